Context: an optimization exercise on an open-source flow, tuned for small area and a short achievable clock period. The choices shown serve that exercise and are no tape-out recipe. RTL that was checked went through simulation tests only; none was proved equivalent to the original. The runs stand in the order in which they began. Some may have run side by side, so a run need not build on the results above it, and the first need not be the original design. Some runs may be left out. An edit can pass the tests and still lose a function that they never use. Function not checked in run 1: the RTL went through the layout flow alone. No activity file was given, so power comes from the tool's default toggle rates.

`flow/design.v`:
```
module fox_cond (
    input  wire [3:0] cond,
    input  wire [4:0] flg,       
    output reg        holds
);
    wire tf = flg[4];
    wire n  = flg[3];
    wire z  = flg[2];
    wire c  = flg[1];
    wire v  = flg[0];
    always @(*) begin
        case (cond)
            4'd0:  holds = 1'b1;             
            4'd1:  holds = z;                
            4'd2:  holds = !z;               
            4'd3:  holds = c;                
            4'd4:  holds = !c;               
            4'd5:  holds = n;                
            4'd6:  holds = !n;               
            4'd7:  holds = v;                
            4'd8:  holds = !v;               
            4'd9:  holds = c && !z;          
            4'd10: holds = !c || z;          
            4'd11: holds = (n == v);         
            4'd12: holds = (n != v);         
            4'd13: holds = !z && (n == v);   
            4'd14: holds = z || (n != v);    
            default: holds = tf;             
        endcase
    end
endmodule
module fox_dec #(
    parameter LONG   = 1,
    parameter SLOT_B = 0
) (
    input  wire [46:0] word,
    output reg  [3:0]  cond,
    output reg  [5:0]  opc,
    output reg  [3:0]  rd,
    output reg  [3:0]  ra,
    output reg  [3:0]  rb,
    output reg  [23:0] imm,
    output reg         b_imm,      
    output reg         ill,        
    output reg         dst_w,      
    output reg         dst_flg,
    output reg         dst_tf,
    output reg         dst_mul
);
    reg [6:0] lop;
    function automatic writes_wd(input [5:0] o);
        writes_wd = (o >= 6'h01 && o <= 6'h0C) || o == 6'h0F ||
                    (o >= 6'h11 && o <= 6'h1C) || o == 6'h1F ||
                    (o >= 6'h20 && o <= 6'h2D) || o == 6'h36 || o == 6'h3C;
    endfunction
    function automatic writes_flg(input [5:0] o);
        writes_flg = (o >= 6'h01 && o <= 6'h0E) || (o >= 6'h11 && o <= 6'h1E) ||
                     (o >= 6'h20 && o <= 6'h2B) || o == 6'h2E || o == 6'h36;
    endfunction
    always @(*) begin
        cond  = 4'd0;
        opc   = 6'h00;
        rd    = 4'd0;
        ra    = 4'd0;
        rb    = 4'd0;
        imm   = 24'd0;
        b_imm = 1'b0;
        ill   = 1'b0;
        lop   = 7'h00;
        if (LONG) begin
            cond = word[46:43];
            lop  = word[42:36];
            opc  = lop[5:0];
            if (lop == 7'h00) begin
                ill = (word[35:0] != 36'd0);
            end else if ((lop >= 7'h01 && lop <= 7'h0F) || (lop >= 7'h20 && lop <= 7'h23) ||
                         (lop >= 7'h28 && lop <= 7'h2B)) begin
                rd  = word[35:32];
                ra  = word[31:28];
                rb  = word[27:24];
                ill = (word[23:0] != 24'd0);
                if ((lop == 7'h0D || lop == 7'h0E) && rd != 4'd0) ill = 1'b1;
                if ((lop == 7'h0F || (lop >= 7'h28 && lop <= 7'h2B)) && rb != 4'd0) ill = 1'b1;
            end else if (lop >= 7'h11 && lop <= 7'h1F) begin
                rd    = word[35:32];
                ra    = word[31:28];
                imm   = word[23:0];
                b_imm = 1'b1;
                ill   = (word[27:24] != 4'd0);
                if ((lop == 7'h1D || lop == 7'h1E) && rd != 4'd0) ill = 1'b1;
                if (lop == 7'h1F && ra != 4'd0) ill = 1'b1;
            end else if ((lop >= 7'h24 && lop <= 7'h27) || (lop >= 7'h2C && lop <= 7'h2E)) begin
                rd    = word[35:32];
                ra    = word[31:28];
                imm   = {19'd0, word[4:0]};
                b_imm = 1'b1;
                ill   = (word[27:24] != 4'd0) || (word[23:5] != 19'd0) || (word[4:0] >= 5'd24);
                if (lop == 7'h2E && rd != 4'd0) ill = 1'b1;
            end else if (lop == 7'h2F) begin
                imm   = {20'd0, word[27:24]};
                b_imm = 1'b1;
                ill   = (word[35:28] != 8'd0) || (word[23:0] != 24'd0);
            end else if (lop >= 7'h30 && lop <= 7'h35) begin
                ra  = word[31:28];
                rb  = word[27:24];
                ill = (word[35:32] != 4'd0) || (word[23:0] != 24'd0);
            end else if (lop == 7'h36) begin
                rd    = word[35:32];
                imm   = {18'd0, word[5:0]};
                b_imm = 1'b1;
                ill   = (word[31:6] != 26'd0) || (word[5:0] >= 6'd48);
            end else if (lop == 7'h3C || lop == 7'h3D) begin
                rd    = word[35:32];
                ra    = word[35:32];
                imm   = {20'd0, word[27:24]};
                b_imm = 1'b1;
                ill   = (word[31:28] != 4'd0) || (word[23:0] != 24'd0) ||
                        !(word[27:24] == 4'd0 || (word[27:24] >= 4'd6 && word[27:24] <= 4'd8));
            end else begin
                ill = 1'b1;
            end
        end else begin
            cond = (word[22:20] == 3'd7) ? 4'd15 : {1'b0, word[22:20]};
            opc  = word[19:14];
            if (opc == 6'h00) begin
                ill = (word[13:0] != 14'd0);
            end else if ((opc >= 6'h01 && opc <= 6'h0F) || (opc >= 6'h20 && opc <= 6'h23) ||
                         (opc >= 6'h28 && opc <= 6'h2B)) begin
                rd  = word[13:10];
                ra  = word[9:6];
                rb  = word[5:2];
                ill = (word[1:0] != 2'd0);
                if ((opc == 6'h0D || opc == 6'h0E) && rd != 4'd0) ill = 1'b1;
                if ((opc == 6'h0F || (opc >= 6'h28 && opc <= 6'h2B)) && rb != 4'd0) ill = 1'b1;
            end else if (opc >= 6'h11 && opc <= 6'h1F) begin
                rd    = word[13:10];
                ra    = word[13:10];
                imm   = {{14{word[9]}}, word[9:0]};
                b_imm = 1'b1;
            end else if ((opc >= 6'h24 && opc <= 6'h27) || (opc >= 6'h2C && opc <= 6'h2E)) begin
                rd    = word[13:10];
                ra    = word[9:6];
                imm   = {19'd0, word[5:1]};
                b_imm = 1'b1;
                ill   = word[0] || (word[5:1] >= 5'd24);
                if (opc == 6'h2E && rd != 4'd0) ill = 1'b1;
            end else if (opc >= 6'h30 && opc <= 6'h35) begin
                ra  = word[9:6];
                rb  = word[5:2];
                ill = (word[13:10] != 4'd0) || (word[1:0] != 2'd0);
            end else if (opc == 6'h3C || opc == 6'h3D) begin
                rd    = word[13:10];
                ra    = word[13:10];
                imm   = {20'd0, word[9:6]};
                b_imm = 1'b1;
                ill   = (word[5:0] != 6'd0) ||
                        !(word[9:6] == 4'd0 || (word[9:6] >= 4'd6 && word[9:6] <= 4'd8));
            end else begin
                ill = 1'b1;
            end
            if (SLOT_B && (opc == 6'h0D || opc == 6'h0E || opc == 6'h1D || opc == 6'h1E))
                ill = 1'b1;
        end
        dst_w   = writes_wd(opc);
        dst_flg = (writes_flg(opc) && !SLOT_B) || (opc == 6'h3D && imm[3:0] == 4'd0);
        dst_tf  = (opc == 6'h2E) || (opc == 6'h2F) || (opc == 6'h3D && imm[3:0] == 4'd0);
        dst_mul = (opc >= 6'h30 && opc <= 6'h35) ||
                  (opc == 6'h3D && imm[3:0] >= 4'd6 && imm[3:0] <= 4'd8);
    end
endmodule
module fox_alu #(
    parameter LONG_OPS = 1           
) (
    input  wire [5:0]  opc,
    input  wire [23:0] a,
    input  wire [23:0] b,
    input  wire [4:0]  flg,          
    input  wire [71:0] acc,          
    output reg  [23:0] d,
    output reg  [4:0]  fmask,        
    output reg  [4:0]  fval          
);
    wire cin = flg[1];
    wire [5:0] bop = (opc >= 6'h11 && opc <= 6'h1E) ? (opc - 6'h10) : opc;
    reg  [23:0] add_x, add_y;
    reg         add_c;
    reg         is_sub;
    wire [24:0] add_r = {1'b0, add_x} + {1'b0, add_y} + {24'd0, add_c};
    wire [23:0] add_d = add_r[23:0];
    wire lt_s = ($signed(a) < $signed(b));
    wire lt_u = (a < b);
    wire tfc_holds;
    fox_cond u_tfc (.cond(b[3:0]), .flg(flg), .holds(tfc_holds));
    reg [4:0] clz;
    integer i;
    always @(*) begin
        clz = 5'd24;
        for (i = 0; i < 24; i = i + 1)
            if (a[i]) clz = 5'd23 - i[4:0];
    end
    wire [4:0]  n = b[4:0];
    reg  [23:0] sh_d;
    reg         sh_c;
    reg         sh_cw;           
    reg  [4:0]  t;
    always @(*) begin
        sh_d  = a;
        sh_c  = 1'b0;
        sh_cw = 1'b0;
        t     = (n >= 5'd24) ? (n - 5'd24) : n;
        case (bop[1:0])
            2'd0: begin  
                if (n == 5'd0) begin
                    sh_d = a;
                end else if (n <= 5'd24) begin
                    sh_d  = a << n;
                    sh_c  = a[5'd24 - n];
                    sh_cw = 1'b1;
                end else begin
                    sh_d  = 24'd0;
                    sh_c  = 1'b0;
                    sh_cw = 1'b1;
                end
            end
            2'd1: begin  
                if (n == 5'd0) begin
                    sh_d = a;
                end else if (n <= 5'd24) begin
                    sh_d  = a >> n;
                    sh_c  = a[n - 5'd1];
                    sh_cw = 1'b1;
                end else begin
                    sh_d  = 24'd0;
                    sh_c  = 1'b0;
                    sh_cw = 1'b1;
                end
            end
            2'd2: begin  
                if (n == 5'd0) begin
                    sh_d = a;
                end else if (n <= 5'd23) begin
                    sh_d  = $signed(a) >>> n;
                    sh_c  = a[n - 5'd1];
                    sh_cw = 1'b1;
                end else begin
                    sh_d  = {24{a[23]}};
                    sh_c  = a[23];
                    sh_cw = 1'b1;
                end
            end
            default: begin  
                if (t == 5'd0) begin
                    sh_d = a;
                end else begin
                    sh_d  = (a >> t) | (a << (5'd24 - t));
                    sh_c  = sh_d[23];
                    sh_cw = 1'b1;
                end
            end
        endcase
    end
    wire [71:0] exa_t   = $signed(acc) >>> b[5:0];
    wire        exa_ok  = (exa_t[71:23] == {49{1'b0}}) || (exa_t[71:23] == {49{1'b1}});
    wire [23:0] exa_d   = exa_ok ? exa_t[23:0] : (exa_t[71] ? 24'h800000 : 24'h7FFFFF);
    reg [23:0] sp_d;
    always @(*) begin
        case (b[3:0])
            4'd0:    sp_d = {19'd0, flg};
            4'd6:    sp_d = acc[23:0];
            4'd7:    sp_d = acc[47:24];
            default: sp_d = acc[71:48];
        endcase
    end
    reg c_new, v_new;
    always @(*) begin
        add_x  = a;
        add_y  = b;
        add_c  = 1'b0;
        is_sub = 1'b0;
        case (bop)
            6'h02: add_c = cin;
            6'h03, 6'h0D: begin add_y = ~b; add_c = 1'b1; is_sub = 1'b1; end
            6'h04: begin add_y = ~b; add_c = cin; is_sub = 1'b1; end
            6'h28: begin add_x = 24'd0; add_y = ~a; add_c = 1'b1; is_sub = 1'b1; end
            default: ;
        endcase
    end
    always @(*) begin
        d     = 24'd0;
        fmask = 5'b00000;
        c_new = 1'b0;
        v_new = 1'b0;
        case (bop)
            6'h01, 6'h02, 6'h03, 6'h04, 6'h0D, 6'h28: begin
                d     = add_d;
                c_new = add_r[24];
                if (is_sub)
                    v_new = (add_x[23] != ~add_y[23]) && (add_d[23] != add_x[23]);
                else
                    v_new = (add_x[23] == add_y[23]) && (add_d[23] != add_x[23]);
                fmask = 5'b01111;
            end
            6'h05, 6'h0E: begin d = a & b;  fmask = 5'b01100; end
            6'h06:        begin d = a | b;  fmask = 5'b01100; end
            6'h07:        begin d = a ^ b;  fmask = 5'b01100; end
            6'h08:        begin d = a & ~b; fmask = 5'b01100; end
            6'h09:        begin d = lt_s ? a : b;  fmask = 5'b01100; end   
            6'h0A:        begin d = lt_s ? b : a;  fmask = 5'b01100; end   
            6'h0B:        begin d = lt_u ? a : b;  fmask = 5'b01100; end   
            6'h0C:        begin d = lt_u ? b : a;  fmask = 5'b01100; end   
            6'h0F:        begin d = a; end                                 
            6'h1F:        begin d = b; end                                 
            6'h20, 6'h21, 6'h22, 6'h23, 6'h24, 6'h25, 6'h26, 6'h27: begin
                d     = sh_d;
                c_new = sh_c;
                fmask = {3'b011, sh_cw, 1'b0};
            end
            6'h29:        begin d = ~a; fmask = 5'b01100; end              
            6'h2A: begin                                                   
                if (a == 24'h800000) begin
                    d = 24'h7FFFFF; v_new = 1'b1;
                end else if (a[23]) begin
                    d = 24'd0 - a;
                end else begin
                    d = a;
                end
                fmask = 5'b01101;
            end
            6'h2B:        begin d = {19'd0, clz}; fmask = 5'b01100; end    
            6'h2C:        begin d = a | (24'd1 << n); end                  
            6'h2D:        begin d = a & ~(24'd1 << n); end                 
            6'h2E:        begin d = a; fmask = 5'b10100; end               
            6'h2F:        begin if (LONG_OPS) fmask = 5'b10000; end        
            6'h36: begin                                                   
                if (LONG_OPS) begin
                    d     = exa_d;
                    v_new = !exa_ok;
                    fmask = 5'b01101;
                end
            end
            6'h3C:        begin d = sp_d; end                              
            default: ;
        endcase
        fval[4] = (bop == 6'h2F) ? tfc_holds : a[n];
        fval[3] = (bop == 6'h2B) ? 1'b0 : d[23];
        fval[2] = (bop == 6'h2E) ? !a[n] : (d == 24'd0);
        fval[1] = c_new;
        fval[0] = v_new;
    end
endmodule
module fox_xu (
    input  wire        clk,
    input  wire        rst,           
    input  wire        in_valid,
    input  wire [47:0] in_word,
    output reg         wa_en,
    output reg  [3:0]  wa_idx,
    output reg  [23:0] wa_data,
    output reg         wb_en,
    output reg  [3:0]  wb_idx,
    output reg  [23:0] wb_data,
    output reg         trap,
    output reg  [1:0]  trap_cause,    
    output reg  [4:0]  flg,           
    output reg  [71:0] acc            
);
    reg [23:0] w [0:15];
    reg        s1_v, s2_v;
    reg [71:0] s1_r, s2_r;
    wire is_long = !in_word[47];
    wire [3:0]  l_cond, a_cond, b_cond;
    wire [5:0]  l_opc,  a_opc,  b_opc;
    wire [3:0]  l_rd, l_ra, l_rb, a_rd, a_ra, a_rb, b_rd, b_ra, b_rb;
    wire [23:0] l_imm, a_imm, b_imm;
    wire        l_bi, a_bi, b_bi;
    wire        l_ill, a_ill, b_ill;
    wire        l_dw, l_df, l_dt, l_dm;
    wire        a_dw, a_df, a_dt, a_dm;
    wire        b_dw, b_df, b_dt, b_dm;
    fox_dec #(.LONG(1), .SLOT_B(0)) u_dec_l (
        .word(in_word[46:0]), .cond(l_cond), .opc(l_opc), .rd(l_rd), .ra(l_ra), .rb(l_rb),
        .imm(l_imm), .b_imm(l_bi), .ill(l_ill),
        .dst_w(l_dw), .dst_flg(l_df), .dst_tf(l_dt), .dst_mul(l_dm));
    fox_dec #(.LONG(0), .SLOT_B(0)) u_dec_a (
        .word({24'd0, in_word[46:24]}), .cond(a_cond), .opc(a_opc), .rd(a_rd), .ra(a_ra), .rb(a_rb),
        .imm(a_imm), .b_imm(a_bi), .ill(a_ill),
        .dst_w(a_dw), .dst_flg(a_df), .dst_tf(a_dt), .dst_mul(a_dm));
    fox_dec #(.LONG(0), .SLOT_B(1)) u_dec_b (
        .word({24'd0, in_word[23:1]}), .cond(b_cond), .opc(b_opc), .rd(b_rd), .ra(b_ra), .rb(b_rb),
        .imm(b_imm), .b_imm(b_bi), .ill(b_ill),
        .dst_w(b_dw), .dst_flg(b_df), .dst_tf(b_dt), .dst_mul(b_dm));
    wire [3:0]  x_cond = is_long ? l_cond : a_cond;
    wire [5:0]  x_opc  = is_long ? l_opc  : a_opc;
    wire [3:0]  x_rd   = is_long ? l_rd   : a_rd;
    wire [3:0]  x_ra   = is_long ? l_ra   : a_ra;
    wire [3:0]  x_rb   = is_long ? l_rb   : a_rb;
    wire [23:0] x_imm  = is_long ? l_imm  : a_imm;
    wire        x_bi   = is_long ? l_bi   : a_bi;
    wire        x_dw   = is_long ? l_dw   : a_dw;
    wire        y_live = !is_long;
    wire ill      = is_long ? l_ill : (a_ill || b_ill || in_word[0]);
    wire conflict = !is_long && !ill &&
                    ((a_dw && b_dw && a_rd == b_rd) || (a_df && b_df) ||
                     (a_dt && b_dt) || (a_dm && b_dm));
    wire word_ok  = in_valid && !ill && !conflict;
    wire x_holds, y_holds;
    fox_cond u_cond_x (.cond(x_cond), .flg(flg), .holds(x_holds));
    fox_cond u_cond_y (.cond(b_cond), .flg(flg), .holds(y_holds));
    wire x_ex = word_ok && x_holds;
    wire y_ex = word_ok && y_live && y_holds;
    wire [23:0] x_a = w[x_ra];
    wire [23:0] x_b = x_bi ? x_imm : w[x_rb];
    wire [23:0] y_a = w[b_ra];
    wire [23:0] y_b = b_bi ? b_imm : w[b_rb];
    wire [23:0] x_d, y_d;
    wire [4:0]  x_fm, x_fv, y_fm, y_fv;
    fox_alu #(.LONG_OPS(1)) u_alu_x (
        .opc(x_opc), .a(x_a), .b(x_b), .flg(flg), .acc(acc),
        .d(x_d), .fmask(x_fm), .fval(x_fv));
    fox_alu #(.LONG_OPS(0)) u_alu_y (
        .opc(b_opc), .a(y_a), .b(y_b), .flg(flg), .acc(acc),
        .d(y_d), .fmask(y_fm), .fval(y_fv));
    wire [4:0] y_fm_b = y_fm & 5'b10000;
    wire x_mw = x_ex && (x_opc == 6'h3D);
    wire y_mw = y_ex && y_live && (b_opc == 6'h3D);
    wire        flg_w   = (x_mw && x_imm[3:0] == 4'd0) || (y_mw && b_imm[3:0] == 4'd0);
    wire [4:0]  flg_val = (x_mw && x_imm[3:0] == 4'd0) ? x_a[4:0] : y_a[4:0];
    wire        acc_w   = (x_mw && x_imm[3:0] != 4'd0) || (y_mw && b_imm[3:0] != 4'd0);
    wire [3:0]  acc_sp  = (x_mw && x_imm[3:0] != 4'd0) ? x_imm[3:0] : b_imm[3:0];
    wire [23:0] acc_val = (x_mw && x_imm[3:0] != 4'd0) ? x_a : y_a;
    wire x_mul = (x_opc >= 6'h30 && x_opc <= 6'h35);
    wire y_mul = y_live && (b_opc >= 6'h30 && b_opc <= 6'h35);
    wire        m_issue = (x_ex && x_mul) || (y_ex && y_mul);
    wire [5:0]  m_opc   = x_mul ? x_opc : b_opc;
    wire [23:0] m_a     = x_mul ? x_a : y_a;
    wire [23:0] m_b     = x_mul ? w[x_rb] : w[b_rb];
    wire        m_signed = (m_opc != 6'h31) && (m_opc != 6'h33);
    wire signed [24:0] m_xa = {m_signed & m_a[23], m_a};
    wire signed [24:0] m_xb = {m_signed & m_b[23], m_b};
    wire signed [49:0] m_p  = m_xa * m_xb;
    wire [71:0] m_p72 = {{22{m_p[49]}}, m_p};
    wire [71:0] m_base = s1_v ? s1_r : (s2_v ? s2_r : acc);
    reg [71:0] m_res;
    always @(*) begin
        case (m_opc)
            6'h30, 6'h31: m_res = {m_base[71:48], m_p[47:0]};    
            6'h32, 6'h33: m_res = m_base + m_p72;                
            6'h34:        m_res = m_base - m_p72;                
            default:      m_res = m_p72;                         
        endcase
    end
    integer k;
    always @(posedge clk) begin
        if (rst) begin
            for (k = 0; k < 16; k = k + 1)
                w[k] <= 24'd0;
            flg        <= 5'd0;
            acc        <= 72'd0;
            s1_v       <= 1'b0;
            s1_r       <= 72'd0;
            s2_v       <= 1'b0;
            s2_r       <= 72'd0;
            wa_en      <= 1'b0;
            wa_idx     <= 4'd0;
            wa_data    <= 24'd0;
            wb_en      <= 1'b0;
            wb_idx     <= 4'd0;
            wb_data    <= 24'd0;
            trap       <= 1'b0;
            trap_cause <= 2'd0;
        end else begin
            if (x_ex && x_dw)
                w[x_rd] <= x_d;
            if (y_ex && b_dw)
                w[b_rd] <= y_d;
            if (flg_w)
                flg <= flg_val;
            else
                flg <= (flg & ~((x_ex ? x_fm : 5'd0) | (y_ex ? y_fm_b : 5'd0)))
                     | ((x_ex ? x_fm & x_fv : 5'd0) | (y_ex ? y_fm_b & y_fv : 5'd0));
            s1_v <= m_issue;
            s1_r <= m_res;
            s2_v <= s1_v;
            s2_r <= s1_r;
            if (s2_v)
                acc <= s2_r;
            else if (acc_w && acc_sp == 4'd6)
                acc[23:0] <= acc_val;
            else if (acc_w && acc_sp == 4'd7)
                acc[47:24] <= acc_val;
            else if (acc_w && acc_sp == 4'd8)
                acc[71:48] <= acc_val;
            wa_en      <= x_ex && x_dw;
            wa_idx     <= x_rd;
            wa_data    <= x_d;
            wb_en      <= y_ex && b_dw;
            wb_idx     <= b_rd;
            wb_data    <= y_d;
            trap       <= in_valid && (ill || conflict);
            trap_cause <= ill ? 2'd1 : 2'd2;
        end
    end
endmodule
```
`flow/constraint.sdc`:
```
create_clock -name core_clock -period 21.0 [get_ports {clk}]
set_input_delay 4.2000 -clock core_clock [delete_from_list [all_inputs] [get_ports {clk}]]
set_output_delay 4.2000 -clock core_clock [all_outputs]
set_load 0.01 [all_outputs]
```
`flow/run.sh`:
```
#!/bin/bash
# synth_recipe.tcl (not shown) runs the flow's synth.tcl, then flattens the netlist and writes it again
# the make line also repeats each setting of config.mk as NAME=value (left out here)
make -C /OpenROAD-flow-scripts/flow DESIGN_CONFIG=/design/flow/config.mk WORK_HOME=/design/flow/orfs CLKGATE_MAP_FILE= SYNTH_SCRIPT=/design/flow/synth_recipe.tcl finish
```
`flow/config.mk`:
```
export PLATFORM = sky130hd
export DESIGN_NAME = fox_xu
export DESIGN_NICKNAME = fox_xu
export VERILOG_FILES = /design/flow/design.v
export SDC_FILE = /design/flow/constraint.sdc
export NUM_CORES = 4
export LEC_CHECK = 0
export CAP_MARGIN = 20
export CELL_PAD_IN_SITES_DETAIL_PLACEMENT = 1
export CELL_PAD_IN_SITES_GLOBAL_PLACEMENT = 2
export CORE_MARGIN = 2
export CORE_UTILIZATION = 30
export PLACE_DENSITY = 0.5
export SLEW_MARGIN = 20
```
==> impl_table.tex, run 1 <==
\begin{tabular}{lr}
\hline
Metric & Value \\
\hline
\multicolumn{2}{l}{\textbf{Synth}} \\
\quad Share of synthesized registers carrying an async set or reset & 0 \\
\quad Synthesized net count & 14200 \\
\quad Proportion of synthesized chip area in sequential cells & 0.1711 \\
\quad Fraction of post-synthesis cell area in the top cell type by area & 0.1319 \\
\quad Synthesized area per cell & 7.655 sq um \\
\quad Cell types with the highest counts after synthesis & nand2\_1, nor2\_1, clkbuf\_1 \\
\quad Number of distinct library cell variants in the gate-level netlist after synthesis & 115 \\
\quad Most common cell in the netlist & nand2\_1 \\
\quad Count of yosys warnings during synthesis & 7 \\
\quad Cell type with the largest total area after synthesis & fa\_1 \\
\quad Predominant post-synthesis flop cell & edfxtp\_1 \\
\quad Post-Syn Instances & between 10000 and 15000 \\
\quad Yosys reg bits & roughly 670 \\
\quad Cell types with the largest area share after synthesis & fa\_1, edfxtp\_1, nand2\_1, dfxtp\_1, mux2i\_1 \\
\quad Count of flip-flops with a built-in enable after synthesis & 384 \\
\quad Netlist area before placement & 0.1006 sq mm \\
\multicolumn{2}{l}{\textbf{Finish}} \\
\quad Share of post-route cells with drive strength above 1 & 0.1420 \\
\quad Core utilization of the finished layout & 0.3541 \\
\quad Layout Area Growth over Synthesis & 17.42\% \\
\quad Fin nets & roughly 15000 \\
\multicolumn{2}{l}{\textbf{STA}} \\
\quad Final Max Slew Viols & 0 \\
\quad Final WS setup & 419.0 ps \\
\quad Fin Clk Skew & roughly 120 ps \\
\quad Fraction of the cycle the final worst path needs & 0.9800 \\
\quad Setup TNS after final layout & 0 ps \\
\quad Worst-Margin Slew & between 1000 and 1500 ps \\
\quad Final Critical Period & about 20000 ps \\
\quad Min Hold Slack & 438.6 ps \\
\quad Endpoints failing setup & 0 \\
\quad Final Hold Vio Count & 0 \\
\quad Normalized max-slew margin & 0.1299 \\
\quad Maximum achievable frequency & between 40 and 50 MHz \\
\multicolumn{2}{l}{\textbf{Critical path}} \\
\quad CP Depth & roughly 60 \\
\quad Delay of the slowest cell on the worst path & 1050 ps \\
\quad Critical path endpoint category & flip-flop \\
\quad Required time of the worst setup path & 21700 ps \\
\quad Critical path peak fanout & 18 \\
\quad Critical path class & input pin to flip-flop \\
\quad Arrival time at the worst endpoint & roughly 21000 ps \\
\quad R2R cell count & 51 \\
\quad Crit path buf inv count & 14 \\
\quad Slowest CP cell & o311ai\_0 \\
\quad Category of the worst setup path launch point & input pin \\
\quad Delay-heaviest family, CP & compound AO/OA/AOI/OAI gates \\
\multicolumn{2}{l}{\textbf{Job}} \\
\quad Max capacitance violation total & 0 \\
\multicolumn{2}{l}{\textbf{Drt}} \\
\quad Highest routed metal layer & met5 \\
\quad Detailed Route WL & 788800 um \\
\quad Detailed-routed wire length on met3 & 97050 um \\
\quad Via count normalized by instance count & about 6.8 \\
\quad DRT antenna net count & 0 \\
\quad Vias & between 100k and 150k \\
\quad Length of routed wiring on met1 & 324300 um \\
\quad First-pass iteration count of the detailed router & 9 \\
\quad Average detailed-routed wire length per instance & 43.78 um \\
\quad DR iter-0 viols & 18340 \\
\quad Routed wire length on met2 & 305200 um \\
\quad Remaining design rule violation count & 0 \\
\multicolumn{2}{l}{\textbf{Clock tree}} \\
\quad Clock tree from TritonCTS & done \\
\quad Depth of the CTS H-tree & 3 \\
\quad Clock buffers created by TritonCTS & between 90 and 100 \\
\quad Clock-pin slew on the worst setup and hold paths & approximately 60 ps \\
\quad Latest clock arrival within the worst-skew pair & about 900 ps \\
\quad Clock Path Buffers & 4 \\
\quad Root Buffer Master & clkbuf\_16 \\
\quad Sinks on Clock Net & roughly 670 \\
\quad Hold-fix buffers at CTS & 0 \\
\multicolumn{2}{l}{\textbf{Status}} \\
\quad Outcome & finished clean \\
\multicolumn{2}{l}{\textbf{Global route}} \\
\quad Number of antenna violations at the first check in global routing & 93 \\
\quad Wire length of the first global-routing pass & 1057000 um \\
\quad Number of global-route vias before repair & 118800 \\
\quad All-Layer GR Usage & 0.4489 \\
\quad Maximum number of pins on one net before global-route repair & between 100 and 150 \\
\quad Overflow after GRT & 0 \\
\multicolumn{2}{l}{\textbf{Die}} \\
\quad Floorplan die area & 0.3401 sq mm \\
\quad Area inside the core boundary & 0.3337 sq mm \\
\quad Width of the die & around 580 um \\
\quad FP Rows & 212 \\
\quad Effective utilization at floorplan & 0.3016 \\
\quad Vert. Die Dim & 583.2 um \\
\quad Top-Level Pins & 189 \\
\multicolumn{2}{l}{\textbf{Placement}} \\
\quad Post-DP HPWL & 607600 um \\
\quad Setup slack after placement & -535.0 ps \\
\quad Number of port buffers & about 190 \\
\quad Final GP Congestion & approximately 1.0 \\
\multicolumn{2}{l}{\textbf{Hold path}} \\
\quad Type of the most critical hold path & flip-flop to flip-flop \\
\quad Cell count of the worst hold path & 1 \\
\hline
\end{tabular}
-- flip-flops by register name, summed over array words and instances (netlist names), 2 cells and up --
register,flops
s2_r,72
wb_idx,4
w,384
trap_cause,2
flg,5
s1_r,72
wa_idx,4
acc,72
wb_data,24
wa_data,24
-- stage by stage --
step,instances,area (sq um)
floorplan,13150,100600
global placement,17780,114600
detailed placement,17780,114700
CTS,17950,117600
global route,17980,118100
finish,18020,118200
-- cells by family (layout without fill, tap and decap cells) --
family,count (synthesis),count (layout),share of synthesized area
simple gates,4420,4421,0.1977
compound gates,4199,4199,0.2865
xor+xnor,227,227,0.01976
buf+inv,2024,2457,0.07882
mux,609,609,0.07237
fa+ha+maj,1000,1000,0.1738
flops,668,668,0.1711
other cells,0,47,0
-- layer usage --
metal,vias to the layer above,GRT usage
li1,48680,-
met1,62900,0.6010
met2,8485,0.6068
met3,1979,0.1484
met4,42,0.2949
met5,-,0.005245
-- cell usage in the layout, fill, tap and decap left out, drive strengths merged, types with 284 or more instances in the layout --
| master | synthesis | final |
|---|---|---|
| edfxtp | 384 | 384 |
| buf | 331 | 1253 |
| dfxtp | 284 | 284 |
| mux2i | 431 | 431 |
| o21ai | 824 | 824 |
| nand3 | 398 | 398 |
| nand2 | 1884 | 1884 |
| fa | 663 | 663 |
| nor2 | 1029 | 1029 |
| inv | 843 | 846 |
| ha | 337 | 337 |
| a21oi | 795 | 795 |
-- final cells by class --
class	instances	area, sq um
fillers	39720	215500
multi-input cells	10460	77030
flip-flops and latches	668	17230
repair buffers	1436	12160
well taps	4387	5489
inverters	857	3236
clock buffers	115	2492
clock inverters	49	429.2
diodes	47	117.6
-- final timing paths --
check                                         start                   to  slack [ps]
worst max-delay path                    in_word[43]  s1_r[71]$_SDFF_PP0_         420
worst min-delay path            s1_r[11]$_SDFF_PP0_  s2_r[11]$_SDFF_PP0_         440
worst max register to register   w[9][21]$_DFFE_PP_  s1_r[71]$_SDFF_PP0_        6270
worst min register to register  s1_r[11]$_SDFF_PP0_  s2_r[11]$_SDFF_PP0_         440
-- worst register-to-register path: cells and delay by family, from the launching register on --
family,cells,cell delay [ps]
AOI/OAI and AO/OA,19,4710
xor gates and xnor gates,1,210
adders and majority gates,9,4350
buffers and inverters,9,1180
DFF,1,540
muxes,1,310
and+or+nand+nor,12,3260
-- timing repair --
action,CTS,global route
setup buffers,0,16
endpoints found under the setup margin,0,11
gates resized for setup,0,45
Power of run 1 is left out: the tool's default activity adds up to more than one toggle a clock period on the data nets, which glitch-free logic cannot reach.
==> run 2, diff against run 1 <==
==> flow/design.v (replaced) <==
module fox_cond (
    input  wire [3:0] cond,
    input  wire [4:0] flg,       
    output reg        holds
);
    wire tf = flg[4];
    wire n  = flg[3];
    wire z  = flg[2];
    wire c  = flg[1];
    wire v  = flg[0];
    always @(*) begin
        case (cond)
            4'd0:  holds = 1'b1;             
            4'd1:  holds = z;                
            4'd2:  holds = !z;               
            4'd3:  holds = c;                
            4'd4:  holds = !c;               
            4'd5:  holds = n;                
            4'd6:  holds = !n;               
            4'd7:  holds = v;                
            4'd8:  holds = !v;               
            4'd9:  holds = c && !z;          
            4'd10: holds = !c || z;          
            4'd11: holds = (n == v);         
            4'd12: holds = (n != v);         
            4'd13: holds = !z && (n == v);   
            4'd14: holds = z || (n != v);    
            default: holds = tf;             
        endcase
    end
endmodule
module fox_dec #(
    parameter LONG   = 1,
    parameter SLOT_B = 0
) (
    input  wire [46:0] word,
    output reg  [3:0]  cond,
    output reg  [5:0]  opc,
    output reg  [3:0]  rd,
    output reg  [3:0]  ra,
    output reg  [3:0]  rb,
    output reg  [23:0] imm,
    output reg         b_imm,      
    output reg         ill,        
    output reg         dst_w,      
    output reg         dst_flg,
    output reg         dst_tf,
    output reg         dst_mul
);
    reg [6:0] lop;
    function automatic writes_wd(input [5:0] o);
        writes_wd = (o >= 6'h01 && o <= 6'h0C) || o == 6'h0F ||
                    (o >= 6'h11 && o <= 6'h1C) || o == 6'h1F ||
                    (o >= 6'h20 && o <= 6'h2D) || o == 6'h36 || o == 6'h3C;
    endfunction
    function automatic writes_flg(input [5:0] o);
        writes_flg = (o >= 6'h01 && o <= 6'h0E) || (o >= 6'h11 && o <= 6'h1E) ||
                     (o >= 6'h20 && o <= 6'h2B) || o == 6'h2E || o == 6'h36;
    endfunction
    always @(*) begin
        cond  = 4'd0;
        opc   = 6'h00;
        rd    = 4'd0;
        ra    = 4'd0;
        rb    = 4'd0;
        imm   = 24'd0;
        b_imm = 1'b0;
        ill   = 1'b0;
        lop   = 7'h00;
        if (LONG) begin
            cond = word[46:43];
            lop  = word[42:36];
            opc  = lop[5:0];
            if (lop == 7'h00) begin
                ill = (word[35:0] != 36'd0);
            end else if ((lop >= 7'h01 && lop <= 7'h0F) || (lop >= 7'h20 && lop <= 7'h23) ||
                         (lop >= 7'h28 && lop <= 7'h2B)) begin
                rd  = word[35:32];
                ra  = word[31:28];
                rb  = word[27:24];
                ill = (word[23:0] != 24'd0);
                if ((lop == 7'h0D || lop == 7'h0E) && rd != 4'd0) ill = 1'b1;
                if ((lop == 7'h0F || (lop >= 7'h28 && lop <= 7'h2B)) && rb != 4'd0) ill = 1'b1;
            end else if (lop >= 7'h11 && lop <= 7'h1F) begin
                rd    = word[35:32];
                ra    = word[31:28];
                imm   = word[23:0];
                b_imm = 1'b1;
                ill   = (word[27:24] != 4'd0);
                if ((lop == 7'h1D || lop == 7'h1E) && rd != 4'd0) ill = 1'b1;
                if (lop == 7'h1F && ra != 4'd0) ill = 1'b1;
            end else if ((lop >= 7'h24 && lop <= 7'h27) || (lop >= 7'h2C && lop <= 7'h2E)) begin
                rd    = word[35:32];
                ra    = word[31:28];
                imm   = {19'd0, word[4:0]};
                b_imm = 1'b1;
                ill   = (word[27:24] != 4'd0) || (word[23:5] != 19'd0) || (word[4:0] >= 5'd24);
                if (lop == 7'h2E && rd != 4'd0) ill = 1'b1;
            end else if (lop == 7'h2F) begin
                imm   = {20'd0, word[27:24]};
                b_imm = 1'b1;
                ill   = (word[35:28] != 8'd0) || (word[23:0] != 24'd0);
            end else if (lop >= 7'h30 && lop <= 7'h35) begin
                ra  = word[31:28];
                rb  = word[27:24];
                ill = (word[35:32] != 4'd0) || (word[23:0] != 24'd0);
            end else if (lop == 7'h36) begin
                rd    = word[35:32];
                imm   = {18'd0, word[5:0]};
                b_imm = 1'b1;
                ill   = (word[31:6] != 26'd0) || (word[5:0] >= 6'd48);
            end else if (lop == 7'h3C || lop == 7'h3D) begin
                rd    = word[35:32];
                ra    = word[35:32];
                imm   = {20'd0, word[27:24]};
                b_imm = 1'b1;
                ill   = (word[31:28] != 4'd0) || (word[23:0] != 24'd0) ||
                        !(word[27:24] == 4'd0 || (word[27:24] >= 4'd6 && word[27:24] <= 4'd8));
            end else begin
                ill = 1'b1;
            end
        end else begin
            cond = (word[22:20] == 3'd7) ? 4'd15 : {1'b0, word[22:20]};
            opc  = word[19:14];
            if (opc == 6'h00) begin
                ill = (word[13:0] != 14'd0);
            end else if ((opc >= 6'h01 && opc <= 6'h0F) || (opc >= 6'h20 && opc <= 6'h23) ||
                         (opc >= 6'h28 && opc <= 6'h2B)) begin
                rd  = word[13:10];
                ra  = word[9:6];
                rb  = word[5:2];
                ill = (word[1:0] != 2'd0);
                if ((opc == 6'h0D || opc == 6'h0E) && rd != 4'd0) ill = 1'b1;
                if ((opc == 6'h0F || (opc >= 6'h28 && opc <= 6'h2B)) && rb != 4'd0) ill = 1'b1;
            end else if (opc >= 6'h11 && opc <= 6'h1F) begin
                rd    = word[13:10];
                ra    = word[13:10];
                imm   = {{14{word[9]}}, word[9:0]};
                b_imm = 1'b1;
            end else if ((opc >= 6'h24 && opc <= 6'h27) || (opc >= 6'h2C && opc <= 6'h2E)) begin
                rd    = word[13:10];
                ra    = word[9:6];
                imm   = {19'd0, word[5:1]};
                b_imm = 1'b1;
                ill   = word[0] || (word[5:1] >= 5'd24);
                if (opc == 6'h2E && rd != 4'd0) ill = 1'b1;
            end else if (opc >= 6'h30 && opc <= 6'h35) begin
                ra  = word[9:6];
                rb  = word[5:2];
                ill = (word[13:10] != 4'd0) || (word[1:0] != 2'd0);
            end else if (opc == 6'h3C || opc == 6'h3D) begin
                rd    = word[13:10];
                ra    = word[13:10];
                imm   = {20'd0, word[9:6]};
                b_imm = 1'b1;
                ill   = (word[5:0] != 6'd0) ||
                        !(word[9:6] == 4'd0 || (word[9:6] >= 4'd6 && word[9:6] <= 4'd8));
            end else begin
                ill = 1'b1;
            end
            if (SLOT_B && (opc == 6'h0D || opc == 6'h0E || opc == 6'h1D || opc == 6'h1E))
                ill = 1'b1;
        end
        dst_w   = writes_wd(opc);
        dst_flg = (writes_flg(opc) && !SLOT_B) || (opc == 6'h3D && imm[3:0] == 4'd0);
        dst_tf  = (opc == 6'h2E) || (opc == 6'h2F) || (opc == 6'h3D && imm[3:0] == 4'd0);
        dst_mul = (opc >= 6'h30 && opc <= 6'h35) ||
                  (opc == 6'h3D && imm[3:0] >= 4'd6 && imm[3:0] <= 4'd8);
    end
endmodule
module fox_alu #(
    parameter LONG_OPS = 1           
) (
    input  wire [5:0]  opc,
    input  wire [23:0] a,
    input  wire [23:0] b,
    input  wire [3:0]  cc,           
    input  wire [5:0]  es,           
    input  wire [3:0]  sp,           
    input  wire [4:0]  flg,          
    input  wire [71:0] acc,          
    output reg  [23:0] d,
    output reg  [4:0]  fmask,        
    output reg  [4:0]  fval          
);
    wire cin = flg[1];
    wire [3:0] l   = opc[3:0];
    wire       g01 = !opc[5];                        
    wire       o_add  = g01 && (l == 4'h1 || l == 4'h2);
    wire       o_sub  = g01 && (l == 4'h3 || l == 4'h4 || l == 4'hD);
    wire       o_neg  = (opc == 6'h28);
    wire       o_abs  = (opc == 6'h2A);
    wire       o_mm   = g01 && (l >= 4'h9 && l <= 4'hC);
    wire       o_and  = g01 && (l == 4'h5 || l == 4'hE);
    wire       o_or   = g01 && (l == 4'h6);
    wire       o_xor  = g01 && (l == 4'h7);
    wire       o_andn = g01 && (l == 4'h8);
    wire       o_mov  = (opc == 6'h0F);
    wire       o_movi = (opc == 6'h1F);
    wire       o_sh   = (opc[5:3] == 3'b100);            
    wire       o_not  = (opc == 6'h29);
    wire       o_clz  = (opc == 6'h2B);
    wire       o_bset = (opc == 6'h2C);
    wire       o_bclr = (opc == 6'h2D);
    wire       o_btst = (opc == 6'h2E);
    wire       o_tfc  = LONG_OPS && (opc == 6'h2F);
    wire       o_exa  = LONG_OPS && (opc == 6'h36);
    wire       o_mvr  = (opc == 6'h3C);
    wire        ng    = o_neg || o_abs;              
    wire        inv_b = o_sub || o_mm;               
    wire [23:0] add_x = ng ? 24'd0 : a;
    wire [23:0] add_y = ng ? ~a : (inv_b ? ~b : b);
    wire        add_c = (g01 && (l == 4'h2 || l == 4'h4)) ? cin :
                        (ng || (inv_b && !(g01 && l == 4'h4)));
    wire [24:0] add_r = {1'b0, add_x} + {1'b0, add_y} + {24'd0, add_c};
    wire [23:0] sum   = add_r[23:0];
    wire        add_v = (add_x[23] == add_y[23]) && (sum[23] != add_x[23]);
    wire lt_s = sum[23] ^ add_v;
    wire lt_u = !add_r[24];
    wire lt   = (l[2] || (l[1] && l[0])) ? lt_u : lt_s;   
    wire take_a = l[0] ? lt : !lt;                   
    wire [23:0] mm_d = take_a ? a : b;
    wire        abs_v = a[23] && sum[23];
    wire [23:0] abs_d = a[23] ? (sum ^ {24{sum[23]}}) : a;
    wire [4:0]  n    = b[4:0];
    wire [1:0]  sk   = opc[1:0];                     
    wire        lsl  = (sk == 2'd0) && !o_btst;
    wire [4:0]  ra   = lsl ? ~n : n;
    wire [23:0] r0 = lsl ? {a[16:0], a[23:17]} : a;
    wire [23:0] r1 = ra[0] ? {r0[0],    r0[23:1]}  : r0;
    wire [23:0] r2 = ra[1] ? {r1[1:0],  r1[23:2]}  : r1;
    wire [23:0] r3 = ra[2] ? {r2[3:0],  r2[23:4]}  : r2;
    wire [23:0] r4 = ra[3] ? {r3[7:0],  r3[23:8]}  : r3;
    wire [23:0] rot = ra[4] ? {r4[15:0], r4[23:16]} : r4;
    wire [23:0] th;
    genvar gi;
    generate
        for (gi = 0; gi < 24; gi = gi + 1) begin : g_th
            assign th[gi] = (n > gi);
        end
    endgenerate
    wire [23:0] th_r;
    generate
        for (gi = 0; gi < 24; gi = gi + 1) begin : g_thr
            assign th_r[gi] = th[23 - gi];
        end
    endgenerate
    wire [23:0] keep = (sk == 2'd3) ? 24'hFFFFFF : (lsl ? ~th : ~th_r);
    wire        fill = (sk == 2'd2) && a[23];
    wire [23:0] sh_d = (rot & keep) | ({24{fill}} & ~keep);
    wire        n0   = (n == 5'd0);
    wire        nbig = (n >= 5'd25);
    wire        sh_cw = (sk == 2'd3) ? !(n0 || n == 5'd24) : !n0;
    wire        sh_c  = (sk == 2'd3) ? rot[23] :
                        nbig ? (sk == 2'd2 && a[23]) :
                        lsl ? rot[0] : rot[23];
    wire        abit = rot[0];
    reg [4:0] clz;
    integer i;
    always @(*) begin
        clz = 5'd24;
        for (i = 0; i < 24; i = i + 1)
            if (a[i]) clz = 5'd23 - i[4:0];
    end
    wire [23:0] oh;
    generate
        for (gi = 0; gi < 24; gi = gi + 1) begin : g_oh
            assign oh[gi] = (n == gi);
        end
    endgenerate
    wire tfc_holds;
    fox_cond u_tfc (.cond(cc), .flg(flg), .holds(tfc_holds));
    wire [94:0] exa_x = {{23{acc[71]}}, acc};
    wire [23:0] exa_t = exa_x[es +: 24];
    wire [70:23] dif = acc[70:23] ^ {48{acc[71]}};
    wire [63:0] sfx;
    generate
        for (gi = 0; gi < 64; gi = gi + 1) begin : g_sfx
            if (gi < 48) begin : g_in
                assign sfx[gi] = |dif[70:23+gi];
            end else begin : g_out
                assign sfx[gi] = 1'b0;
            end
        end
    endgenerate
    wire        exa_ok = !sfx[es];
    wire [23:0] exa_d  = exa_ok ? exa_t : {acc[71], {23{!acc[71]}}};
    reg [23:0] sp_d;
    always @(*) begin
        case (sp)
            4'd0:    sp_d = {19'd0, flg};
            4'd6:    sp_d = acc[23:0];
            4'd7:    sp_d = acc[47:24];
            default: sp_d = acc[71:48];
        endcase
    end
    always @(*) begin
        d = ({24{o_add || o_sub || o_neg}} & sum)
          | ({24{o_abs}}  & abs_d)
          | ({24{o_mm}}   & mm_d)
          | ({24{o_and}}  & (a & b))
          | ({24{o_or}}   & (a | b))
          | ({24{o_xor}}  & (a ^ b))
          | ({24{o_andn}} & (a & ~b))
          | ({24{o_not}}  & ~a)
          | ({24{o_mov}}  & a)
          | ({24{o_movi}} & b)
          | ({24{o_sh}}   & sh_d)
          | ({24{o_clz}}  & {19'd0, clz})
          | ({24{o_bset}} & (a | oh))
          | ({24{o_bclr}} & (a & ~oh))
          | ({24{o_exa}}  & exa_d)
          | ({24{o_mvr}}  & sp_d);
        fmask = 5'b00000;
        if (o_add || o_sub || o_neg)                         fmask = 5'b01111;
        if (o_mm || o_and || o_or || o_xor || o_andn || o_not || o_clz)
                                                             fmask = 5'b01100;
        if (o_abs || o_exa)                                  fmask = 5'b01101;
        if (o_sh)                                            fmask = {3'b011, sh_cw, 1'b0};
        if (o_btst)                                          fmask = 5'b10100;
        if (o_tfc)                                           fmask = 5'b10000;
        fval[4] = o_tfc ? tfc_holds : abit;
        fval[3] = d[23];
        fval[2] = o_btst ? !abit : (d == 24'd0);
        fval[1] = o_sh ? sh_c : add_r[24];
        fval[0] = o_abs ? abs_v : o_exa ? !exa_ok : add_v;
    end
endmodule
module fox_xu (
    input  wire        clk,
    input  wire        rst,           
    input  wire        in_valid,
    input  wire [47:0] in_word,
    output reg         wa_en,
    output reg  [3:0]  wa_idx,
    output reg  [23:0] wa_data,
    output reg         wb_en,
    output reg  [3:0]  wb_idx,
    output reg  [23:0] wb_data,
    output reg         trap,
    output reg  [1:0]  trap_cause,    
    output reg  [4:0]  flg,           
    output reg  [71:0] acc            
);
    reg [23:0] w [0:15];
    reg        m1_v, m2_v;
    reg [23:0] m1_a, m1_b;
    reg        m1_sg;
    reg [1:0]  m1_k, m2_k;           
    reg [49:0] m2_p;
    reg [1:0]  u_sel;                
    reg [23:0] u_old;
    wire is_long = !in_word[47];
    wire l_ill, a_ill, b_ill;
    wire l_dw, l_df, l_dt, l_dm;
    wire a_dw, a_df, a_dt, a_dm;
    wire b_dw, b_df, b_dt, b_dm;
    fox_dec #(.LONG(1), .SLOT_B(0)) u_dec_l (
        .word(in_word[46:0]), .cond(), .opc(), .rd(), .ra(), .rb(),
        .imm(), .b_imm(), .ill(l_ill),
        .dst_w(l_dw), .dst_flg(l_df), .dst_tf(l_dt), .dst_mul(l_dm));
    fox_dec #(.LONG(0), .SLOT_B(0)) u_dec_a (
        .word({24'd0, in_word[46:24]}), .cond(), .opc(), .rd(), .ra(), .rb(),
        .imm(), .b_imm(), .ill(a_ill),
        .dst_w(a_dw), .dst_flg(a_df), .dst_tf(a_dt), .dst_mul(a_dm));
    fox_dec #(.LONG(0), .SLOT_B(1)) u_dec_b (
        .word({24'd0, in_word[23:1]}), .cond(), .opc(), .rd(), .ra(), .rb(),
        .imm(), .b_imm(), .ill(b_ill),
        .dst_w(b_dw), .dst_flg(b_df), .dst_tf(b_dt), .dst_mul(b_dm));
    wire [5:0] l_opc = in_word[41:36];
    wire [5:0] a_opc = in_word[43:38];
    wire [5:0] b_opc = in_word[20:15];
    wire l_movs = (l_opc[5:1] == 5'b11110);
    wire a_si   = (a_opc[5:4] == 2'b01);
    wire b_si   = (b_opc[5:4] == 2'b01);
    wire a_g1   = a_si || (a_opc[5:1] == 5'b11110);
    wire b_g1   = b_si || (b_opc[5:1] == 5'b11110);
    wire [3:0]  x_cond = is_long ? in_word[46:43] :
                         (in_word[46:44] == 3'd7) ? 4'd15 : {1'b0, in_word[46:44]};
    wire [5:0]  x_opc  = is_long ? l_opc : a_opc;
    wire [3:0]  x_rd   = is_long ? in_word[35:32] : in_word[37:34];
    wire [3:0]  x_ra   = is_long ? (l_movs ? in_word[35:32] : in_word[31:28])
                                 : (a_g1 ? in_word[37:34] : in_word[33:30]);
    wire [3:0]  x_rb   = is_long ? in_word[27:24] : in_word[29:26];
    wire [23:0] x_imm  = is_long ? in_word[23:0] :
                         a_si ? {{14{in_word[33]}}, in_word[33:24]} : {19'd0, in_word[29:25]};
    wire [3:0]  x_sp   = is_long ? in_word[27:24] : in_word[33:30];
    wire        x_bi   = (x_opc[5:4] == 2'b01) || (x_opc[5:4] == 2'b10 && x_opc[2]);
    wire        x_dw   = is_long ? l_dw : a_dw;
    wire [3:0]  y_cond = (in_word[23:21] == 3'd7) ? 4'd15 : {1'b0, in_word[23:21]};
    wire [3:0]  y_rd   = in_word[14:11];
    wire [3:0]  y_ra   = b_g1 ? in_word[14:11] : in_word[10:7];
    wire [3:0]  y_rb   = in_word[6:3];
    wire [23:0] y_imm  = b_si ? {{14{in_word[10]}}, in_word[10:1]} : {19'd0, in_word[6:2]};
    wire [3:0]  y_sp   = in_word[10:7];
    wire        y_bi   = (b_opc[5:4] == 2'b01) || (b_opc[5:4] == 2'b10 && b_opc[2]);
    wire ill      = is_long ? l_ill : (a_ill || b_ill || in_word[0]);
    wire conflict = !is_long && !ill &&
                    ((a_dw && b_dw && in_word[37:34] == in_word[14:11]) || (a_df && b_df) ||
                     (a_dt && b_dt) || (a_dm && b_dm));
    wire word_ok  = in_valid && !ill && !conflict;
    wire x_holds, y_holds;
    fox_cond u_cond_x (.cond(x_cond), .flg(flg), .holds(x_holds));
    fox_cond u_cond_y (.cond(y_cond), .flg(flg), .holds(y_holds));
    wire x_ex = word_ok && x_holds;
    wire y_ex = word_ok && !is_long && y_holds;
    wire [23:0] x_a  = w[x_ra];
    wire [23:0] x_rv = w[x_rb];
    wire [23:0] x_b  = x_bi ? x_imm : x_rv;
    wire [23:0] y_a  = w[y_ra];
    wire [23:0] y_rv = w[y_rb];
    wire [23:0] y_b  = y_bi ? y_imm : y_rv;
    wire [23:0] x_d, y_d;
    wire [4:0]  x_fm, x_fv, y_fm, y_fv;
    fox_alu #(.LONG_OPS(1)) u_alu_x (
        .opc(x_opc), .a(x_a), .b(x_b), .cc(in_word[27:24]), .es(in_word[5:0]), .sp(x_sp),
        .flg(flg), .acc(acc), .d(x_d), .fmask(x_fm), .fval(x_fv));
    fox_alu #(.LONG_OPS(0)) u_alu_y (
        .opc(b_opc), .a(y_a), .b(y_b), .cc(4'd0), .es(6'd0), .sp(y_sp),
        .flg(flg), .acc(acc), .d(y_d), .fmask(y_fm), .fval(y_fv));
    wire [4:0] y_fm_b = y_fm & 5'b10000;
    wire x_mw = x_ex && (x_opc == 6'h3D);
    wire y_mw = y_ex && (b_opc == 6'h3D);
    wire        x_mf    = x_mw && x_sp == 4'd0;
    wire        x_ma    = x_mw && x_sp != 4'd0;
    wire        flg_w   = x_mf || (y_mw && y_sp == 4'd0);
    wire [4:0]  flg_val = x_mf ? x_a[4:0] : y_a[4:0];
    wire        acc_w   = x_ma || (y_mw && y_sp != 4'd0);
    wire [3:0]  acc_sp  = x_ma ? x_sp : y_sp;
    wire [23:0] acc_val = x_ma ? x_a : y_a;
    wire x_mul = (x_opc[5:3] == 3'b110) && (x_opc[2:1] != 2'b11);
    wire y_mul = (b_opc[5:3] == 3'b110) && (b_opc[2:1] != 2'b11);
    wire        m_issue = (x_ex && x_mul) || (y_ex && y_mul);
    wire [5:0]  m_opc   = x_mul ? x_opc : b_opc;
    wire [23:0] m_a     = x_mul ? x_a : y_a;
    wire [23:0] m_b     = x_mul ? x_rv : y_rv;
    wire        m_signed = (m_opc != 6'h31) && (m_opc != 6'h33);
    wire [1:0]  m_kind   = (m_opc[2:1] == 2'd0) ? 2'd0 : (m_opc[2:1] == 2'd1) ? 2'd1 :
                           m_opc[0] ? 2'd3 : 2'd2;
    wire signed [24:0] m_xa = {m1_sg & m1_a[23], m1_a};
    wire signed [24:0] m_xb = {m1_sg & m1_b[23], m1_b};
    wire signed [49:0] m_p  = m_xa * m_xb;
    wire [71:0] m_base = {(u_sel == 2'd3) ? u_old : acc[71:48],
                          (u_sel == 2'd2) ? u_old : acc[47:24],
                          (u_sel == 2'd1) ? u_old : acc[23:0]};
    wire        m_sub = (m2_k == 2'd2);
    wire [71:0] m_p72 = {{22{m2_p[49]}}, m2_p};
    wire [71:0] m_acc = m_base + (m_p72 ^ {72{m_sub}}) + {71'd0, m_sub};
    reg [71:0] m_res;
    always @(*) begin
        case (m2_k)
            2'd0:    m_res = {m_base[71:48], m2_p[47:0]};    
            2'd3:    m_res = m_p72;                         
            default: m_res = m_acc;                         
        endcase
    end
    wire [1:0] mv_sel = !acc_w ? 2'd0 : (acc_sp == 4'd6) ? 2'd1 : (acc_sp == 4'd7) ? 2'd2 : 2'd3;
    integer k;
    always @(posedge clk) begin
        if (rst) begin
            for (k = 0; k < 16; k = k + 1)
                w[k] <= 24'd0;
            flg        <= 5'd0;
            acc        <= 72'd0;
            m1_v       <= 1'b0;
            m1_a       <= 24'd0;
            m1_b       <= 24'd0;
            m1_sg      <= 1'b0;
            m1_k       <= 2'd0;
            m2_v       <= 1'b0;
            m2_k       <= 2'd0;
            m2_p       <= 50'd0;
            u_sel      <= 2'd0;
            u_old      <= 24'd0;
            wa_en      <= 1'b0;
            wa_idx     <= 4'd0;
            wa_data    <= 24'd0;
            wb_en      <= 1'b0;
            wb_idx     <= 4'd0;
            wb_data    <= 24'd0;
            trap       <= 1'b0;
            trap_cause <= 2'd0;
        end else begin
            if (x_ex && x_dw)
                w[x_rd] <= x_d;
            if (y_ex && b_dw)
                w[y_rd] <= y_d;
            if (flg_w)
                flg <= flg_val;
            else
                flg <= (flg & ~((x_ex ? x_fm : 5'd0) | (y_ex ? y_fm_b : 5'd0)))
                     | ((x_ex ? x_fm & x_fv : 5'd0) | (y_ex ? y_fm_b & y_fv : 5'd0));
            m1_v  <= m_issue;
            m1_a  <= m_a;
            m1_b  <= m_b;
            m1_sg <= m_signed;
            m1_k  <= m_kind;
            m2_v  <= m1_v;
            m2_k  <= m1_k;
            m2_p  <= m_p;
            u_sel <= m2_v ? 2'd0 : mv_sel;
            u_old <= (mv_sel == 2'd3) ? acc[71:48] : (mv_sel == 2'd2) ? acc[47:24] : acc[23:0];
            if (m2_v)
                acc <= m_res;
            else if (acc_w && acc_sp == 4'd6)
                acc[23:0] <= acc_val;
            else if (acc_w && acc_sp == 4'd7)
                acc[47:24] <= acc_val;
            else if (acc_w && acc_sp == 4'd8)
                acc[71:48] <= acc_val;
            wa_en      <= x_ex && x_dw;
            wa_idx     <= x_rd;
            wa_data    <= x_d;
            wb_en      <= y_ex && b_dw;
            wb_idx     <= y_rd;
            wb_data    <= y_d;
            trap       <= in_valid && (ill || conflict);
            trap_cause <= ill ? 2'd1 : 2'd2;
        end
    end
endmodule
==> impl_table.tex, run 2 <==
\begin{tabular}{lr}
\hline
Metric & Value \\
\hline
\multicolumn{2}{l}{\textbf{Status}} \\
\quad Outcome & finished clean \\
\multicolumn{2}{l}{\textbf{Critical path}} \\
\quad Most frequent CP cell & buf\_4 \\
\quad Critical path class & input pin to flip-flop \\
\quad Arrival time at the worst endpoint & 15530 ps (-5750 ps) \\
\quad Critical path endpoint category & flip-flop \\
\quad Crit path launch & in\_word[43] \\
\quad Delay of the slowest cell on the worst path & 830 ps (-220 ps) \\
\quad Required time of the worst setup path & 21790 ps (+90 ps) \\
\quad Category of the worst setup path launch point & input pin \\
\quad Reg-to-Reg Start & m1\_a[14]\$\_SDFF\_PP0\_ \\
\quad Slowest CP cell & o21ai\_0 \\
\quad Critical path peak fanout & 145 (+127) \\
\multicolumn{2}{l}{\textbf{Drt}} \\
\quad Vias & 95640 (-22\%) \\
\quad Detailed Route WL & 602800 um (-24\%) \\
\quad Remaining design rule violation count & 0 (unchanged) \\
\quad Average detailed-routed wire length per instance & 39.96 um (-8.7\%) \\
\quad Via count normalized by instance count & 6.341 (-6.4\%) \\
\quad DR iter-0 viols & 11050 (-40\%) \\
\quad DRT antenna net count & 0 (unchanged) \\
\quad First-pass iteration count of the detailed router & 6 (-3) \\
\multicolumn{2}{l}{\textbf{STA}} \\
\quad Final Hold Vio Count & 0 (unchanged) \\
\quad Fraction of the cycle the final worst path needs & 0.7018 (-0.2782) \\
\quad Endpoints failing setup & 0 (unchanged) \\
\quad Normalized max-slew margin & 0.1297 (-0.0002540) \\
\quad Setup TNS after final layout & 0 ps (unchanged) \\
\quad Fin Clk Skew & 76.69 ps (-42.35 ps) \\
\quad Setup repair after global routing missed its margin & false \\
\quad Final Critical Period & 14740 ps (-5843 ps) \\
\quad Maximum achievable frequency & 67.85 MHz (+40\%) \\
\quad Final Max Slew Viols & 0 (unchanged) \\
\quad Worst-Margin Slew & 1301 ps (-3.746 ps) \\
\multicolumn{2}{l}{\textbf{Pwr}} \\
\quad Switching Fraction & 0.5198 \\
\quad Register share of total power & 0.192 \\
\quad Pleak & 41.57 nW \\
\quad Share of power burned in the clock network & 0.201 \\
\quad Gate power share & 0.606 \\
\quad Switch Pwr & 4.289 mW \\
\quad Largest voltage drop on the vdd net & 80.84 uV \\
\quad Internal power of the cells & 3.963 mW \\
\quad Total power divided by cell area & between 70 and 80 mW/mm\^{}2 \\
\multicolumn{2}{l}{\textbf{Global route}} \\
\quad All-Layer GR Usage & 0.3705 (-0.07841) \\
\quad Number of global-route vias before repair & 95510 (-20\%) \\
\quad Wire length of the first global-routing pass & 822100 um (-22\%) \\
\quad Overflow after GRT & 0 (unchanged) \\
\quad Maximum number of pins on one net before global-route repair & 146 (+34\%) \\
\quad Number of antenna violations at the first check in global routing & 77 (-17\%) \\
\multicolumn{2}{l}{\textbf{Synth}} \\
\quad Synthesized net count & 12050 (-15\%) \\
\quad Count of yosys warnings during synthesis & 7 (unchanged) \\
\quad Most common cell in the netlist & nand2\_1 \\
\quad Number of distinct library cell variants in the gate-level netlist after synthesis & 105 (-8.7\%) \\
\quad Cell types with the largest area share after synthesis & fa\_1, edfxtp\_1, mux4\_2, nand2\_1, dfxtp\_1 \\
\quad Fraction of post-synthesis cell area in the top cell type by area & 0.1413 (+0.009389) \\
\quad Post-Syn Instances & 10930 (-17\%) \\
\quad Cell type with the largest total area after synthesis & fa\_1 \\
\quad Predominant post-synthesis flop cell & edfxtp\_1 \\
\quad Count of flip-flops with a built-in enable after synthesis & 384 (unchanged) \\
\quad Share of synthesized registers carrying an async set or reset & 0 (unchanged) \\
\quad Yosys reg bits & 653 (-2.2\%) \\
\quad Cell types with the highest counts after synthesis & nand2\_1, nor2\_1, clkbuf\_1 \\
\quad Proportion of synthesized chip area in sequential cells & 0.1801 (+0.008983) \\
\quad Synthesized area per cell & 8.593 sq um (+12\%) \\
\quad Netlist area before placement & 0.09395 sq mm (-6.6\%) \\
\multicolumn{2}{l}{\textbf{Placement}} \\
\quad DP Area & 0.1027 sq mm (-10\%) \\
\quad Final GP Congestion & 0.9846 (-5.2\%) \\
\quad Number of port buffers & 188 (unchanged) \\
\quad Post-DP HPWL & 443900 um (-27\%) \\
\multicolumn{2}{l}{\textbf{Hold path}} \\
\quad Type of the most critical hold path & flip-flop to flip-flop \\
\quad Hold\_sp & m1\_v\$\_SDFF\_PP0\_ \\
\multicolumn{2}{l}{\textbf{Finish}} \\
\quad Register with the most flip-flops & w \\
\quad Layout Area Growth over Synthesis & 12.67\% \\
\quad Final Cell Area & 0.1059 sq mm (-10\%) \\
\quad Most common cell after layout, fill and taps aside & nand2\_1 \\
\quad Fill count & 35990 (-9.4\%) \\
\quad Commonest cells after routing, fill and taps aside & nand2\_1, nor2\_1, inv\_1 \\
\quad Leading registers by flop count & w: 384 flops, acc: 72 flops, m2\_p: 50 flops \\
\quad Share of post-route cells with drive strength above 1 & 0.1375 (-0.004462) \\
\quad Flip-flop count of the largest register after layout & 384 (unchanged) \\
\quad Fin nets & 11960 (-18\%) \\
\multicolumn{2}{l}{\textbf{Die}} \\
\quad Effective utilization at floorplan & 0.3015 (about the same) \\
\quad FP Rows & 205 (-3.3\%) \\
\quad Vert. Die Dim & 563.6 um (-3.4\%) \\
\quad Floorplan die area & 0.3177 sq mm (-6.6\%) \\
\quad Width of the die & 563.6 um (-3.4\%) \\
\quad Area inside the core boundary & 0.3116 sq mm (-6.6\%) \\
\quad Top-Level Pins & 189 (unchanged) \\
\multicolumn{2}{l}{\textbf{Clock tree}} \\
\quad Clock tree from TritonCTS & done \\
\quad Depth of the CTS H-tree & 3 (unchanged) \\
\quad Clock buffers created by TritonCTS & 94 (+1.1\%) \\
\quad Sinks on Clock Net & 653 (-2.2\%) \\
\quad Hold-fix buffers at CTS & 0 (unchanged) \\
\quad Latest clock arrival within the worst-skew pair & 900 ps (about the same) \\
\quad Clock-pin slew on the worst setup and hold paths & 60 ps (about the same) \\
\quad Clock Path Buffers & 4 (unchanged) \\
\quad Number of post-CTS setup repair buffers & 0 (unchanged) \\
\quad Root Buffer Master & clkbuf\_16 \\
\quad Post-cts sizing count & 0 (unchanged) \\
\multicolumn{2}{l}{\textbf{Job}} \\
\quad Max capacitance violation total & 0 (unchanged) \\
\hline
\end{tabular}
-- run 2: critical path, delay by kind of cell --
kind | cells | cell delay, ps
AOI/OAI and AO/OA | 13 | 4080
adders and majority gates | 1 | 310
buffers and inverters | 7 | 3230
and+or+nand+nor | 6 | 1800
muxes | 4 | 1420
-- run 2: layout make-up --
type | instances | area (sq um) | area share
repair buffers | 727 | 5997 | 0.05665
multi-input cells | 8625 | 71880 | 0.6790
diodes | 34 | 85.08 | 0.0008037
inverters | 739 | 2775 | 0.02622
flip-flops and latches | 653 | 16930 | 0.1599
clock buffers | 127 | 2586 | 0.02443
well taps | 4140 | 5180 | 0.04893
clock inverters | 38 | 422.9 | 0.003995
-- run 2: cell families (layout without fill, tap and decap cells) --
family | count (synthesis) | in the layout | share of synthesized area
adders and majority gates | 1069 | 1069 | 0.1953
other | 0 | 34 | 0
AOI/OAI and AO/OA | 2636 | 2636 | 0.1856
muxes | 1047 | 1047 | 0.1707
and+or+nand+nor | 3553 | 3553 | 0.1702
buffers and inverters | 1656 | 1631 | 0.06779
DFF | 653 | 653 | 0.1801
xor gates and xnor gates | 320 | 320 | 0.03031
-- run 2: through the flow --
stage          hold WS, ps  setup slack [ps]  total power [mW]  std cells    util
6_report             480.5              6262             8.252      15080  0.3397
5_1_grt              499.4              6032             8.582      15070  0.3395
4_1_cts              486.5              6441             8.213      15050  0.3392
3_5_place_dp         478.9              5561             6.531      14880  0.3296
3_3_place_gp         468.5              5693             6.495      14880  0.3292
2_1_floorplan        413.8              7998             4.342      10930       -
-- run 2: power by group through the flow --
stage	sequential (mW)	clock, mW	combinational [mW]
5_1_grt	1.59	1.72	5.27
3_5_place_dp	1.62	0	4.91
6_report	1.59	1.66	5.00
3_3_place_gp	1.62	0	4.88
2_1_floorplan	1.53	0	2.81
4_1_cts	1.59	1.68	4.94
-- run 2: path summary, 6_finish.rpt --
check	end	cells past startpoint	slack (ps)
setup / recovery	flg[2]$_SDFF_PP0_	31	6260
hold reg to reg	m2_v$_SDFF_PP0_	1	480
setup reg to reg	m2_p[49]$_SDFF_PP0_	25	11580
hold / removal	m2_v$_SDFF_PP0_	1	480
-- run 2: per-layer routing --
layer	vias to the layer above	wire [um]	global-route usage
met2	5093	269200	0.5769
met1	50300	244400	0.4819
met5	-	159	0
met3	1169	48740	0.06649
li1	39060	-	-
met4	22	40230	0.2139
==> run 3: too many edits to list; what changed since run 2 <==
flow/design.v: 521 -> 2270 lines; modules unchanged: 2
  fox_alu: edited, 158 -> 169 lines
  fox_add24: new, 112 lines
  fox_xu: edited, 193 -> 186 lines
  fox_mac: new, 1201 lines, shown in part
  fox_add72: new, 432 lines, not shown
==> module fox_alu as of run 3 <==
module fox_alu #(
    parameter LONG_OPS = 1           
) (
    input  wire [5:0]  opc,
    input  wire [23:0] a,
    input  wire [23:0] rv,           
    input  wire [23:0] imm,          
    input  wire        bi,           
    input  wire [3:0]  cc,           
    input  wire [5:0]  es,           
    input  wire [3:0]  sp,           
    input  wire [4:0]  flg,          
    input  wire [71:0] acc,          
    output reg  [23:0] d,
    output reg  [4:0]  fmask,        
    output reg  [4:0]  fval          
);
    wire cin = flg[1];
    genvar gi;
    wire [3:0] l   = opc[3:0];
    wire       g01 = !opc[5];                        
    wire       o_add  = g01 && (l == 4'h1 || l == 4'h2);
    wire       o_sub  = g01 && (l == 4'h3 || l == 4'h4 || l == 4'hD);
    wire       o_neg  = (opc == 6'h28);
    wire       o_abs  = (opc == 6'h2A);
    wire       o_mm   = g01 && (l == 4'h9 || l == 4'hA || l == 4'hB || l == 4'hC);
    wire       o_and  = g01 && (l == 4'h5 || l == 4'hE);
    wire       o_or   = g01 && (l == 4'h6);
    wire       o_xor  = g01 && (l == 4'h7);
    wire       o_andn = g01 && (l == 4'h8);
    wire       o_mov  = (opc == 6'h0F);
    wire       o_movi = (opc == 6'h1F);
    wire       o_sh   = (opc[5:3] == 3'b100);            
    wire       o_not  = (opc == 6'h29);
    wire       o_clz  = (opc == 6'h2B);
    wire       o_bset = (opc == 6'h2C);
    wire       o_bclr = (opc == 6'h2D);
    wire       o_btst = (opc == 6'h2E);
    wire       o_tfc  = LONG_OPS && (opc == 6'h2F);
    wire       o_exa  = LONG_OPS && (opc == 6'h36);
    wire       o_mvr  = (opc == 6'h3C);
    wire       o_ar   = o_add || o_sub || o_neg;
    wire [38:0] e1 = es[5] ? acc[70:32] : es[4] ? acc[54:16] : acc[38:0];
    wire [30:0] e2 = es[3] ? e1[38:8] : e1[30:0];
    wire [26:0] e3 = es[2] ? e2[30:4] : e2[26:0];
    wire [24:0] e4 = es[1] ? e3[26:2] : e3[24:0];
    wire [23:0] exa_t = es[0] ? e4[24:1] : e4[23:0];
    wire [70:23] dif = acc[70:23] ^ {48{acc[71]}};
    wire [47:0] sfx;
    generate
        for (gi = 0; gi < 48; gi = gi + 1) begin : g_sfx
            assign sfx[gi] = |dif[70:23+gi];
        end
    endgenerate
    wire [15:0] sf1 = es[5] ? sfx[47:32] : es[4] ? sfx[31:16] : sfx[15:0];
    wire        exa_ok = !sf1[es[3:0]];
    wire [23:0] exa_d  = exa_ok ? exa_t : {acc[71], {23{!acc[71]}}};
    reg [23:0] sp_d;
    always @(*) begin
        case (sp)
            4'd0:    sp_d = {19'd0, flg};
            4'd6:    sp_d = acc[23:0];
            4'd7:    sp_d = acc[47:24];
            default: sp_d = acc[71:48];
        endcase
    end
    wire [23:0] b  = bi ? imm : rv;
    wire        ng    = o_neg || o_abs;              
    wire        inv_b = o_sub || o_mm;               
    wire [23:0] add_x = ng ? 24'd0 : a;
    wire [23:0] add_y = ng ? ~a : (inv_b ? ~b : b);
    wire        add_c = (g01 && (l == 4'h2 || l == 4'h4)) ? cin : (ng || inv_b);
    wire [23:0] sum;
    wire        add_co;
    fox_add24 u_add (.x(add_x), .y(add_y), .ci(add_c), .s(sum), .co(add_co));
    wire        add_v = (add_x[23] == add_y[23]) && (sum[23] != add_x[23]);
    wire [23:0] add_t = {add_x[22:0] | add_y[22:0], add_c};
    wire        add_z = ((add_x ^ add_y) == add_t);
    wire lt_u = !add_co;
    wire lt_s = lt_u ^ a[23] ^ b[23];
    wire lt   = (l[2] || (l[1] && l[0])) ? lt_u : lt_s;   
    wire take_a = l[0] ? lt : !lt;                   
    wire za      = (a == 24'd0);
    wire zb      = (b == 24'd0);
    wire abs_ovf = o_abs && a[23] && (a[22:0] == 23'd0);
    wire [4:0]  n  = b[4:0];
    wire [23:0] oh = 24'd1 << n;
    wire [23:0] bb = (o_bset || o_bclr) ? oh : (o_mvr || o_exa) ? (o_mvr ? sp_d : exa_d) : b;
    localparam [3:0] TT_AND = 4'b1000, TT_OR = 4'b1110, TT_XOR = 4'b0110,
                     TT_ANDN = 4'b0100, TT_NOT = 4'b0011, TT_A = 4'b1100,
                     TT_B = 4'b1010;
    wire [3:0] tt = ({4{o_and}}             & TT_AND)
                  | ({4{o_or || o_bset}}    & TT_OR)
                  | ({4{o_xor}}             & TT_XOR)
                  | ({4{o_andn || o_bclr}}  & TT_ANDN)
                  | ({4{o_not}}             & TT_NOT)
                  | ({4{o_mov || (o_abs && !a[23]) || (o_mm && take_a)}} & TT_A)
                  | ({4{o_movi || o_mvr || o_exa || (o_mm && !take_a)}} & TT_B);
    wire [23:0] lu;
    generate
        for (gi = 0; gi < 24; gi = gi + 1) begin : g_lu
            assign lu[gi] = tt[{a[gi], bb[gi]}];
        end
    endgenerate
    wire [1:0]  sk   = opc[1:0];                     
    wire        lsl  = (sk == 2'd0) && !o_btst;
    wire [4:0]  ra   = lsl ? (5'd24 - n) : n;
    wire [23:0] r1 = ra[0] ? {a[0],     a[23:1]}   : a;
    wire [23:0] r2 = ra[1] ? {r1[1:0],  r1[23:2]}  : r1;
    wire [23:0] r3 = ra[2] ? {r2[3:0],  r2[23:4]}  : r2;
    wire [23:0] r4 = ra[3] ? {r3[7:0],  r3[23:8]}  : r3;
    wire [23:0] rot = ra[4] ? {r4[15:0], r4[23:16]} : r4;
    wire [23:0] th = ~(24'hFFFFFF << n);
    wire [23:0] th_r;
    generate
        for (gi = 0; gi < 24; gi = gi + 1) begin : g_thr
            assign th_r[gi] = th[23 - gi];
        end
    endgenerate
    wire [23:0] keep = (sk == 2'd3) ? 24'hFFFFFF : (lsl ? ~th : ~th_r);
    wire        fill = (sk == 2'd2) && a[23];
    wire [23:0] sh_d = (rot & keep) | ({24{fill}} & ~keep);
    wire        n0   = (n == 5'd0);
    wire        nbig = n[4] && n[3] && (n[2:0] != 3'd0);
    wire        sh_cw = (sk == 2'd3) ? !(n0 || n == 5'd24) : !n0;
    wire        sh_c  = (sk == 2'd3) ? rot[23] :
                        nbig ? (sk == 2'd2 && a[23]) :
                        lsl ? rot[0] : rot[23];
    wire        abit = rot[0];
    reg [4:0] clz;
    integer i;
    always @(*) begin
        clz = 5'd24;
        for (i = 0; i < 24; i = i + 1)
            if (a[i]) clz = 5'd23 - i[4:0];
    end
    wire tfc_holds;
    fox_cond u_tfc (.cond(cc), .flg(flg), .holds(tfc_holds));
    wire s_ar = o_ar || (o_abs && a[23] && !abs_ovf);
    wire s_lu = o_mm || o_and || o_or || o_xor || o_andn || o_not || o_mov || o_movi ||
                o_bset || o_bclr || o_mvr || o_exa || (o_abs && !a[23]);
    always @(*) begin
        d = ({24{s_ar}}    & sum)
          | ({24{s_lu}}    & lu)
          | ({24{o_sh}}    & sh_d)
          | ({24{o_clz}}   & {19'd0, clz})
          | ({24{abs_ovf}} & 24'h7FFFFF);
        fmask = 5'b00000;
        if (o_ar)                                            fmask = 5'b01111;
        if (o_mm || o_and || o_or || o_xor || o_andn || o_not || o_clz)
                                                             fmask = 5'b01100;
        if (o_abs || o_exa)                                  fmask = 5'b01101;
        if (o_sh)                                            fmask = {3'b011, sh_cw, 1'b0};
        if (o_btst)                                          fmask = 5'b10100;
        if (o_tfc)                                           fmask = 5'b10000;
        fval[4] = o_tfc ? tfc_holds : abit;
        fval[3] = d[23];
        fval[2] = o_btst ? !abit :
                  o_ar   ? add_z :
                  o_mm   ? (take_a ? za : zb) :
                  o_abs  ? za :
                  o_clz  ? a[23] :
                  o_sh   ? (sh_d == 24'd0) :
                  o_exa  ? (exa_d == 24'd0) :
                           (lu == 24'd0);
        fval[1] = o_sh ? sh_c : add_co;
        fval[0] = o_abs ? abs_ovf : o_exa ? !exa_ok : add_v;
    end
endmodule
==> module fox_add24 as of run 3 <==
module fox_add24 (input wire [23:0] x, input wire [23:0] y, input wire ci, output wire [23:0] s, output wire co);
    wire [23:0] p = x ^ y;
    wire [23:0] g = x & y;
    wire g0c = g[0] | (p[0] & ci);
    wire G1_1 = g[1] | (p[1] & g0c);
    wire P1_1 = p[1] & 1'b0;
    wire G3_2 = g[3] | (p[3] & g[2]);
    wire P3_2 = p[3] & p[2];
    wire G5_3 = g[5] | (p[5] & g[4]);
    wire P5_3 = p[5] & p[4];
    wire G7_4 = g[7] | (p[7] & g[6]);
    wire P7_4 = p[7] & p[6];
    wire G9_5 = g[9] | (p[9] & g[8]);
    wire P9_5 = p[9] & p[8];
    wire G11_6 = g[11] | (p[11] & g[10]);
    wire P11_6 = p[11] & p[10];
    wire G13_7 = g[13] | (p[13] & g[12]);
    wire P13_7 = p[13] & p[12];
    wire G15_8 = g[15] | (p[15] & g[14]);
    wire P15_8 = p[15] & p[14];
    wire G17_9 = g[17] | (p[17] & g[16]);
    wire P17_9 = p[17] & p[16];
    wire G19_10 = g[19] | (p[19] & g[18]);
    wire P19_10 = p[19] & p[18];
    wire G21_11 = g[21] | (p[21] & g[20]);
    wire P21_11 = p[21] & p[20];
    wire G23_12 = g[23] | (p[23] & g[22]);
    wire P23_12 = p[23] & p[22];
    wire G2_13 = g[2] | (p[2] & G1_1);
    wire P2_13 = p[2] & P1_1;
    wire G3_14 = G3_2 | (P3_2 & G1_1);
    wire P3_14 = P3_2 & P1_1;
    wire G6_15 = g[6] | (p[6] & G5_3);
    wire P6_15 = p[6] & P5_3;
    wire G7_16 = G7_4 | (P7_4 & G5_3);
    wire P7_16 = P7_4 & P5_3;
    wire G10_17 = g[10] | (p[10] & G9_5);
    wire P10_17 = p[10] & P9_5;
    wire G11_18 = G11_6 | (P11_6 & G9_5);
    wire P11_18 = P11_6 & P9_5;
    wire G14_19 = g[14] | (p[14] & G13_7);
    wire P14_19 = p[14] & P13_7;
    wire G15_20 = G15_8 | (P15_8 & G13_7);
    wire P15_20 = P15_8 & P13_7;
    wire G18_21 = g[18] | (p[18] & G17_9);
    wire P18_21 = p[18] & P17_9;
    wire G19_22 = G19_10 | (P19_10 & G17_9);
    wire P19_22 = P19_10 & P17_9;
    wire G22_23 = g[22] | (p[22] & G21_11);
    wire P22_23 = p[22] & P21_11;
    wire G23_24 = G23_12 | (P23_12 & G21_11);
    wire P23_24 = P23_12 & P21_11;
    wire G4_25 = g[4] | (p[4] & G3_14);
    wire P4_25 = p[4] & P3_14;
    wire G5_26 = G5_3 | (P5_3 & G3_14);
    wire P5_26 = P5_3 & P3_14;
    wire G6_27 = G6_15 | (P6_15 & G3_14);
    wire P6_27 = P6_15 & P3_14;
    wire G7_28 = G7_16 | (P7_16 & G3_14);
    wire P7_28 = P7_16 & P3_14;
    wire G12_29 = g[12] | (p[12] & G11_18);
    wire P12_29 = p[12] & P11_18;
    wire G13_30 = G13_7 | (P13_7 & G11_18);
    wire P13_30 = P13_7 & P11_18;
    wire G14_31 = G14_19 | (P14_19 & G11_18);
    wire P14_31 = P14_19 & P11_18;
    wire G15_32 = G15_20 | (P15_20 & G11_18);
    wire P15_32 = P15_20 & P11_18;
    wire G20_33 = g[20] | (p[20] & G19_22);
    wire P20_33 = p[20] & P19_22;
    wire G21_34 = G21_11 | (P21_11 & G19_22);
    wire P21_34 = P21_11 & P19_22;
    wire G22_35 = G22_23 | (P22_23 & G19_22);
    wire P22_35 = P22_23 & P19_22;
    wire G23_36 = G23_24 | (P23_24 & G19_22);
    wire P23_36 = P23_24 & P19_22;
    wire G8_37 = g[8] | (p[8] & G7_28);
    wire P8_37 = p[8] & P7_28;
    wire G9_38 = G9_5 | (P9_5 & G7_28);
    wire P9_38 = P9_5 & P7_28;
    wire G10_39 = G10_17 | (P10_17 & G7_28);
    wire P10_39 = P10_17 & P7_28;
    wire G11_40 = G11_18 | (P11_18 & G7_28);
    wire P11_40 = P11_18 & P7_28;
    wire G12_41 = G12_29 | (P12_29 & G7_28);
    wire P12_41 = P12_29 & P7_28;
    wire G13_42 = G13_30 | (P13_30 & G7_28);
    wire P13_42 = P13_30 & P7_28;
    wire G14_43 = G14_31 | (P14_31 & G7_28);
    wire P14_43 = P14_31 & P7_28;
    wire G15_44 = G15_32 | (P15_32 & G7_28);
    wire P15_44 = P15_32 & P7_28;
    wire G16_45 = g[16] | (p[16] & G15_44);
    wire P16_45 = p[16] & P15_44;
    wire G17_46 = G17_9 | (P17_9 & G15_44);
    wire P17_46 = P17_9 & P15_44;
    wire G18_47 = G18_21 | (P18_21 & G15_44);
    wire P18_47 = P18_21 & P15_44;
    wire G19_48 = G19_22 | (P19_22 & G15_44);
    wire P19_48 = P19_22 & P15_44;
    wire G20_49 = G20_33 | (P20_33 & G15_44);
    wire P20_49 = P20_33 & P15_44;
    wire G21_50 = G21_34 | (P21_34 & G15_44);
    wire P21_50 = P21_34 & P15_44;
    wire G22_51 = G22_35 | (P22_35 & G15_44);
    wire P22_51 = P22_35 & P15_44;
    wire G23_52 = G23_36 | (P23_36 & G15_44);
    wire P23_52 = P23_36 & P15_44;
    wire [23:0] c = {G22_51, G21_50, G20_49, G19_48, G18_47, G17_46, G16_45, G15_44, G14_43, G13_42, G12_41, G11_40, G10_39, G9_38, G8_37, G7_28, G6_27, G5_26, G4_25, G3_14, G2_13, G1_1, g0c, ci};
    assign s = p ^ c;
    assign co = G23_52;
endmodule
==> module fox_xu as of run 3 <==
module fox_xu (
    input  wire        clk,
    input  wire        rst,           
    input  wire        in_valid,
    input  wire [47:0] in_word,
    output reg         wa_en,
    output reg  [3:0]  wa_idx,
    output reg  [23:0] wa_data,
    output reg         wb_en,
    output reg  [3:0]  wb_idx,
    output reg  [23:0] wb_data,
    output reg         trap,
    output reg  [1:0]  trap_cause,    
    output reg  [4:0]  flg,           
    output reg  [71:0] acc            
);
    reg [383:0] w;                   
    reg        m1_v, m2_v;
    reg [23:0] m1_a, m1_b;
    reg        m1_sg;
    reg [1:0]  m1_k;                 
    reg [71:0] m2_r;
    wire is_long = !in_word[47];
    wire l_ill, a_ill, b_ill;
    wire l_dw, l_df, l_dt, l_dm;
    wire a_dw, a_df, a_dt, a_dm;
    wire b_dw, b_df, b_dt, b_dm;
    fox_dec #(.LONG(1), .SLOT_B(0)) u_dec_l (
        .word(in_word[46:0]), .cond(), .opc(), .rd(), .ra(), .rb(),
        .imm(), .b_imm(), .ill(l_ill),
        .dst_w(l_dw), .dst_flg(l_df), .dst_tf(l_dt), .dst_mul(l_dm));
    fox_dec #(.LONG(0), .SLOT_B(0)) u_dec_a (
        .word({24'd0, in_word[46:24]}), .cond(), .opc(), .rd(), .ra(), .rb(),
        .imm(), .b_imm(), .ill(a_ill),
        .dst_w(a_dw), .dst_flg(a_df), .dst_tf(a_dt), .dst_mul(a_dm));
    fox_dec #(.LONG(0), .SLOT_B(1)) u_dec_b (
        .word({24'd0, in_word[23:1]}), .cond(), .opc(), .rd(), .ra(), .rb(),
        .imm(), .b_imm(), .ill(b_ill),
        .dst_w(b_dw), .dst_flg(b_df), .dst_tf(b_dt), .dst_mul(b_dm));
    wire [5:0] l_opc = in_word[41:36];
    wire [5:0] a_opc = in_word[43:38];
    wire [5:0] b_opc = in_word[20:15];
    wire l_movs = (l_opc[5:1] == 5'b11110);
    wire a_si   = (a_opc[5:4] == 2'b01);
    wire b_si   = (b_opc[5:4] == 2'b01);
    wire a_g1   = a_si || (a_opc[5:1] == 5'b11110);
    wire b_g1   = b_si || (b_opc[5:1] == 5'b11110);
    wire [3:0]  x_cond = is_long ? in_word[46:43] :
                         (in_word[46:44] == 3'd7) ? 4'd15 : {1'b0, in_word[46:44]};
    wire [5:0]  x_opc  = is_long ? l_opc : a_opc;
    wire [3:0]  x_rd   = is_long ? in_word[35:32] : in_word[37:34];
    wire [3:0]  x_ra   = is_long ? (l_movs ? in_word[35:32] : in_word[31:28])
                                 : (a_g1 ? in_word[37:34] : in_word[33:30]);
    wire [3:0]  x_rb   = is_long ? in_word[27:24] : in_word[29:26];
    wire [23:0] x_imm  = is_long ? in_word[23:0] :
                         a_si ? {{14{in_word[33]}}, in_word[33:24]} : {19'd0, in_word[29:25]};
    wire [3:0]  x_sp   = is_long ? in_word[27:24] : in_word[33:30];
    wire        x_bi   = (x_opc[5:4] == 2'b01) || (x_opc[5:4] == 2'b10 && x_opc[2]);
    wire        x_dw   = is_long ? l_dw : a_dw;
    wire [3:0]  y_cond = (in_word[23:21] == 3'd7) ? 4'd15 : {1'b0, in_word[23:21]};
    wire [3:0]  y_rd   = in_word[14:11];
    wire [3:0]  y_ra   = b_g1 ? in_word[14:11] : in_word[10:7];
    wire [3:0]  y_rb   = in_word[6:3];
    wire [23:0] y_imm  = b_si ? {{14{in_word[10]}}, in_word[10:1]} : {19'd0, in_word[6:2]};
    wire [3:0]  y_sp   = in_word[10:7];
    wire        y_bi   = (b_opc[5:4] == 2'b01) || (b_opc[5:4] == 2'b10 && b_opc[2]);
    wire ill      = is_long ? l_ill : (a_ill || b_ill || in_word[0]);
    wire conflict = !is_long && !ill &&
                    ((a_dw && b_dw && in_word[37:34] == in_word[14:11]) || (a_df && b_df) ||
                     (a_dt && b_dt) || (a_dm && b_dm));
    wire word_ok  = in_valid && !ill && !conflict;
    wire x_holds, y_holds;
    fox_cond u_cond_x (.cond(x_cond), .flg(flg), .holds(x_holds));
    fox_cond u_cond_y (.cond(y_cond), .flg(flg), .holds(y_holds));
    wire x_ex = word_ok && x_holds;
    wire y_ex = word_ok && !is_long && y_holds;
    function automatic [15:0] dec16(input [3:0] r);
        dec16 = 16'd1 << r;
    endfunction
    wire [15:0] xa_sel = is_long ? (l_movs ? dec16(in_word[35:32]) : dec16(in_word[31:28]))
                                 : (a_g1 ? dec16(in_word[37:34]) : dec16(in_word[33:30]));
    wire [15:0] xb_sel = is_long ? dec16(in_word[27:24]) : dec16(in_word[29:26]);
    wire [15:0] ya_sel = b_g1 ? dec16(in_word[14:11]) : dec16(in_word[10:7]);
    wire [15:0] yb_sel = dec16(in_word[6:3]);
    reg [23:0] x_a, x_rv, y_a, y_rv;
    integer r;
    always @(*) begin
        x_a  = 24'd0;
        x_rv = 24'd0;
        y_a  = 24'd0;
        y_rv = 24'd0;
        for (r = 0; r < 16; r = r + 1) begin
            x_a  = x_a  | ({24{xa_sel[r]}} & w[24*r +: 24]);
            x_rv = x_rv | ({24{xb_sel[r]}} & w[24*r +: 24]);
            y_a  = y_a  | ({24{ya_sel[r]}} & w[24*r +: 24]);
            y_rv = y_rv | ({24{yb_sel[r]}} & w[24*r +: 24]);
        end
    end
    wire [23:0] x_d, y_d;
    wire [4:0]  x_fm, x_fv, y_fm, y_fv;
    fox_alu #(.LONG_OPS(1)) u_alu_x (
        .opc(x_opc), .a(x_a), .rv(x_rv), .imm(x_imm), .bi(x_bi),
        .cc(in_word[27:24]), .es(in_word[5:0]), .sp(x_sp),
        .flg(flg), .acc(acc), .d(x_d), .fmask(x_fm), .fval(x_fv));
    fox_alu #(.LONG_OPS(0)) u_alu_y (
        .opc(b_opc), .a(y_a), .rv(y_rv), .imm(y_imm), .bi(y_bi),
        .cc(4'd0), .es(6'd0), .sp(y_sp),
        .flg(flg), .acc(acc), .d(y_d), .fmask(y_fm), .fval(y_fv));
    wire [4:0] y_fm_b = y_fm & 5'b10000;
    wire x_mw = x_ex && (x_opc == 6'h3D);
    wire y_mw = y_ex && (b_opc == 6'h3D);
    wire        x_mf    = x_mw && x_sp == 4'd0;
    wire        x_ma    = x_mw && x_sp != 4'd0;
    wire        flg_w   = x_mf || (y_mw && y_sp == 4'd0);
    wire [4:0]  flg_val = x_mf ? x_a[4:0] : y_a[4:0];
    wire        acc_w   = x_ma || (y_mw && y_sp != 4'd0);
    wire [3:0]  acc_sp  = x_ma ? x_sp : y_sp;
    wire [23:0] acc_val = x_ma ? x_a : y_a;
    wire x_mul = (x_opc[5:3] == 3'b110) && (x_opc[2:1] != 2'b11);
    wire y_mul = (b_opc[5:3] == 3'b110) && (b_opc[2:1] != 2'b11);
    wire        m_issue = (x_ex && x_mul) || (y_ex && y_mul);
    wire [5:0]  m_opc   = x_mul ? x_opc : b_opc;
    wire [23:0] m_a     = x_mul ? x_a : y_a;
    wire [23:0] m_b     = x_mul ? x_rv : y_rv;
    wire        m_signed = (m_opc != 6'h31) && (m_opc != 6'h33);
    wire [1:0]  m_kind   = (m_opc[2:1] == 2'd0) ? 2'd0 : (m_opc[2:1] == 2'd1) ? 2'd1 :
                           m_opc[0] ? 2'd3 : 2'd2;
    wire [71:0] m_base = m2_v ? m2_r : acc;
    wire [71:0] m_sum;
    fox_mac u_mac (
        .a(m1_a), .b(m1_b), .sg(m1_sg), .neg(m1_k == 2'd2),
        .base((m1_k == 2'd1 || m1_k == 2'd2) ? m_base : 72'd0), .sum(m_sum));
    wire [71:0] m_res = (m1_k == 2'd0) ? {m_base[71:48], m_sum[47:0]} : m_sum;
    wire [15:0] xw_sel = (x_ex && x_dw && !rst) ? dec16(x_rd) : 16'd0;
    wire [15:0] yw_sel = (y_ex && b_dw && !rst) ? dec16(y_rd) : 16'd0;
    integer k;
    always @(posedge clk) begin
        for (k = 0; k < 16; k = k + 1)
            w[24*k +: 24] <= ({24{!(rst || xw_sel[k] || yw_sel[k])}} & w[24*k +: 24])
                  | ({24{xw_sel[k]}} & x_d)
                  | ({24{yw_sel[k]}} & y_d);
        m1_a  <= m_a;
        m1_b  <= m_b;
        m1_sg <= m_signed;
        m1_k  <= m_kind;
        m2_r  <= m_res;
        if (rst) begin
            flg        <= 5'd0;
            acc        <= 72'd0;
            m1_v       <= 1'b0;
            m2_v       <= 1'b0;
            wa_en      <= 1'b0;
            wa_idx     <= 4'd0;
            wa_data    <= 24'd0;
            wb_en      <= 1'b0;
            wb_idx     <= 4'd0;
            wb_data    <= 24'd0;
            trap       <= 1'b0;
            trap_cause <= 2'd0;
        end else begin
            if (flg_w)
                flg <= flg_val;
            else
                flg <= (flg & ~((x_ex ? x_fm : 5'd0) | (y_ex ? y_fm_b : 5'd0)))
                     | ((x_ex ? x_fm & x_fv : 5'd0) | (y_ex ? y_fm_b & y_fv : 5'd0));
            m1_v  <= m_issue;
            m2_v  <= m1_v;
            if (m2_v)
                acc <= m2_r;
            else if (acc_w && acc_sp == 4'd6)
                acc[23:0] <= acc_val;
            else if (acc_w && acc_sp == 4'd7)
                acc[47:24] <= acc_val;
            else if (acc_w && acc_sp == 4'd8)
                acc[71:48] <= acc_val;
            wa_en      <= x_ex && x_dw;
            wa_idx     <= x_rd;
            wa_data    <= x_d;
            wb_en      <= y_ex && b_dw;
            wb_idx     <= y_rd;
            wb_data    <= y_d;
            trap       <= in_valid && (ill || conflict);
            trap_cause <= ill ? 2'd1 : 2'd2;
        end
    end
endmodule
==> module fox_mac as of run 3, first 35 of 1201 lines <==
module fox_mac (
    input  wire [23:0] a,
    input  wire [23:0] b,
    input  wire        sg,        
    input  wire        neg,       
    input  wire [71:0] base,
    output wire [71:0] sum
);
    wire sa = sg & a[23];
    wire sb = sg & b[23];
    wire negn = ~neg;
    wire [25:0] am = {sa, sa, a};             
    wire [26:0] bx = {sb, sb, b, 1'b0};       
    wire d0_h = bx[2], d0_m = bx[1], d0_l = bx[0];
    wire d0_one = d0_m ^ d0_l;
    wire d0_two = (d0_h & ~d0_m & ~d0_l) | (~d0_h & d0_m & d0_l);
    wire d0_neg = d0_h ^ neg;
    wire [25:0] pp0;
    assign pp0[0] = ((d0_one & am[0]) | (d0_two & 1'b0)) ^ d0_neg;
    assign pp0[1] = ((d0_one & am[1]) | (d0_two & am[0])) ^ d0_neg;
    assign pp0[2] = ((d0_one & am[2]) | (d0_two & am[1])) ^ d0_neg;
    assign pp0[3] = ((d0_one & am[3]) | (d0_two & am[2])) ^ d0_neg;
    assign pp0[4] = ((d0_one & am[4]) | (d0_two & am[3])) ^ d0_neg;
    assign pp0[5] = ((d0_one & am[5]) | (d0_two & am[4])) ^ d0_neg;
    assign pp0[6] = ((d0_one & am[6]) | (d0_two & am[5])) ^ d0_neg;
    assign pp0[7] = ((d0_one & am[7]) | (d0_two & am[6])) ^ d0_neg;
    assign pp0[8] = ((d0_one & am[8]) | (d0_two & am[7])) ^ d0_neg;
    assign pp0[9] = ((d0_one & am[9]) | (d0_two & am[8])) ^ d0_neg;
    assign pp0[10] = ((d0_one & am[10]) | (d0_two & am[9])) ^ d0_neg;
    assign pp0[11] = ((d0_one & am[11]) | (d0_two & am[10])) ^ d0_neg;
    assign pp0[12] = ((d0_one & am[12]) | (d0_two & am[11])) ^ d0_neg;
    assign pp0[13] = ((d0_one & am[13]) | (d0_two & am[12])) ^ d0_neg;
    assign pp0[14] = ((d0_one & am[14]) | (d0_two & am[13])) ^ d0_neg;
    assign pp0[15] = ((d0_one & am[15]) | (d0_two & am[14])) ^ d0_neg;
    assign pp0[16] = ((d0_one & am[16]) | (d0_two & am[15])) ^ d0_neg;
==> impl_table.tex, run 3 <==
\begin{tabular}{lr}
\hline
Metric & Value \\
\hline
\multicolumn{2}{l}{\textbf{Synth}} \\
\quad Count of flip-flops with a built-in enable after synthesis & 0 (-100\%) \\
\quad Count of yosys warnings during synthesis & 7 (unchanged) \\
\quad Cell type with the largest total area after synthesis & dfxtp\_1 \\
\quad Proportion of synthesized chip area in sequential cells & 0.1741 (-0.005976) \\
\quad Fraction of post-synthesis cell area in the top cell type by area & 0.1741 (+0.03280) \\
\quad Cell types with the largest area share after synthesis & dfxtp\_1, fa\_1, a22oi\_1, nand2\_1, mux2i\_1 \\
\quad Number of distinct library cell variants in the gate-level netlist after synthesis & 118 (+12\%) \\
\quad Cell types with the highest counts after synthesis & nand2\_1, clkbuf\_1, nor2\_1 \\
\quad Netlist area before placement & 0.07441 sq mm (-21\%) \\
\quad Synthesized area per cell & 7.649 sq um (-11\%) \\
\quad Yosys reg bits & 647 (-0.92\%) \\
\quad Predominant post-synthesis flop cell & dfxtp\_1 \\
\quad Post-Syn Instances & 9728 (-11\%) \\
\quad Share of synthesized registers carrying an async set or reset & 0 (unchanged) \\
\quad Synthesized net count & 10300 (-15\%) \\
\quad Most common cell in the netlist & nand2\_1 \\
\multicolumn{2}{l}{\textbf{STA}} \\
\quad Endpoints failing setup & 0 (unchanged) \\
\quad Normalized max-slew margin & 0.05479 (-0.07488) \\
\quad Final Critical Period & 15020 ps (+283.4 ps) \\
\quad Setup repair after global routing missed its margin & false \\
\quad Final Hold Vio Count & 0 (unchanged) \\
\quad Worst-Margin Slew & 1418 ps (+116.4 ps) \\
\quad Final Max Slew Viols & 0 (unchanged) \\
\quad Fin Clk Skew & 98.76 ps (+22.07 ps) \\
\quad Maximum achievable frequency & 66.57 MHz (-1.9\%) \\
\quad Setup TNS after final layout & 0 ps (unchanged) \\
\quad Final WS setup & 5978 ps (-283.4 ps) \\
\quad Fraction of the cycle the final worst path needs & 0.7153 (+0.01349) \\
\quad Min Hold Slack & 487.8 ps (+7.278 ps) \\
\multicolumn{2}{l}{\textbf{Die}} \\
\quad Floorplan die area & 0.2520 sq mm (-21\%) \\
\quad Area inside the core boundary & 0.2462 sq mm (-21\%) \\
\quad Vert. Die Dim & 502.0 um (-11\%) \\
\quad FP Rows & 182 (-11\%) \\
\quad Effective utilization at floorplan & 0.3023 (+0.0007924) \\
\quad Width of the die & 502.0 um (-11\%) \\
\quad Top-Level Pins & 189 (unchanged) \\
\multicolumn{2}{l}{\textbf{Critical path}} \\
\quad Required time of the worst setup path & 21690 ps (-100 ps) \\
\quad Critical path endpoint category & flip-flop \\
\quad Slowest CP cell & nand2b\_1 \\
\quad Arrival time at the worst endpoint & 15710 ps (+180 ps) \\
\quad Delay-heaviest family, CP & simple AND/OR/NAND/NOR gates \\
\quad Delay of the slowest cell on the worst path & 1080 ps (+250 ps) \\
\quad Critical path peak fanout & 40 (-72\%) \\
\quad Category of the worst setup path launch point & input pin \\
\quad Crit path buf inv count & 4 (-3) \\
\quad Critical path class & input pin to flip-flop \\
\multicolumn{2}{l}{\textbf{Global route}} \\
\quad Number of antenna violations at the first check in global routing & 54 (-30\%) \\
\quad All-Layer GR Usage & 0.4502 (+0.07970) \\
\quad Number of global-route vias before repair & 88810 (-7.0\%) \\
\quad Maximum number of pins on one net before global-route repair & 77 (-47\%) \\
\quad Wire length of the first global-routing pass & 787700 um (-4.2\%) \\
\quad Overflow after GRT & 0 (unchanged) \\
\multicolumn{2}{l}{\textbf{Finish}} \\
\quad Combined area of the multi-input logic cells & 0.05747 sq mm (-20\%) \\
\quad Leading registers by flop count & w: 384 flops, acc: 72 flops, m2\_r: 72 flops \\
\quad Register with the most flip-flops & w \\
\quad Flip-flop count of the largest register after layout & 384 (unchanged) \\
\quad Share of post-route cells with drive strength above 1 & 0.1198 (-0.01773) \\
\quad Commonest cells after routing, fill and taps aside & nand2\_1, nor2\_1, a22oi\_1 \\
\quad FF+latch area & 0.01296 sq mm (-23\%) \\
\quad Fill count & 29080 (-19\%) \\
\quad Layout Area Growth over Synthesis & 15.13\% \\
\quad Fin nets & 10180 (-15\%) \\
\quad Count of placed standard cells in the final layout, fillers left out & 13030 (-14\%) \\
\quad Most common cell after layout, fill and taps aside & nand2\_1 \\
\multicolumn{2}{l}{\textbf{Clock tree}} \\
\quad Number of post-CTS setup repair buffers & 0 (unchanged) \\
\quad Latest clock arrival within the worst-skew pair & 830 ps (-70 ps) \\
\quad Clock-pin slew on the worst setup and hold paths & 70 ps (about the same) \\
\quad Post-cts sizing count & 0 (unchanged) \\
\quad Root Buffer Master & clkbuf\_16 \\
\quad Sinks on Clock Net & 647 (-0.92\%) \\
\quad Depth of the CTS H-tree & 3 (unchanged) \\
\quad Hold-fix buffers at CTS & 0 (unchanged) \\
\quad Clock buffers created by TritonCTS & 90 (-4.3\%) \\
\quad Clock Path Buffers & 3 (-1) \\
\quad Clock tree from TritonCTS & done \\
\multicolumn{2}{l}{\textbf{Drt}} \\
\quad Remaining design rule violation count & 0 (unchanged) \\
\quad DRT antenna net count & 0 (unchanged) \\
\quad Vias & 90230 (-5.7\%) \\
\quad Detailed Route WL & 585000 um (-2.9\%) \\
\quad Via count normalized by instance count & 6.926 (+9.2\%) \\
\quad Average detailed-routed wire length per instance & 44.90 um (+12\%) \\
\quad First-pass iteration count of the detailed router & 9 (+3) \\
\quad DR iter-0 viols & 11900 (+7.7\%) \\
\multicolumn{2}{l}{\textbf{Pwr}} \\
\quad Power after layout & 10.89 mW (+32\%) \\
\quad Total power divided by cell area & 127.1 mW/mm\^{}2 (+63\%) \\
\quad Largest voltage drop on the vdd net & 515.7 uV (+540\%) \\
\quad Pleak & 31.47 nW (-24\%) \\
\multicolumn{2}{l}{\textbf{Hold path}} \\
\quad Type of the most critical hold path & flip-flop to flip-flop \\
\multicolumn{2}{l}{\textbf{Placement}} \\
\quad Placed cell count & 12820 (-14\%) \\
\quad Post-DP HPWL & 431000 um (-2.9\%) \\
\quad Final GP Congestion & 1.121 (+14\%) \\
\quad Number of port buffers & 188 (unchanged) \\
\quad Setup slack after placement & 5704 ps (+143.1 ps) \\
\multicolumn{2}{l}{\textbf{Status}} \\
\quad Outcome & finished clean \\
\multicolumn{2}{l}{\textbf{Job}} \\
\quad Max capacitance violation total & 0 (unchanged) \\
\hline
\end{tabular}
-- run 3: changes by cell type after synthesis, moves of 119 or more --
cell,before,now
inv_1,723,464
a22oi_1,95,674
nor2_1,921,720
edfxtp_1,384,0
ha_1,404,200
nand2_1,1492,1101
o221ai_1,71,336
dfxtp_1,269,647
xor2_1,133,340
fa_1,663,325
mux2i_1,475,356
mux4_2,429,22
and2_1,278,35
-- run 3: cell type report --
class,instances,area share
Tap cell,3312,0.04838
Sequential cell,647,0.1513
Multi-Input combinational cell,7658,0.6708
Clock inverter,42,0.007332
Inverter,473,0.02073
Clock buffer,123,0.02999
Timing Repair Buffer,734,0.07027
Antenna cell,39,0.001139
-- run 3: power breakdown --
group | switching [mW] | leakage [nW] | internal [mW]
clock network | 0.749 | 1.55 | 0.979
logic | 4.98 | 24.7 | 2.69
registers | 0.0628 | 5.25 | 1.43
-- run 3: worst register-to-register path, delay by kind of cell, from the launching register on --
family / cells / cell delay, ps
adder cells (fa/ha/maj): 8 / 3620
buffers and inverters: 8 / 1980
AO/OA/AOI/OAI: 10 / 1870
AND/OR/NAND/NOR: 3 / 1050
XOR/XNOR: 3 / 680
flip-flops: 1 / 300
-- run 3: worst paths after layout --
check | end | slack [ps] | cells after the start | from
min | acc[51]$_SDFFE_PP0P_ | 490 | 2 | m2_r[51]$_DFF_P_
min reg2reg | acc[51]$_SDFFE_PP0P_ | 490 | 2 | m2_r[51]$_DFF_P_
max | flg[2]$_SDFF_PP0_ | 5980 | 30 | in_word[42]
max reg2reg | m2_r[63]$_DFF_P_ | 11330 | 32 | m1_k[0]$_SDFF_PN0_
-- run 3: cells by family after synthesis --
logic type               share of synthesized area
AO/OA/AOI/OAI                               0.3128
AND/OR/NAND/NOR                             0.1813
buffers and inverters                      0.07532
flip-flops                                  0.1741
XOR/XNOR                                   0.06588
adder cells (fa/ha/maj)                     0.1219
multiplexers                               0.06881
-- run 3: through the flow --
step / utilization / cell area, sq um
3_3_place_gp: 0.3336 / 82130
2_1_floorplan: - / 74410
5_1_grt: 0.3477 / 85590
3_5_place_dp: 0.3341 / 82230
6_report: 0.3480 / 85660
4_1_cts: 0.3470 / 85430
-- run 3: routing by layer --
metal	share of wire	track usage	routed length [um]
met3	0.094	0.1315	54850
met1	0.37	0.5149	216200
met2	0.43	0.6873	253300
met4	0.10	0.3846	60130
met5	0.00088	0.008682	517
==> run 4, diff against run 3 <==
--- a/flow/design.v
+++ b/flow/design.v
@@ -34,138 +34,98 @@
     parameter SLOT_B = 0
 ) (
     input  wire [46:0] word,
-    output reg  [3:0]  cond,
-    output reg  [5:0]  opc,
-    output reg  [3:0]  rd,
-    output reg  [3:0]  ra,
-    output reg  [3:0]  rb,
-    output reg  [23:0] imm,
-    output reg         b_imm,      
     output reg         ill,        
     output reg         dst_w,      
     output reg         dst_flg,
     output reg         dst_tf,
     output reg         dst_mul
 );
-    reg [6:0] lop;
+    wire [6:0]  lop = word[42:36];
+    wire        f1z = (word[35:32] == 4'd0);
+    wire        f2z = (word[31:28] == 4'd0);
+    wire        f3z = (word[27:24] == 4'd0);
+    wire        lowz = (word[23:0] == 24'd0);
+    wire        l_n24 = word[4] && word[3];                      
+    wire        l_sp  = (word[27:24] == 4'd0) || (word[27:24] == 4'd6) ||
+                        (word[27:24] == 4'd7) || (word[27:24] == 4'd8);
+    wire [5:0]  sop = word[19:14];
+    wire        g1z = (word[13:10] == 4'd0);
+    wire        g3z = (word[5:2] == 4'd0);
+    wire        s_n24 = word[5] && word[4];                      
+    wire        s_sp0 = (word[9:6] == 4'd0);
+    wire        s_spm = (word[9:6] == 4'd6) || (word[9:6] == 4'd7) || (word[9:6] == 4'd8);
+    function automatic [3:0] grp(input [5:0] o);     
+        case (o)
+            6'h00:                                             grp = 4'd6;
+            6'h01, 6'h02, 6'h03, 6'h04, 6'h05, 6'h06, 6'h07, 6'h08,
+            6'h09, 6'h0A, 6'h0B, 6'h0C, 6'h0D, 6'h0E, 6'h0F,
+            6'h20, 6'h21, 6'h22, 6'h23, 6'h28, 6'h29, 6'h2A, 6'h2B: grp = 4'd1;
+            6'h11, 6'h12, 6'h13, 6'h14, 6'h15, 6'h16, 6'h17, 6'h18,
+            6'h19, 6'h1A, 6'h1B, 6'h1C, 6'h1D, 6'h1E, 6'h1F:    grp = 4'd2;
+            6'h24, 6'h25, 6'h26, 6'h27, 6'h2C, 6'h2D, 6'h2E:    grp = 4'd3;
+            6'h30, 6'h31, 6'h32, 6'h33, 6'h34, 6'h35:           grp = 4'd4;
+            6'h3C, 6'h3D:                                      grp = 4'd5;
+            6'h2F:                                             grp = 4'd7;
+            6'h36:                                             grp = 4'd8;
+            default:                                           grp = 4'd0;
+        endcase
+    endfunction
     function automatic writes_wd(input [5:0] o);
-        writes_wd = (o >= 6'h01 && o <= 6'h0C) || o == 6'h0F ||
-                    (o >= 6'h11 && o <= 6'h1C) || o == 6'h1F ||
-                    (o >= 6'h20 && o <= 6'h2D) || o == 6'h36 || o == 6'h3C;
+        case (o)
+            6'h01, 6'h02, 6'h03, 6'h04, 6'h05, 6'h06, 6'h07, 6'h08, 6'h09, 6'h0A,
+            6'h0B, 6'h0C, 6'h0F, 6'h11, 6'h12, 6'h13, 6'h14, 6'h15, 6'h16, 6'h17,
+            6'h18, 6'h19, 6'h1A, 6'h1B, 6'h1C, 6'h1F, 6'h20, 6'h21, 6'h22, 6'h23,
+            6'h24, 6'h25, 6'h26, 6'h27, 6'h28, 6'h29, 6'h2A, 6'h2B, 6'h2C, 6'h2D,
+            6'h36, 6'h3C: writes_wd = 1'b1;
+            default:      writes_wd = 1'b0;
+        endcase
     endfunction
     function automatic writes_flg(input [5:0] o);
-        writes_flg = (o >= 6'h01 && o <= 6'h0E) || (o >= 6'h11 && o <= 6'h1E) ||
-                     (o >= 6'h20 && o <= 6'h2B) || o == 6'h2E || o == 6'h36;
+        case (o)
+            6'h01, 6'h02, 6'h03, 6'h04, 6'h05, 6'h06, 6'h07, 6'h08, 6'h09, 6'h0A,
+            6'h0B, 6'h0C, 6'h0D, 6'h0E, 6'h11, 6'h12, 6'h13, 6'h14, 6'h15, 6'h16,
+            6'h17, 6'h18, 6'h19, 6'h1A, 6'h1B, 6'h1C, 6'h1D, 6'h1E, 6'h20, 6'h21,
+            6'h22, 6'h23, 6'h24, 6'h25, 6'h26, 6'h27, 6'h28, 6'h29, 6'h2A, 6'h2B,
+            6'h2E, 6'h36: writes_flg = 1'b1;
+            default:      writes_flg = 1'b0;
+        endcase
     endfunction
+    wire [5:0] opc = LONG ? lop[5:0] : sop;
+    wire [3:0] g   = (LONG && lop[6]) ? 4'd0 : grp(opc);
+    wire       cmp = (opc == 6'h0D || opc == 6'h0E);             
+    wire       cmpi = (opc == 6'h1D || opc == 6'h1E);            
+    wire       nob = (opc == 6'h0F || opc[5:2] == 4'b1010);      
+    wire       btst = (opc == 6'h2E);
     always @(*) begin
-        cond  = 4'd0;
-        opc   = 6'h00;
-        rd    = 4'd0;
-        ra    = 4'd0;
-        rb    = 4'd0;
-        imm   = 24'd0;
-        b_imm = 1'b0;
-        ill   = 1'b0;
-        lop   = 7'h00;
         if (LONG) begin
-            cond = word[46:43];
-            lop  = word[42:36];
-            opc  = lop[5:0];
-            if (lop == 7'h00) begin
-                ill = (word[35:0] != 36'd0);
-            end else if ((lop >= 7'h01 && lop <= 7'h0F) || (lop >= 7'h20 && lop <= 7'h23) ||
-                         (lop >= 7'h28 && lop <= 7'h2B)) begin
-                rd  = word[35:32];
-                ra  = word[31:28];
-                rb  = word[27:24];
-                ill = (word[23:0] != 24'd0);
-                if ((lop == 7'h0D || lop == 7'h0E) && rd != 4'd0) ill = 1'b1;
-                if ((lop == 7'h0F || (lop >= 7'h28 && lop <= 7'h2B)) && rb != 4'd0) ill = 1'b1;
-            end else if (lop >= 7'h11 && lop <= 7'h1F) begin
-                rd    = word[35:32];
-                ra    = word[31:28];
-                imm   = word[23:0];
-                b_imm = 1'b1;
-                ill   = (word[27:24] != 4'd0);
-                if ((lop == 7'h1D || lop == 7'h1E) && rd != 4'd0) ill = 1'b1;
-                if (lop == 7'h1F && ra != 4'd0) ill = 1'b1;
-            end else if ((lop >= 7'h24 && lop <= 7'h27) || (lop >= 7'h2C && lop <= 7'h2E)) begin
-                rd    = word[35:32];
-                ra    = word[31:28];
-                imm   = {19'd0, word[4:0]};
-                b_imm = 1'b1;
-                ill   = (word[27:24] != 4'd0) || (word[23:5] != 19'd0) || (word[4:0] >= 5'd24);
-                if (lop == 7'h2E && rd != 4'd0) ill = 1'b1;
-            end else if (lop == 7'h2F) begin
-                imm   = {20'd0, word[27:24]};
-                b_imm = 1'b1;
-                ill   = (word[35:28] != 8'd0) || (word[23:0] != 24'd0);
-            end else if (lop >= 7'h30 && lop <= 7'h35) begin
-                ra  = word[31:28];
-                rb  = word[27:24];
-                ill = (word[35:32] != 4'd0) || (word[23:0] != 24'd0);
-            end else if (lop == 7'h36) begin
-                rd    = word[35:32];
-                imm   = {18'd0, word[5:0]};
-                b_imm = 1'b1;
-                ill   = (word[31:6] != 26'd0) || (word[5:0] >= 6'd48);
-            end else if (lop == 7'h3C || lop == 7'h3D) begin
-                rd    = word[35:32];
-                ra    = word[35:32];
-                imm   = {20'd0, word[27:24]};
-                b_imm = 1'b1;
-                ill   = (word[31:28] != 4'd0) || (word[23:0] != 24'd0) ||
-                        !(word[27:24] == 4'd0 || (word[27:24] >= 4'd6 && word[27:24] <= 4'd8));
-            end else begin
-                ill = 1'b1;
-            end
+            case (g)
+                4'd6:    ill = !(f1z && f2z && f3z && lowz);
+                4'd1:    ill = !lowz || (cmp && !f1z) || (nob && !f3z);
+                4'd2:    ill = !f3z || (cmpi && !f1z) || (opc == 6'h1F && !f2z);
+                4'd3:    ill = !f3z || (word[23:5] != 19'd0) || l_n24 || (btst && !f1z);
+                4'd7:    ill = !f1z || !f2z || !lowz;
+                4'd4:    ill = !f1z || !lowz;
+                4'd8:    ill = !f2z || !f3z || (word[23:6] != 18'd0) || (word[5] && word[4]);
+                4'd5:    ill = !f2z || !lowz || !l_sp;
+                default: ill = 1'b1;
+            endcase
         end else begin
-            cond = (word[22:20] == 3'd7) ? 4'd15 : {1'b0, word[22:20]};
-            opc  = word[19:14];
-            if (opc == 6'h00) begin
-                ill = (word[13:0] != 14'd0);
-            end else if ((opc >= 6'h01 && opc <= 6'h0F) || (opc >= 6'h20 && opc <= 6'h23) ||
-                         (opc >= 6'h28 && opc <= 6'h2B)) begin
-                rd  = word[13:10];
-                ra  = word[9:6];
-                rb  = word[5:2];
-                ill = (word[1:0] != 2'd0);
-                if ((opc == 6'h0D || opc == 6'h0E) && rd != 4'd0) ill = 1'b1;
-                if ((opc == 6'h0F || (opc >= 6'h28 && opc <= 6'h2B)) && rb != 4'd0) ill = 1'b1;
-            end else if (opc >= 6'h11 && opc <= 6'h1F) begin
-                rd    = word[13:10];
-                ra    = word[13:10];
-                imm   = {{14{word[9]}}, word[9:0]};
-                b_imm = 1'b1;
-            end else if ((opc >= 6'h24 && opc <= 6'h27) || (opc >= 6'h2C && opc <= 6'h2E)) begin
-                rd    = word[13:10];
-                ra    = word[9:6];
-                imm   = {19'd0, word[5:1]};
-                b_imm = 1'b1;
-                ill   = word[0] || (word[5:1] >= 5'd24);
-                if (opc == 6'h2E && rd != 4'd0) ill = 1'b1;
-            end else if (opc >= 6'h30 && opc <= 6'h35) begin
-                ra  = word[9:6];
-                rb  = word[5:2];
-                ill = (word[13:10] != 4'd0) || (word[1:0] != 2'd0);
-            end else if (opc == 6'h3C || opc == 6'h3D) begin
-                rd    = word[13:10];
-                ra    = word[13:10];
-                imm   = {20'd0, word[9:6]};
-                b_imm = 1'b1;
-                ill   = (word[5:0] != 6'd0) ||
-                        !(word[9:6] == 4'd0 || (word[9:6] >= 4'd6 && word[9:6] <= 4'd8));
-            end else begin
-                ill = 1'b1;
-            end
-            if (SLOT_B && (opc == 6'h0D || opc == 6'h0E || opc == 6'h1D || opc == 6'h1E))
+            case (g)
+                4'd6:    ill = (word[13:0] != 14'd0);
+                4'd1:    ill = (word[1:0] != 2'd0) || (cmp && !g1z) || (nob && !g3z);
+                4'd2:    ill = 1'b0;
+                4'd3:    ill = word[0] || s_n24 || (btst && !g1z);
+                4'd4:    ill = !g1z || (word[1:0] != 2'd0);
+                4'd5:    ill = (word[5:0] != 6'd0) || !(s_sp0 || s_spm);
+                default: ill = 1'b1;
+            endcase
+            if (SLOT_B && (cmp || cmpi))
                 ill = 1'b1;
         end
         dst_w   = writes_wd(opc);
-        dst_flg = (writes_flg(opc) && !SLOT_B) || (opc == 6'h3D && imm[3:0] == 4'd0);
-        dst_tf  = (opc == 6'h2E) || (opc == 6'h2F) || (opc == 6'h3D && imm[3:0] == 4'd0);
-        dst_mul = (opc >= 6'h30 && opc <= 6'h35) ||
-                  (opc == 6'h3D && imm[3:0] >= 4'd6 && imm[3:0] <= 4'd8);
+        dst_flg = (writes_flg(opc) && !SLOT_B) || (opc == 6'h3D && s_sp0);
+        dst_tf  = (opc == 6'h2E) || (opc == 6'h2F) || (opc == 6'h3D && s_sp0);
+        dst_mul = (opc[5:3] == 3'b110 && opc[2:1] != 2'b11) || (opc == 6'h3D && s_spm);
     end
 endmodule
 module fox_alu #(
@@ -325,9 +285,9 @@
         if (o_tfc)                                           fmask = 5'b10000;
         fval[4] = o_tfc ? tfc_holds : abit;
         fval[3] = d[23];
-        fval[2] = o_btst ? !abit :
+        fval[2] = o_mm   ? (take_a ? za : zb) :
+                  o_btst ? !abit :
                   o_ar   ? add_z :
-                  o_mm   ? (take_a ? za : zb) :
                   o_abs  ? za :
                   o_clz  ? a[23] :
                   o_sh   ? (sh_d == 24'd0) :
@@ -477,31 +437,26 @@
     wire a_dw, a_df, a_dt, a_dm;
     wire b_dw, b_df, b_dt, b_dm;
     fox_dec #(.LONG(1), .SLOT_B(0)) u_dec_l (
-        .word(in_word[46:0]), .cond(), .opc(), .rd(), .ra(), .rb(),
-        .imm(), .b_imm(), .ill(l_ill),
-        .dst_w(l_dw), .dst_flg(l_df), .dst_tf(l_dt), .dst_mul(l_dm));
+        .word(in_word[46:0]),
+        .ill(l_ill), .dst_w(l_dw), .dst_flg(l_df), .dst_tf(l_dt), .dst_mul(l_dm));
     fox_dec #(.LONG(0), .SLOT_B(0)) u_dec_a (
-        .word({24'd0, in_word[46:24]}), .cond(), .opc(), .rd(), .ra(), .rb(),
-        .imm(), .b_imm(), .ill(a_ill),
-        .dst_w(a_dw), .dst_flg(a_df), .dst_tf(a_dt), .dst_mul(a_dm));
+        .word({24'd0, in_word[46:24]}),
+        .ill(a_ill), .dst_w(a_dw), .dst_flg(a_df), .dst_tf(a_dt), .dst_mul(a_dm));
     fox_dec #(.LONG(0), .SLOT_B(1)) u_dec_b (
-        .word({24'd0, in_word[23:1]}), .cond(), .opc(), .rd(), .ra(), .rb(),
-        .imm(), .b_imm(), .ill(b_ill),
-        .dst_w(b_dw), .dst_flg(b_df), .dst_tf(b_dt), .dst_mul(b_dm));
+        .word({24'd0, in_word[23:1]}),
+        .ill(b_ill), .dst_w(b_dw), .dst_flg(b_df), .dst_tf(b_dt), .dst_mul(b_dm));
     wire [5:0] l_opc = in_word[41:36];
     wire [5:0] a_opc = in_word[43:38];
     wire [5:0] b_opc = in_word[20:15];
-    wire l_movs = (l_opc[5:1] == 5'b11110);
-    wire a_si   = (a_opc[5:4] == 2'b01);
-    wire b_si   = (b_opc[5:4] == 2'b01);
-    wire a_g1   = a_si || (a_opc[5:1] == 5'b11110);
-    wire b_g1   = b_si || (b_opc[5:1] == 5'b11110);
+    wire l_movs = l_opc[5] && l_opc[4] && l_opc[3];                  
+    wire a_si   = !a_opc[5];                                         
+    wire b_si   = !b_opc[5];
+    wire a_g1   = a_opc[4] && (!a_opc[5] || a_opc[3]);              
+    wire b_g1   = b_opc[4] && (!b_opc[5] || b_opc[3]);
     wire [3:0]  x_cond = is_long ? in_word[46:43] :
                          (in_word[46:44] == 3'd7) ? 4'd15 : {1'b0, in_word[46:44]};
     wire [5:0]  x_opc  = is_long ? l_opc : a_opc;
     wire [3:0]  x_rd   = is_long ? in_word[35:32] : in_word[37:34];
-    wire [3:0]  x_ra   = is_long ? (l_movs ? in_word[35:32] : in_word[31:28])
-                                 : (a_g1 ? in_word[37:34] : in_word[33:30]);
     wire [3:0]  x_rb   = is_long ? in_word[27:24] : in_word[29:26];
     wire [23:0] x_imm  = is_long ? in_word[23:0] :
                          a_si ? {{14{in_word[33]}}, in_word[33:24]} : {19'd0, in_word[29:25]};
@@ -510,7 +465,6 @@
     wire        x_dw   = is_long ? l_dw : a_dw;
     wire [3:0]  y_cond = (in_word[23:21] == 3'd7) ? 4'd15 : {1'b0, in_word[23:21]};
     wire [3:0]  y_rd   = in_word[14:11];
-    wire [3:0]  y_ra   = b_g1 ? in_word[14:11] : in_word[10:7];
     wire [3:0]  y_rb   = in_word[6:3];
     wire [23:0] y_imm  = b_si ? {{14{in_word[10]}}, in_word[10:1]} : {19'd0, in_word[6:2]};
     wire [3:0]  y_sp   = in_word[10:7];
@@ -609,11 +563,10 @@
             trap       <= 1'b0;
             trap_cause <= 2'd0;
         end else begin
-            if (flg_w)
-                flg <= flg_val;
-            else
-                flg <= (flg & ~((x_ex ? x_fm : 5'd0) | (y_ex ? y_fm_b : 5'd0)))
-                     | ((x_ex ? x_fm & x_fv : 5'd0) | (y_ex ? y_fm_b & y_fv : 5'd0));
+            for (k = 0; k < 5; k = k + 1)
+                flg[k] <= flg_w ? flg_val[k] :
+                          (x_ex && x_fm[k]) ? x_fv[k] :
+                          (y_ex && y_fm_b[k]) ? y_fv[k] : flg[k];
             m1_v  <= m_issue;
             m2_v  <= m1_v;
             if (m2_v)
==> impl_table.tex, run 4 <==
\begin{tabular}{lr}
\hline
Metric & Value \\
\hline
\multicolumn{2}{l}{\textbf{Die}} \\
\quad Top-Level Pins & 189 (unchanged) \\
\quad Vert. Die Dim & 510.2 um (+1.6\%) \\
\quad Effective utilization at floorplan & 0.3022 (about the same) \\
\quad FP Rows & 185 (+1.6\%) \\
\quad Area inside the core boundary & 0.2544 sq mm (+3.3\%) \\
\quad Floorplan die area & 0.2603 sq mm (+3.3\%) \\
\quad Width of the die & 510.2 um (+1.6\%) \\
\multicolumn{2}{l}{\textbf{STA}} \\
\quad Endpoints failing setup & 0 (unchanged) \\
\quad Normalized max-slew margin & 0.07048 (+0.01570) \\
\quad Min Hold Slack & 444.9 ps (-42.87 ps) \\
\quad Setup repair after global routing missed its margin & false \\
\quad Final Hold Vio Count & 0 (unchanged) \\
\quad Fraction of the cycle the final worst path needs & 0.7066 (-0.008701) \\
\quad Final WS setup & 6161 ps (+182.7 ps) \\
\quad Worst-Margin Slew & 1382 ps (-35.95 ps) \\
\quad Final Critical Period & 14840 ps (-182.7 ps) \\
\quad Setup TNS after final layout & 0 ps (unchanged) \\
\quad Fin Clk Skew & 88.78 ps (-9.980 ps) \\
\quad Maximum achievable frequency & 67.39 MHz (+1.2\%) \\
\quad Final Max Slew Viols & 0 (unchanged) \\
\multicolumn{2}{l}{\textbf{Synth}} \\
\quad Most common cell in the netlist & nand2\_1 \\
\quad Number of distinct library cell variants in the gate-level netlist after synthesis & 122 (+3.4\%) \\
\quad Netlist area before placement & 0.07688 sq mm (+3.3\%) \\
\quad Cell type with the largest total area after synthesis & dfxtp\_1 \\
\quad Post-Syn Instances & 10370 (+6.6\%) \\
\quad Cell types with the largest area share after synthesis & dfxtp\_1, fa\_1, a22oi\_1, o21ai\_0, a21oi\_1 \\
\quad Cell types with the highest counts after synthesis & nand2\_1, o21ai\_0, nor2\_1 \\
\quad Synthesized net count & 10960 (+6.4\%) \\
\quad Share of synthesized registers carrying an async set or reset & 0 (unchanged) \\
\quad Count of yosys warnings during synthesis & 7 (unchanged) \\
\quad Count of flip-flops with a built-in enable after synthesis & 0 (unchanged) \\
\quad Yosys reg bits & 647 (unchanged) \\
\quad Proportion of synthesized chip area in sequential cells & 0.1685 (-0.005601) \\
\quad Predominant post-synthesis flop cell & dfxtp\_1 \\
\quad Synthesized area per cell & 7.414 sq um (-3.1\%) \\
\quad Fraction of post-synthesis cell area in the top cell type by area & 0.1685 (-0.005601) \\
\multicolumn{2}{l}{\textbf{Finish}} \\
\quad Core utilization of the finished layout & 0.3499 (+0.001907) \\
\quad Final Cell Area & 0.08901 sq mm (+3.9\%) \\
\quad Count of placed standard cells in the final layout, fillers left out & 13910 (+6.7\%) \\
\quad Most common cell after layout, fill and taps aside & nand2\_1 \\
\quad Layout Area Growth over Synthesis & 15.78\% \\
\quad Commonest cells after routing, fill and taps aside & nand2\_1, o21ai\_0, nor2\_1 \\
\quad Share of post-route cells with drive strength above 1 & 0.1251 (+0.005376) \\
\quad Flip-flop count of the largest register after layout & 384 (unchanged) \\
\quad Leading registers by flop count & w: 384 flops, acc: 72 flops, m2\_r: 72 flops \\
\quad Fin nets & 10900 (+7.1\%) \\
\quad Register with the most flip-flops & w \\
\multicolumn{2}{l}{\textbf{Clock tree}} \\
\quad Sinks on Clock Net & 647 (unchanged) \\
\quad Clock-pin slew on the worst setup and hold paths & 50 ps (-20 ps) \\
\quad Hold-fix buffers at CTS & 0 (unchanged) \\
\quad Depth of the CTS H-tree & 3 (unchanged) \\
\quad Clock buffers created by TritonCTS & 91 (+1.1\%) \\
\quad Post-cts sizing count & 0 (unchanged) \\
\quad Clock Path Buffers & 3 (unchanged) \\
\quad Root Buffer Master & clkbuf\_16 \\
\quad Clock tree from TritonCTS & done \\
\quad Latest clock arrival within the worst-skew pair & 830 ps (about the same) \\
\quad Number of post-CTS setup repair buffers & 0 (unchanged) \\
\multicolumn{2}{l}{\textbf{Critical path}} \\
\quad Delay of the slowest cell on the worst path & 990 ps (-90 ps) \\
\quad Critical path class & input pin to flip-flop \\
\quad Critical path endpoint category & flip-flop \\
\quad Critical path peak fanout & 75 (+88\%) \\
\quad Arrival time at the worst endpoint & 15420 ps (-290 ps) \\
\quad Required time of the worst setup path & 21580 ps (-110 ps) \\
\quad Category of the worst setup path launch point & input pin \\
\quad R2R cell count & 34 (+6.3\%) \\
\quad R2r setup slk & 11500 ps (+170 ps) \\
\quad Reg-to-Reg Start & m1\_k[0]\$\_SDFF\_PN0\_ \\
\quad Slowest CP cell & mux2i\_1 \\
\quad Worst reg2reg endpoint & m2\_r[71]\$\_DFF\_P\_ \\
\quad Most frequent CP cell & buf\_4 \\
\multicolumn{2}{l}{\textbf{Placement}} \\
\quad Number of port buffers & 188 (unchanged) \\
\quad Post-DP HPWL & 510500 um (+18\%) \\
\quad DP Area & 0.08511 sq mm (+3.5\%) \\
\quad Setup slack after placement & 6067 ps (+363.4 ps) \\
\quad Placed cell count & 13570 (+5.9\%) \\
\quad Final GP Congestion & 1.113 (-0.75\%) \\
\multicolumn{2}{l}{\textbf{Job}} \\
\quad Max capacitance violation total & 0 (unchanged) \\
\multicolumn{2}{l}{\textbf{Drt}} \\
\quad Remaining design rule violation count & 0 (unchanged) \\
\quad Average detailed-routed wire length per instance & 51.07 um (+14\%) \\
\quad Vias & 103300 (+14\%) \\
\quad Via count normalized by instance count & 7.425 (+7.2\%) \\
\quad Detailed Route WL & 710300 um (+21\%) \\
\quad First-pass iteration count of the detailed router & 7 (-2) \\
\quad DRT antenna net count & 0 (unchanged) \\
\quad DR iter-0 viols & 17550 (+47\%) \\
\multicolumn{2}{l}{\textbf{Hold path}} \\
\quad Type of the most critical hold path & flip-flop to flip-flop \\
\quad Cell count of the worst hold path & 1 (-1) \\
\quad Endpoint of the worst hold-timing path & m2\_v\$\_SDFF\_PP0\_ \\
\quad Hold\_sp & m1\_v\$\_SDFF\_PP0\_ \\
\multicolumn{2}{l}{\textbf{Pwr}} \\
\quad Total power divided by cell area & 135.0 mW/mm\^{}2 (+6.2\%) \\
\quad Pleak & 32.41 nW (+3.0\%) \\
\quad Largest voltage drop on the vdd net & 426.7 uV (-17\%) \\
\quad Power after layout & 12.02 mW (+10\%) \\
\multicolumn{2}{l}{\textbf{Global route}} \\
\quad Number of antenna violations at the first check in global routing & 144 (+170\%) \\
\quad Number of global-route vias before repair & 95270 (+7.3\%) \\
\quad Wire length of the first global-routing pass & 929100 um (+18\%) \\
\quad All-Layer GR Usage & 0.5292 (+0.07905) \\
\quad Overflow after GRT & 0 (unchanged) \\
\quad Maximum number of pins on one net before global-route repair & 126 (+64\%) \\
\multicolumn{2}{l}{\textbf{Status}} \\
\quad Outcome & finished clean \\
\hline
\end{tabular}
[run 4: changes by cell type after synthesis, sizes merged, moves of 56 or more]
cell	before	now
o21ai	419	954
o221ai	336	44
nand2	1105	898
a21oi	522	708
inv	469	548
o21a	31	106
a221o	94	22
nor2	724	788
buf	187	244
a31oi	96	152
[run 4: worst max-delay path by stage]
stage	from	end	slack [ps]
after global routing	in_word[47]	flg[3]$_SDFFE_PP0P_	5990
after floorplan	in_word[47]	w[182]$_DFF_P_	9560
final	in_word[47]	flg[3]$_SDFFE_PP0P_	6160
after global placement	in_word[47]	w[76]$_DFF_P_	5880
after CTS	in_word[47]	flg[2]$_SDFFE_PP0P_	6840
after detailed placement	in_word[47]	w[239]$_DFF_P_	6070
[run 4: kinds of logic after synthesis]
| logic type | Yosys count | share of synthesized area |
|---|---|---|
| buffers and inverters | 1530 | 0.07957 |
| flip-flops | 647 | 0.1685 |
| adder cells (fa/ha/maj) | 543 | 0.1200 |
| multiplexers | 442 | 0.06180 |
| AND/OR/NAND/NOR | 2833 | 0.1742 |
| XOR/XNOR | 558 | 0.06406 |
| AO/OA/AOI/OAI | 3816 | 0.3319 |
[run 4: metal layers]
metal / part of all wire / GRT usage
met1: 0.37 / 0.6126
met4: 0.11 / 0.4552
met3: 0.13 / 0.2443
met5: 0.00049 / 0.01645
met2: 0.40 / 0.7294
[run 4: critical path, delay by kind of cell]
kind	cells	cell delay (ps)
buffers and inverters	6	2790
muxes	2	1200
and+or+nand+nor	5	1560
adders and majority gates	2	960
xor gates and xnor gates	1	230
AOI/OAI and AO/OA	15	4220
[run 4: final cells by class]
| class | count | area [sq um] |
|---|---|---|
| Clock buffer | 121 | 2581 |
| Inverter | 554 | 2079 |
| Multi-Input combinational cell | 8192 | 59460 |
| Antenna cell | 161 | 402.9 |
| Clock inverter | 43 | 628.1 |
| Tap cell | 3366 | 4212 |
| Sequential cell | 647 | 12960 |
| Fill cell | 30450 | 165400 |
| Timing Repair Buffer | 823 | 6686 |
[run 4: power breakdown]
part           internal (mW)  switching, mW
sequential              1.46         0.0533
clock                  0.995          0.766
combinational           3.30           5.45
==> run 5, diff against run 4 <==
--- a/flow/design.v
+++ b/flow/design.v
@@ -224,8 +224,8 @@
                   | ({4{o_xor}}             & TT_XOR)
                   | ({4{o_andn || o_bclr}}  & TT_ANDN)
                   | ({4{o_not}}             & TT_NOT)
-                  | ({4{o_mov || (o_abs && !a[23]) || (o_mm && take_a)}} & TT_A)
-                  | ({4{o_movi || o_mvr || o_exa || (o_mm && !take_a)}} & TT_B);
+                  | ({4{o_mov || (o_abs && !a[23])}} & TT_A)
+                  | ({4{o_movi || o_mvr || o_exa}} & TT_B);
     wire [23:0] lu;
     generate
         for (gi = 0; gi < 24; gi = gi + 1) begin : g_lu
@@ -267,11 +267,13 @@
     wire tfc_holds;
     fox_cond u_tfc (.cond(cc), .flg(flg), .holds(tfc_holds));
     wire s_ar = o_ar || (o_abs && a[23] && !abs_ovf);
-    wire s_lu = o_mm || o_and || o_or || o_xor || o_andn || o_not || o_mov || o_movi ||
+    wire s_lu = o_and || o_or || o_xor || o_andn || o_not || o_mov || o_movi ||
                 o_bset || o_bclr || o_mvr || o_exa || (o_abs && !a[23]);
     always @(*) begin
         d = ({24{s_ar}}    & sum)
           | ({24{s_lu}}    & lu)
+          | ({24{o_mm && take_a}}  & a)
+          | ({24{o_mm && !take_a}} & b)
           | ({24{o_sh}}    & sh_d)
           | ({24{o_clz}}   & {19'd0, clz})
           | ({24{abs_ovf}} & 24'h7FFFFF);
==> flow/flow/run.sh (new file) <==
#!/bin/bash
# Layout flow: the standard ORFS flow (standard.sh) from synthesis to the
# final layout, at the design's clock period and constraints, with two
# changes to how the layout is made:
#  - timing repair after placement, CTS and global routing aims for extra
#    setup slack (SETUP_SLACK_MARGIN), so the layout runs faster than the
#    clock period requires;
#  - the input and output port buffers are buf_4 cells.
# The output of each step is in orfs/logs; make's own output in make.log.
set -euo pipefail
cd "$(dirname "$0")/.."
bash standard.sh finish SETUP_SLACK_MARGIN=11 \
    "BUFFER_PORTS_ARGS=-buffer_cell sky130_fd_sc_hd__buf_4" > make.log 2>&1
==> flow/standard.sh (new file) <==
#!/bin/bash
# synth_recipe.tcl (not shown) runs the flow's synth.tcl, then flattens the netlist and writes it again
# the make line also repeats each setting of config.mk as NAME=value (left out here)
make -C /OpenROAD-flow-scripts/flow DESIGN_CONFIG=/design/flow/config.mk WORK_HOME=/design/flow/orfs CLKGATE_MAP_FILE= SYNTH_SCRIPT=/design/flow/synth_recipe.tcl "${@:-finish}"
removed: flow/run.sh
==> impl_table.tex, run 5 <==
\begin{tabular}{lr}
\hline
Metric & Value \\
\hline
\multicolumn{2}{l}{\textbf{Status}} \\
\quad Outcome & failed layout checks \\
\quad Checks failing in the layout checks & max-capacitance violations \\
\multicolumn{2}{l}{\textbf{Job}} \\
\quad Max capacitance violation total & 1 (+1) \\
\multicolumn{2}{l}{\textbf{Critical path}} \\
\quad Delay-heaviest family, CP & simple AND/OR/NAND/NOR gates \\
\quad Crit path buf inv count & 11 (+5) \\
\quad Slowest CP cell & nor2\_1 \\
\quad Critical path peak fanout & 16 (-79\%) \\
\quad Critical path endpoint category & flip-flop \\
\quad Required time of the worst setup path & 21700 ps (+120 ps) \\
\quad Delay of the slowest cell on the worst path & 720 ps (-270 ps) \\
\quad Most frequent CP cell & buf\_16 \\
\quad Critical path class & input pin to flip-flop \\
\quad Arrival time at the worst endpoint & 11050 ps (-4370 ps) \\
\quad Category of the worst setup path launch point & input pin \\
\multicolumn{2}{l}{\textbf{Synth}} \\
\quad Dominant combinational cell family by area after synthesis & compound AO/OA/AOI/OAI gates \\
\quad Synthesized net count & 10810 (-1.3\%) \\
\quad Fraction of synthesized area in multiplexers & 0.06740 (+0.005602) \\
\quad Yosys reg bits & 647 (unchanged) \\
\quad Xor-xnor portion of the synthesized cell area & 0.06299 (-0.001064) \\
\quad Adder-cell share of the synthesized area & 0.1190 (-0.001057) \\
\quad Most common cell in the netlist & nand2\_1 \\
\quad Proportion of synthesized chip area in sequential cells & 0.1670 (-0.001484) \\
\quad Post-Syn Instances & 10220 (-1.4\%) \\
\quad Netlist area before placement & 0.07756 sq mm (+0.89\%) \\
\quad Count of yosys warnings during synthesis & 7 (unchanged) \\
\quad Cell types with the largest area share after synthesis & dfxtp\_1, fa\_1, a22oi\_1, mux2i\_1, nand2\_1 \\
\quad Share of synthesized registers carrying an async set or reset & 0 (unchanged) \\
\quad Synthesized area per cell & 7.588 sq um (+2.3\%) \\
\quad Fraction of the mapped netlist area in compound gates & 0.3267 (-0.005182) \\
\quad Number of distinct library cell variants in the gate-level netlist after synthesis & 132 (+8.2\%) \\
\quad Predominant post-synthesis flop cell & dfxtp\_1 \\
\quad Count of flip-flops with a built-in enable after synthesis & 0 (unchanged) \\
\quad Fraction of post-synthesis cell area in the top cell type by area & 0.1670 (-0.001484) \\
\quad Simple-Gate Fraction of Synth Area & 0.1782 (+0.003983) \\
\quad Cell types with the highest counts after synthesis & nand2\_1, clkbuf\_1, nor2\_1 \\
\quad Cell type with the largest total area after synthesis & dfxtp\_1 \\
\multicolumn{2}{l}{\textbf{Pwr}} \\
\quad Switching Fraction & 0.5250 (+0.003659) \\
\quad Register share of total power & 0.129 (+0.003) \\
\quad Gate power share & 0.723 (-0.004) \\
\quad Pleak & 39.20 nW (+21\%) \\
\quad Internal power of the cells & 5.564 mW (-3.3\%) \\
\quad Largest voltage drop on the vdd net & 329.3 uV (-23\%) \\
\quad Share of power burned in the clock network & 0.148 (about the same) \\
\quad Total power divided by cell area & 115.7 mW/mm\^{}2 (-14\%) \\
\quad Switch Pwr & 6.149 mW (-1.9\%) \\
\multicolumn{2}{l}{\textbf{Global route}} \\
\quad All-Layer GR Usage & 0.4927 (-0.03653) \\
\quad Number of global-route vias before repair & 95440 (+0.18\%) \\
\quad Wire length of the first global-routing pass & 890000 um (-4.2\%) \\
\quad Number of antenna violations at the first check in global routing & 136 (-5.6\%) \\
\quad Maximum number of pins on one net before global-route repair & 79 (-37\%) \\
\quad Overflow after GRT & 0 (unchanged) \\
\multicolumn{2}{l}{\textbf{Finish}} \\
\quad Fill count & 29790 (-2.2\%) \\
\quad Share of post-route cells with drive strength above 1 & 0.2302 (+0.1051) \\
\quad Count of placed standard cells in the final layout, fillers left out & 14230 (+2.3\%) \\
\quad Commonest cells after routing, fill and taps aside & nand2\_1, buf\_4, o21ai\_0 \\
\quad Fin nets & 11190 (+2.6\%) \\
\quad Register with the most flip-flops & w \\
\quad Flip-flop count of the largest register after layout & 384 (unchanged) \\
\quad Most common cell after layout, fill and taps aside & nand2\_1 \\
\quad Layout Area Growth over Synthesis & 30.47\% \\
\quad Leading registers by flop count & w: 384 flops, acc: 72 flops, m2\_r: 72 flops \\
\multicolumn{2}{l}{\textbf{Placement}} \\
\quad Final GP Congestion & 1.113 (about the same) \\
\quad Placed cell count & 13360 (-1.6\%) \\
\quad Post-DP HPWL & 472000 um (-7.6\%) \\
\quad Setup slack after placement & 7028 ps (+960.9 ps) \\
\quad Number of port buffers & 188 (unchanged) \\
\multicolumn{2}{l}{\textbf{Die}} \\
\quad Area inside the core boundary & 0.2569 sq mm (+1.0\%) \\
\quad Effective utilization at floorplan & 0.3019 (-0.0003272) \\
\quad Width of the die & 512.5 um (+0.44\%) \\
\quad Floorplan die area & 0.2626 sq mm (+0.88\%) \\
\quad FP Rows & 186 (+0.54\%) \\
\quad Vert. Die Dim & 512.5 um (+0.44\%) \\
\quad Top-Level Pins & 189 (unchanged) \\
\multicolumn{2}{l}{\textbf{Clock tree}} \\
\quad Root Buffer Master & clkbuf\_16 \\
\quad Depth of the CTS H-tree & 3 (unchanged) \\
\quad Hold-fix buffers at CTS & 0 (unchanged) \\
\quad Clock tree from TritonCTS & done \\
\quad Latest clock arrival within the worst-skew pair & 860 ps (+30 ps) \\
\quad Clock-pin slew on the worst setup and hold paths & 60 ps (about the same) \\
\quad Clock Path Buffers & 3 (unchanged) \\
\quad Clock buffers created by TritonCTS & 91 (unchanged) \\
\quad Sinks on Clock Net & 647 (unchanged) \\
\multicolumn{2}{l}{\textbf{STA}} \\
\quad Final WS setup & 10650 ps (+4489 ps) \\
\quad Maximum achievable frequency & 96.62 MHz (+43\%) \\
\quad Min Hold Slack & 471.4 ps (+26.44 ps) \\
\quad Final Hold Vio Count & 0 (unchanged) \\
\quad Setup repair after global routing missed its margin & true \\
\quad Setup TNS after final layout & 0 ps (unchanged) \\
\quad Fraction of the cycle the final worst path needs & 0.4928 (-0.2138) \\
\quad Endpoints failing setup & 0 (unchanged) \\
\quad Worst-Margin Slew & 1480 ps (+97.89 ps) \\
\quad Fin Clk Skew & 117.2 ps (+28.39 ps) \\
\quad Normalized max-slew margin & 0.01349 (-0.05699) \\
\quad Final Max Slew Viols & 0 (unchanged) \\
\quad Final Critical Period & 10350 ps (-4489 ps) \\
\multicolumn{2}{l}{\textbf{Drt}} \\
\quad First-pass iteration count of the detailed router & 13 (+6) \\
\quad Average detailed-routed wire length per instance & 49.54 um (-3.0\%) \\
\quad Vias & 105300 (+2.0\%) \\
\quad Detailed Route WL & 704800 um (-0.76\%) \\
\quad Via count normalized by instance count & 7.404 (-0.28\%) \\
\quad Remaining design rule violation count & 0 (unchanged) \\
\quad DR iter-0 viols & 19540 (+11\%) \\
\quad DRT antenna net count & 0 (unchanged) \\
\multicolumn{2}{l}{\textbf{Hold path}} \\
\quad Type of the most critical hold path & flip-flop to flip-flop \\
\hline
\end{tabular}
run 5: logic make-up after synthesis:
logic type / count (synthesis)
compound gates: 3597
xor+xnor: 557
flops: 647
simple gates: 2875
mux: 499
buf+inv: 1504
fa+ha+maj: 543
run 5: final cells by class:
class | instances | area (sq um) | area share
repair buffers | 1288 | 14420 | 0.1425
clock buffers | 125 | 2645 | 0.02614
flip-flops and latches | 647 | 12960 | 0.1281
diodes | 175 | 437.9 | 0.004327
clock inverters | 42 | 559.3 | 0.005527
multi-input cells | 8078 | 64060 | 0.6331
inverters | 489 | 1881 | 0.01858
well taps | 3384 | 4234 | 0.04184
run 5: what timing repair did:
| action | in CTS | in global routing |
|---|---|---|
| setup buffers | 180 | 252 |
| endpoints found under the setup margin | 495 | 507 |
| cloned | 40 | 59 |
| pin swaps | 88 | 164 |
| gates resized for setup | 591 | 558 |
run 5: per-stage QoR:
stage	power, mW	util	area, sq um
after floorplan	6.493	-	79230
final	11.71	0.3939	101200
after global routing	12.43	0.3926	100900
after detailed placement	9.211	0.3345	85950
after CTS	11.19	0.3681	94580
after global placement	9.029	0.3336	85700
run 5: worst paths after layout:
kind                            cells after the start  slack (ps)                     end               start
worst min register to register                      2         470    acc[49]$_SDFFE_PP0P_    m2_r[49]$_DFF_P_
worst max register to register                     34       11360        m2_r[71]$_DFF_P_  m1_k[0]$_SDFF_PN0_
worst min-delay path                                2         470    acc[49]$_SDFFE_PP0P_    m2_r[49]$_DFF_P_
worst max-delay path                               32       10650  wb_data[14]$_SDFF_PP0_          in_word[3]
run 5: metal layers:
metal  vias up  GRT usage  part of all wire  routed length (um)
met4       100     0.3094             0.079               55500
met3      2745     0.2339              0.16              110300
met2      9931     0.6500              0.37              262400
li1      38960          -                 -                   -
met1     53610     0.6293              0.39              273400
met5         -    0.04128            0.0046                3230
run 5: tightest hold or removal path, stage by stage, from the launching register on:
cell and delay, ps:
dfxtp_1 310, nand2_1 60, a21oi_1 50
run 5: power groups by stage:
stage / clock network, mW / logic (mW) / registers [mW]
2_1_floorplan: 0 / 5.00 / 1.49
3_3_place_gp: 0 / 7.50 / 1.53
3_5_place_dp: 0 / 7.68 / 1.53
4_1_cts: 1.73 / 7.95 / 1.50
5_1_grt: 1.77 / 9.15 / 1.51
6_report: 1.74 / 8.47 / 1.51
==> run 6, diff against run 5 <==
--- a/flow/flow/run.sh
+++ b/flow/flow/run.sh
@@ -9,5 +9,5 @@
 # The output of each step is in orfs/logs; make's own output in make.log.
 set -euo pipefail
 cd "$(dirname "$0")/.."
-bash standard.sh finish SETUP_SLACK_MARGIN=11 \
+bash standard.sh finish SETUP_SLACK_MARGIN=10 \
     "BUFFER_PORTS_ARGS=-buffer_cell sky130_fd_sc_hd__buf_4" > make.log 2>&1
--- a/flow/config.mk
+++ b/flow/config.mk
@@ -5,10 +5,10 @@
 export SDC_FILE = /design/flow/constraint.sdc
 export NUM_CORES = 4
 export LEC_CHECK = 0
-export CAP_MARGIN = 20
+export CAP_MARGIN = 35
 export CELL_PAD_IN_SITES_DETAIL_PLACEMENT = 1
 export CELL_PAD_IN_SITES_GLOBAL_PLACEMENT = 2
 export CORE_MARGIN = 2
 export CORE_UTILIZATION = 30
 export PLACE_DENSITY = 0.5
-export SLEW_MARGIN = 20
+export SLEW_MARGIN = 30
==> impl_table.tex, run 6 <==
\begin{tabular}{lr}
\hline
Metric & Value \\
\hline
\multicolumn{2}{l}{\textbf{Drt}} \\
\quad Routed wire length on met2 & 251700 um (-4.1\%) \\
\quad DRT antenna net count & 0 (unchanged) \\
\quad Remaining design rule violation count & 0 (unchanged) \\
\quad Length of routed wiring on met1 & 271200 um (-0.81\%) \\
\quad Detailed Route WL & 674800 um (-4.3\%) \\
\quad Detailed-routed wire length on met3 & 102500 um (-7.1\%) \\
\quad Highest routed metal layer & met5 \\
\quad Via count normalized by instance count & 7.283 (-1.6\%) \\
\quad Vias & 100400 (-4.7\%) \\
\quad Average detailed-routed wire length per instance & 48.95 um (-1.2\%) \\
\quad First-pass iteration count of the detailed router & 11 (-2) \\
\quad DR iter-0 viols & 17770 (-9.0\%) \\
\multicolumn{2}{l}{\textbf{Synth}} \\
\quad Predominant post-synthesis flop cell & dfxtp\_1 \\
\quad Netlist area before placement & 0.07756 sq mm (unchanged) \\
\quad Number of distinct library cell variants in the gate-level netlist after synthesis & 132 (unchanged) \\
\quad Share of synthesized registers carrying an async set or reset & 0 (unchanged) \\
\quad Synthesized net count & 10810 (unchanged) \\
\quad Proportion of synthesized chip area in sequential cells & 0.1670 (unchanged) \\
\quad Fraction of post-synthesis cell area in the top cell type by area & 0.1670 (unchanged) \\
\quad Yosys reg bits & 647 (unchanged) \\
\quad Cell type with the largest total area after synthesis & dfxtp\_1 \\
\quad Count of flip-flops with a built-in enable after synthesis & 0 (unchanged) \\
\quad Count of yosys warnings during synthesis & 7 (unchanged) \\
\quad Post-Syn Instances & 10220 (unchanged) \\
\quad Cell types with the largest area share after synthesis & dfxtp\_1, fa\_1, a22oi\_1, mux2i\_1, nand2\_1 \\
\quad Cell types with the highest counts after synthesis & nand2\_1, clkbuf\_1, nor2\_1 \\
\quad Synthesized area per cell & 7.588 sq um (unchanged) \\
\quad Most common cell in the netlist & nand2\_1 \\
\multicolumn{2}{l}{\textbf{Clock tree}} \\
\quad Clock-pin slew on the worst setup and hold paths & 70 ps (about the same) \\
\quad Clock buffers created by TritonCTS & 89 (-2.2\%) \\
\quad Clock Path Buffers & 3 (unchanged) \\
\quad Depth of the CTS H-tree & 3 (unchanged) \\
\quad Hold-fix buffers at CTS & 0 (unchanged) \\
\quad Sinks on Clock Net & 647 (unchanged) \\
\quad Root Buffer Master & clkbuf\_16 \\
\quad Clock tree from TritonCTS & done \\
\quad Latest clock arrival within the worst-skew pair & 840 ps (-20 ps) \\
\multicolumn{2}{l}{\textbf{Die}} \\
\quad Floorplan die area & 0.2626 sq mm (unchanged) \\
\quad Top-Level Pins & 189 (unchanged) \\
\quad Effective utilization at floorplan & 0.3019 (unchanged) \\
\quad Area inside the core boundary & 0.2569 sq mm (unchanged) \\
\quad Vert. Die Dim & 512.5 um (unchanged) \\
\quad Width of the die & 512.5 um (unchanged) \\
\quad FP Rows & 186 (unchanged) \\
\multicolumn{2}{l}{\textbf{Critical path}} \\
\quad Most frequent CP cell & buf\_4 \\
\quad Critical path endpoint category & flip-flop \\
\quad Category of the worst setup path launch point & input pin \\
\quad Delay of the slowest cell on the worst path & 670 ps (-50 ps) \\
\quad Critical path class & input pin to flip-flop \\
\quad Arrival time at the worst endpoint & 11790 ps (+740 ps) \\
\quad Slowest CP cell & o221ai\_1 \\
\quad Crit path buf inv count & 8 (-3) \\
\quad R2r setup slk & 10810 ps (-550 ps) \\
\quad Delay-heaviest family, CP & compound AO/OA/AOI/OAI gates \\
\quad Critical path peak fanout & 34 (+18) \\
\quad Required time of the worst setup path & 21620 ps (-80 ps) \\
\multicolumn{2}{l}{\textbf{Finish}} \\
\quad Share of post-route cells with drive strength above 1 & 0.1692 (-0.06096) \\
\quad Flip-flop count of the largest register after layout & 384 (unchanged) \\
\quad Layout Area Growth over Synthesis & 18.61\% \\
\quad Commonest cells after routing, fill and taps aside & nand2\_1, buf\_4, o21ai\_0 \\
\quad Fin nets & 10810 (-3.3\%) \\
\quad Leading registers by flop count & w: 384 flops, acc: 72 flops, m2\_r: 72 flops \\
\quad Register with the most flip-flops & w \\
\quad Most common cell after layout, fill and taps aside & nand2\_1 \\
\multicolumn{2}{l}{\textbf{STA}} \\
\quad Maximum achievable frequency & 89.48 MHz (-7.4\%) \\
\quad Setup TNS after final layout & 0 ps (unchanged) \\
\quad Normalized max-slew margin & 0.1954 (+0.1819) \\
\quad Final Max Slew Viols & 0 (unchanged) \\
\quad Fin Clk Skew & 82.12 ps (-35.05 ps) \\
\quad Final WS setup & 9825 ps (-825.7 ps) \\
\quad Min Hold Slack & 475.9 ps (+4.557 ps) \\
\quad Endpoints failing setup & 0 (unchanged) \\
\quad Final Critical Period & 11180 ps (+825.7 ps) \\
\quad Final Hold Vio Count & 0 (unchanged) \\
\quad Fraction of the cycle the final worst path needs & 0.5322 (+0.03932) \\
\quad Worst-Margin Slew & 1202 ps (-277.3 ps) \\
\quad Setup repair after global routing missed its margin & false \\
\multicolumn{2}{l}{\textbf{Placement}} \\
\quad Number of port buffers & 188 (unchanged) \\
\quad Post-DP HPWL & 484700 um (+2.7\%) \\
\quad Final GP Congestion & 1.112 (-0.11\%) \\
\quad Setup slack after placement & 5589 ps (-1439 ps) \\
\multicolumn{2}{l}{\textbf{Global route}} \\
\quad All-Layer GR Usage & 0.4898 (-0.002868) \\
\quad Overflow after GRT & 0 (unchanged) \\
\quad Number of antenna violations at the first check in global routing & 111 (-18\%) \\
\quad Number of global-route vias before repair & 93690 (-1.8\%) \\
\quad Wire length of the first global-routing pass & 882100 um (-0.89\%) \\
\quad Maximum number of pins on one net before global-route repair & 83 (+5.1\%) \\
\multicolumn{2}{l}{\textbf{Pwr}} \\
\quad Pleak & 35.56 nW (-9.3\%) \\
\quad Total power divided by cell area & 126.3 mW/mm\^{}2 (+9.2\%) \\
\quad Largest voltage drop on the vdd net & 429.5 uV (+30\%) \\
\multicolumn{2}{l}{\textbf{Job}} \\
\quad Max capacitance violation total & 0 (-1) \\
\multicolumn{2}{l}{\textbf{Status}} \\
\quad Outcome & finished clean \\
\multicolumn{2}{l}{\textbf{Hold path}} \\
\quad Type of the most critical hold path & flip-flop to flip-flop \\
\hline
\end{tabular}
run 6: cell count changes in the layout (fill, tap and decap cells not counted), moves of 31 or more:
| cell | delta |
|---|---|
| buf_12 | -104 |
| buf_4 | -137 |
| o221ai_1 | +126 |
| buf_6 | -53 |
| a21oi_1 | +31 |
| diode_2 | -68 |
| clkbuf_16 | -51 |
| o221ai_2 | -119 |
run 6: final timing paths:
kind / from / to / depth (start not counted)
setup / recovery: in_word[29] / w[263]$_DFF_P_ / 26
hold reg to reg: m2_r[49]$_DFF_P_ / acc[49]$_SDFFE_PP0P_ / 2
setup reg to reg: m1_k[0]$_SDFF_PN0_ / m2_r[71]$_DFF_P_ / 34
hold / removal: m2_r[49]$_DFF_P_ / acc[49]$_SDFFE_PP0P_ / 2
run 6: power breakdown:
part	leakage (nW)	total [mW]	switching, mW	internal [mW]
logic	28.8	8.42	5.49	2.93
registers	5.25	1.51	0.0716	1.44
clock network	1.48	1.70	0.771	0.928
total	35.6	11.6	6.33	5.29
run 6: routing by layer:
layer | global-route usage | vias up
li1 | - | 37990
met1 | 0.6339 | 51130
met2 | 0.6427 | 8910
met3 | 0.2466 | 2274
met4 | 0.2747 | 87
met5 | 0.01918 | -
run 6: area by class of cell:
type / instances / area [sq um]
Fill cell: 30490 / 164900
Multi-Input combinational cell: 8071 / 61220
Sequential cell: 647 / 12960
Timing Repair Buffer: 923 / 8361
Tap cell: 3384 / 4234
Clock buffer: 116 / 2469
Inverter: 489 / 1866
Clock inverter: 47 / 620.6
Antenna cell: 107 / 267.8
run 6: what timing repair did:
item / CTS / global route
gates resized for setup: 187 / 164
pin swaps: 28 / 23
gates cloned: 6 / 5
endpoints found under the setup margin: 437 / 435
setup buffers: 41 / 44
run 6: cells by family (layout without fill, tap and decap cells):
group	after synthesis	in the layout	share of synthesized area
mux	499	499	0.06740
buf+inv	1504	1575	0.07877
xor+xnor	557	557	0.06299
simple gates	2875	2875	0.1782
other cells	0	107	0
compound gates	3597	3597	0.3267
flops	647	647	0.1670
fa+ha+maj	543	543	0.1190
run 6: worst register-to-register path: cells and delay by family, from the launching register on:
kind	cells	cell delay, ps
AOI/OAI and AO/OA	14	3290
and+or+nand+nor	1	250
muxes	1	210
adders and majority gates	8	3520
buffers and inverters	8	2110
DFF	1	290
xor gates and xnor gates	2	460
run 6: through the flow:
stage	std cells	total power, mW	util	instance area [sq um]
3_3_place_gp	13350	9.323	0.3310	85040
6_report	13780	11.62	0.3581	92000
2_1_floorplan	10220	6.449	-	77690
5_1_grt	13690	12.32	0.3572	91770
4_1_cts	13610	11.32	0.3523	90500
3_5_place_dp	13400	9.525	0.3344	85930

==> what the ideal ports hide <==
In the flow no input, the clock included, has a driving cell. The finished layouts below were timed again as built, in two steps.
Step 1 sets driving cells, clkbuf_16 on the clock port and buf_2 on the other inputs (assumed; they add their load-dependent delay and slew).
Step 2 times the ports against the registers' clock, not the clock port: input delays grow and output delays shrink by t, the midpoint of the rising clock arrivals with the driver on.
a / b / c = no drivers / after step 1 / after step 2; a / b = the first two.
| run | t, ns | slack for setup (ns) | slew at the worst register clock pin (ns) | worst data-port slew with drivers (ns) | pins driven straight from the clock port |
|---|---|---|---|---|---|
| run 1 | 0.966 | 0.419 / 0.401 / -0.565 | 0.09 / 0.09 | 0.25 | 1 |
| run 2 | 0.950 | 6.262 / 6.273 / 5.323 | 0.07 / 0.07 | 0.11 | 1 |
| run 3 | 0.895 | 5.978 / 5.864 / 4.968 | 0.08 / 0.08 | 0.42 | 1 |
| run 4 | 0.896 | 6.161 / 6.247 / 5.351 | 0.08 / 0.08 | 0.25 | 1 |
| run 5 | 0.905 | 10.650 / 10.417 / 9.512 | 0.08 / 0.08 | 0.47 | 1 |
| run 6 | 0.901 | 9.825 / 9.821 / 8.919 | 0.08 / 0.08 | 0.23 | 1 |
Met with ideal ports but missed after step 2: setup timing in run 1. The setup slack of run 5, which loses most, moves by -0.233 ns with the drivers and by -1.138 ns with both steps.
